What follows belongs to an exercise in optimizing a design on an open flow for small area, a short achievable clock period and few clock cycles per item; a production flow would make more cautious choices.
RTL that was checked went through simulation tests only; none was proved equivalent to the original.
Runs are listed by start time; runs that overlapped did not see each other's results, and the first one shown may already differ from the original design.
The series may have gaps, and a smaller design here may also do less where the tests do not look.
No functional check of the RTL was part of runs 1 to 7.

**flow/design.v**
```verilog
module sha256_engine (
    input  wire         clk,
    input  wire         rst,         
    input  wire         in_valid,
    output wire         in_ready,
    input  wire [31:0]  in_data,
    input  wire         in_init,     
    input  wire         in_sha224,   
    output reg          out_valid,
    output wire [255:0] out_digest
);
    localparam [1:0] S_LOAD  = 2'd0,
                     S_INIT  = 2'd1,
                     S_ROUND = 2'd2,
                     S_FINAL = 2'd3;
    reg [1:0]  state;
    reg [3:0]  word_cnt;
    reg [5:0]  round;
    reg [31:0] h0, h1, h2, h3, h4, h5, h6, h7;
    reg [31:0] a, b, c, d, e, f, g, h;
    reg [31:0] w [0:15];
    integer i;
    reg [31:0] k_t;
    always @(*) begin
        case (round)
            6'd0:    k_t = 32'h428a2f98; 6'd1:    k_t = 32'h71374491;
            6'd2:    k_t = 32'hb5c0fbcf; 6'd3:    k_t = 32'he9b5dba5;
            6'd4:    k_t = 32'h3956c25b; 6'd5:    k_t = 32'h59f111f1;
            6'd6:    k_t = 32'h923f82a4; 6'd7:    k_t = 32'hab1c5ed5;
            6'd8:    k_t = 32'hd807aa98; 6'd9:    k_t = 32'h12835b01;
            6'd10:   k_t = 32'h243185be; 6'd11:   k_t = 32'h550c7dc3;
            6'd12:   k_t = 32'h72be5d74; 6'd13:   k_t = 32'h80deb1fe;
            6'd14:   k_t = 32'h9bdc06a7; 6'd15:   k_t = 32'hc19bf174;
            6'd16:   k_t = 32'he49b69c1; 6'd17:   k_t = 32'hefbe4786;
            6'd18:   k_t = 32'h0fc19dc6; 6'd19:   k_t = 32'h240ca1cc;
            6'd20:   k_t = 32'h2de92c6f; 6'd21:   k_t = 32'h4a7484aa;
            6'd22:   k_t = 32'h5cb0a9dc; 6'd23:   k_t = 32'h76f988da;
            6'd24:   k_t = 32'h983e5152; 6'd25:   k_t = 32'ha831c66d;
            6'd26:   k_t = 32'hb00327c8; 6'd27:   k_t = 32'hbf597fc7;
            6'd28:   k_t = 32'hc6e00bf3; 6'd29:   k_t = 32'hd5a79147;
            6'd30:   k_t = 32'h06ca6351; 6'd31:   k_t = 32'h14292967;
            6'd32:   k_t = 32'h27b70a85; 6'd33:   k_t = 32'h2e1b2138;
            6'd34:   k_t = 32'h4d2c6dfc; 6'd35:   k_t = 32'h53380d13;
            6'd36:   k_t = 32'h650a7354; 6'd37:   k_t = 32'h766a0abb;
            6'd38:   k_t = 32'h81c2c92e; 6'd39:   k_t = 32'h92722c85;
            6'd40:   k_t = 32'ha2bfe8a1; 6'd41:   k_t = 32'ha81a664b;
            6'd42:   k_t = 32'hc24b8b70; 6'd43:   k_t = 32'hc76c51a3;
            6'd44:   k_t = 32'hd192e819; 6'd45:   k_t = 32'hd6990624;
            6'd46:   k_t = 32'hf40e3585; 6'd47:   k_t = 32'h106aa070;
            6'd48:   k_t = 32'h19a4c116; 6'd49:   k_t = 32'h1e376c08;
            6'd50:   k_t = 32'h2748774c; 6'd51:   k_t = 32'h34b0bcb5;
            6'd52:   k_t = 32'h391c0cb3; 6'd53:   k_t = 32'h4ed8aa4a;
            6'd54:   k_t = 32'h5b9cca4f; 6'd55:   k_t = 32'h682e6ff3;
            6'd56:   k_t = 32'h748f82ee; 6'd57:   k_t = 32'h78a5636f;
            6'd58:   k_t = 32'h84c87814; 6'd59:   k_t = 32'h8cc70208;
            6'd60:   k_t = 32'h90befffa; 6'd61:   k_t = 32'ha4506ceb;
            6'd62:   k_t = 32'hbef9a3f7; default: k_t = 32'hc67178f2;
        endcase
    end
    wire [31:0] big_sigma0 = {a[1:0], a[31:2]} ^ {a[12:0], a[31:13]} ^ {a[21:0], a[31:22]};
    wire [31:0] big_sigma1 = {e[5:0], e[31:6]} ^ {e[10:0], e[31:11]} ^ {e[24:0], e[31:25]};
    wire [31:0] ch         = (e & f) ^ (~e & g);
    wire [31:0] maj        = (a & b) ^ (a & c) ^ (b & c);
    wire [31:0] t1         = h + big_sigma1 + ch + k_t + w[0];
    wire [31:0] t2         = big_sigma0 + maj;
    wire [31:0] small_sigma0 = {w[1][6:0], w[1][31:7]} ^ {w[1][17:0], w[1][31:18]} ^ (w[1] >> 3);
    wire [31:0] small_sigma1 = {w[14][16:0], w[14][31:17]} ^ {w[14][18:0], w[14][31:19]} ^ (w[14] >> 10);
    wire [31:0] w_next       = small_sigma1 + w[9] + small_sigma0 + w[0];
    assign in_ready   = (state == S_LOAD);
    assign out_digest = {h0, h1, h2, h3, h4, h5, h6, h7};
    wire accept = in_valid && in_ready;
    always @(posedge clk) begin
        if (rst) begin
            state     <= S_LOAD;
            word_cnt  <= 4'd0;
            round     <= 6'd0;
            out_valid <= 1'b0;
        end else begin
            out_valid <= 1'b0;
            case (state)
                S_LOAD: begin
                    if (accept) begin
                        if (word_cnt == 4'd0 && in_init) begin
                            if (in_sha224) begin
                                h0 <= 32'hc1059ed8; h1 <= 32'h367cd507;
                                h2 <= 32'h3070dd17; h3 <= 32'hf70e5939;
                                h4 <= 32'hffc00b31; h5 <= 32'h68581511;
                                h6 <= 32'h64f98fa7; h7 <= 32'hbefa4fa4;
                            end else begin
                                h0 <= 32'h6a09e667; h1 <= 32'hbb67ae85;
                                h2 <= 32'h3c6ef372; h3 <= 32'ha54ff53a;
                                h4 <= 32'h510e527f; h5 <= 32'h9b05688c;
                                h6 <= 32'h1f83d9ab; h7 <= 32'h5be0cd19;
                            end
                        end
                        for (i = 0; i < 15; i = i + 1)
                            w[i] <= w[i+1];
                        w[15] <= in_data;
                        word_cnt <= word_cnt + 4'd1;
                        if (word_cnt == 4'd15)
                            state <= S_INIT;
                    end
                end
                S_INIT: begin
                    a <= h0; b <= h1; c <= h2; d <= h3;
                    e <= h4; f <= h5; g <= h6; h <= h7;
                    round <= 6'd0;
                    state <= S_ROUND;
                end
                S_ROUND: begin
                    h <= g;
                    g <= f;
                    f <= e;
                    e <= d + t1;
                    d <= c;
                    c <= b;
                    b <= a;
                    a <= t1 + t2;
                    for (i = 0; i < 15; i = i + 1)
                        w[i] <= w[i+1];
                    w[15] <= w_next;
                    round <= round + 6'd1;
                    if (round == 6'd63)
                        state <= S_FINAL;
                end
                S_FINAL: begin
                    h0 <= h0 + a; h1 <= h1 + b; h2 <= h2 + c; h3 <= h3 + d;
                    h4 <= h4 + e; h5 <= h5 + f; h6 <= h6 + g; h7 <= h7 + h;
                    out_valid <= 1'b1;
                    state <= S_LOAD;
                end
            endcase
        end
    end
endmodule
```
**flow/run.sh**
```bash
#!/bin/bash
# synth_recipe.tcl (not shown) runs the flow's synth.tcl, then flattens the netlist and writes it again
# the make line also repeats each setting of config.mk as NAME=value (left out here)
make -C /OpenROAD-flow-scripts/flow DESIGN_CONFIG=/design/flow/config.mk WORK_HOME=/design/flow/orfs CLKGATE_MAP_FILE= SYNTH_SCRIPT=/design/flow/synth_recipe.tcl finish
```
**flow/config.mk**
```make
export PLATFORM = sky130hd
export DESIGN_NAME = sha256_engine
export DESIGN_NICKNAME = sha256_engine
export VERILOG_FILES = /design/flow/design.v
export SDC_FILE = /design/flow/constraint.sdc
export NUM_CORES = 4
export LEC_CHECK = 0
export CAP_MARGIN = 20
export CORE_MARGIN = 2
export CORE_UTILIZATION = 40
export PLACE_DENSITY = 0.6
export SLEW_MARGIN = 20
```
**flow/constraint.sdc**
```tcl
create_clock -name core_clock -period 10.0 [get_ports {clk}]
set_input_delay 2.0000 -clock core_clock [delete_from_list [all_inputs] [get_ports {clk}]]
set_output_delay 2.0000 -clock core_clock [all_outputs]
set_load 0.01 [all_outputs]
```
==> flow_metrics.py, run 1 <==
metrics = {
    "logic_synthesis": {
        "synth.distinct_cells": 98,
        "yosysSeqAreaShare": 0.491,
        "synth.avg_cell_area_um2": 11.8,
        "synthArstFlopShare": 0,
        "synth_top_area_share": 0.477,
        "synth_commonest_cells": "1024 x edfxtp_1, 394 x ha_1, 392 x xnor2_1, 372 x inv_1, 370 x a21oi_1",
        "synth_largest_area_cell": "edfxtp_1",
        "synth_edf_count": 1024,
        "synth-main-ff-cell": "edfxtp_1",
        "syn_area_um2": 64500,
        "synth_area_leaders": "edfxtp_1 48%, ha_1 7.6%, fa_1 6.1%, xnor2_1 5.3%, mux2_2 5.0%",
        "yosys_warnings": 2,
        "synth_cells": 5445,
        "synth.most_common_cell": "edfxtp_1",
        "ys_seq_elements": 1069,
        "synth_nets": 6071,
    },
    "critical_path": {
        "rr_worst_depth": 31,
        "cpMostUsedCell": "a21oi_1",
        "critical_path_class": "flop to flop",
        "cp_data_required_time_ns": 10.51,
        "cp_max_fo": 7,
        "crit_path_end_kind": "flop",
        "slowest_delay_ns": 0.57,
        "critPathArrivalTime_ns": 8.82,
        "crit_slowest_cell": "edfxtp_1",
        "startpoint_type": "flop",
    },
    "flow_run": {
        "drv_cap": 0,
    },
    "timing": {
        "tightest_slew_ns": 1.05,
        "fin_skew_ns": 0.0675,
        "tns_ns": 0,
        "max_freq_mhz": 120,
        "slew_headroom": 0.293,
        "finalHoldViolCount": 0,
        "post-route-period-util": 0.831,
        "rsz0062_at_grt": "false",
        "period_minus_slack_ns": 8.31,
        "setup_viol": 0,
        "drv_slew": 0,
    },
    "routing": {
        "first_pass_iters": 5,
        "vias": 45200,
        "wl_per_cell_um": 26.7,
        "viasPerCell": 5.67,
        "ant_nets": 0,
        "drc": 0,
        "drtIter0Drc": 4840,
        "wirelength_um": 213000,
    },
    "worst_hold_path": {
        "hold_path_class": "flop to flop",
        "hold_depth": 0,
    },
    "floorplanning": {
        "die_h_um": 405,
        "ios": 295,
        "die_width_um": 405,
        "die_area_um2": 164000,
        "initial_core_util": 0.402,
        "rows": 147,
        "coreArea_um2": 160000,
    },
    "global_route": {
        "gr-total-overflow": 0,
        "grt_usage": 0.254,
        "grt_pass1_wl_um": 304000,
        "grt_pass1_vias": 43400,
        "antenna_found_initial": 6,
        "grt_max_degree": 178,
    },
    "cells_and_area": {
        "finish.instance_area_um2": 74000,
        "fillers": 14700,
        "area_delta_synth_final_pct": 14.7,
        "largest_reg_flops": 512,
        "final_util": 0.461,
        "top_register": "w",
        "nets": 6323,
        "drive_gt1_frac": 0.100,
    },
    "clock_tree": {
        "numClockSinks": 1069,
        "htree_levels": 3,
        "cts_buffers": 117,
        "postCtsHoldBufs": 0,
        "clk_pin_slew_ns": 0.06,
        "post_cts_buffers": 0,
        "insertion_delay_ns": 0.80,
        "root_buffer": "clkbuf_16",
        "post_cts_resized": 0,
        "cts_tree": "built",
        "cts_buffer_depth": 3,
    },
    "place": {
        "portBuffers": 294,
        "hpwl_um": 159000,
        "dpl_cell_area_um2": 69900,
        "gp_congestion": 0.970,
    },
    "status": {
        "status": "no timing/DRC/antenna violations",
    },
}
==> path summary, 6_finish.rpt <==
| path | start | end | slack (ns) |
|---|---|---|---|
| worst max-delay path | e[27] | a[31] | 1.69 |
| worst min-delay path | w[5][19] | w[4][19] | 0.38 |
| worst max register to register | e[27] | a[31] | 1.69 |
| worst min register to register | w[5][19] | w[4][19] | 0.38 |
==> logic make-up after synthesis <==
family,after synthesis,synth area share
XOR/XNOR,579,0.0788
adder cells (fa/ha/maj),612,0.141
AND/OR/NAND/NOR,969,0.0704
AO/OA/AOI/OAI,1338,0.134
flip-flops,1069,0.491
multiplexers,297,0.0518
buffers and inverters,581,0.0339
==> per-layer routing <==
metal | vias to the layer above | part of all wire | track usage
met5 | - | 0.00010 | 0
met4 | 4 | 0.029 | 0.0711
met3 | 298 | 0.073 | 0.0425
met2 | 1780 | 0.45 | 0.397
met1 | 22700 | 0.44 | 0.364
li1 | 20400 | - | -
==> worst max-delay path: cells and delay by family, from the launching register on <==
| family | cells | cell delay (ns) |
|---|---|---|
| compound gates | 17 | 3.56 |
| fa+ha+maj | 6 | 2.66 |
| xor+xnor | 5 | 1.08 |
| flops | 1 | 0.57 |
| buf+inv | 3 | 0.15 |
==> stage by stage <==
step           instances  hold WS [ns]  setup slack, ns
6_report            7961         0.382             1.69
3_3_place_gp        7738         0.400             1.84
5_1_grt             7960         0.388             1.12
3_5_place_dp        7738         0.405             1.72
2_1_floorplan       5445         0.400           -0.905
4_1_cts             7959         0.381             1.71
==> final cells by class <==
class	instances	area (um^2)	area share
timing repair buffer	339	3370	0.0455
clock buffer	149	3130	0.0423
sequential	1069	31700	0.428
multi-input combinational	3795	30700	0.415
tap	2160	2700	0.0365
clock inverter	72	977	0.0132
antenna	2	5.00	0.0000677
inverter	375	1410	0.0191
==> placed cells by master (no fill, tap or decap), types with 61 or more instances in the layout <==
cell and n:
a21oi_1 368, inv_1 370, nand2_1 323, fa_1 195
xor2_1 185, nand3_1 71, xnor2_1 392, clkdlybuf4s50_1 294
o21ai_0 316, edfxtp_1 1024, nand2b_1 67, nor3_1 61
a21o_1 197, ha_1 392, mux2_2 287, clkbuf_16 118
nor2_1 249
Power of run 1 is not shown: the default activity estimate is doubtful for this run.
==> run 2: changes to the inputs <==
==> flow/design.v (replaced) <==
module sha256_engine (
    input  wire         clk,
    input  wire         rst,         
    input  wire         in_valid,
    output wire         in_ready,
    input  wire [31:0]  in_data,
    input  wire         in_init,     
    input  wire         in_sha224,   
    output reg          out_valid,
    output wire [255:0] out_digest
);
    localparam [255:0] IV256 = {32'h6a09e667, 32'hbb67ae85, 32'h3c6ef372, 32'ha54ff53a,
                                32'h510e527f, 32'h9b05688c, 32'h1f83d9ab, 32'h5be0cd19};
    localparam [255:0] IV224 = {32'hc1059ed8, 32'h367cd507, 32'h3070dd17, 32'hf70e5939,
                                32'hffc00b31, 32'h68581511, 32'h64f98fa7, 32'hbefa4fa4};
    reg        run;         
    reg [5:0]  t;           
    reg [3:0]  cnt;         
    reg        ibv;         
    reg [31:0] ib;
    reg        pinit, p224;    
    reg        cinit, c224;    
    reg [31:0] h0, h1, h2, h3, h4, h5, h6, h7;
    reg [31:0] a, b, c, d, e, f, g, h;
    reg [31:0] p;               
    reg [31:0] w [0:15];        
    integer i;
    wire hi    = (t[5:4] == 2'b11);
    wire xfer  = ibv & hi & (t[3:0] == cnt);
    wire start = (t == 6'd63) & xfer & (cnt == 4'd15);
    wire last  = run & (t == 6'd63);
    wire ivld  = run & (t == 6'd0) & cinit;
    assign in_ready   = ~ibv | xfer;
    assign out_digest = {h0, h1, h2, h3, h4, h5, h6, h7};
    wire       accept = in_valid & in_ready;
    wire [3:0] idx    = cnt + {3'd0, ibv};
    wire [5:0] kt = t + 6'd1;
    reg [31:0] k_n;
    always @(*) begin
        case (kt)
            6'd0:    k_n = 32'h428a2f98; 6'd1:    k_n = 32'h71374491;
            6'd2:    k_n = 32'hb5c0fbcf; 6'd3:    k_n = 32'he9b5dba5;
            6'd4:    k_n = 32'h3956c25b; 6'd5:    k_n = 32'h59f111f1;
            6'd6:    k_n = 32'h923f82a4; 6'd7:    k_n = 32'hab1c5ed5;
            6'd8:    k_n = 32'hd807aa98; 6'd9:    k_n = 32'h12835b01;
            6'd10:   k_n = 32'h243185be; 6'd11:   k_n = 32'h550c7dc3;
            6'd12:   k_n = 32'h72be5d74; 6'd13:   k_n = 32'h80deb1fe;
            6'd14:   k_n = 32'h9bdc06a7; 6'd15:   k_n = 32'hc19bf174;
            6'd16:   k_n = 32'he49b69c1; 6'd17:   k_n = 32'hefbe4786;
            6'd18:   k_n = 32'h0fc19dc6; 6'd19:   k_n = 32'h240ca1cc;
            6'd20:   k_n = 32'h2de92c6f; 6'd21:   k_n = 32'h4a7484aa;
            6'd22:   k_n = 32'h5cb0a9dc; 6'd23:   k_n = 32'h76f988da;
            6'd24:   k_n = 32'h983e5152; 6'd25:   k_n = 32'ha831c66d;
            6'd26:   k_n = 32'hb00327c8; 6'd27:   k_n = 32'hbf597fc7;
            6'd28:   k_n = 32'hc6e00bf3; 6'd29:   k_n = 32'hd5a79147;
            6'd30:   k_n = 32'h06ca6351; 6'd31:   k_n = 32'h14292967;
            6'd32:   k_n = 32'h27b70a85; 6'd33:   k_n = 32'h2e1b2138;
            6'd34:   k_n = 32'h4d2c6dfc; 6'd35:   k_n = 32'h53380d13;
            6'd36:   k_n = 32'h650a7354; 6'd37:   k_n = 32'h766a0abb;
            6'd38:   k_n = 32'h81c2c92e; 6'd39:   k_n = 32'h92722c85;
            6'd40:   k_n = 32'ha2bfe8a1; 6'd41:   k_n = 32'ha81a664b;
            6'd42:   k_n = 32'hc24b8b70; 6'd43:   k_n = 32'hc76c51a3;
            6'd44:   k_n = 32'hd192e819; 6'd45:   k_n = 32'hd6990624;
            6'd46:   k_n = 32'hf40e3585; 6'd47:   k_n = 32'h106aa070;
            6'd48:   k_n = 32'h19a4c116; 6'd49:   k_n = 32'h1e376c08;
            6'd50:   k_n = 32'h2748774c; 6'd51:   k_n = 32'h34b0bcb5;
            6'd52:   k_n = 32'h391c0cb3; 6'd53:   k_n = 32'h4ed8aa4a;
            6'd54:   k_n = 32'h5b9cca4f; 6'd55:   k_n = 32'h682e6ff3;
            6'd56:   k_n = 32'h748f82ee; 6'd57:   k_n = 32'h78a5636f;
            6'd58:   k_n = 32'h84c87814; 6'd59:   k_n = 32'h8cc70208;
            6'd60:   k_n = 32'h90befffa; 6'd61:   k_n = 32'ha4506ceb;
            6'd62:   k_n = 32'hbef9a3f7; default: k_n = 32'hc67178f2;
        endcase
    end
    wire [255:0] iv_p = p224 ? IV224 : IV256;
    wire [255:0] iv_c = c224 ? IV224 : IV256;
    wire [31:0] s1  = {e[5:0], e[31:6]} ^ {e[10:0], e[31:11]} ^ {e[24:0], e[31:25]};
    wire [31:0] s0  = {a[1:0], a[31:2]} ^ {a[12:0], a[31:13]} ^ {a[21:0], a[31:22]};
    wire [31:0] chv = (e & f) ^ (~e & g);
    wire [31:0] mjv = (a & b) ^ (a & c) ^ (b & c);
    wire [31:0] ya  = last ? h0 : 32'd0;
    wire [31:0] ye  = last ? h4 : 32'd0;
    wire [31:0] a1s = p ^ s1 ^ chv;
    wire [31:0] a2s = ya ^ s0 ^ mjv;
    wire [31:0] a2c = (ya & s0 | ya & mjv | s0 & mjv);
    wire [31:0] a2cc = {a2c[30:0], 1'b0};
    wire [31:0] a1c_r = (p & s1 | p & chv | s1 & chv);
    wire [31:0] a1c_s = {a1c_r[30:0], 1'b0};
    wire [31:0] a3s = a1s ^ a1c_s ^ a2s;
    wire [31:0] a3c = (a1s & a1c_s | a1s & a2s | a1c_s & a2s);
    wire [31:0] a3cs = {a3c[30:0], 1'b0};
    wire [31:0] a4s = a3s ^ a3cs ^ a2cc;
    wire [31:0] a4c = (a3s & a3cs | a3s & a2cc | a3cs & a2cc);
    wire [31:0] a4cs = {a4c[30:0], 1'b0};
    wire [31:0] a_r = a4s + a4cs;
    wire [31:0] e1s = d ^ p ^ ye;
    wire [31:0] e1c = (d & p | d & ye | p & ye);
    wire [31:0] e1cs = {e1c[30:0], 1'b0};
    wire [31:0] e2s = e1s ^ e1cs ^ s1;
    wire [31:0] e2c = (e1s & e1cs | e1s & s1 | e1cs & s1);
    wire [31:0] e2cs = {e2c[30:0], 1'b0};
    wire [31:0] e3s = e2s ^ e2cs ^ chv;
    wire [31:0] e3c = (e2s & e2cs | e2s & chv | e2cs & chv);
    wire [31:0] e3cs = {e3c[30:0], 1'b0};
    wire [31:0] e_r = e3s + e3cs;
    wire [31:0] sm1 = h1 + (last ? a : 32'd0);
    wire [31:0] sm2 = h2 + (last ? b : 32'd0);
    wire [31:0] sm3 = h3 + (last ? c : 32'd0);
    wire [31:0] sm5 = h5 + (last ? e : 32'd0);
    wire [31:0] sm6 = h6 + (last ? f : 32'd0);
    wire [31:0] sm7 = h7 + (last ? g : 32'd0);
    wire [31:0] ss0    = {w[1][6:0], w[1][31:7]} ^ {w[1][17:0], w[1][31:18]} ^ (w[1] >> 3);
    wire [31:0] ss1    = {w[14][16:0], w[14][31:17]} ^ {w[14][18:0], w[14][31:19]} ^ (w[14] >> 10);
    wire [31:0] w_next = ss1 + w[9] + ss0 + w[0];
    wire [31:0] gp = (start & pinit) ? iv_p[31:0] : ((start & ~run) ? 32'd0 : g);
    wire [31:0] xp = (start & ~pinit) ? h7 : 32'd0;
    wire [31:0] p_next = gp + k_n + w[1] + xp;
    wire ld_alt = start & (pinit | ~run);    
    always @(posedge clk) begin
        for (i = 0; i < 15; i = i + 1)
            w[i] <= w[i+1];
        if (run & ~hi)
            w[15] <= w_next;
        else if (xfer)
            w[15] <= ib;
        else
            w[15] <= w[0];
        if (accept) begin
            ib <= in_data;
            if (idx == 4'd0) begin
                pinit <= in_init;
                p224  <= in_sha224;
            end
        end
        p <= p_next;
        a <= ld_alt ? (pinit ? iv_p[255:224] : h0) : a_r;
        e <= ld_alt ? (pinit ? iv_p[127:96]  : h4) : e_r;
        b <= start ? (pinit ? iv_p[223:192] : sm1) : a;
        c <= start ? (pinit ? iv_p[191:160] : sm2) : b;
        d <= start ? (pinit ? iv_p[159:128] : sm3) : c;
        f <= start ? (pinit ? iv_p[95:64]   : sm5) : e;
        g <= start ? (pinit ? iv_p[63:32]   : sm6) : f;
        h <= start ? (pinit ? iv_p[31:0]    : sm7) : g;
        h0 <= last ? a_r : (ivld ? iv_c[255:224] : h0);
        h4 <= last ? e_r : (ivld ? iv_c[127:96]  : h4);
        h1 <= ivld ? iv_c[223:192] : sm1;
        h2 <= ivld ? iv_c[191:160] : sm2;
        h3 <= ivld ? iv_c[159:128] : sm3;
        h5 <= ivld ? iv_c[95:64]   : sm5;
        h6 <= ivld ? iv_c[63:32]   : sm6;
        h7 <= ivld ? iv_c[31:0]    : sm7;
        if (start) begin
            cinit <= pinit;
            c224  <= p224;
        end
        if (rst) begin
            run       <= 1'b0;
            t         <= 6'd48;
            cnt       <= 4'd0;
            ibv       <= 1'b0;
            out_valid <= 1'b0;
        end else begin
            out_valid <= last;
            ibv       <= accept | (ibv & ~xfer);
            if (xfer)
                cnt <= cnt + 4'd1;
            if (start)
                t <= 6'd0;
            else if (t == 6'd63 || (~run & cnt == 4'd0 & ~ibv))
                t <= 6'd48;
            else
                t <= t + 6'd1;
            if (start)
                run <= 1'b1;
            else if (t == 6'd63)
                run <= 1'b0;
        end
    end
endmodule
==> run 2 against run 1 <==
Still clean. Hold slack got worse by 0.067 ns. Non-clock buffer count grew 44. Area after synthesis decreased by 7.3%. Sequential share of layout area is 10 points lower. Critical path depth fell by 7. Worst setup slack better by 0.46 ns. Die area shrank 7.2%. Wire length increased by 5.3%. Fmax up 5.9%. Final cell count increased by 8.1%. Flip-flop and latch count rose by 4. Via count rose by 8.2%. Critical path type unchanged. Critical endpoint is now h0[28].
==> flow_metrics.py, run 2 <==
metrics = {
    "status": {
        "status": "no timing/DRC/antenna violations",
    },
    "logic_synthesis": {
        "yosysSeqAreaShare": 0.376,
        "synth_nets": 7126,
        "synth_top_area_share": 0.326,
        "syn_area_um2": 59800,
        "synth_cells": 6420,
        "yosys_warnings": 2,
        "synth-main-ff-cell": "dfxtp_1",
        "synth_area_leaders": "dfxtp_1 33%, fa_1 12%, ha_1 6.8%, xnor2_1 5.5%, edfxtp_1 5.0%",
        "synth.distinct_cells": 91,
        "synthArstFlopShare": 0,
        "synth.avg_cell_area_um2": 9.31,
        "synth_edf_count": 100,
        "ys_seq_elements": 1073,
        "synth_largest_area_cell": "dfxtp_1",
        "synth.most_common_cell": "dfxtp_1",
        "synth_commonest_cells": "973 x dfxtp_1, 598 x nand2_1, 528 x inv_1, 445 x o21ai_0, 420 x a21oi_1",
    },
    "timing": {
        "period_minus_slack_ns": 7.85,
        "drv_slew": 0,
        "setup_viol": 0,
        "tns_ns": 0,
        "fin_skew_ns": 0.0378,
        "post-route-period-util": 0.785,
        "tightest_slew_ns": 1.25,
        "rsz0062_at_grt": "false",
        "finalHoldViolCount": 0,
        "max_freq_mhz": 127,
        "slew_headroom": 0.161,
    },
    "global_route": {
        "grt_usage": 0.289,
        "gr-total-overflow": 0,
        "grt_pass1_wl_um": 325000,
        "antenna_found_initial": 16,
        "grt_pass1_vias": 47700,
        "grt_max_degree": 78,
    },
    "cells_and_area": {
        "drive_gt1_frac": 0.0564,
        "top_register": "w",
        "final_cell_mix": "972 x dfxtp_1, 594 x nand2_1, 527 x inv_1, 445 x o21ai_0, 420 x a21oi_1",
        "final_common_cell": "dfxtp_1",
        "nets": 7278,
        "area_delta_synth_final_pct": 15.0,
        "largest_reg_flops": 512,
    },
    "critical_path": {
        "critical_path_class": "flop to flop",
        "crit_path_end_kind": "flop",
        "r2r_slack_ns": 2.15,
        "cp_data_required_time_ns": 10.48,
        "slowest_delay_ns": 0.60,
        "critical-path-top-delay-family": "adder cells",
        "crit_cells": 24,
        "cp_max_fo": 35,
        "crit_slowest_cell": "ha_1",
        "startpoint_type": "flop",
        "rr_worst_depth": 24,
        "cp_num_buf_inv": 4,
        "critPathArrivalTime_ns": 8.33,
        "crit_chain": "buf_4 -> ha_1 -> nand3_1 -> nor2_4 -> and2_4 -> buf_4 -> nand2_1 -> fa_1 -> fa_1 -> inv_1 -> fa_1 -> ha_1 -> inv_1 -> fa_1 -> nor2b_1 -> o31a_1 -> o31a_1 -> o21ai_1 -> a211oi_1 -> o21ai_0 -> a31oi_1 -> a21oi_1 -> xor2_1 -> nor2_1",
        "cpMostUsedCell": "fa_1",
    },
    "routing": {
        "viasPerCell": 5.68,
        "wirelength_um": 224000,
        "first_pass_iters": 6,
        "ant_nets": 0,
        "drc": 0,
        "drtIter0Drc": 4493,
        "wl_per_cell_um": 26.0,
        "vias": 48900,
    },
    "place": {
        "gp_congestion": 1.02,
        "hpwl_um": 171000,
        "portBuffers": 294,
    },
    "clock_tree": {
        "insertion_delay_ns": 0.78,
        "cts_tree": "built",
        "htree_levels": 3,
        "post_cts_buffers": 0,
        "cts_buffer_depth": 3,
        "cts_buffers": 115,
        "numClockSinks": 1073,
        "clk_pin_slew_ns": 0.07,
        "root_buffer": "clkbuf_16",
        "post_cts_resized": 0,
        "postCtsHoldBufs": 0,
    },
    "floorplanning": {
        "rows": 141,
        "initial_core_util": 0.404,
        "die_h_um": 391,
        "ios": 295,
        "die_area_um2": 153000,
        "coreArea_um2": 148000,
        "die_width_um": 391,
    },
    "flow_run": {
        "drv_cap": 0,
    },
    "worst_hold_path": {
        "hold_path_class": "flop to flop",
        "hold_depth": 0,
    },
}
==> run 2: area by class of cell <==
| cell class | count | area (um^2) |
|---|---|---|
| Multi-Input combinational cell | 4468 | 34200 |
| Inverter | 531 | 2000 |
| Tap cell | 1930 | 2410 |
| Antenna cell | 5 | 12.5 |
| Clock inverter | 61 | 744 |
| Sequential cell | 1073 | 22500 |
| Clock buffer | 156 | 3340 |
| Timing Repair Buffer | 383 | 3620 |
| Fill cell | 14100 | 79200 |
==> run 2: through the flow <==
stage | hold WS [ns] | cells | setup WS, ns | util | cell area, um^2
global route | 0.314 | 8602 | 1.71 | 0.465 | 68800
global placement | 0.310 | 8385 | 2.37 | 0.437 | 64700
floorplan | 0.310 | 6420 | 3.39 | - | 59800
detailed placement | 0.312 | 8385 | 2.27 | 0.437 | 64700
CTS | 0.308 | 8602 | 2.25 | 0.465 | 68800
finish | 0.315 | 8607 | 2.15 | 0.465 | 68800
==> run 2: worst paths after layout <==
kind / endpoint / start
setup reg to reg: h0[28] / t[1]
hold reg to reg: w[2][3] / w[3][3]
setup / recovery: h0[28] / t[1]
hold / removal: w[2][3] / w[3][3]
==> run 2: per-layer routing <==
metal  GRT usage  vias to the layer above  part of all wire
li1            -                    22200                 -
met1       0.369                    23900              0.40
met2       0.455                     2279              0.45
met3      0.0548                      519             0.080
met4       0.173                        2             0.069
met5           0                        -          0.000031
==> run 2: logic make-up (layout without fill, tap and decap cells) <==
kind of cell | count (synthesis) | in the layout | synth area share
AO/OA/AOI/OAI | 1625 | 1625 | 0.171
XOR/XNOR | 555 | 555 | 0.0813
adder cells (fa/ha/maj) | 672 | 672 | 0.184
buffers and inverters | 879 | 1131 | 0.0554
flip-flops | 1073 | 1073 | 0.376
multiplexers | 69 | 69 | 0.0120
other | 0 | 5 | 0
AND/OR/NAND/NOR | 1547 | 1547 | 0.121
Power of run 2 is left out: the tool's default activity adds up to more than one toggle a clock period on the data nets, which glitch-free logic cannot reach.
==> run 3: changes to the inputs <==
==> flow/design.v (replaced) <==
module sha256_engine (
    input  wire         clk,
    input  wire         rst,         
    input  wire         in_valid,
    output wire         in_ready,
    input  wire [31:0]  in_data,
    input  wire         in_init,     
    input  wire         in_sha224,   
    output reg          out_valid,
    output wire [255:0] out_digest
);
    localparam [255:0] IV256 = {32'h6a09e667, 32'hbb67ae85, 32'h3c6ef372, 32'ha54ff53a,
                                32'h510e527f, 32'h9b05688c, 32'h1f83d9ab, 32'h5be0cd19};
    localparam [255:0] IV224 = {32'hc1059ed8, 32'h367cd507, 32'h3070dd17, 32'hf70e5939,
                                32'hffc00b31, 32'h68581511, 32'h64f98fa7, 32'hbefa4fa4};
    reg        run;         
    reg [5:0]  t;           
    reg [3:0]  cnt;         
    reg        ibv;         
    reg [31:0] ib;
    reg        pinit, p224;    
    reg        cinit, c224;    
    reg        last;           
    reg        fin;            
    reg        rot;            
    reg [31:0] h0, ax, ay, az, h4, ex, ey, ez;
    reg [31:0] a, b, c, d, e, f, g, h;
    reg [31:0] p;               
    reg [31:0] w [0:15];        
    integer i;
    wire hi    = (t[5:4] == 2'b11);
    wire xfer  = ibv & hi & (t[3:0] == cnt);
    wire start = (t == 6'd63) & ibv & (cnt == 4'd15);
    wire ivld  = run & (t == 6'd0) & cinit;
    assign in_ready   = ~ibv | xfer;
    assign out_digest = {h0, az, ay, ax, h4, ez, ey, ex};
    wire       accept = in_valid & in_ready;
    wire [3:0] idx    = cnt + {3'd0, ibv};
    reg [31:0] k_n;
    always @(*) begin
        case (t)
            6'd0:    k_n = 32'h71374491; 6'd1:    k_n = 32'hb5c0fbcf;
            6'd2:    k_n = 32'he9b5dba5; 6'd3:    k_n = 32'h3956c25b;
            6'd4:    k_n = 32'h59f111f1; 6'd5:    k_n = 32'h923f82a4;
            6'd6:    k_n = 32'hab1c5ed5; 6'd7:    k_n = 32'hd807aa98;
            6'd8:    k_n = 32'h12835b01; 6'd9:    k_n = 32'h243185be;
            6'd10:   k_n = 32'h550c7dc3; 6'd11:   k_n = 32'h72be5d74;
            6'd12:   k_n = 32'h80deb1fe; 6'd13:   k_n = 32'h9bdc06a7;
            6'd14:   k_n = 32'hc19bf174; 6'd15:   k_n = 32'he49b69c1;
            6'd16:   k_n = 32'hefbe4786; 6'd17:   k_n = 32'h0fc19dc6;
            6'd18:   k_n = 32'h240ca1cc; 6'd19:   k_n = 32'h2de92c6f;
            6'd20:   k_n = 32'h4a7484aa; 6'd21:   k_n = 32'h5cb0a9dc;
            6'd22:   k_n = 32'h76f988da; 6'd23:   k_n = 32'h983e5152;
            6'd24:   k_n = 32'ha831c66d; 6'd25:   k_n = 32'hb00327c8;
            6'd26:   k_n = 32'hbf597fc7; 6'd27:   k_n = 32'hc6e00bf3;
            6'd28:   k_n = 32'hd5a79147; 6'd29:   k_n = 32'h06ca6351;
            6'd30:   k_n = 32'h14292967; 6'd31:   k_n = 32'h27b70a85;
            6'd32:   k_n = 32'h2e1b2138; 6'd33:   k_n = 32'h4d2c6dfc;
            6'd34:   k_n = 32'h53380d13; 6'd35:   k_n = 32'h650a7354;
            6'd36:   k_n = 32'h766a0abb; 6'd37:   k_n = 32'h81c2c92e;
            6'd38:   k_n = 32'h92722c85; 6'd39:   k_n = 32'ha2bfe8a1;
            6'd40:   k_n = 32'ha81a664b; 6'd41:   k_n = 32'hc24b8b70;
            6'd42:   k_n = 32'hc76c51a3; 6'd43:   k_n = 32'hd192e819;
            6'd44:   k_n = 32'hd6990624; 6'd45:   k_n = 32'hf40e3585;
            6'd46:   k_n = 32'h106aa070; 6'd47:   k_n = 32'h19a4c116;
            6'd48:   k_n = 32'h1e376c08; 6'd49:   k_n = 32'h2748774c;
            6'd50:   k_n = 32'h34b0bcb5; 6'd51:   k_n = 32'h391c0cb3;
            6'd52:   k_n = 32'h4ed8aa4a; 6'd53:   k_n = 32'h5b9cca4f;
            6'd54:   k_n = 32'h682e6ff3; 6'd55:   k_n = 32'h748f82ee;
            6'd56:   k_n = 32'h78a5636f; 6'd57:   k_n = 32'h84c87814;
            6'd58:   k_n = 32'h8cc70208; 6'd59:   k_n = 32'h90befffa;
            6'd60:   k_n = 32'ha4506ceb; 6'd61:   k_n = 32'hbef9a3f7;
            6'd62:   k_n = 32'hc67178f2; default  k_n = 32'h428a2f98;
        endcase
    end
    wire [255:0] iv_p = p224 ? IV224 : IV256;
    wire [255:0] iv_c = c224 ? IV224 : IV256;
    wire [31:0] s1  = {e[5:0], e[31:6]} ^ {e[10:0], e[31:11]} ^ {e[24:0], e[31:25]};
    wire [31:0] s0  = {a[1:0], a[31:2]} ^ {a[12:0], a[31:13]} ^ {a[21:0], a[31:22]};
    wire [31:0] chv = (e & f) ^ (~e & g);
    wire [31:0] mjv = (a & b) ^ (a & c) ^ (b & c);
    wire [31:0] ya  = last ? h0 : 32'd0;
    wire [31:0] ye  = last ? h4 : 32'd0;
    wire [31:0] a1s  = p ^ s1 ^ chv;
    wire [31:0] a1c  = (p & s1 | p & chv | s1 & chv);
    wire [31:0] a1cs = {a1c[30:0], 1'b0};
    wire [31:0] a2s  = ya ^ s0 ^ mjv;
    wire [31:0] a2c  = (ya & s0 | ya & mjv | s0 & mjv);
    wire [31:0] a2cs = {a2c[30:0], 1'b0};
    wire [31:0] a3s  = a1s ^ a1cs ^ a2s;
    wire [31:0] a3c  = (a1s & a1cs | a1s & a2s | a1cs & a2s);
    wire [31:0] a3cs = {a3c[30:0], 1'b0};
    wire [31:0] a4s  = a3s ^ a3cs ^ a2cs;
    wire [31:0] a4c  = (a3s & a3cs | a3s & a2cs | a3cs & a2cs);
    wire [31:0] a4cs = {a4c[30:0], 1'b0};
    wire [31:0] a_r  = a4s + a4cs;
    wire [31:0] e1s  = d ^ p ^ ye;
    wire [31:0] e1c  = (d & p | d & ye | p & ye);
    wire [31:0] e1cs = {e1c[30:0], 1'b0};
    wire [31:0] e2s  = e1s ^ e1cs ^ s1;
    wire [31:0] e2c  = (e1s & e1cs | e1s & s1 | e1cs & s1);
    wire [31:0] e2cs = {e2c[30:0], 1'b0};
    wire [31:0] e3s  = e2s ^ e2cs ^ chv;
    wire [31:0] e3c  = (e2s & e2cs | e2s & chv | e2cs & chv);
    wire [31:0] e3cs = {e3c[30:0], 1'b0};
    wire [31:0] e_r  = e3s + e3cs;
    wire [31:0] suma = ax + (fin ? a : 32'd0);
    wire [31:0] sume = ex + (fin ? e : 32'd0);
    wire [31:0] ss0    = {w[1][6:0], w[1][31:7]} ^ {w[1][17:0], w[1][31:18]} ^ (w[1] >> 3);
    wire [31:0] ss1    = {w[14][16:0], w[14][31:17]} ^ {w[14][18:0], w[14][31:19]} ^ (w[14] >> 10);
    wire [31:0] w_next = ss1 + w[9] + ss0 + w[0];
    wire [31:0] gp     = start ? (pinit ? iv_p[31:0] : ey) : g;
    wire [31:0] p_next = gp + k_n + w[1];
    wire ld_alt = start & (pinit | ~run);    
    always @(posedge clk) begin
        for (i = 0; i < 15; i = i + 1)
            w[i] <= w[i+1];
        if (run & ~hi)
            w[15] <= w_next;
        else if (xfer)
            w[15] <= ib;
        else
            w[15] <= w[0];
        if (accept) begin
            ib <= in_data;
            if (idx == 4'd0) begin
                pinit <= in_init;
                p224  <= in_sha224;
            end
        end
        p <= p_next;
        a <= ld_alt ? (pinit ? iv_p[255:224] : h0) : a_r;
        b <= start ? (pinit ? iv_p[223:192] : suma) : a;
        c <= start ? (pinit ? iv_p[191:160] : az) : b;
        d <= start ? (pinit ? iv_p[159:128] : ay) : c;
        e <= ld_alt ? (pinit ? iv_p[127:96]  : h4) : e_r;
        f <= start ? (pinit ? iv_p[95:64]   : sume) : e;
        g <= start ? (pinit ? iv_p[63:32]   : ez) : f;
        h <= start ? (pinit ? iv_p[31:0]    : ey) : g;
        if (last)
            h0 <= a_r;
        else if (ivld)
            h0 <= iv_c[255:224];
        if (last)
            h4 <= e_r;
        else if (ivld)
            h4 <= iv_c[127:96];
        if (ivld) begin
            ax <= iv_c[159:128]; ay <= iv_c[191:160]; az <= iv_c[223:192];
            ex <= iv_c[31:0];    ey <= iv_c[63:32];   ez <= iv_c[95:64];
        end else if (rot) begin
            ax <= ay; ay <= az; az <= suma;
            ex <= ey; ey <= ez; ez <= sume;
        end
        if (start) begin
            cinit <= pinit;
            c224  <= p224;
        end
        if (rst) begin
            run       <= 1'b0;
            t         <= 6'd48;
            cnt       <= 4'd0;
            ibv       <= 1'b0;
            out_valid <= 1'b0;
            last      <= 1'b0;
            fin       <= 1'b0;
            rot       <= 1'b0;
        end else begin
            out_valid <= last;
            last      <= run & (t == 6'd62);
            fin       <= run & (t == 6'd60 || t == 6'd61 || t == 6'd62);
            rot       <= (t == 6'd60 || t == 6'd61 || t == 6'd62);
            ibv       <= accept | (ibv & ~xfer);
            if (xfer)
                cnt <= cnt + 4'd1;
            if (start)
                t <= 6'd0;
            else if (t == 6'd63 || (~run & cnt == 4'd0 & ~ibv))
                t <= 6'd48;
            else
                t <= t + 6'd1;
            if (start)
                run <= 1'b1;
            else if (t == 6'd63)
                run <= 1'b0;
        end
    end
endmodule
==> run 3 against run 2 <==
Area after synthesis shrank 9.1%. Die area shrank 9.0%. Critical path depth shrank 6. First-iteration DRC count shrank 11%. Register-to-register slack gained 1.5 ns. Wire length shrank 12%. Sequential share of layout area grew 6.4 points. Count of clock-buffer cells in the layout shrank 6. Final cell count shrank 14%.
==> flow_metrics.py, run 3 <==
metrics = {
    "cells_and_area": {
        "diodes": 0,
        "area_delta_synth_final_pct": 15.2,
        "drive_gt1_frac": 0.0563,
        "finish.instance_area_um2": 62700,
        "final_common_cell": "dfxtp_1",
        "final_util": 0.464,
        "largest_reg_flops": 512,
        "fillers": 12700,
        "top_register": "w",
        "final_cell_mix": "781 x dfxtp_1, 547 x nand2_1, 472 x inv_1, 351 x a21oi_1, 347 x xnor2_1",
        "nets": 6091,
    },
    "logic_synthesis": {
        "yosysSeqAreaShare": 0.450,
        "synth_area_leaders": "dfxtp_1 29%, edfxtp_1 16%, fa_1 11%, xnor2_1 5.6%, ha_1 5.2%",
        "synth_nets": 5917,
        "synth-main-ff-cell": "dfxtp_1",
        "ys_seq_elements": 1076,
        "synth_top_area_share": 0.289,
        "synth_cells": 5356,
        "synth.distinct_cells": 91,
        "syn_area_um2": 54400,
        "synth_edf_count": 292,
        "synth.avg_cell_area_um2": 10.2,
        "synth_commonest_cells": "784 x dfxtp_1, 550 x nand2_1, 473 x inv_1, 352 x a21oi_1, 347 x xnor2_1",
        "synthArstFlopShare": 0,
        "synth.most_common_cell": "dfxtp_1",
        "yosys_warnings": 2,
        "synth_largest_area_cell": "dfxtp_1",
    },
    "timing": {
        "hold_ws_ns": 0.284,
        "setup_viol": 0,
        "tns_ns": 0,
        "tightest_slew_ns": 1.10,
        "slew_headroom": 0.266,
        "max_freq_mhz": 158,
        "period_minus_slack_ns": 6.32,
        "finalHoldViolCount": 0,
        "post-route-period-util": 0.632,
        "drv_slew": 0,
        "fin_skew_ns": 0.0686,
        "rsz0062_at_grt": "false",
    },
    "critical_path": {
        "crit_cells": 18,
        "startpoint_type": "flop",
        "critPathArrivalTime_ns": 6.81,
        "crit_path_end_kind": "flop",
        "cp_max_fo": 53,
        "crit_chain": "buf_4 -> nand2_1 -> fa_1 -> fa_1 -> inv_1 -> fa_1 -> ha_1 -> fa_1 -> a21oi_1 -> nor2b_1 -> a311o_1 -> o31ai_4 -> o22a_1 -> a31oi_1 -> and4_4 -> o31a_1 -> nor3_1 -> o21ai_1",
        "cp_data_required_time_ns": 10.49,
        "rr_worst_depth": 18,
        "crit_slowest_cell": "dfxtp_4",
        "cp_num_buf_inv": 2,
        "critical-path-top-delay-family": "adder cells",
        "critical_path_class": "flop to flop",
        "slowest_delay_ns": 0.78,
        "cpMostUsedCell": "fa_1",
    },
    "clock_tree": {
        "cts_buffer_depth": 3,
        "insertion_delay_ns": 0.76,
        "post_cts_buffers": 0,
        "post_cts_resized": 0,
        "cts_buffers": 111,
        "cts_tree": "built",
        "postCtsHoldBufs": 0,
        "clk_pin_slew_ns": 0.07,
        "numClockSinks": 1076,
        "htree_levels": 3,
        "root_buffer": "clkbuf_16",
    },
    "routing": {
        "vias": 40200,
        "ant_nets": 0,
        "viasPerCell": 5.43,
        "wl_per_cell_um": 26.5,
        "first_pass_iters": 8,
        "wirelength_um": 196000,
        "drc": 0,
        "drtIter0Drc": 4009,
    },
    "floorplanning": {
        "die_area_um2": 139000,
        "ios": 295,
        "initial_core_util": 0.402,
        "die_h_um": 373,
        "rows": 135,
        "die_width_um": 373,
        "coreArea_um2": 135000,
    },
    "global_route": {
        "grt_usage": 0.279,
        "grt_pass1_vias": 39200,
        "antenna_found_initial": 9,
        "grt_max_degree": 192,
        "gr-total-overflow": 0,
        "grt_pass1_wl_um": 282000,
    },
    "place": {
        "dpl_cell_area_um2": 58900,
        "portBuffers": 294,
        "hpwl_um": 150000,
        "gp_congestion": 0.986,
    },
    "status": {
        "status": "no timing/DRC/antenna violations",
    },
    "flow_run": {
        "drv_cap": 0,
    },
    "worst_hold_path": {
        "hold_path_class": "flop to flop",
        "hold_depth": 0,
    },
}
[run 3: changes by cell type after synthesis, moves of 45 or more]
cell / change
and3_1: -219
edfxtp_1: +192
dfxtp_1: -189
nor2_1: -116
o21ai_0: -101
ha_1: -97
and2_1: +93
a21oi_1: -68
clkbuf_1: -64
xor2_1: -61
inv_1: -55
fa_1: -48
nand2_1: -48
a31oi_1: -45
[run 3: layout make-up]
cell class | count | area [um^2] | share of cell area
Clock buffer | 150 | 3100 | 0.0494
Clock inverter | 60 | 624 | 0.00996
Inverter | 476 | 1790 | 0.0286
Multi-Input combinational cell | 3521 | 27100 | 0.433
Sequential cell | 1076 | 24500 | 0.391
Tap cell | 1781 | 2230 | 0.0356
Timing Repair Buffer | 344 | 3340 | 0.0534
[run 3: per-layer routing]
layer / track usage / wire length, um / up-vias
li1: - / - / 18300
met1: 0.368 / 82400 / 19900
met2: 0.450 / 90700 / 1727
met3: 0.0542 / 15100 / 325
met4: 0.107 / 7910 / 4
met5: 0 / 38 / -
[run 3: cell families (layout without fill, tap and decap cells)]
kind of cell	count (synthesis)	in the layout	synth area share
flops	1076	1076	0.450
fa+ha+maj	530	530	0.163
simple gates	1235	1235	0.104
buf+inv	759	1030	0.0526
xor+xnor	465	465	0.0749
compound gates	1213	1213	0.140
mux	78	78	0.0162
[run 3: through the flow]
step	setup WS, ns	std cells
final	3.68	7408
after global routing	3.44	7408
after CTS	3.75	7408
after detailed placement	3.72	7198
after global placement	3.74	7198
after floorplan	3.33	5356
[run 3: worst register-to-register path, stage by stage, from the launching register on]
cell     delay [ns]
dfxtp_4        0.78
buf_4          0.56
nand2_1        0.18
fa_1           0.52
fa_1           0.55
inv_1          0.05
fa_1           0.44
ha_1           0.27
fa_1           0.48
a21oi_1        0.15
nor2b_1        0.08
a311o_1        0.43
o31ai_4        0.30
o22a_1         0.26
a31oi_1        0.25
and4_4         0.30
o31a_1         0.29
nor3_1         0.15
o21ai_1        0.08
[run 3: path summary, 6_finish.rpt]
path / from / end / slack [ns]
hold reg to reg: w[2][12] / w[1][12] / 0.28
hold / removal: w[2][12] / w[1][12] / 0.28
setup reg to reg: last / h0[30] / 3.68
setup / recovery: last / h0[30] / 3.68
Power of run 3 is left out for the same reason.
==> run 4: changes to the inputs <==
--- a/flow/design.v
+++ b/flow/design.v
@@ -32,4 +32,5 @@
     wire xfer  = ibv & hi & (t[3:0] == cnt);
-    wire start = (t == 6'd63) & ibv & (cnt == 4'd15);
-    wire ivld  = run & (t == 6'd0) & cinit;
+    reg  start;      
+    reg  ld_alt;     
+    reg  ivld;       
     assign in_ready   = ~ibv | xfer;
@@ -75,2 +76,22 @@
     end
+    function [31:0] add_bk(input [31:0] u, input [31:0] v);
+        reg [31:0] gg, pp, p0;
+        integer s, j;
+        begin
+            gg = u & v;
+            p0 = u ^ v;
+            pp = p0;
+            for (s = 1; s < 32; s = s * 2)
+                for (j = 2*s-1; j < 32; j = j + 2*s) begin
+                    gg[j] = gg[j] | (pp[j] & gg[j-s]);
+                    pp[j] = pp[j] & pp[j-s];
+                end
+            for (s = 8; s >= 1; s = s / 2)
+                for (j = 3*s-1; j < 32; j = j + 2*s) begin
+                    gg[j] = gg[j] | (pp[j] & gg[j-s]);
+                    pp[j] = pp[j] & pp[j-s];
+                end
+            add_bk = p0 ^ {gg[30:0], 1'b0};
+        end
+    endfunction
     wire [255:0] iv_p = p224 ? IV224 : IV256;
@@ -106,10 +127,23 @@
     wire [31:0] e_r  = e3s + e3cs;
-    wire [31:0] suma = ax + (fin ? a : 32'd0);
-    wire [31:0] sume = ex + (fin ? e : 32'd0);
+    wire [31:0] suma = add_bk(ax, fin ? a : 32'd0);
+    wire [31:0] sume = add_bk(ex, fin ? e : 32'd0);
     wire [31:0] ss0    = {w[1][6:0], w[1][31:7]} ^ {w[1][17:0], w[1][31:18]} ^ (w[1] >> 3);
     wire [31:0] ss1    = {w[14][16:0], w[14][31:17]} ^ {w[14][18:0], w[14][31:19]} ^ (w[14] >> 10);
-    wire [31:0] w_next = ss1 + w[9] + ss0 + w[0];
+    wire [31:0] w1s    = w[9] ^ w[0] ^ ss0;
+    wire [31:0] w1c    = (w[9] & w[0] | w[9] & ss0 | w[0] & ss0);
+    wire [31:0] w1cs   = {w1c[30:0], 1'b0};
+    wire [31:0] w2s    = w1s ^ w1cs ^ ss1;
+    wire [31:0] w2c    = (w1s & w1cs | w1s & ss1 | w1cs & ss1);
+    wire [31:0] w_next = add_bk(w2s, {w2c[30:0], 1'b0});
     wire [31:0] gp     = start ? (pinit ? iv_p[31:0] : ey) : g;
-    wire [31:0] p_next = gp + k_n + w[1];
-    wire ld_alt = start & (pinit | ~run);    
+    wire [31:0] p1s    = gp ^ k_n ^ w[1];
+    wire [31:0] p1c    = (gp & k_n | gp & w[1] | k_n & w[1]);
+    wire [31:0] p_next = add_bk(p1s, {p1c[30:0], 1'b0});
+    wire [5:0] tn   = start ? 6'd0 :
+                      (t == 6'd63 || (~run & cnt == 4'd0 & ~ibv)) ? 6'd48 : t + 6'd1;
+    wire       runn = start | (run & t != 6'd63);
+    wire       ibvn = accept | (ibv & ~xfer);
+    wire [3:0] cntn = cnt + {3'd0, xfer};
+    wire       pinn = (accept & idx == 4'd0) ? in_init : pinit;
+    wire       stn  = (tn == 6'd63) & ibvn & (cntn == 4'd15);
     always @(posedge clk) begin
@@ -167,2 +201,5 @@
             rot       <= 1'b0;
+            start     <= 1'b0;
+            ld_alt    <= 1'b0;
+            ivld      <= 1'b0;
         end else begin
@@ -172,15 +209,9 @@
             rot       <= (t == 6'd60 || t == 6'd61 || t == 6'd62);
-            ibv       <= accept | (ibv & ~xfer);
-            if (xfer)
-                cnt <= cnt + 4'd1;
-            if (start)
-                t <= 6'd0;
-            else if (t == 6'd63 || (~run & cnt == 4'd0 & ~ibv))
-                t <= 6'd48;
-            else
-                t <= t + 6'd1;
-            if (start)
-                run <= 1'b1;
-            else if (t == 6'd63)
-                run <= 1'b0;
+            ibv       <= ibvn;
+            cnt       <= cntn;
+            t         <= tn;
+            run       <= runn;
+            start     <= stn;
+            ld_alt    <= stn & (pinn | ~runn);
+            ivld      <= start & pinit;
         end
==> run 4 against run 3 <==
Still clean on timing, DRC and antenna. Worst setup slack better by 0.31 ns. Utilization up 0.35 points. Clock skew is 0.021 ns lower. Synthesized cell count is 4.6% lower. Hold slack gained 0.0016 ns. Flip-flop and latch count rose by 34. Largest cell class unchanged.
==> flow_metrics.py, run 4 <==
metrics = {
    "status": {
        "status": "no timing/DRC/antenna violations",
    },
    "clock_tree": {
        "numClockSinks": 1110,
        "root_buffer": "clkbuf_16",
        "htree_levels": 3,
        "cts_tree": "built",
        "post_cts_resized": 0,
        "cts_buffers": 116,
        "clk_pin_slew_ns": 0.07,
        "insertion_delay_ns": 0.77,
        "post_cts_buffers": 0,
        "postCtsHoldBufs": 0,
        "cts_buffer_depth": 3,
    },
    "floorplanning": {
        "die_area_um2": 140000,
        "rows": 135,
        "ios": 295,
        "initial_core_util": 0.403,
        "die_h_um": 374,
        "die_width_um": 374,
        "coreArea_um2": 136000,
    },
    "cells_and_area": {
        "drive_gt1_frac": 0.0762,
        "area_delta_synth_final_pct": 15.8,
        "fillers": 12600,
        "final_util": 0.467,
        "top_register": "w",
        "final_common_cell": "dfxtp_1",
        "instances_no_fill": 7176,
        "nets": 5905,
        "largest_reg_flops": 512,
        "final_cell_mix": "814 x dfxtp_1, 697 x inv_1, 369 x fa_1, 352 x o21ai_0, 295 x xnor2_1",
        "finish.instance_area_um2": 63400,
    },
    "logic_synthesis": {
        "synth_area_leaders": "dfxtp_1 30%, edfxtp_1 16%, fa_1 13%, inv_1 4.8%, ha_1 4.7%",
        "synth.distinct_cells": 86,
        "synth_cells": 5110,
        "synth_nets": 5723,
        "synth_top_area_share": 0.300,
        "synth_commonest_cells": "819 x dfxtp_1, 699 x inv_1, 369 x fa_1, 352 x o21ai_0, 295 x xnor2_1",
        "yosysSeqAreaShare": 0.459,
        "syn_area_um2": 54700,
        "synth-main-ff-cell": "dfxtp_1",
        "synthArstFlopShare": 0,
        "synth.most_common_cell": "dfxtp_1",
        "synth_edf_count": 291,
        "ys_seq_elements": 1110,
        "synth_largest_area_cell": "dfxtp_1",
        "yosys_warnings": 2,
        "synth.avg_cell_area_um2": 10.7,
    },
    "worst_hold_path": {
        "hold_path_class": "flop to flop",
    },
    "critical_path": {
        "crit_path_end_kind": "flop",
        "cpMostUsedCell": "fa_1",
        "startpoint_type": "flop",
        "critical-path-top-delay-family": "adder cells",
        "crit_chain": "xnor2_1 -> xnor2_1 -> fa_1 -> inv_1 -> fa_1 -> inv_1 -> fa_1 -> ha_1 -> and2_1 -> and3_1 -> a21bo_2 -> o311ai_2 -> o22ai_1 -> o221ai_1 -> o21ai_1 -> xor2_1 -> a21o_1",
        "slowest_delay_ns": 0.79,
        "critPathArrivalTime_ns": 6.53,
        "critical_path_class": "flop to flop",
        "cp_max_fo": 6,
        "cp_data_required_time_ns": 10.52,
        "crit_slowest_cell": "dfxtp_1",
        "cp_num_buf_inv": 2,
    },
    "routing": {
        "viasPerCell": 5.37,
        "drc": 0,
        "vias": 38500,
        "wl_per_cell_um": 26.9,
        "ant_nets": 0,
        "first_pass_iters": 6,
        "drtIter0Drc": 3776,
        "wirelength_um": 193000,
    },
    "place": {
        "place_inst": 6955,
        "gp_congestion": 0.984,
        "portBuffers": 294,
        "dpl_cell_area_um2": 59300,
        "hpwl_um": 148000,
    },
    "timing": {
        "slew_headroom": 0.263,
        "rsz0062_at_grt": "false",
        "fin_skew_ns": 0.0480,
        "setup_viol": 0,
        "finalHoldViolCount": 0,
        "max_freq_mhz": 166,
        "drv_slew": 0,
        "tightest_slew_ns": 1.11,
        "tns_ns": 0,
        "period_minus_slack_ns": 6.01,
        "post-route-period-util": 0.601,
    },
    "global_route": {
        "grtUsageMet3": 0.0445,
        "grt_pass1_wl_um": 277000,
        "gr-total-overflow": 0,
        "antenna_found_initial": 6,
        "use_met1": 0.354,
        "met2_usage": 0.447,
        "top_usage_layer": "met2",
        "grt_pass1_vias": 38600,
        "grt_usage": 0.273,
        "grt_max_degree": 170,
    },
    "flow_run": {
        "drv_cap": 0,
    },
}
-- run 4: changes by cell type after synthesis, sizes merged, moves of 41 or more --
cell	previous run	this run
nand2	550	246
inv	474	700
a21oi	355	175
fa	297	369
nor2	234	176
xnor2	347	295
a21o	151	104
or2	12	55
nand2b	81	39
o211ai	39	80
-- run 4: cell families (layout without fill, tap and decap cells) --
family                   Yosys count  after routing  share of synthesized area
flip-flops                      1110           1110                      0.459
AO/OA/AOI/OAI                   1043           1043                      0.122
buffers and inverters            988           1272                     0.0689
AND/OR/NAND/NOR                  872            872                     0.0794
adder cells (fa/ha/maj)          607            607                      0.188
XOR/XNOR                         386            386                     0.0618
multiplexers                     104            104                     0.0210
other                              0              1                          0
-- run 4: cell type report --
cell class	count	area (um^2)	share of cell area
Multi-Input combinational cell	3012	25900	0.408
Sequential cell	1110	25100	0.397
Timing Repair Buffer	347	3350	0.0529
Clock buffer	152	3230	0.0510
Inverter	705	2650	0.0418
Tap cell	1781	2230	0.0352
Clock inverter	68	888	0.0140
Antenna cell	1	2.50	0.0000395
-- run 4: metal layers --
layer	vias to the layer above	part of all wire
li1	17300	-
met1	19300	0.41
met4	4	0.050
met3	374	0.071
met5	-	0.00014
met2	1597	0.47
-- run 4: metrics by stage --
stage	hold slack, ns	setup slack, ns
after floorplan	0.310	4.63
after global placement	0.310	4.19
after detailed placement	0.312	4.11
after CTS	0.286	4.09
after global routing	0.290	3.58
final	0.286	3.99
-- run 4: path summary, 6_finish.rpt --
| kind | startpoint | slack, ns | cells past startpoint | end |
|---|---|---|---|---|
| setup / recovery | e[19] | 3.99 | 17 | h0[29] |
| hold reg to reg | w[7][22] | 0.29 | 0 | w[6][22] |
| setup reg to reg | e[19] | 3.99 | 17 | h0[29] |
| hold / removal | w[7][22] | 0.29 | 0 | w[6][22] |
Power of run 4 is left out for the same reason.
==> run 5: changes to the inputs <==
--- a/flow/design.v
+++ b/flow/design.v
@@ -23,2 +23,3 @@
     reg        last;           
+    reg  [1:0] lya, lye;       
     reg        fin;            
@@ -102,4 +103,4 @@
     wire [31:0] mjv = (a & b) ^ (a & c) ^ (b & c);
-    wire [31:0] ya  = last ? h0 : 32'd0;
-    wire [31:0] ye  = last ? h4 : 32'd0;
+    wire [31:0] ya  = {lya[1] ? h0[31:16] : 16'd0, lya[0] ? h0[15:0] : 16'd0};
+    wire [31:0] ye  = {lye[1] ? h4[31:16] : 16'd0, lye[0] ? h4[15:0] : 16'd0};
     wire [31:0] a1s  = p ^ s1 ^ chv;
@@ -199,2 +200,4 @@
             last      <= 1'b0;
+            lya       <= 2'b00;
+            lye       <= 2'b00;
             fin       <= 1'b0;
@@ -207,2 +210,6 @@
             last      <= run & (t == 6'd62);
+            lya[0]    <= run & (t == 6'd62);
+            lya[1]    <= fin & (t == 6'd62);
+            lye[0]    <= run & (t[5:1] == 5'd31) & ~t[0];
+            lye[1]    <= fin & (t[5:1] == 5'd31) & ~t[0];
             fin       <= run & (t == 6'd60 || t == 6'd61 || t == 6'd62);
==> run 5 against run 4 <==
Wire length increased by 0.10%. Utilization about the same. Via count grew 1.0%. Still clean on timing, DRC and antenna. Fmax fell by 2.6%. Synthesized cell count is 1.3% higher. Worst setup slack lost 0.16 ns. Critical path type unchanged. Register-to-register slack got worse by 0.16 ns. Die area grew 0.39%. Critical path depth rose by 4. Design area is 0.29% higher.
==> flow_metrics.py, run 5 <==
metrics = {
    "cells_and_area": {
        "drive_gt1_frac": 0.0728,
        "largest_reg_flops": 512,
        "final_cell_mix": "817 x dfxtp_1, 706 x inv_1, 369 x fa_1, 305 x o21ai_0, 294 x clkdlybuf4s50_1",
        "area_delta_synth_final_pct": 15.7,
        "top_register": "w",
        "nets": 5967,
        "final_common_cell": "dfxtp_1",
    },
    "logic_synthesis": {
        "yosys_warnings": 2,
        "yosysSeqAreaShare": 0.459,
        "synth_comb_area_leader": "adder cells",
        "synthArstFlopShare": 0,
        "synth.distinct_cells": 96,
        "ys_seq_elements": 1113,
        "synth-main-ff-cell": "dfxtp_1",
        "synth_compound_area_frac": 0.136,
        "synth-simple-area-share": 0.0749,
        "synth_area_leaders": "dfxtp_1 30%, edfxtp_1 16%, fa_1 13%, inv_1 4.8%, ha_1 4.7%",
        "synth_commonest_cells": "822 x dfxtp_1, 708 x inv_1, 369 x fa_1, 305 x o21ai_0, 291 x edfxtp_1",
        "synth_cells": 5175,
        "synth_largest_area_cell": "dfxtp_1",
        "synth_edf_count": 291,
        "muxShareOfSynthArea": 0.0122,
        "synth-xor-area-share": 0.0609,
        "synth.most_common_cell": "dfxtp_1",
        "synth_adder_area_share": 0.187,
        "syn_area_um2": 54900,
        "synth_nets": 5789,
        "synth_top_area_share": 0.300,
        "synth.avg_cell_area_um2": 10.6,
    },
    "clock_tree": {
        "htree_levels": 3,
        "postCtsHoldBufs": 0,
        "cts_buffer_depth": 3,
        "cts_tree": "built",
        "numClockSinks": 1113,
        "insertion_delay_ns": 0.77,
        "clk_pin_slew_ns": 0.06,
        "post_cts_buffers": 0,
        "root_buffer": "clkbuf_16",
        "post_cts_resized": 0,
        "cts_buffers": 117,
    },
    "worst_hold_path": {
        "holdPathEnd": "w[3][22]",
        "hold_depth": 0,
        "hold_path_class": "flop to flop",
        "holdCritStartpoint": "w[4][22]",
    },
    "timing": {
        "slew_headroom": 0.235,
        "post-route-period-util": 0.617,
        "drv_slew": 0,
        "setup_viol": 0,
        "tns_ns": 0,
        "tightest_slew_ns": 1.14,
        "fin_skew_ns": 0.0646,
        "period_minus_slack_ns": 6.17,
        "max_freq_mhz": 162,
        "rsz0062_at_grt": "false",
        "finalHoldViolCount": 0,
    },
    "global_route": {
        "use_met1": 0.380,
        "grt_usage": 0.273,
        "grt_pass1_wl_um": 277000,
        "antenna_found_initial": 5,
        "grt_pass1_vias": 38400,
        "met2_usage": 0.418,
        "top_usage_layer": "met2",
        "grtUsageMet3": 0.0437,
        "grt_max_degree": 150,
        "gr-total-overflow": 0,
    },
    "critical_path": {
        "r2r_slack_ns": 3.83,
        "cp_max_fo": 93,
        "critPathArrivalTime_ns": 6.81,
        "cp_data_required_time_ns": 10.64,
        "crit_path_end_kind": "flop",
        "rr_worst_depth": 21,
        "r2r-start": "pinit",
        "critical_path_class": "flop to flop",
        "startpoint_type": "flop",
        "worstReg2RegEnd": "p[31]",
    },
    "routing": {
        "drtIter0Drc": 4145,
        "wirelength_um": 193000,
        "first_pass_iters": 6,
        "drc": 0,
        "vias": 38900,
        "wl_per_cell_um": 26.7,
        "viasPerCell": 5.38,
        "ant_nets": 0,
    },
    "place": {
        "portBuffers": 294,
        "gp_congestion": 0.992,
        "hpwl_um": 147000,
    },
    "floorplanning": {
        "initial_core_util": 0.404,
        "die_area_um2": 140000,
        "coreArea_um2": 136000,
        "ios": 295,
        "die_width_um": 375,
        "die_h_um": 375,
        "rows": 135,
    },
    "flow_run": {
        "drv_cap": 0,
    },
    "status": {
        "status": "no timing/DRC/antenna violations",
    },
}
==> run 5: cell types whose count changed in the layout (fill, tap and decap cells not counted), moves of 11 or more <==
cell      before  now
nand2b_1      36   15
mux2_2        68   29
nor3_1        53   42
a211o_1        2   13
o21ai_0      352  305
nand4_1       24   10
a21oi_1      175  289
nor2_1       170  222
nand2_1      239  220
a21o_1       104   93
nand3b_1      19    4
a211oi_1      24   45
==> run 5: layout make-up <==
type,instances,area [um^2]
tap,1781,2230
clock buffer,151,3290
antenna,1,2.50
clock inverter,71,827
inverter,714,2680
timing repair buffer,348,3370
multi-input combinational,3059,26000
fill,12500,72400
sequential,1113,25200
==> run 5: worst max-delay path by stage <==
stage          slack, ns  depth (start not counted)    end  start
4_1_cts             3.81                         21  p[31]  pinit
5_1_grt             3.34                         21  p[31]  pinit
6_report            3.83                         21  p[31]  pinit
3_3_place_gp        3.86                         21  p[31]  pinit
2_1_floorplan       5.02                         21  p[31]  start
3_5_place_dp        3.78                         21  p[31]  pinit
==> run 5: cell families (layout without fill, tap and decap cells) <==
family	Yosys count	in the layout
compound gates	1161	1161
xor+xnor	381	381
fa+ha+maj	608	608
buf+inv	1003	1284
flops	1113	1113
mux	62	62
other cells	0	1
simple gates	847	847
==> run 5: worst max-delay path: stages (launching register included) <==
cell and delay, ns:
edfxtp_1 0.37, buf_12 0.42, inv_2 0.04, buf_4 0.36, nand2_2 0.38, buf_4 0.61
o22ai_1 0.19, fa_1 0.57, inv_1 0.06, ha_1 0.17, a21oi_1 0.17, nor2_1 0.07
a211oi_1 0.27, o21ai_0 0.15, o211ai_1 0.34, o21ai_0 0.17, a2111oi_0 0.57, o31ai_1 0.21
fa_1 0.46, xnor2_1 0.15, xnor2_1 0.14, xnor2_1 0.13
==> run 5: metal layers <==
layer	share of wire	vias up
met5	0	-
met4	0.048	0
met3	0.075	301
met2	0.44	1640
met1	0.44	19500
li1	-	17500
==> run 5: metrics by stage <==
stage	instances	area (um^2)	utilization	setup slack (ns)	hold WS, ns
4_1_cts	7237	63600	0.467	3.81	0.285
3_5_place_dp	7015	59400	0.437	3.78	0.312
6_report	7238	63600	0.467	3.83	0.291
3_3_place_gp	7015	59400	0.437	3.86	0.310
5_1_grt	7237	63600	0.467	3.34	0.299
2_1_floorplan	5175	54900	-	5.02	0.310
Power of run 5 is left out for the same reason.
==> run 6: changes to the inputs <==
--- a/flow/design.v
+++ b/flow/design.v
@@ -118,10 +118,7 @@
     wire [31:0] a_r  = a4s + a4cs;
-    wire [31:0] e1s  = d ^ p ^ ye;
-    wire [31:0] e1c  = (d & p | d & ye | p & ye);
-    wire [31:0] e1cs = {e1c[30:0], 1'b0};
-    wire [31:0] e2s  = e1s ^ e1cs ^ s1;
-    wire [31:0] e2c  = (e1s & e1cs | e1s & s1 | e1cs & s1);
+    wire [31:0] e2s  = a1s ^ a1cs ^ d;
+    wire [31:0] e2c  = (a1s & a1cs | a1s & d | a1cs & d);
     wire [31:0] e2cs = {e2c[30:0], 1'b0};
-    wire [31:0] e3s  = e2s ^ e2cs ^ chv;
-    wire [31:0] e3c  = (e2s & e2cs | e2s & chv | e2cs & chv);
+    wire [31:0] e3s  = e2s ^ e2cs ^ ye;
+    wire [31:0] e3c  = (e2s & e2cs | e2s & ye | e2cs & ye);
     wire [31:0] e3cs = {e3c[30:0], 1'b0};
--- a/flow/config.mk
+++ b/flow/config.mk
@@ -11,2 +11,3 @@
 export PLACE_DENSITY = 0.6
+export SETUP_SLACK_MARGIN = 5
 export SLEW_MARGIN = 20
==> run 6 against run 5 <==
Still clean on timing, DRC and antenna. Critical path depth fell by 1. First-iteration DRC count rose by 6.4%. Die area fell by 1.4%. Count of clock-buffer cells in the layout rose by 15. Hold slack barely moved. Largest cell class unchanged.
==> flow_metrics.py, run 6 <==
metrics = {
    "global_route": {
        "grt_usage": 0.283,
        "gr-total-overflow": 0,
        "grt_pass1_wl_um": 280000,
        "antenna_found_initial": 14,
        "grt_max_degree": 167,
        "grt_pass1_vias": 38700,
    },
    "critical_path": {
        "cp_max_fo": 5,
        "worstReg2RegEnd": "w[15][31]",
        "slowest_delay_ns": 0.57,
        "critical_path_class": "flop to flop",
        "crit_slowest_cell": "fa_1",
        "startpoint_type": "flop",
        "r2r-start": "w[1][8]",
        "critPathArrivalTime_ns": 5.96,
        "crit_chain": "xnor2_1 -> xnor2_1 -> fa_1 -> fa_1 -> inv_1 -> ha_1 -> a21o_1 -> a21o_1 -> a2111o_1 -> a221oi_4 -> a21oi_4 -> a2111oi_4 -> o31ai_4 -> o41a_1 -> fa_2 -> xor2_1 -> xnor2_1 -> xnor2_1 -> nand2_1 -> o21ai_0",
        "r2r_slack_ns": 4.65,
        "startpoint": "w[1][8]",
        "crit_path_end_kind": "flop",
        "cp-endpoint": "w[15][31]",
        "rr_worst_depth": 20,
        "cpMostUsedCell": "xnor2_1",
        "cp_data_required_time_ns": 10.61,
    },
    "cells_and_area": {
        "top_register": "w",
        "drive_gt1_frac": 0.135,
        "nets": 5881,
        "finish.instance_area_um2": 65000,
        "final_util": 0.482,
        "area_delta_synth_final_pct": 20.0,
        "final_cell_mix": "741 x dfxtp_1, 604 x inv_1, 327 x o21ai_0, 308 x fa_1, 293 x clkdlybuf4s50_1",
        "largest_reg_flops": 512,
        "final_common_cell": "dfxtp_1",
    },
    "clock_tree": {
        "insertion_delay_ns": 0.78,
        "cts_buffer_depth": 3,
        "clk_pin_slew_ns": 0.06,
        "htree_levels": 3,
        "numClockSinks": 1113,
        "cts_buffers": 116,
        "root_buffer": "clkbuf_16",
        "cts_tree": "built",
        "postCtsHoldBufs": 0,
    },
    "logic_synthesis": {
        "synth-main-ff-cell": "dfxtp_1",
        "syn_area_um2": 54200,
        "yosysSeqAreaShare": 0.465,
        "synth.most_common_cell": "dfxtp_1",
        "synth_area_leaders": "dfxtp_1 30%, edfxtp_1 16%, fa_1 12%, ha_1 4.8%, xnor2_1 4.6%",
        "synth_cells": 5024,
        "synth.distinct_cells": 92,
        "synth_largest_area_cell": "dfxtp_1",
        "synthArstFlopShare": 0,
        "ys_seq_elements": 1113,
        "synth_edf_count": 291,
        "synth_top_area_share": 0.304,
        "synth_nets": 5607,
        "synth.avg_cell_area_um2": 10.8,
        "yosys_warnings": 2,
        "synth_commonest_cells": "822 x dfxtp_1, 615 x inv_1, 343 x o21ai_0, 338 x fa_1, 291 x edfxtp_1",
    },
    "floorplanning": {
        "die_width_um": 372,
        "initial_core_util": 0.401,
        "rows": 135,
        "coreArea_um2": 135000,
        "die_h_um": 372,
        "die_area_um2": 138000,
        "ios": 295,
    },
    "routing": {
        "drtIter0Drc": 4409,
        "ant_nets": 0,
        "drc": 0,
        "wl_per_cell_um": 27.5,
        "first_pass_iters": 6,
        "wirelength_um": 198000,
        "viasPerCell": 5.47,
        "vias": 39300,
    },
    "place": {
        "gp_congestion": 1.03,
        "hpwl_um": 147000,
        "dpl_cell_area_um2": 58700,
        "portBuffers": 294,
        "pre_cts_ws_ns": 4.14,
    },
    "timing": {
        "post-route-period-util": 0.535,
        "finalHoldViolCount": 0,
        "setup_ws_ns": 4.65,
        "drv_slew": 0,
        "fin_skew_ns": 0.0610,
        "rsz0062_at_grt": "true",
        "tightest_slew_ns": 1.17,
        "tns_ns": 0,
        "period_minus_slack_ns": 5.35,
        "max_freq_mhz": 187,
        "slew_headroom": 0.217,
        "setup_viol": 0,
    },
    "worst_hold_path": {
        "hold_path_class": "flop to flop",
    },
    "status": {
        "status": "no timing/DRC/antenna violations",
    },
    "flow_run": {
        "drv_cap": 0,
    },
}
## run 6: changes by cell type after synthesis, sizes merged, moves of 15 or more
cell | previous run | this run
a21oi | 291 | 176
buf | 75 | 43
clkbuf | 213 | 240
fa | 369 | 338
inv | 711 | 619
mux2 | 30 | 57
nand2 | 225 | 205
nand2b | 16 | 45
nand3 | 62 | 47
nor2 | 226 | 184
nor3 | 43 | 67
o21a | 31 | 47
o21ai | 319 | 366
## run 6: worst min path at each step
stage	startpoint	endpoint	slack, ns	cells past startpoint
detailed placement	w[11][0]	w[10][0]	0.31	0
global placement	w[15][10]	w[14][10]	0.31	0
floorplan	w[2][20]	w[1][20]	0.31	0
finish	w[13][16]	w[12][16]	0.29	0
global route	w[6][20]	w[5][20]	0.30	0
CTS	w[13][16]	w[12][16]	0.29	0
## run 6: worst max-delay path, delay by kind of cell, from the launching register on
kind	cells	cell delay (ns)
compound gates	9	2.21
xor+xnor	5	0.73
fa+ha+maj	4	1.62
buf+inv	1	0.06
flops	1	0.51
simple gates	1	0.06
## run 6: area by class of cell
type                            count  area (um^2)
Sequential cell                  1113        25400
Antenna cell                        5         12.5
Multi-Input combinational cell   3007        26600
Fill cell                       12200        69900
Clock inverter                     53          612
Timing Repair Buffer              438         4390
Inverter                          622         2340
Tap cell                         1781         2230
Clock buffer                      166         3450
## run 6: kinds of logic after synthesis
group	Yosys count	share of synthesized area
DFF	1113	0.465
muxes	103	0.0206
xor gates and xnor gates	381	0.0616
AOI/OAI and AO/OA	1096	0.132
and+or+nand+nor	849	0.0791
adders and majority gates	577	0.179
buffers and inverters	905	0.0631
## run 6: repair_timing
item / CTS / global route
pin swaps: 65 / 88
gates cloned: 4 / 0
setup buffers: 59 / 33
setup endpoints to repair: 110 / 67
gates resized for setup: 223 / 135
## run 6: metrics by stage
stage	hold slack (ns)	instances
after floorplan	0.310	5024
after global placement	0.310	6864
after detailed placement	0.312	6864
after CTS	0.290	7146
after global routing	0.305	7182
final	0.292	7185
## run 6: layer usage
metal,vias up,global-route usage,part of all wire
met1,19600,0.359,0.40
met3,440,0.0587,0.081
li1,17400,-,-
met5,-,0,0.00081
met2,1825,0.456,0.46
met4,8,0.149,0.060
Power of run 6 is left out for the same reason.
==> run 7: changes to the inputs <==
--- a/flow/design.v
+++ b/flow/design.v
@@ -35,2 +35,3 @@
     reg  ld_alt;     
+    reg  gnorm, gey, g256, g224;    
     reg  ivld;       
@@ -135,3 +136,4 @@
     wire [31:0] w_next = add_bk(w2s, {w2c[30:0], 1'b0});
-    wire [31:0] gp     = start ? (pinit ? iv_p[31:0] : ey) : g;
+    wire [31:0] gp     = ({32{gnorm}} & g) | ({32{gey}} & ey) |
+                         ({32{g256}} & IV256[31:0]) | ({32{g224}} & IV224[31:0]);
     wire [31:0] p1s    = gp ^ k_n ^ w[1];
@@ -145,2 +147,3 @@
     wire       pinn = (accept & idx == 4'd0) ? in_init : pinit;
+    wire       p2n  = (accept & idx == 4'd0) ? in_sha224 : p224;
     wire       stn  = (tn == 6'd63) & ibvn & (cntn == 4'd15);
@@ -203,2 +206,6 @@
             ld_alt    <= 1'b0;
+            gnorm     <= 1'b1;
+            gey       <= 1'b0;
+            g256      <= 1'b0;
+            g224      <= 1'b0;
             ivld      <= 1'b0;
@@ -219,2 +226,6 @@
             ld_alt    <= stn & (pinn | ~runn);
+            gnorm     <= ~stn;
+            gey       <= stn & ~pinn;
+            g256      <= stn & pinn & ~p2n;
+            g224      <= stn & pinn & p2n;
             ivld      <= start & pinit;
--- a/flow/config.mk
+++ b/flow/config.mk
@@ -10,2 +10,4 @@
 export CORE_UTILIZATION = 40
+export CTS_BUF_LIST = sky130_fd_sc_hd__clkbuf_8
+export CTS_CLUSTER_SIZE = 20
 export PLACE_DENSITY = 0.6
==> run 7 against run 6 <==
Worst setup slack improved by 0.36 ns. Synthesized cell count rose by 1.1%. Die area about the same. Count of clock-buffer cells in the layout rose by 60. Flip-flop and latch count grew 4. Utilization decreased by 0.59 points. First-iteration DRC count fell by 14%. Area after synthesis barely moved. Global-route usage decreased by 1.1 points. Final cell count increased by 2.1%. Hold slack got worse by 0.0038 ns. Via count decreased by 0.89%.
==> flow_metrics.py, run 7 <==
metrics = {
    "logic_synthesis": {
        "ys_seq_elements": 1117,
        "synth_top_area_share": 0.305,
        "synth.distinct_cells": 84,
        "synth_commonest_cells": "826 x dfxtp_1, 677 x inv_1, 342 x o21ai_0, 338 x fa_1, 294 x xnor2_1",
        "synth-main-ff-cell": "dfxtp_1",
        "yosysSeqAreaShare": 0.467,
        "synth_nets": 5664,
        "syn_area_um2": 54200,
        "synth_edf_count": 291,
        "synth_area_leaders": "dfxtp_1 31%, edfxtp_1 16%, fa_1 12%, ha_1 4.8%, xnor2_1 4.8%",
        "synth.most_common_cell": "dfxtp_1",
        "synthArstFlopShare": 0,
        "synth_largest_area_cell": "dfxtp_1",
        "synth_cells": 5081,
        "synth.avg_cell_area_um2": 10.7,
        "yosys_warnings": 2,
    },
    "flow_run": {
        "drv_cap": 0,
    },
    "floorplanning": {
        "die_width_um": 372,
        "rows": 135,
        "coreArea_um2": 135000,
        "die_area_um2": 138000,
        "die_h_um": 372,
        "initial_core_util": 0.401,
        "ios": 295,
    },
    "cells_and_area": {
        "finish.instance_area_um2": 64200,
        "area_delta_synth_final_pct": 18.6,
        "fillers": 12500,
        "nets": 5975,
        "drive_gt1_frac": 0.136,
        "final_cell_mix": "736 x dfxtp_1, 722 x inv_1, 327 x o21ai_0, 315 x fa_1, 292 x clkdlybuf4s50_1",
        "top_register": "w",
        "largest_reg_flops": 512,
        "final_common_cell": "dfxtp_1",
    },
    "clock_tree": {
        "cts_buffer_depth": 3,
        "numClockSinks": 1117,
        "clk_pin_slew_ns": 0.07,
        "insertion_delay_ns": 0.94,
        "htree_levels": 4,
        "cts_tree": "built",
        "postCtsHoldBufs": 0,
        "cts_buffers": 185,
        "root_buffer": "clkbuf_8",
    },
    "critical_path": {
        "crit_slowest_cell": "fa_2",
        "rr_worst_depth": 16,
        "crit_cells": 16,
        "critical_path_class": "flop to flop",
        "slowest_delay_ns": 0.63,
        "critical-path-top-delay-family": "adder cells",
        "r2r-start": "e[3]",
        "cp_max_fo": 5,
        "startpoint_type": "flop",
        "critPathArrivalTime_ns": 5.84,
        "crit_path_end_kind": "flop",
        "cp_num_buf_inv": 3,
        "cp_data_required_time_ns": 10.85,
        "startpoint": "e[3]",
        "crit_chain": "mux2_2 -> fa_2 -> fa_1 -> inv_1 -> fa_1 -> inv_1 -> ha_4 -> nor2b_2 -> o31a_1 -> o221ai_4 -> buf_4 -> a21oi_2 -> a31oi_1 -> o21bai_2 -> a2111oi_0 -> nand3b_1",
    },
    "timing": {
        "drv_slew": 0,
        "slew_headroom": 0.235,
        "setup_ws_ns": 5.01,
        "hold_ws_ns": 0.288,
        "post-route-period-util": 0.499,
        "fin_skew_ns": 0.0525,
        "period_minus_slack_ns": 4.99,
        "max_freq_mhz": 201,
        "finalHoldViolCount": 0,
        "tightest_slew_ns": 1.15,
        "tns_ns": 0,
        "setup_viol": 0,
        "rsz0062_at_grt": "true",
    },
    "routing": {
        "wl_per_cell_um": 25.9,
        "drtIter0Drc": 3807,
        "vias": 38900,
        "first_pass_iters": 6,
        "viasPerCell": 5.30,
        "ant_nets": 0,
        "wirelength_um": 190000,
        "drc": 0,
    },
    "place": {
        "pre_cts_ws_ns": 3.48,
        "gp_congestion": 0.981,
        "dpl_cell_area_um2": 58700,
        "portBuffers": 294,
        "hpwl_um": 143000,
    },
    "status": {
        "status": "no timing/DRC/antenna violations",
    },
    "global_route": {
        "grt_pass1_wl_um": 268000,
        "gr-total-overflow": 0,
        "grt_pass1_vias": 38300,
        "antenna_found_initial": 5,
        "grt_max_degree": 87,
        "grt_usage": 0.272,
    },
    "worst_hold_path": {
        "hold_depth": 0,
        "holdCritStartpoint": "w[4][21]",
        "hold_path_class": "flop to flop",
    },
}
## run 7: changes by cell type after synthesis, moves of 18 or more
| cell | delta |
|---|---|
| inv_1 | +62 |
| nor3_1 | -18 |
| nand2_1 | +53 |
| a22o_1 | -20 |
| a21oi_1 | +30 |
| clkbuf_1 | -37 |
| a221oi_1 | +23 |
| buf_2 | +23 |
| a21o_1 | -23 |
## run 7: final timing paths
kind                                 end  slack (ns)
worst max-delay path               e[23]        5.01
worst min-delay path            w[3][21]        0.29
worst max register to register     e[23]        5.01
worst min register to register  w[3][21]        0.29
## run 7: through the flow
step	utilization	instances
2_1_floorplan	-	5081
3_3_place_gp	0.435	6931
3_5_place_dp	0.435	6931
4_1_cts	0.470	7296
5_1_grt	0.476	7332
6_report	0.476	7338
## run 7: final cells by class
| class | count | area [um^2] | area share |
|---|---|---|---|
| clock buffers | 226 | 3110 | 0.0484 |
| clock inverters | 119 | 1030 | 0.0160 |
| repair buffers | 399 | 3780 | 0.0588 |
| diodes | 7 | 17.5 | 0.000273 |
| well taps | 1781 | 2230 | 0.0347 |
| multi-input cells | 3005 | 26000 | 0.405 |
| inverters | 684 | 2590 | 0.0403 |
| flip-flops and latches | 1117 | 25400 | 0.396 |
## run 7: per-layer routing
metal,part of all wire,global-route usage
met3,0.082,0.0644
met2,0.45,0.424
met4,0.048,0.119
met5,0.000068,0
met1,0.42,0.361
## run 7: cells by family after synthesis
| kind of cell | after synthesis | synth area share |
|---|---|---|
| simple gates | 853 | 0.0783 |
| compound gates | 1105 | 0.129 |
| flops | 1117 | 0.467 |
| mux | 92 | 0.0181 |
| buf+inv | 959 | 0.0680 |
| fa+ha+maj | 571 | 0.178 |
| xor+xnor | 384 | 0.0621 |
## run 7: timing repair
action,4_1_cts,5_1_grt
setup buffers,20,35
pin swaps,22,61
endpoints found under the setup margin,110,72
gates resized for setup,160,143
Power of run 7 is left out for the same reason.
==> run 8: changes to the inputs <==
--- a/flow/design.v
+++ b/flow/design.v
@@ -25,5 +25,4 @@
     reg        fin;            
-    reg        rot;            
-    reg [31:0] h0, ax, ay, az, h4, ex, ey, ez;
-    reg [31:0] a, b, c, d, e, f, g, h;
+    reg [31:0] ra0, ra1, ra2, ra3, re0, re1, re2, re3;
+    reg [31:0] a, b, c, d, e, f, g;
     reg [31:0] p;               
@@ -38,40 +37,43 @@
     assign in_ready   = ~ibv | xfer;
-    assign out_digest = {h0, az, ay, ax, h4, ez, ey, ex};
+    assign out_digest = {ra0, ra3, ra2, ra1, re0, re3, re2, re1};    
     wire       accept = in_valid & in_ready;
     wire [3:0] idx    = cnt + {3'd0, ibv};
+    wire [5:0] tn   = start ? 6'd0 :
+                      (t == 6'd63) ? 6'd48 : t + 6'd1;
     reg [31:0] k_n;
+    reg [31:0] k_rom;
     always @(*) begin
-        case (t)
-            6'd0:    k_n = 32'h71374491; 6'd1:    k_n = 32'hb5c0fbcf;
-            6'd2:    k_n = 32'he9b5dba5; 6'd3:    k_n = 32'h3956c25b;
-            6'd4:    k_n = 32'h59f111f1; 6'd5:    k_n = 32'h923f82a4;
-            6'd6:    k_n = 32'hab1c5ed5; 6'd7:    k_n = 32'hd807aa98;
-            6'd8:    k_n = 32'h12835b01; 6'd9:    k_n = 32'h243185be;
-            6'd10:   k_n = 32'h550c7dc3; 6'd11:   k_n = 32'h72be5d74;
-            6'd12:   k_n = 32'h80deb1fe; 6'd13:   k_n = 32'h9bdc06a7;
-            6'd14:   k_n = 32'hc19bf174; 6'd15:   k_n = 32'he49b69c1;
-            6'd16:   k_n = 32'hefbe4786; 6'd17:   k_n = 32'h0fc19dc6;
-            6'd18:   k_n = 32'h240ca1cc; 6'd19:   k_n = 32'h2de92c6f;
-            6'd20:   k_n = 32'h4a7484aa; 6'd21:   k_n = 32'h5cb0a9dc;
-            6'd22:   k_n = 32'h76f988da; 6'd23:   k_n = 32'h983e5152;
-            6'd24:   k_n = 32'ha831c66d; 6'd25:   k_n = 32'hb00327c8;
-            6'd26:   k_n = 32'hbf597fc7; 6'd27:   k_n = 32'hc6e00bf3;
-            6'd28:   k_n = 32'hd5a79147; 6'd29:   k_n = 32'h06ca6351;
-            6'd30:   k_n = 32'h14292967; 6'd31:   k_n = 32'h27b70a85;
-            6'd32:   k_n = 32'h2e1b2138; 6'd33:   k_n = 32'h4d2c6dfc;
-            6'd34:   k_n = 32'h53380d13; 6'd35:   k_n = 32'h650a7354;
-            6'd36:   k_n = 32'h766a0abb; 6'd37:   k_n = 32'h81c2c92e;
-            6'd38:   k_n = 32'h92722c85; 6'd39:   k_n = 32'ha2bfe8a1;
-            6'd40:   k_n = 32'ha81a664b; 6'd41:   k_n = 32'hc24b8b70;
-            6'd42:   k_n = 32'hc76c51a3; 6'd43:   k_n = 32'hd192e819;
-            6'd44:   k_n = 32'hd6990624; 6'd45:   k_n = 32'hf40e3585;
-            6'd46:   k_n = 32'h106aa070; 6'd47:   k_n = 32'h19a4c116;
-            6'd48:   k_n = 32'h1e376c08; 6'd49:   k_n = 32'h2748774c;
-            6'd50:   k_n = 32'h34b0bcb5; 6'd51:   k_n = 32'h391c0cb3;
-            6'd52:   k_n = 32'h4ed8aa4a; 6'd53:   k_n = 32'h5b9cca4f;
-            6'd54:   k_n = 32'h682e6ff3; 6'd55:   k_n = 32'h748f82ee;
-            6'd56:   k_n = 32'h78a5636f; 6'd57:   k_n = 32'h84c87814;
-            6'd58:   k_n = 32'h8cc70208; 6'd59:   k_n = 32'h90befffa;
-            6'd60:   k_n = 32'ha4506ceb; 6'd61:   k_n = 32'hbef9a3f7;
-            6'd62:   k_n = 32'hc67178f2; default  k_n = 32'h428a2f98;
+        case (tn)
+            6'd0:    k_rom = 32'h71374491; 6'd1:    k_rom = 32'hb5c0fbcf;
+            6'd2:    k_rom = 32'he9b5dba5; 6'd3:    k_rom = 32'h3956c25b;
+            6'd4:    k_rom = 32'h59f111f1; 6'd5:    k_rom = 32'h923f82a4;
+            6'd6:    k_rom = 32'hab1c5ed5; 6'd7:    k_rom = 32'hd807aa98;
+            6'd8:    k_rom = 32'h12835b01; 6'd9:    k_rom = 32'h243185be;
+            6'd10:   k_rom = 32'h550c7dc3; 6'd11:   k_rom = 32'h72be5d74;
+            6'd12:   k_rom = 32'h80deb1fe; 6'd13:   k_rom = 32'h9bdc06a7;
+            6'd14:   k_rom = 32'hc19bf174; 6'd15:   k_rom = 32'he49b69c1;
+            6'd16:   k_rom = 32'hefbe4786; 6'd17:   k_rom = 32'h0fc19dc6;
+            6'd18:   k_rom = 32'h240ca1cc; 6'd19:   k_rom = 32'h2de92c6f;
+            6'd20:   k_rom = 32'h4a7484aa; 6'd21:   k_rom = 32'h5cb0a9dc;
+            6'd22:   k_rom = 32'h76f988da; 6'd23:   k_rom = 32'h983e5152;
+            6'd24:   k_rom = 32'ha831c66d; 6'd25:   k_rom = 32'hb00327c8;
+            6'd26:   k_rom = 32'hbf597fc7; 6'd27:   k_rom = 32'hc6e00bf3;
+            6'd28:   k_rom = 32'hd5a79147; 6'd29:   k_rom = 32'h06ca6351;
+            6'd30:   k_rom = 32'h14292967; 6'd31:   k_rom = 32'h27b70a85;
+            6'd32:   k_rom = 32'h2e1b2138; 6'd33:   k_rom = 32'h4d2c6dfc;
+            6'd34:   k_rom = 32'h53380d13; 6'd35:   k_rom = 32'h650a7354;
+            6'd36:   k_rom = 32'h766a0abb; 6'd37:   k_rom = 32'h81c2c92e;
+            6'd38:   k_rom = 32'h92722c85; 6'd39:   k_rom = 32'ha2bfe8a1;
+            6'd40:   k_rom = 32'ha81a664b; 6'd41:   k_rom = 32'hc24b8b70;
+            6'd42:   k_rom = 32'hc76c51a3; 6'd43:   k_rom = 32'hd192e819;
+            6'd44:   k_rom = 32'hd6990624; 6'd45:   k_rom = 32'hf40e3585;
+            6'd46:   k_rom = 32'h106aa070; 6'd47:   k_rom = 32'h19a4c116;
+            6'd48:   k_rom = 32'h1e376c08; 6'd49:   k_rom = 32'h2748774c;
+            6'd50:   k_rom = 32'h34b0bcb5; 6'd51:   k_rom = 32'h391c0cb3;
+            6'd52:   k_rom = 32'h4ed8aa4a; 6'd53:   k_rom = 32'h5b9cca4f;
+            6'd54:   k_rom = 32'h682e6ff3; 6'd55:   k_rom = 32'h748f82ee;
+            6'd56:   k_rom = 32'h78a5636f; 6'd57:   k_rom = 32'h84c87814;
+            6'd58:   k_rom = 32'h8cc70208; 6'd59:   k_rom = 32'h90befffa;
+            6'd60:   k_rom = 32'ha4506ceb; 6'd61:   k_rom = 32'hbef9a3f7;
+            6'd62:   k_rom = 32'hc67178f2; default  k_rom = 32'h428a2f98;
         endcase
@@ -104,4 +106,4 @@
     wire [31:0] mjv = (a & b) ^ (a & c) ^ (b & c);
-    wire [31:0] ya  = {lya[1] ? h0[31:16] : 16'd0, lya[0] ? h0[15:0] : 16'd0};
-    wire [31:0] ye  = {lye[1] ? h4[31:16] : 16'd0, lye[0] ? h4[15:0] : 16'd0};
+    wire [31:0] ya  = {lya[1] ? ra1[31:16] : 16'd0, lya[0] ? ra1[15:0] : 16'd0};    
+    wire [31:0] ye  = {lye[1] ? re1[31:16] : 16'd0, lye[0] ? re1[15:0] : 16'd0};    
     wire [31:0] a1s  = p ^ s1 ^ chv;
@@ -126,4 +128,4 @@
     wire [31:0] e_r  = e3s + e3cs;
-    wire [31:0] suma = add_bk(ax, fin ? a : 32'd0);
-    wire [31:0] sume = add_bk(ex, fin ? e : 32'd0);
+    wire [31:0] suma = add_bk(ra0, fin ? a : 32'd0);
+    wire [31:0] sume = add_bk(re0, fin ? e : 32'd0);
     wire [31:0] ss0    = {w[1][6:0], w[1][31:7]} ^ {w[1][17:0], w[1][31:18]} ^ (w[1] >> 3);
@@ -135,4 +137,4 @@
     wire [31:0] w2c    = (w1s & w1cs | w1s & ss1 | w1cs & ss1);
-    wire [31:0] w_next = add_bk(w2s, {w2c[30:0], 1'b0});
-    wire [31:0] gp     = ({32{gnorm}} & g) | ({32{gey}} & ey) |
+    wire [31:0] w_next = w2s + {w2c[30:0], 1'b0};
+    wire [31:0] gp     = ({32{gnorm}} & g) | ({32{gey}} & re2) |
                          ({32{g256}} & IV256[31:0]) | ({32{g224}} & IV224[31:0]);
@@ -141,4 +143,2 @@
     wire [31:0] p_next = add_bk(p1s, {p1c[30:0], 1'b0});
-    wire [5:0] tn   = start ? 6'd0 :
-                      (t == 6'd63 || (~run & cnt == 4'd0 & ~ibv)) ? 6'd48 : t + 6'd1;
     wire       runn = start | (run & t != 6'd63);
@@ -166,24 +166,16 @@
         p <= p_next;
-        a <= ld_alt ? (pinit ? iv_p[255:224] : h0) : a_r;
+        k_n <= k_rom;
+        a <= ld_alt ? (pinit ? iv_p[255:224] : ra1) : a_r;
         b <= start ? (pinit ? iv_p[223:192] : suma) : a;
-        c <= start ? (pinit ? iv_p[191:160] : az) : b;
-        d <= start ? (pinit ? iv_p[159:128] : ay) : c;
-        e <= ld_alt ? (pinit ? iv_p[127:96]  : h4) : e_r;
+        c <= start ? (pinit ? iv_p[191:160] : ra3) : b;
+        d <= start ? (pinit ? iv_p[159:128] : ra2) : c;
+        e <= ld_alt ? (pinit ? iv_p[127:96]  : re1) : e_r;
         f <= start ? (pinit ? iv_p[95:64]   : sume) : e;
-        g <= start ? (pinit ? iv_p[63:32]   : ez) : f;
-        h <= start ? (pinit ? iv_p[31:0]    : ey) : g;
-        if (last)
-            h0 <= a_r;
-        else if (ivld)
-            h0 <= iv_c[255:224];
-        if (last)
-            h4 <= e_r;
-        else if (ivld)
-            h4 <= iv_c[127:96];
+        g <= start ? (pinit ? iv_p[63:32]   : re3) : f;
         if (ivld) begin
-            ax <= iv_c[159:128]; ay <= iv_c[191:160]; az <= iv_c[223:192];
-            ex <= iv_c[31:0];    ey <= iv_c[63:32];   ez <= iv_c[95:64];
-        end else if (rot) begin
-            ax <= ay; ay <= az; az <= suma;
-            ex <= ey; ey <= ez; ez <= sume;
+            ra0 <= iv_c[159:128]; ra1 <= iv_c[191:160]; ra2 <= iv_c[223:192]; ra3 <= iv_c[255:224];
+            re0 <= iv_c[31:0];    re1 <= iv_c[63:32];   re2 <= iv_c[95:64];   re3 <= iv_c[127:96];
+        end else begin
+            ra0 <= last ? a_r : ra1; ra1 <= ra2; ra2 <= ra3; ra3 <= suma;
+            re0 <= last ? e_r : re1; re1 <= re2; re2 <= re3; re3 <= sume;
         end
@@ -203,3 +195,2 @@
             fin       <= 1'b0;
-            rot       <= 1'b0;
             start     <= 1'b0;
@@ -219,3 +210,2 @@
             fin       <= run & (t == 6'd60 || t == 6'd61 || t == 6'd62);
-            rot       <= (t == 6'd60 || t == 6'd61 || t == 6'd62);
             ibv       <= ibvn;
--- a/flow/config.mk
+++ b/flow/config.mk
@@ -7,2 +7,3 @@
 export LEC_CHECK = 0
+export ABC_AREA = 1
 export CAP_MARGIN = 20
@@ -10,4 +11,4 @@
 export CORE_UTILIZATION = 40
-export CTS_BUF_LIST = sky130_fd_sc_hd__clkbuf_8
-export CTS_CLUSTER_SIZE = 20
+export CTS_CLUSTER_DIAMETER = 80
+export CTS_CLUSTER_SIZE = 24
 export PLACE_DENSITY = 0.6
==> run 8 against run 7 <==
Die area down 1.3%. Area after synthesis down 1.3%. Still clean on timing, DRC and antenna. Non-clock buffer count down 71. Via count up 10%. Count of clock-buffer cells in the layout down 149. Hold slack better by 0.032 ns. Largest cell class unchanged. Wire length up 12%. Utilization down 2.2 points. Global-route usage up 3.7 points. Worst setup slack better by 0.074 ns. Sequential share of layout area down 1.9 points.
==> flow_metrics.py, run 8 <==
metrics = {
    "status": {
        "status": "no timing/DRC/antenna violations",
    },
    "critical_path": {
        "critical_path_class": "flop to flop",
        "cp_data_required_time_ns": 10.59,
        "worstReg2RegEnd": "e[27]",
        "r2r_slack_ns": 5.09,
        "cp_max_fo": 5,
        "r2r-start": "e[26]",
        "rr_worst_depth": 23,
        "crit_path_end_kind": "flop",
        "startpoint_type": "flop",
        "critPathArrivalTime_ns": 5.50,
    },
    "logic_synthesis": {
        "synth-simple-area-share": 0.151,
        "synth.distinct_cells": 55,
        "muxShareOfSynthArea": 0.000375,
        "synth_largest_area_cell": "dfxtp_1",
        "yosys_warnings": 2,
        "synth_compound_area_frac": 0.103,
        "synth_area_leaders": "dfxtp_1 41%, fa_1 12%, nand2_1 8.4%, inv_1 7.7%, ha_1 4.9%",
        "synth_comb_area_leader": "adder cells",
        "ys_seq_elements": 1116,
        "synth_edf_count": 35,
        "synth_adder_area_share": 0.170,
        "synth_top_area_share": 0.405,
        "synth_commonest_cells": "1200 x nand2_1, 1091 x inv_1, 1081 x dfxtp_1, 517 x o21ai_0, 336 x nor2_1",
        "synth.most_common_cell": "nand2_1",
        "syn_area_um2": 53400,
        "synth_nets": 6832,
        "synthArstFlopShare": 0,
        "synth-xor-area-share": 0.0534,
        "yosysSeqAreaShare": 0.425,
        "synth-main-ff-cell": "dfxtp_1",
        "synth_cells": 6262,
        "synth.avg_cell_area_um2": 8.53,
    },
    "timing": {
        "rsz0062_at_grt": "true",
        "max_freq_mhz": 204,
        "tns_ns": 0,
        "slew_headroom": 0.263,
        "tightest_slew_ns": 1.11,
        "fin_skew_ns": 0.0663,
        "finalHoldViolCount": 0,
        "post-route-period-util": 0.491,
        "setup_viol": 0,
        "drv_slew": 0,
        "period_minus_slack_ns": 4.91,
    },
    "worst_hold_path": {
        "hold_path_class": "flop to flop",
        "hold_depth": 0,
        "holdPathEnd": "w[4][19]",
        "holdCritStartpoint": "w[5][19]",
    },
    "clock_tree": {
        "clk_pin_slew_ns": 0.09,
        "cts_buffers": 68,
        "cts_buffer_depth": 3,
        "postCtsHoldBufs": 0,
        "insertion_delay_ns": 0.74,
        "numClockSinks": 1116,
        "htree_levels": 3,
        "root_buffer": "clkbuf_16",
        "cts_tree": "built",
    },
    "cells_and_area": {
        "drive_gt1_frac": 0.0440,
        "final_util": 0.454,
        "final_common_cell": "nand2_1",
        "top_register": "w",
        "fillers": 13200,
        "area_delta_synth_final_pct": 13.0,
        "nets": 6985,
        "final_cell_mix": "1196 x nand2_1, 1091 x inv_1, 1045 x dfxtp_1, 515 x o21ai_0, 329 x nor2_1",
        "largest_reg_flops": 512,
    },
    "global_route": {
        "antenna_found_initial": 8,
        "grt_usage": 0.309,
        "gr-total-overflow": 0,
        "grt_pass1_wl_um": 302000,
        "grt_max_degree": 118,
        "grt_pass1_vias": 42200,
    },
    "routing": {
        "wirelength_um": 213000,
        "viasPerCell": 5.20,
        "wl_per_cell_um": 25.9,
        "drtIter0Drc": 3881,
        "drc": 0,
        "vias": 42800,
        "first_pass_iters": 6,
        "ant_nets": 0,
    },
    "place": {
        "gp_congestion": 1.06,
        "hpwl_um": 170000,
        "portBuffers": 294,
    },
    "floorplanning": {
        "die_area_um2": 137000,
        "ios": 295,
        "rows": 134,
        "die_width_um": 369,
        "initial_core_util": 0.402,
        "coreArea_um2": 133000,
        "die_h_um": 369,
    },
    "flow_run": {
        "drv_cap": 0,
    },
}
[run 8: repair_timing]
action / 4_1_cts / 5_1_grt
hold endpoints to repair: 0 / 0
cloned: 0 / 0
pin swaps: 1 / 2
setup buffers: 1 / 2
endpoints found under the setup margin: 30 / 50
resized for setup: 11 / 44
[run 8: area by class of cell]
cell class	count	area, um^2	area share
Multi-Input combinational cell	3794	25700	0.425
Tap cell	1768	2210	0.0366
Clock inverter	32	566	0.00937
Inverter	1107	4170	0.0690
Clock buffer	77	1750	0.0289
Sequential cell	1116	22800	0.377
Antenna cell	4	10.0	0.000166
Timing Repair Buffer	328	3240	0.0536
[run 8: kinds of logic (layout without fill, tap and decap cells)]
family                     after synthesis  in the layout
and+or+nand+nor                       1948           1948
buffers and inverters                 1352           1544
DFF                                   1116           1116
AOI/OAI and AO/OA                      985            985
adders and majority gates              533            533
xor gates and xnor gates               326            326
muxes                                    2              2
other                                    0              4
[run 8: worst max-delay path by stage]
stage                start      end  slack, ns  cells after the start
finish               e[26]    e[27]       5.09                     23
global route         e[29]  ra0[20]       4.92                     17
CTS                  e[26]    e[27]       5.00                     23
detailed placement   e[26]    e[27]       4.68                     23
global placement     e[26]    a[21]       4.51                     17
floorplan           lya[0]  ra0[22]       5.79                     20
[run 8: worst max-delay path, cell delays in order, from the launching register on]
cell,delay [ns]
dfxtp_4,0.43
xnor2_2,0.24
xor2_1,0.17
inv_1,0.10
fa_1,0.53
inv_1,0.06
fa_1,0.51
fa_1,0.42
inv_1,0.08
ha_2,0.25
inv_1,0.08
fa_1,0.47
inv_1,0.10
nand3_1,0.09
nand3_2,0.19
nand2_1,0.10
nand2_2,0.16
nand2_1,0.07
nand2_1,0.18
nand2_1,0.20
nand3_1,0.11
nand2_1,0.07
nand3_1,0.07
nand2_1,0.10
[run 8: metal layers]
layer	wire length [um]	global-route usage
met5	0	0
met4	12400	0.152
met3	14800	0.0463
met2	98500	0.506
met1	87500	0.398
[run 8: metrics by stage]
stage / setup slack (ns) / hold slack, ns / std cells / cell area, um^2
global route: 4.92 / 0.326 / 8222 / 60400
finish: 5.09 / 0.320 / 8226 / 60400
detailed placement: 4.68 / 0.312 / 8110 / 57900
floorplan: 5.79 / 0.310 / 6262 / 53400
global placement: 4.51 / 0.310 / 8110 / 57900
CTS: 5.00 / 0.325 / 8220 / 60200
Testbench counts for the RTL of run 8, summed over its fixed seeds: cycles 92,352, blocks 1,440.
Power of run 8 is left out for the same reason.
==> run 9: changes to the inputs <==
--- a/flow/config.mk
+++ b/flow/config.mk
@@ -7,3 +7,2 @@
 export LEC_CHECK = 0
-export ABC_AREA = 1
 export CAP_MARGIN = 20
==> run 9 against run 8 <==
Still clean. Fmax shrank 0.98%. Critical path depth shrank 8. Utilization is 1.0 points higher. Synthesized cell count shrank 18%. Clock skew decreased by 0.019 ns. Via count shrank 11%. Count of clock-buffer cells in the layout up 2. First-iteration DRC count fell by 2.0%. Critical path type unchanged.
==> flow_metrics.py, run 9 <==
metrics = {
    "critical_path": {
        "cp_data_required_time_ns": 10.56,
        "crit_slowest_cell": "dfxtp_1",
        "r2r_slack_ns": 5.04,
        "crit_path_end_kind": "flop",
        "critical-path-top-delay-family": "adder cells",
        "critPathArrivalTime_ns": 5.52,
        "crit_chain": "xnor2_2 -> fa_1 -> fa_1 -> inv_1 -> fa_1 -> ha_1 -> and2_1 -> nor3b_1 -> o21a_2 -> nor4_4 -> o31ai_4 -> a31o_2 -> a221oi_4 -> xor2_1 -> mux2i_1",
        "r2r-start": "a[29]",
        "cp_max_fo": 6,
        "slowest_delay_ns": 0.66,
        "cpMostUsedCell": "fa_1",
        "startpoint_type": "flop",
        "rr_worst_depth": 15,
        "critical_path_class": "flop to flop",
        "worstReg2RegEnd": "a[31]",
        "cp_num_buf_inv": 1,
    },
    "cells_and_area": {
        "area_delta_synth_final_pct": 15.1,
        "drive_gt1_frac": 0.0844,
        "final_cell_mix": "1010 x dfxtp_1, 499 x inv_1, 350 x nand2_1, 317 x fa_1, 297 x a21oi_1",
        "top_register": "w",
        "fillers": 12000,
        "nets": 5882,
        "final_common_cell": "dfxtp_1",
        "largest_reg_flops": 512,
    },
    "flow_run": {
        "drv_cap": 0,
    },
    "global_route": {
        "antenna_found_initial": 11,
        "grt_pass1_vias": 37100,
        "grt_pass1_wl_um": 258000,
        "grt_usage": 0.268,
        "grt_max_degree": 82,
        "gr-total-overflow": 0,
    },
    "logic_synthesis": {
        "synth.most_common_cell": "dfxtp_1",
        "synth_top_area_share": 0.420,
        "synth.avg_cell_area_um2": 9.99,
        "synthArstFlopShare": 0,
        "synth-main-ff-cell": "dfxtp_1",
        "synth_area_leaders": "dfxtp_1 42%, fa_1 13%, ha_1 5.1%, xnor2_1 4.8%, inv_1 3.7%",
        "synth_cells": 5158,
        "synth_largest_area_cell": "dfxtp_1",
        "synth_edf_count": 35,
        "synth_nets": 5728,
        "yosys_warnings": 2,
        "synth.distinct_cells": 76,
        "ys_seq_elements": 1116,
        "syn_area_um2": 51500,
        "synth_commonest_cells": "1081 x dfxtp_1, 503 x inv_1, 353 x nand2_1, 324 x fa_1, 305 x a21oi_1",
        "yosysSeqAreaShare": 0.440,
    },
    "floorplanning": {
        "die_area_um2": 132000,
        "coreArea_um2": 128000,
        "rows": 131,
        "ios": 295,
        "die_h_um": 363,
        "die_width_um": 363,
        "initial_core_util": 0.403,
    },
    "clock_tree": {
        "htree_levels": 3,
        "root_buffer": "clkbuf_16",
        "cts_buffer_depth": 3,
        "postCtsHoldBufs": 0,
        "clk_pin_slew_ns": 0.10,
        "numClockSinks": 1116,
        "insertion_delay_ns": 0.70,
        "cts_tree": "built",
        "cts_buffers": 68,
    },
    "routing": {
        "wl_per_cell_um": 25.5,
        "ant_nets": 0,
        "vias": 38100,
        "viasPerCell": 5.43,
        "drc": 0,
        "first_pass_iters": 8,
        "wirelength_um": 179000,
        "drtIter0Drc": 3802,
    },
    "status": {
        "status": "no timing/DRC/antenna violations",
    },
    "worst_hold_path": {
        "holdCritStartpoint": "w[7][22]",
        "holdPathEnd": "w[6][22]",
        "hold_path_class": "flop to flop",
        "hold_depth": 0,
    },
    "timing": {
        "slew_headroom": 0.219,
        "finalHoldViolCount": 0,
        "drv_slew": 0,
        "setup_ws_ns": 5.04,
        "tightest_slew_ns": 1.17,
        "setup_viol": 0,
        "fin_skew_ns": 0.0468,
        "tns_ns": 0,
        "hold_ws_ns": 0.292,
        "max_freq_mhz": 202,
        "post-route-period-util": 0.496,
        "rsz0062_at_grt": "true",
        "period_minus_slack_ns": 4.96,
    },
    "place": {
        "portBuffers": 294,
        "hpwl_um": 136000,
        "pre_cts_ws_ns": 4.18,
        "gp_congestion": 0.949,
    },
}
[run 9: metrics by stage]
step / std cells / cell area [um^2] / util
2_1_floorplan: 5158 / 51500 / -
3_3_place_gp: 6861 / 55800 / 0.437
3_5_place_dp: 6861 / 55800 / 0.437
4_1_cts: 6993 / 58700 / 0.460
5_1_grt: 7019 / 59300 / 0.464
6_report: 7021 / 59300 / 0.464
[run 9: worst max path at each step]
stage / from / to / slack, ns / depth (start not counted)
5_1_grt: a[29] / a[31] / 4.89 / 15
4_1_cts: e[27] / a[26] / 4.94 / 19
6_report: a[29] / a[31] / 5.04 / 15
3_3_place_gp: e[27] / ra0[30] / 4.27 / 18
3_5_place_dp: e[5] / re0[29] / 4.18 / 15
2_1_floorplan: e[2] / ra0[26] / 5.04 / 18
[run 9: repair_timing]
item,4_1_cts,5_1_grt
setup endpoints to repair,68,50
pin swaps,27,30
gates cloned,0,0
gates resized for setup,102,96
setup buffers,17,26
[run 9: area by class of cell]
type                       count  area, um^2  share of cell area
clock buffer                  79        1800              0.0303
tap                         1662        2080              0.0351
clock inverter                36         588             0.00992
timing repair buffer         383        3650              0.0616
antenna                        2        5.00           0.0000844
multi-input combinational   3236       26400               0.446
inverter                     507        1910              0.0322
sequential                  1116       22800               0.385
[run 9: logic make-up after synthesis]
logic type      synth area share
fa+ha+maj                  0.178
mux                       0.0136
simple gates              0.0941
xor+xnor                  0.0665
flops                      0.440
compound gates             0.148
buf+inv                   0.0588
[run 9: per-layer routing]
layer  GRT usage  wire length (um)
met1       0.386             81600
met2       0.403             76600
met3      0.0464             14200
met4      0.0901              6460
met5           0                13
[run 9: worst reg2reg max path, stage by stage, from the launching register on]
cell	delay, ns
dfxtp_1	0.66
xnor2_2	0.22
fa_1	0.54
fa_1	0.55
inv_1	0.05
fa_1	0.44
ha_1	0.35
and2_1	0.17
nor3b_1	0.16
o21a_2	0.28
nor4_4	0.43
o31ai_4	0.14
a31o_2	0.30
a221oi_4	0.28
xor2_1	0.17
mux2i_1	0.09
Power of run 9 is left out for the same reason.
==> run 10: changes to the inputs <==
==> flow/flow/run.sh (new file) <==
#!/bin/bash
# The standard layout (standard.sh, unchanged synthesis), with two
# placement/CTS options: every port still gets its own buffer, but as the
# smallest buffer cell, and the clock tree is built without dummy loads.
set -euo pipefail
export BUFFER_PORTS_ARGS="-buffer_cell sky130_fd_sc_hd__buf_1"
export CTS_ARGS="-sink_clustering_enable -repair_clock_nets -sink_clustering_size 24 -sink_clustering_max_diameter 80 -dont_use_dummy_load"
bash standard.sh > standard.log 2>&1
==> flow/standard.sh (new file) <==
#!/bin/bash
# synth_recipe.tcl (not shown) runs the flow's synth.tcl, then flattens the netlist and writes it again
# the make line also repeats each setting of config.mk as NAME=value (left out here)
make -C /OpenROAD-flow-scripts/flow DESIGN_CONFIG=/design/flow/config.mk WORK_HOME=/design/flow/orfs CLKGATE_MAP_FILE= SYNTH_SCRIPT=/design/flow/synth_recipe.tcl "${@:-finish}"
--- a/flow/config.mk
+++ b/flow/config.mk
@@ -10,4 +10,2 @@
 export CORE_UTILIZATION = 40
-export CTS_CLUSTER_DIAMETER = 80
-export CTS_CLUSTER_SIZE = 24
 export PLACE_DENSITY = 0.6
removed: flow/run.sh
==> run 10 against run 9 <==
Still clean. Utilization shrank 1.9 points. Clock skew grew 0.057 ns. Non-clock buffer count grew 3.
==> flow_metrics.py, run 10 <==
metrics = {
    "critical_path": {
        "crit_slowest_cell": "fa_1",
        "cpMostUsedCell": "fa_1",
        "critical_path_class": "flop to flop",
        "crit_chain": "xnor2_4 -> xnor2_2 -> fa_1 -> inv_2 -> fa_1 -> inv_2 -> fa_1 -> ha_4 -> fa_2 -> a21o_1 -> and3_4 -> o211ai_1 -> buf_4 -> a21oi_4 -> o41ai_4 -> buf_4 -> o21bai_1 -> a311oi_2 -> xor2_1 -> o21ai_1",
        "slowest_delay_ns": 0.57,
        "critical-path-top-delay-family": "adder cells",
        "critPathArrivalTime_ns": 5.49,
        "cp_max_fo": 3,
        "crit_path_end_kind": "flop",
        "startpoint_type": "flop",
        "cp_data_required_time_ns": 10.49,
        "cp_num_buf_inv": 4,
    },
    "routing": {
        "viasPerCell": 5.42,
        "first_pass_iters": 7,
        "drtIter0Drc": 3913,
        "ant_nets": 0,
        "vias": 37800,
        "wirelength_um": 174000,
        "drc": 0,
        "wl_per_cell_um": 24.9,
    },
    "timing": {
        "slew_headroom": 0.264,
        "period_minus_slack_ns": 5.00,
        "drv_slew": 0,
        "post-route-period-util": 0.500,
        "tns_ns": 0,
        "tightest_slew_ns": 1.10,
        "rsz0062_at_grt": "true",
        "fin_skew_ns": 0.104,
        "finalHoldViolCount": 0,
        "max_freq_mhz": 200,
        "setup_viol": 0,
    },
    "floorplanning": {
        "die_width_um": 363,
        "ios": 295,
        "coreArea_um2": 128000,
        "rows": 131,
        "die_area_um2": 132000,
        "initial_core_util": 0.403,
        "die_h_um": 363,
    },
    "logic_synthesis": {
        "synth_nets": 5728,
        "ys_seq_elements": 1116,
        "synth-main-ff-cell": "dfxtp_1",
        "synth_largest_area_cell": "dfxtp_1",
        "synth_cells": 5158,
        "synth.most_common_cell": "dfxtp_1",
        "synth.avg_cell_area_um2": 9.99,
        "syn_area_um2": 51500,
        "synth_top_area_share": 0.420,
        "synth.distinct_cells": 76,
        "synth_edf_count": 35,
        "synth_commonest_cells": "1081 x dfxtp_1, 503 x inv_1, 353 x nand2_1, 324 x fa_1, 305 x a21oi_1",
        "synthArstFlopShare": 0,
        "synth_area_leaders": "dfxtp_1 42%, fa_1 13%, ha_1 5.1%, xnor2_1 4.8%, inv_1 3.7%",
        "yosysSeqAreaShare": 0.440,
        "yosys_warnings": 2,
    },
    "cells_and_area": {
        "largest_reg_flops": 512,
        "nets": 5883,
        "drive_gt1_frac": 0.0808,
        "instances_no_fill": 6973,
        "diodes": 0,
        "final_common_cell": "dfxtp_1",
        "final_cell_mix": "1007 x dfxtp_1, 499 x inv_1, 350 x nand2_1, 314 x fa_1, 297 x a21oi_1",
        "area_delta_synth_final_pct": 10.4,
        "fillers": 12200,
        "regArea_um2": 22800,
        "multi_input_area_um2": 26500,
        "top_register": "w",
    },
    "clock_tree": {
        "cts_buffers": 66,
        "cts_tree": "built",
        "clk_pin_slew_ns": 0.09,
        "htree_levels": 3,
        "cts_buffer_depth": 3,
        "root_buffer": "clkbuf_16",
        "numClockSinks": 1116,
        "insertion_delay_ns": 0.67,
    },
    "global_route": {
        "antenna_found_initial": 8,
        "grt_max_degree": 83,
        "grt_usage": 0.258,
        "gr-total-overflow": 0,
        "grt_pass1_wl_um": 250000,
        "grt_pass1_vias": 36300,
    },
    "flow_run": {
        "drv_cap": 0,
    },
    "status": {
        "status": "no timing/DRC/antenna violations",
    },
    "place": {
        "place_inst": 6860,
        "gp_congestion": 0.986,
        "portBuffers": 294,
        "hpwl_um": 131000,
    },
    "worst_hold_path": {
        "hold_path_class": "flop to flop",
    },
}
run 10: changes by cell type in the layout (fill, tap and decap cells not counted), sizes merged:
cell           before  now
buf                89  385
clkdlybuf4s50     294    0
inv               523  504
clkbuf             79   67
clkinv             15    3
bufinv              5    0
diode               2    0
run 10: timing repair:
action | CTS | global route
hold endpoints to repair | 0 | 0
pin swaps | 20 | 33
gates resized for setup | 88 | 128
cloned | 0 | 1
setup buffers | 15 | 31
endpoints found under the setup margin | 67 | 54
hold buffers | 0 | 0
run 10: cell type report:
class | instances | share of cell area
multi-input cells | 3236 | 0.466
flip-flops and latches | 1116 | 0.402
well taps | 1662 | 0.0366
inverters | 507 | 0.0335
repair buffers | 386 | 0.0332
clock buffers | 66 | 0.0290
run 10: path summary, 6_finish.rpt:
kind / to / from / cells after the start / slack, ns
setup / recovery: a[26] / e[27] / 20 / 5.00
hold / removal: w[10][4] / w[11][4] / 0 / 0.32
setup reg to reg: a[26] / e[27] / 20 / 5.00
hold reg to reg: w[10][4] / w[11][4] / 0 / 0.32
run 10: stage by stage:
| stage | hold WS [ns] | setup WS [ns] | area, um^2 | utilization |
|---|---|---|---|---|
| 5_1_grt | 0.323 | 4.82 | 56900 | 0.445 |
| 3_5_place_dp | 0.312 | 4.20 | 54000 | 0.423 |
| 2_1_floorplan | 0.310 | 5.04 | 51500 | - |
| 6_report | 0.318 | 5.00 | 56900 | 0.445 |
| 3_3_place_gp | 0.310 | 4.26 | 54000 | 0.423 |
| 4_1_cts | 0.308 | 4.93 | 56100 | 0.439 |
run 10: kinds of logic (layout without fill, tap and decap cells):
| group | count (synthesis) | in the layout | synth area share |
|---|---|---|---|
| AO/OA/AOI/OAI | 1194 | 1194 | 0.148 |
| XOR/XNOR | 391 | 391 | 0.0665 |
| adder cells (fa/ha/maj) | 542 | 542 | 0.178 |
| buffers and inverters | 806 | 959 | 0.0588 |
| flip-flops | 1116 | 1116 | 0.440 |
| multiplexers | 66 | 66 | 0.0136 |
| AND/OR/NAND/NOR | 1043 | 1043 | 0.0941 |
run 10: per-layer routing:
| metal | GRT usage | up-vias | share of wire |
|---|---|---|---|
| met5 | 0 | - | 0 |
| met4 | 0.0921 | 0 | 0.038 |
| met3 | 0.0486 | 260 | 0.090 |
| met2 | 0.391 | 1632 | 0.43 |
| met1 | 0.366 | 18600 | 0.44 |
| li1 | - | 17400 | - |
run 10: worst register-to-register path, stage by stage (launching register included):
cell      delay [ns]
dfxtp_4         0.40
xnor2_4         0.14
xnor2_2         0.17
fa_1            0.57
inv_2           0.06
fa_1            0.54
inv_2           0.04
fa_1            0.52
ha_4            0.19
fa_2            0.36
a21o_1          0.20
and3_4          0.17
o211ai_1        0.18
buf_4           0.17
a21oi_4         0.07
o41ai_4         0.21
buf_4           0.19
o21bai_1        0.09
a311oi_2        0.26
xor2_1          0.21
o21ai_1         0.08
Power of run 10 is left out for the same reason.
==> run 11: changes to the inputs <==
==> flow/flow/run.sh (replaced) <==
#!/bin/bash
# The standard layout (standard.sh, unchanged synthesis), with
# placement, CTS and repair options:
#  - every port still gets its own buffer, but as the smallest buffer cell;
#  - the clock tree is built without dummy loads, in clusters of at most 24;
#  - timing repair aims for 4.2 ns paths (a setup margin of 5.8 ns at the
#    10 ns clock).
set -euo pipefail
export BUFFER_PORTS_ARGS="-buffer_cell sky130_fd_sc_hd__buf_1"
export CTS_ARGS="-sink_clustering_enable -repair_clock_nets -sink_clustering_size 24 -sink_clustering_max_diameter 80 -dont_use_dummy_load"
export SETUP_SLACK_MARGIN=5.8
bash standard.sh > standard.log 2>&1
--- a/flow/config.mk
+++ b/flow/config.mk
@@ -7,2 +7,3 @@
 export LEC_CHECK = 0
+export ABC_AREA = 1
 export CAP_MARGIN = 20
@@ -11,3 +12,2 @@
 export PLACE_DENSITY = 0.6
-export SETUP_SLACK_MARGIN = 5
 export SLEW_MARGIN = 20
==> run 11 against run 10 <==
Hold slack got worse by 0.013 ns. Critical path depth unchanged. Wire length is 23% higher. Largest cell class unchanged. Still clean. Die area increased by 3.7%. Design area grew 9.0%. First-iteration DRC count is 8.5% higher. Clock skew fell by 0.0036 ns. Highest routed layer is now met5.
==> flow_metrics.py, run 11 <==
metrics = {
    "flow_run": {
        "drv_cap": 0,
    },
    "routing": {
        "vias": 43700,
        "wl_per_cell_um": 25.7,
        "drc": 0,
        "wirelength_um": 214000,
        "first_pass_iters": 7,
        "viasPerCell": 5.26,
        "ant_nets": 0,
        "drtIter0Drc": 4247,
    },
    "critical_path": {
        "cp_max_fo": 6,
        "crit_slowest_cell": "fa_2",
        "startpoint_type": "flop",
        "critical_path_class": "flop to flop",
        "critical-path-top-delay-family": "adder cells",
        "slowest_delay_ns": 0.56,
        "critPathArrivalTime_ns": 4.90,
        "cp_num_buf_inv": 4,
        "crit_path_end_kind": "flop",
        "crit_chain": "buf_4 -> xnor2_2 -> xor2_1 -> inv_1 -> fa_2 -> fa_1 -> fa_1 -> ha_2 -> nand2_2 -> inv_1 -> nand2_2 -> nor3_4 -> nand2_4 -> nand2_8 -> inv_2 -> o21bai_1 -> nand2_1 -> nand2_1 -> nand2_1 -> nand2_2",
        "cp_data_required_time_ns": 10.57,
    },
    "place": {
        "hpwl_um": 166000,
        "portBuffers": 294,
        "gp_congestion": 1.09,
    },
    "cells_and_area": {
        "nets": 7106,
        "top_register": "w",
        "final_cell_mix": "1087 x nand2_1, 1060 x inv_1, 998 x dfxtp_1, 452 x o21ai_0, 296 x nor2_1",
        "drive_gt1_frac": 0.133,
        "regArea_um2": 22900,
        "area_delta_synth_final_pct": 16.0,
        "fillers": 12900,
        "multi_input_area_um2": 28500,
        "final_common_cell": "nand2_1",
        "largest_reg_flops": 512,
    },
    "logic_synthesis": {
        "synth_cells": 6262,
        "synthArstFlopShare": 0,
        "synth_largest_area_cell": "dfxtp_1",
        "synth_nets": 6832,
        "synth.distinct_cells": 55,
        "ys_seq_elements": 1116,
        "synth_area_leaders": "dfxtp_1 41%, fa_1 12%, nand2_1 8.4%, inv_1 7.7%, ha_1 4.9%",
        "synth_edf_count": 35,
        "synth_top_area_share": 0.405,
        "synth-main-ff-cell": "dfxtp_1",
        "synth_commonest_cells": "1200 x nand2_1, 1091 x inv_1, 1081 x dfxtp_1, 517 x o21ai_0, 336 x nor2_1",
        "syn_area_um2": 53400,
        "yosys_warnings": 2,
        "synth.most_common_cell": "nand2_1",
        "yosysSeqAreaShare": 0.425,
        "synth.avg_cell_area_um2": 8.53,
    },
    "timing": {
        "max_freq_mhz": 231,
        "setup_viol": 0,
        "fin_skew_ns": 0.101,
        "finalHoldViolCount": 0,
        "tightest_slew_ns": 1.32,
        "rsz0062_at_grt": "true",
        "period_minus_slack_ns": 4.33,
        "post-route-period-util": 0.433,
        "tns_ns": 0,
        "drv_slew": 0,
        "slew_headroom": 0.117,
    },
    "clock_tree": {
        "postCtsHoldBufs": 0,
        "cts_buffers": 70,
        "insertion_delay_ns": 0.70,
        "clk_pin_slew_ns": 0.09,
        "htree_levels": 3,
        "numClockSinks": 1116,
        "root_buffer": "clkbuf_16",
        "cts_tree": "built",
        "cts_buffer_depth": 3,
    },
    "floorplanning": {
        "die_width_um": 369,
        "coreArea_um2": 133000,
        "die_area_um2": 137000,
        "die_h_um": 369,
        "ios": 295,
        "rows": 134,
        "initial_core_util": 0.402,
    },
    "global_route": {
        "gr-total-overflow": 0,
        "grt_pass1_wl_um": 300000,
        "grt_max_degree": 86,
        "antenna_found_initial": 10,
        "grt_pass1_vias": 42300,
        "grt_usage": 0.307,
    },
    "worst_hold_path": {
        "hold_path_class": "flop to flop",
    },
    "status": {
        "status": "no timing/DRC/antenna violations",
    },
}
==> run 11: layer usage <==
layer | global-route usage | part of all wire | vias up
met1 | 0.401 | 0.42 | 21400
met4 | 0.137 | 0.052 | 2
met3 | 0.0532 | 0.075 | 427
met5 | 0 | 0.000037 | -
li1 | - | - | 20000
met2 | 0.498 | 0.46 | 1890
==> run 11: final timing paths <==
path / cells after the start / endpoint / from / slack [ns]
worst min-delay path: 0 / w[14][20] / w[15][20] / 0.30
worst max-delay path: 20 / e[19] / e[13] / 5.67
worst min register to register: 0 / w[14][20] / w[15][20] / 0.30
worst max register to register: 20 / e[19] / e[13] / 5.67
==> run 11: layout make-up <==
type                            instances  area share
Multi-Input combinational cell       3794       0.460
Sequential cell                      1116       0.370
Inverter                             1107      0.0674
Timing Repair Buffer                  447      0.0389
Tap cell                             1768      0.0357
Clock buffer                           70      0.0283
Antenna cell                            7    0.000283
==> run 11: per-stage QoR <==
| stage | util | setup slack (ns) | instance area, um^2 | hold WS, ns | instances |
|---|---|---|---|---|---|
| after floorplan | - | 5.87 | 53400 | 0.310 | 6262 |
| after global placement | 0.422 | 4.67 | 56100 | 0.310 | 8118 |
| after detailed placement | 0.422 | 4.69 | 56100 | 0.312 | 8118 |
| after CTS | 0.451 | 5.66 | 59900 | 0.304 | 8235 |
| after global routing | 0.466 | 5.58 | 62000 | 0.303 | 8302 |
| final | 0.466 | 5.67 | 62000 | 0.305 | 8309 |
==> run 11: kinds of logic (layout without fill, tap and decap cells) <==
family,Yosys count,count (layout),synth area share
other,0,7,0
adder cells (fa/ha/maj),533,533,0.170
XOR/XNOR,326,326,0.0534
flip-flops,1116,1116,0.425
buffers and inverters,1352,1624,0.0970
AND/OR/NAND/NOR,1948,1948,0.151
AO/OA/AOI/OAI,985,985,0.103
multiplexers,2,2,0.000375
==> run 11: timing repair <==
action                                  CTS  global route
setup buffers                            47            67
endpoints found under the setup margin  148           125
resized for setup                       459           367
pin swaps                                63           141
endpoints found under the hold margin     0             0
Power of run 11 is left out for the same reason.
==> run 12: changes to the inputs <==
--- a/flow/design.v
+++ b/flow/design.v
@@ -40,4 +40,4 @@
     wire [3:0] idx    = cnt + {3'd0, ibv};
-    wire [5:0] tn   = start ? 6'd0 :
-                      (t == 6'd63) ? 6'd48 : t + 6'd1;
+    reg [5:0] tq;
+    wire [5:0] tn = tq;
     reg [31:0] k_n;
@@ -121,7 +121,10 @@
     wire [31:0] a_r  = a4s + a4cs;
-    wire [31:0] e2s  = a1s ^ a1cs ^ d;
-    wire [31:0] e2c  = (a1s & a1cs | a1s & d | a1cs & d);
+    wire [31:0] e1s  = d ^ p ^ ye;
+    wire [31:0] e1c  = (d & p | d & ye | p & ye);
+    wire [31:0] e1cs = {e1c[30:0], 1'b0};
+    wire [31:0] e2s  = e1s ^ e1cs ^ s1;
+    wire [31:0] e2c  = (e1s & e1cs | e1s & s1 | e1cs & s1);
     wire [31:0] e2cs = {e2c[30:0], 1'b0};
-    wire [31:0] e3s  = e2s ^ e2cs ^ ye;
-    wire [31:0] e3c  = (e2s & e2cs | e2s & ye | e2cs & ye);
+    wire [31:0] e3s  = e2s ^ e2cs ^ chv;
+    wire [31:0] e3c  = (e2s & e2cs | e2s & chv | e2cs & chv);
     wire [31:0] e3cs = {e3c[30:0], 1'b0};
@@ -188,2 +191,3 @@
             t         <= 6'd48;
+            tq        <= 6'd49;
             cnt       <= 4'd0;
@@ -212,3 +216,4 @@
             cnt       <= cntn;
-            t         <= tn;
+            t         <= tq;
+            tq        <= stn ? 6'd0 : (tq == 6'd63) ? 6'd48 : tq + 6'd1;
             run       <= runn;
--- a/flow/config.mk
+++ b/flow/config.mk
@@ -10,4 +10,4 @@
 export CORE_MARGIN = 2
-export CORE_UTILIZATION = 40
-export PLACE_DENSITY = 0.6
+export CORE_UTILIZATION = 55
+export PLACE_DENSITY = 0.75
 export SLEW_MARGIN = 20
==> run 12 against run 11 <==
Global-route usage up 9.5 points. Critical path depth unchanged. Flip-flop and latch count up 6. Sequential share of layout area up 0.37 points. Fmax up 1.5%. Critical endpoint is now a[16]. Still clean on timing, DRC and antenna. Synthesized cell count up 1.6%. Hold slack worse by 0.013 ns.
==> flow_metrics.py, run 12 <==
metrics = {
    "logic_synthesis": {
        "yosys_warnings": 2,
        "synth-main-ff-cell": "dfxtp_1",
        "synth.avg_cell_area_um2": 8.55,
        "synth_largest_area_cell": "dfxtp_1",
        "yosysSeqAreaShare": 0.419,
        "ys_seq_elements": 1122,
        "synth.distinct_cells": 63,
        "synth_top_area_share": 0.400,
        "synth_cells": 6360,
        "synth_commonest_cells": "1219 x nand2_1, 1121 x inv_1, 1087 x dfxtp_1, 490 x o21ai_0, 378 x nor2_1",
        "synth.most_common_cell": "nand2_1",
        "syn_area_um2": 54400,
        "synth_edf_count": 35,
        "synthArstFlopShare": 0,
        "synth_nets": 6957,
        "synth_area_leaders": "dfxtp_1 40%, fa_1 13%, nand2_1 8.4%, inv_1 7.7%, ha_1 4.9%",
    },
    "routing": {
        "drc": 0,
        "wl_per_cell_um": 26.5,
        "viasPerCell": 5.72,
        "vias": 45300,
        "first_pass_iters": 8,
        "wirelength_um": 210000,
        "ant_nets": 0,
        "drtIter0Drc": 4974,
    },
    "floorplanning": {
        "die_width_um": 318,
        "die_area_um2": 101000,
        "die_h_um": 318,
        "rows": 115,
        "initial_core_util": 0.553,
        "coreArea_um2": 98300,
        "ios": 295,
    },
    "status": {
        "status": "no timing/DRC/antenna violations",
    },
    "global_route": {
        "grt_pass1_wl_um": 296000,
        "grt_usage": 0.402,
        "grt_pass1_vias": 43700,
        "gr-total-overflow": 0,
        "antenna_found_initial": 9,
        "grt_max_degree": 88,
    },
    "cells_and_area": {
        "final_common_cell": "nand2_1",
        "final_cell_mix": "1164 x nand2_1, 1103 x inv_1, 987 x dfxtp_1, 449 x o21ai_0, 353 x nor2_1",
        "nets": 7219,
        "top_register": "w",
        "drive_gt1_frac": 0.112,
        "area_delta_synth_final_pct": 13.6,
        "largest_reg_flops": 512,
        "instances_no_fill": 7912,
    },
    "place": {
        "place_inst": 7744,
        "portBuffers": 294,
        "hpwl_um": 160000,
        "gp_congestion": 1.13,
    },
    "critical_path": {
        "critPathArrivalTime_ns": 4.82,
        "crit_slowest_cell": "dfxtp_4",
        "crit_path_end_kind": "flop",
        "critical_path_class": "flop to flop",
        "crit_chain": "xnor2_4 -> buf_12 -> xor2_4 -> ha_2 -> xnor2_2 -> fa_1 -> fa_1 -> ha_4 -> fa_2 -> nand3_2 -> nand3_4 -> nand2_4 -> nand2_4 -> nand2_4 -> nand2_4 -> nand2_2 -> nand2_1 -> nand2_1 -> buf_4 -> a31oi_1",
        "cp_num_buf_inv": 2,
        "critical-path-top-delay-family": "adder cells",
        "startpoint_type": "flop",
        "cpMostUsedCell": "nand2_4",
        "cp_data_required_time_ns": 10.55,
        "slowest_delay_ns": 0.47,
        "cp_max_fo": 4,
        "startpoint": "e[12]",
        "r2r-start": "e[12]",
    },
    "timing": {
        "hold_ws_ns": 0.292,
        "slew_headroom": 0.0766,
        "fin_skew_ns": 0.146,
        "post-route-period-util": 0.427,
        "tightest_slew_ns": 1.37,
        "tns_ns": 0,
        "max_freq_mhz": 234,
        "rsz0062_at_grt": "true",
        "period_minus_slack_ns": 4.27,
        "finalHoldViolCount": 0,
        "setup_viol": 0,
        "drv_slew": 0,
    },
    "flow_run": {
        "drv_cap": 0,
    },
    "clock_tree": {
        "cts_tree": "built",
        "root_buffer": "clkbuf_16",
        "clk_pin_slew_ns": 0.11,
        "cts_buffer_depth": 3,
        "cts_buffers": 61,
        "numClockSinks": 1122,
        "postCtsHoldBufs": 0,
        "insertion_delay_ns": 0.74,
        "htree_levels": 2,
    },
    "worst_hold_path": {
        "hold_path_class": "flop to flop",
        "holdCritStartpoint": "w[15][15]",
    },
}
==> run 12: changes by cell type in the layout (fill, tap and decap cells not counted), sizes merged, moves of 21 or more <==
cell,change
inv,+35
a21oi,+26
nand2,+22
fa,+21
nor2,+38
xor2,+30
nand3,-49
o21ai,-22
==> run 12: final timing paths <==
| path | end | slack, ns | depth (start not counted) |
|---|---|---|---|
| hold reg to reg | w[14][15] | 0.29 | 0 |
| setup reg to reg | a[16] | 5.73 | 20 |
| setup / recovery | a[16] | 5.73 | 20 |
| hold / removal | w[14][15] | 0.29 | 0 |
==> run 12: repair_timing <==
item / CTS / global route
pin swaps: 35 / 101
setup endpoints to repair: 124 / 95
cloned: 1 / 1
setup buffers: 43 / 56
resized for setup: 300 / 351
==> run 12: worst reg2reg max path, stage by stage, from the launching register on <==
cell and delay (ns):
dfxtp_4 0.47, xnor2_4 0.16, buf_12 0.14, xor2_4 0.30, ha_2 0.36, xnor2_2 0.19
fa_1 0.47, fa_1 0.44, ha_4 0.20, fa_2 0.41, nand3_2 0.10, nand3_4 0.12
nand2_4 0.11, nand2_4 0.07, nand2_4 0.08, nand2_4 0.08, nand2_2 0.08, nand2_1 0.05
nand2_1 0.10, buf_4 0.11, a31oi_1 0.07
==> run 12: layer usage <==
metal  GRT usage  wire length [um]
met5           0                58
met4       0.278             18500
met3      0.0832             20300
met2       0.640             93700
met1       0.491             77300
==> run 12: cell type report <==
| type | instances | area [um^2] |
|---|---|---|
| multi-input combinational | 3862 | 28900 |
| fill | 8310 | 36500 |
| clock buffer | 61 | 1530 |
| antenna | 5 | 12.5 |
| sequential | 1122 | 23100 |
| inverter | 1145 | 4330 |
| tap | 1287 | 1610 |
| timing repair buffer | 430 | 2360 |
==> run 12: cells by family (layout without fill, tap and decap cells) <==
family | count (synthesis) | count (layout) | synth area share
XOR/XNOR | 348 | 348 | 0.0560
adder cells (fa/ha/maj) | 560 | 560 | 0.176
buffers and inverters | 1377 | 1636 | 0.0966
AO/OA/AOI/OAI | 1012 | 1012 | 0.105
AND/OR/NAND/NOR | 1941 | 1942 | 0.146
flip-flops | 1122 | 1122 | 0.419
other | 0 | 5 | 0
==> run 12: metrics by stage <==
stage | utilization | area (um^2) | setup slack [ns]
global placement | 0.575 | 56500 | 4.61
finish | 0.629 | 61800 | 5.73
floorplan | - | 54400 | 5.82
CTS | 0.607 | 59700 | 5.77
global route | 0.629 | 61800 | 5.64
detailed placement | 0.575 | 56500 | 4.62
Testbench counts for the RTL of run 12, summed over its fixed seeds: cycles 92,352, blocks 1,440.
Power of run 12 is left out for the same reason.
==> run 13: changes to the inputs <==
--- a/flow/config.mk
+++ b/flow/config.mk
@@ -10,4 +10,4 @@
 export CORE_MARGIN = 2
-export CORE_UTILIZATION = 55
-export PLACE_DENSITY = 0.75
+export CORE_UTILIZATION = 40
+export PLACE_DENSITY = 0.6
 export SLEW_MARGIN = 20
==> run 13 against run 12 <==
Non-clock buffer count is 17 higher. Worst setup slack gained 0.055 ns. Via count is 1.8% lower. First-iteration DRC count shrank 5.6%. Count of clock-buffer cells in the layout rose by 11. Register-to-register slack better by 0.06 ns. Flip-flop and latch count is the same. Synthesized cell count did not move. Global-route usage shrank 8.8 points. Area after synthesis unchanged. Final cell count grew 6.6%.
==> flow_metrics.py, run 13 <==
metrics = {
    "timing": {
        "fin_skew_ns": 0.123,
        "setup_viol": 0,
        "period_minus_slack_ns": 4.22,
        "post-route-period-util": 0.422,
        "setup_ws_ns": 5.78,
        "rsz0062_at_grt": "true",
        "tightest_slew_ns": 1.16,
        "slew_headroom": 0.218,
        "max_freq_mhz": 237,
        "finalHoldViolCount": 0,
        "tns_ns": 0,
        "drv_slew": 0,
    },
    "cells_and_area": {
        "area_delta_synth_final_pct": 16.2,
        "final_cell_mix": "1128 x nand2_1, 1092 x inv_1, 984 x dfxtp_1, 459 x o21ai_0, 349 x nor2_1",
        "nets": 7247,
        "finish.instance_area_um2": 63200,
        "final_common_cell": "nand2_1",
        "final_util": 0.467,
        "top_register": "w",
        "largest_reg_flops": 512,
        "drive_gt1_frac": 0.124,
    },
    "routing": {
        "vias": 44400,
        "ant_nets": 0,
        "drtIter0Drc": 4693,
        "wirelength_um": 224000,
        "wl_per_cell_um": 26.5,
        "first_pass_iters": 6,
        "viasPerCell": 5.27,
        "drc": 0,
    },
    "critical_path": {
        "slowest_delay_ns": 0.53,
        "startpoint_type": "flop",
        "cp_data_required_time_ns": 10.60,
        "critical_path_class": "flop to flop",
        "crit_chain": "xnor2_2 -> xor2_2 -> fa_1 -> fa_2 -> fa_1 -> inv_1 -> ha_2 -> nand2_4 -> inv_1 -> nand2_1 -> nand2_2 -> a21oi_4 -> nand2_8 -> a21oi_4 -> xnor2_2 -> buf_6 -> nand2_4 -> nand2_2",
        "crit_slowest_cell": "fa_1",
        "critPathArrivalTime_ns": 4.82,
        "cp_max_fo": 5,
        "crit_path_end_kind": "flop",
    },
    "global_route": {
        "grt_usage": 0.314,
        "antenna_found_initial": 9,
        "gr-total-overflow": 0,
        "grt_pass1_wl_um": 313000,
        "grt_pass1_vias": 43300,
        "grt_max_degree": 83,
    },
    "place": {
        "dpl_cell_area_um2": 57200,
        "gp_congestion": 1.07,
        "pre_cts_ws_ns": 4.48,
        "portBuffers": 294,
        "hpwl_um": 174000,
    },
    "logic_synthesis": {
        "synth_cells": 6360,
        "synth-main-ff-cell": "dfxtp_1",
        "synth_nets": 6957,
        "ys_seq_elements": 1122,
        "yosys_warnings": 2,
        "synth.distinct_cells": 63,
        "synth_top_area_share": 0.400,
        "yosysSeqAreaShare": 0.419,
        "syn_area_um2": 54400,
        "synth.avg_cell_area_um2": 8.55,
        "synth_edf_count": 35,
        "synth.most_common_cell": "nand2_1",
        "synth_area_leaders": "dfxtp_1 40%, fa_1 13%, nand2_1 8.4%, inv_1 7.7%, ha_1 4.9%",
        "synthArstFlopShare": 0,
        "synth_commonest_cells": "1219 x nand2_1, 1121 x inv_1, 1087 x dfxtp_1, 490 x o21ai_0, 378 x nor2_1",
        "synth_largest_area_cell": "dfxtp_1",
    },
    "floorplanning": {
        "die_area_um2": 139000,
        "initial_core_util": 0.402,
        "rows": 135,
        "coreArea_um2": 135000,
        "die_width_um": 373,
        "die_h_um": 373,
        "ios": 295,
    },
    "clock_tree": {
        "clk_pin_slew_ns": 0.10,
        "postCtsHoldBufs": 0,
        "cts_buffers": 72,
        "htree_levels": 3,
        "insertion_delay_ns": 0.72,
        "cts_buffer_depth": 3,
        "cts_tree": "built",
        "numClockSinks": 1122,
        "root_buffer": "clkbuf_16",
    },
    "flow_run": {
        "drv_cap": 0,
    },
    "worst_hold_path": {
        "hold_path_class": "flop to flop",
    },
    "status": {
        "status": "no timing/DRC/antenna violations",
    },
}
[run 13: cells by family (layout without fill, tap and decap cells)]
kind of cell | after synthesis | in the layout | synth area share
AND/OR/NAND/NOR | 1941 | 1942 | 0.146
other | 0 | 4 | 0
XOR/XNOR | 348 | 348 | 0.0560
AO/OA/AOI/OAI | 1012 | 1012 | 0.105
flip-flops | 1122 | 1122 | 0.419
buffers and inverters | 1377 | 1664 | 0.0966
adder cells (fa/ha/maj) | 560 | 560 | 0.176
[run 13: area by class of cell]
class | instances | area, um^2
Antenna cell | 4 | 10.0
Multi-Input combinational cell | 3862 | 29200
Sequential cell | 1122 | 23100
Timing Repair Buffer | 447 | 2550
Clock buffer | 72 | 1800
Fill cell | 13100 | 72100
Inverter | 1145 | 4340
Tap cell | 1781 | 2230
[run 13: final timing paths]
path	start	cells past startpoint	slack, ns	endpoint
setup / recovery	a[10]	18	5.78	ra0[19]
hold / removal	w[8][6]	0	0.28	w[7][6]
setup reg to reg	a[10]	18	5.78	ra0[19]
hold reg to reg	w[8][6]	0	0.28	w[7][6]
[run 13: repair_timing]
action / CTS / global route
setup buffers: 57 / 49
gates cloned: 3 / 2
resized for setup: 374 / 359
pin swaps: 35 / 114
setup endpoints to repair: 136 / 106
[run 13: worst max-delay path, delay by kind of cell, from the launching register on]
kind                     cells  cell delay, ns
buffers and inverters        3            0.29
AO/OA/AOI/OAI                2            0.43
AND/OR/NAND/NOR              6            0.55
adder cells (fa/ha/maj)      4            1.79
flip-flops                   1            0.42
XOR/XNOR                     3            0.64
[run 13: metal layers]
metal  global-route usage  part of all wire  vias to the layer above
met5                    0                 0                        -
met4                0.163             0.063                        0
met3               0.0536             0.080                      513
met2                0.506              0.45                     1926
met1                0.403              0.40                    21800
li1                     -                 -                    20200
[run 13: per-stage QoR]
| stage | hold slack [ns] | instances |
|---|---|---|
| finish | 0.280 | 8433 |
| floorplan | 0.310 | 6360 |
| detailed placement | 0.312 | 8246 |
| global placement | 0.310 | 8244 |
| CTS | 0.281 | 8378 |
| global route | 0.295 | 8429 |
Power of run 13 is left out for the same reason.
==> run 14: changes to the inputs <==
--- a/flow/flow/run.sh
+++ b/flow/flow/run.sh
@@ -5,3 +5,3 @@
 #  - the clock tree is built without dummy loads, in clusters of at most 24;
-#  - timing repair aims for 4.2 ns paths (a setup margin of 5.8 ns at the
+#  - timing repair aims for 3.8 ns paths (a setup margin of 6.2 ns at the
 #    10 ns clock).
@@ -10,3 +10,3 @@
 export CTS_ARGS="-sink_clustering_enable -repair_clock_nets -sink_clustering_size 24 -sink_clustering_max_diameter 80 -dont_use_dummy_load"
-export SETUP_SLACK_MARGIN=5.8
+export SETUP_SLACK_MARGIN=6.2
 bash standard.sh > standard.log 2>&1
==> run 14 against run 13 <==
Via count rose by 2.0%. Fmax fell by 0.26%. Die area did not move. Wire length fell by 1.8%. Highest routed layer is now met5. Hold slack got worse by 0.0046 ns. Largest cell class unchanged. Clock skew fell by 0.0081 ns. Non-clock buffer count rose by 91.
==> flow_metrics.py, run 14 <==
metrics = {
    "status": {
        "status": "no timing/DRC/antenna violations",
    },
    "global_route": {
        "grt_pass1_wl_um": 310000,
        "gr-total-overflow": 0,
        "grt_pass1_vias": 43800,
        "grt_max_degree": 70,
        "grt_usage": 0.308,
        "antenna_found_initial": 10,
    },
    "cells_and_area": {
        "final_cell_mix": "1070 x inv_1, 1031 x nand2_1, 938 x dfxtp_1, 426 x o21ai_0, 331 x nor2_1",
        "largest_reg_flops": 512,
        "top_register": "w",
        "instances_no_fill": 8520,
        "final_common_cell": "inv_1",
        "finish.instance_area_um2": 65900,
        "multi_input_area_um2": 30900,
        "regArea_um2": 23200,
        "fillers": 12800,
        "drive_gt1_frac": 0.182,
        "area_delta_synth_final_pct": 21.2,
        "nets": 7336,
    },
    "timing": {
        "setup_viol": 0,
        "post-route-period-util": 0.423,
        "finalHoldViolCount": 0,
        "max_freq_mhz": 237,
        "slew_headroom": 0.172,
        "rsz0062_at_grt": "true",
        "hold_ws_ns": 0.276,
        "drv_slew": 0,
        "fin_skew_ns": 0.115,
        "period_minus_slack_ns": 4.23,
        "tightest_slew_ns": 1.23,
        "tns_ns": 0,
    },
    "critical_path": {
        "startpoint_type": "flop",
        "cp_max_fo": 4,
        "startpoint": "e[19]",
        "r2r-start": "e[19]",
        "critPathArrivalTime_ns": 4.79,
        "critical_path_class": "flop to flop",
        "crit_path_end_kind": "flop",
        "cp_data_required_time_ns": 10.57,
    },
    "place": {
        "portBuffers": 294,
        "dpl_cell_area_um2": 57100,
        "hpwl_um": 167000,
        "place_inst": 8236,
        "gp_congestion": 1.10,
    },
    "logic_synthesis": {
        "synth_cells": 6360,
        "synthArstFlopShare": 0,
        "synth-main-ff-cell": "dfxtp_1",
        "ys_seq_elements": 1122,
        "synth_top_area_share": 0.400,
        "syn_area_um2": 54400,
        "synth.most_common_cell": "nand2_1",
        "synth.distinct_cells": 63,
        "synth.avg_cell_area_um2": 8.55,
        "synth_area_leaders": "dfxtp_1 40%, fa_1 13%, nand2_1 8.4%, inv_1 7.7%, ha_1 4.9%",
        "synth_largest_area_cell": "dfxtp_1",
        "yosysSeqAreaShare": 0.419,
        "synth_nets": 6957,
        "synth_edf_count": 35,
        "yosys_warnings": 2,
        "synth_commonest_cells": "1219 x nand2_1, 1121 x inv_1, 1087 x dfxtp_1, 490 x o21ai_0, 378 x nor2_1",
    },
    "routing": {
        "top_layer": "met5",
        "vias": 45300,
        "m1WireLength_um": 85600,
        "first_pass_iters": 6,
        "ant_nets": 0,
        "drtIter0Drc": 4448,
        "viasPerCell": 5.32,
        "wl_met2_um": 97400,
        "wirelength_um": 220000,
        "wl_per_cell_um": 25.8,
        "dr_wl_met3_um": 21500,
        "drc": 0,
    },
    "floorplanning": {
        "die_area_um2": 139000,
        "die_width_um": 373,
        "coreArea_um2": 135000,
        "die_h_um": 373,
        "rows": 135,
        "initial_core_util": 0.402,
        "ios": 295,
    },
    "clock_tree": {
        "numClockSinks": 1122,
        "htree_levels": 3,
        "cts_buffer_depth": 3,
        "root_buffer": "clkbuf_16",
        "postCtsHoldBufs": 0,
        "cts_tree": "built",
        "cts_buffers": 70,
        "clk_pin_slew_ns": 0.10,
        "insertion_delay_ns": 0.73,
    },
    "flow_run": {
        "drv_cap": 0,
    },
    "worst_hold_path": {
        "hold_path_class": "flop to flop",
        "holdCritStartpoint": "w[11][24]",
    },
}
## run 14: changes by cell type in the layout (fill, tap and decap cells not counted), sizes merged
| cell | change |
|---|---|
| inv | +1 |
| clkinvlp | -2 |
| buf | +93 |
| clkinv | +1 |
| clkbuf | -4 |
| diode | -2 |
## run 14: timing repair
| action | CTS | global route |
|---|---|---|
| pin swaps | 126 | 245 |
| cloned | 5 | 0 |
| setup endpoints to repair | 187 | 139 |
| resized for setup | 714 | 539 |
| setup buffers | 111 | 96 |
## run 14: final cells by class
type / count / area share
Multi-Input combinational cell: 3862 / 0.468
Sequential cell: 1122 / 0.352
Inverter: 1145 / 0.0659
Timing Repair Buffer: 538 / 0.0532
Tap cell: 1781 / 0.0338
Clock buffer: 70 / 0.0266
Antenna cell: 2 / 0.0000759
## run 14: worst paths after layout
kind / end / slack (ns) / depth (start not counted)
worst max-delay path: a[23] / 5.77 / 18
worst min register to register: w[10][24] / 0.28 / 0
worst max register to register: a[23] / 5.77 / 18
worst min-delay path: w[10][24] / 0.28 / 0
## run 14: cell families after synthesis
| group | share of synthesized area |
|---|---|
| compound gates | 0.105 |
| xor+xnor | 0.0560 |
| fa+ha+maj | 0.176 |
| buf+inv | 0.0966 |
| flops | 0.419 |
| simple gates | 0.146 |
## run 14: worst max-delay path, cell delays in order (launching register included)
cell	delay (ns)
dfxtp_4	0.40
buf_12	0.15
xnor2_4	0.24
xor2_2	0.21
inv_1	0.08
fa_2	0.56
inv_2	0.05
fa_2	0.41
fa_1	0.50
inv_2	0.04
ha_4	0.33
nand2_8	0.09
nor3_4	0.27
buf_4	0.16
nand4_1	0.14
nand4_1	0.20
nand2_1	0.08
nand2_1	0.05
o21ai_1	0.08
## run 14: through the flow
step / utilization / worst slack [ns]
floorplan: - / 6.20
global placement: 0.422 / 4.75
detailed placement: 0.422 / 4.69
CTS: 0.465 / 5.77
global route: 0.487 / 5.66
finish: 0.487 / 5.77
## run 14: metal layers
metal  vias to the layer above  GRT usage
met5                         -          0
met4                         2      0.167
met3                       564     0.0683
met2                      2233      0.486
met1                     22100      0.392
li1                      20400          -
Power of run 14 is left out for the same reason.

[separate check: timing with driven ports]
In the flow no input, the clock included, has a driving cell. The finished layouts below were timed again as built, in two steps.
Step 1: set_driving_cell puts a clkbuf_16 on clk and a buf_2 on each other input, an assumption about the parent block.
Step 2 moves the port delays by t, midway between the first and last clock arrival at a register: inputs arrive t later, outputs are due t later. That takes back most of the time a late clock gives input paths.
Three values: ideal, step 1, step 2; two values: the first two.
run	t (ns)	slack for setup (ns)	worst setup path at the end
run 1	0.848	1.690 / 1.690 / 1.690	register to register
run 2	0.831	2.151 / 2.151 / 2.151	register to register
run 3	0.808	3.683 / 3.683 / 3.683	register to register
run 4	0.820	3.993 / 3.993 / 3.993	register to register
run 5	0.816	3.832 / 3.832 / 3.832	register to register
run 6	0.829	4.650 / 4.650 / 4.332	input to register
run 7	0.992	5.014 / 5.014 / 4.300	input to register
run 8	0.784	5.088 / 5.088 / 5.088	register to register
run 9	0.764	5.040 / 5.040 / 5.040	register to register
run 10	0.691	5.002 / 5.002 / 5.002	register to register
run 11	0.737	5.667 / 5.667 / 5.667	register to register
run 12	0.737	5.729 / 5.729 / 5.729	register to register
run 13	0.741	5.784 / 5.784 / 5.784	register to register
run 14	0.754	5.773 / 5.773 / 5.773	register to register
After both steps setup and hold are still met in every run listed. The setup slack of run 7, which loses most, moves by 0.000 ns with the drivers and by -0.714 ns with both steps.
